Context: an optimization exercise on an open-source flow, tuned for small area. The choices shown serve that exercise and are no tape-out recipe.
At most, simulation tests tie the RTL to the original design; equivalence was not proved.
The runs stand in the order in which they began. Some may have run side by side, so a run need not build on the results above it, and the first need not be the original design.
Some runs may be left out. An edit can pass the tests and still lose a function that they never use.
Function not checked in runs 1, 5, 6, 14 and 15: the RTL went through the layout flow alone.
No activity file was given, so power comes from the tool's default toggle rates.

### config.mk
export PLATFORM = sky130hd
export DESIGN_NAME = dc_front
export DESIGN_NICKNAME = dc_front
export VERILOG_FILES = /design/flow/design.v
export SDC_FILE = /design/flow/constraint.sdc
export NUM_CORES = 4
export LEC_CHECK = 0
export CAP_MARGIN = 20
export CORE_MARGIN = 2
export CORE_UTILIZATION = 40
export SLEW_MARGIN = 20
### run.sh
#!/bin/bash
# synth_recipe.tcl (not shown) runs the flow's synth.tcl, then flattens the netlist and writes it again
# the make line also repeats each setting of config.mk as NAME=value (left out here)
make -C /OpenROAD-flow-scripts/flow DESIGN_CONFIG=/design/flow/config.mk WORK_HOME=/design/flow/orfs CLKGATE_MAP_FILE= SYNTH_SCRIPT=/design/flow/synth_recipe.tcl finish
### constraint.sdc
create_clock -name core_clock -period 40.0 [get_ports {clk}]
set_input_delay 8.0000 -clock core_clock [delete_from_list [all_inputs] [get_ports {clk}]]
set_output_delay 8.0000 -clock core_clock [all_outputs]
set_load 0.01 [all_outputs]
### design.v
module dc_front (
    input  wire        clk,
    input  wire        rst,           
    input  wire        mod_bit,       
    input  wire        demod_neg,     
    input  wire        restart_req,   
    input  wire        ts_slow,       
    output reg         sw_valid,      
    output reg  [11:0] coarse,
    output reg         coarse_sat,
    output reg         coarse_first,
    output reg  [34:0] hb,
    output reg         ts_valid,      
    output reg  [15:0] ts_sample,
    output reg         ts_sat,
    output reg         ts_first
);
    reg  [16:0] tstamp;      
    reg  [16:0] age;         
    reg         pend;        
    reg         m_slow;      
    wire cic_inst  = (tstamp[5:0] == 6'd0);
    wire swap_inst = (tstamp[6:0] == 7'd0);
    wire ts_inst   = m_slow ? (tstamp == 17'd0)
                            : (tstamp == 17'd0 || tstamp == 17'd61440);
    wire do_restart = pend && swap_inst;
    wire [16:0] ts_ready_age = m_slow ? 17'd123136 : 17'd61696;    
    always @(posedge clk) begin
        if (rst) begin
            tstamp <= 17'd0;
            age    <= 17'd0;
            pend   <= 1'b0;
            m_slow <= ts_slow;
        end else begin
            tstamp <= (tstamp == 17'd122879) ? 17'd0 : tstamp + 17'd1;
            if (do_restart) begin
                age    <= 17'd1;
                m_slow <= ts_slow;
            end else if (age != 17'h1FFFF) begin
                age <= age + 17'd1;
            end
            if (restart_req)
                pend <= 1'b1;
            else if (do_restart)
                pend <= 1'b0;
        end
    end
    wire signed [27:0] d = (mod_bit ^ demod_neg) ? 28'sd1 : -28'sd1;
    reg  signed [27:0] i1, i2, i3, i4;
    reg  signed [27:0] p1, p2, p3, p4;
    wire signed [27:0] i1n = i1 + d;
    wire signed [27:0] i2n = i2 + i1n;
    wire signed [27:0] i3n = i3 + i2n;
    wire signed [27:0] i4n = i4 + i3n;
    wire signed [27:0] c1 = i4 - p1;
    wire signed [27:0] c2 = c1 - p2;
    wire signed [27:0] c3 = c2 - p3;
    wire signed [27:0] y  = c3 - p4;
    always @(posedge clk) begin
        if (rst) begin
            i1 <= 28'sd0; i2 <= 28'sd0; i3 <= 28'sd0; i4 <= 28'sd0;
            p1 <= 28'sd0; p2 <= 28'sd0; p3 <= 28'sd0; p4 <= 28'sd0;
        end else if (do_restart) begin
            i1 <= d; i2 <= d; i3 <= d; i4 <= d;
            p1 <= 28'sd0; p2 <= 28'sd0; p3 <= 28'sd0; p4 <= 28'sd0;
        end else begin
            i1 <= i1n; i2 <= i2n; i3 <= i3n; i4 <= i4n;
            if (cic_inst) begin
                p1 <= i4; p2 <= c1; p3 <= c2; p4 <= c3;
            end
        end
    end
    wire               accept = (age >= 17'd320);
    wire signed [27:0] ya     = accept ? y : 28'sd0;
    reg signed [27:0] hist [0:9];
    integer k;
    always @(posedge clk) begin
        if (rst || do_restart) begin
            for (k = 0; k < 10; k = k + 1)
                hist[k] <= 28'sd0;
        end else if (cic_inst) begin
            hist[0] <= ya;
            for (k = 1; k < 10; k = k + 1)
                hist[k] <= hist[k-1];
        end
    end
    wire signed [29:0] csum = ya + hist[0] + hist[1] + hist[2];
    wire        [29:0] cmag = csum[29] ? -csum : csum;
    wire        [15:0] cq   = (cmag + 30'd8192) >> 14;
    reg  signed [11:0] cval;
    reg                csat;
    always @(*) begin
        csat = 1'b0;
        if (!csum[29] && cq > 16'd2047) begin
            cval = 12'sd2047;  csat = 1'b1;
        end else if (csum[29] && cq > 16'd2048) begin
            cval = -12'sd2048; csat = 1'b1;
        end else if (csum[29]) begin
            cval = -cq[11:0];
        end else begin
            cval = cq[11:0];
        end
    end
    wire signed [34:0] hval =  35'sd3   * ya
                             - 35'sd25  * hist[1]
                             + 35'sd150 * hist[3]
                             + 35'sd256 * hist[4]
                             + 35'sd150 * hist[5]
                             - 35'sd25  * hist[7]
                             + 35'sd3   * hist[9];
    reg  signed [35:0] acc;
    reg                ts_done_first;    
    wire signed [35:0] tsum = acc + ya;
    wire        [35:0] tmag = tsum[35] ? -tsum : tsum;
    wire        [35:0] tnum = tmag + (m_slow ? 36'd245760 : 36'd122880);
    wire        [20:0] tsh  = m_slow ? tnum[35:15] : tnum[34:14];
    wire        [20:0] tq   = tsh / 21'd15;
    reg  signed [15:0] tval;
    reg                tsat;
    always @(*) begin
        tsat = 1'b0;
        if (!tsum[35] && tq > 21'd32767) begin
            tval = 16'sd32767;  tsat = 1'b1;
        end else if (tsum[35] && tq > 21'd32768) begin
            tval = -16'sd32768; tsat = 1'b1;
        end else if (tsum[35]) begin
            tval = -tq[15:0];
        end else begin
            tval = tq[15:0];
        end
    end
    always @(posedge clk) begin
        if (rst || do_restart) begin
            acc <= 36'sd0;
        end else if (cic_inst) begin
            if (ts_inst)
                acc <= 36'sd0;
            else
                acc <= tsum;
        end
    end
    always @(posedge clk) begin
        if (rst) begin
            sw_valid      <= 1'b0;
            ts_valid      <= 1'b0;
            ts_done_first <= 1'b0;
            coarse        <= 12'd0;
            coarse_sat    <= 1'b0;
            coarse_first  <= 1'b0;
            hb            <= 35'd0;
            ts_sample     <= 16'd0;
            ts_sat        <= 1'b0;
            ts_first      <= 1'b0;
        end else begin
            sw_valid <= swap_inst && (age >= 17'd512);
            if (swap_inst && age >= 17'd512) begin
                coarse       <= cval;
                coarse_sat   <= csat;
                coarse_first <= (age == 17'd512);
                hb           <= hval;
            end
            ts_valid <= cic_inst && ts_inst && (age >= ts_ready_age);
            if (cic_inst && ts_inst && age >= ts_ready_age) begin
                ts_sample <= tval;
                ts_sat    <= tsat;
                ts_first  <= !ts_done_first;
            end
            if (do_restart)
                ts_done_first <= 1'b0;
            else if (cic_inst && ts_inst && age >= ts_ready_age)
                ts_done_first <= 1'b1;
        end
    end
endmodule
==> run_results.csv, run 1 <==
group,metric,value,unit
floorplanning,start_util,40.1,%
critical_path,critPathLaunchType,"register",
sta,maxSlewHeadroom,16.9,%
finish,seq_area,12900,um2
sta,worst_pin_slew,1.25,ns
hold_path,hp-class,"register to register",
clock_network,clk_path_buf_depth,3,
clock_network,cts_htree_levels,3,
detailed_routing,wl_per_cell,15.9,um
sta,finClkSkew,0.0251,ns
grt,grt_pass1_vias,47988,
detailed_routing,route.vias.total,48202,
hold_path,worst_hold_startpoint,"hist[6][23]",
sta,tns,0,ns
critical_path,cp-end-kind,"register",
synthesis,synth_edf_count,1,
finish,num_antenna_cells,0,
placed_design,dp_hpwl,114000,um
finish,largest_register_ffs,280,
detailed_routing,drt_iter0_drc,2345,
floorplanning,ios,75,
sta,setup_viol,0,
synthesis,synth_area_leaders,"dfxtp_1, fa_1, ha_1",
floorplanning,core_area,149000,um2
hold_path,hold_path_depth,2,
finish,instances_no_fill,9373,
detailed_routing,drc_errors,0,
synthesis,yosysMostFrequentCell,"nand2_1",
outcome,run_status,"finished clean",
sta,fmax,35.6,MHz
sta,rsz0062_at_grt,"no",
floorplanning,chipHeight,391,um
detailed_routing,vias_per_cell,5.14,
critical_path,path_common_cell,"a21oi_1",
synthesis,synth_top_cells_by_count,"nand2_1, inv_1, a21oi_1, ha_1, dfxtp_1",
synthesis,yosysSeqAreaShare,21.6,%
clock_network,cts_tree,"built",
finish,drive_above_1_share,3.63,%
grt,antenna_found_initial,6,
flow_run,drv_cap,0,
grt,grt_pass1_wl,246000,um
finish,final_nets,8465,
synthesis,synth_area,60000,um2
grt,grt_max_degree,195,
placed_design,post-place-cells,9218,
finish,syn_to_final_growth,9.39,%
detailed_routing,routed_wl,149000,um
grt,grt-ovfl-total,0,
critical_path,slowest_delay,0.92,ns
critical_path,cp_max_fo,30,
grt,grt_usage,19.6,%
clock_network,tritoncts.num_buffers,83,
finish,fillCellCount,14914,
floorplanning,die_w,391,um
floorplanning,rows,142,
detailed_routing,dr.pass1.iters,5,
critical_path,cpMaxStageDelayCell,"o41ai_2",
synthesis,syn_area_per_cell,8.17,um2
synthesis,syn_nets,8514,
sta,period_minus_slack,28.08,ns
clock_network,postCtsSetupBuffers,0,
placed_design,gp_congestion,0.887,
sta,hold_violations,0,
synthesis,post-synth-top-area-cell,"dfxtp_1",
synthesis,synth-async-reset-ratio,0,%
clock_network,cts_sinks,646,
finish,multi_input_area,42200,um2
critical_path,cp-startpoint,"i4[0]",
synthesis,ys_warn_count,2,
sta,fin_crit_sh,70.2,%
sta,layout_setup_ws,11.92,ns
synthesis,ys.flop_type,"dfxtp_1",
synthesis,synthCells,7339,
critical_path,r2r_cells,107,
placed_design,io_buffer_count,74,
critical_path,critical_path_class,"register to register",
clock_network,worstSkewPairLatency,0.70,ns
clock_network,ctsHoldBuffers,0,
placed_design,post-place-ws,12.17,ns
floorplanning,dieArea,153000,um2
clock_network,clk_pin_slew,0.06,ns
synthesis,ys_ff_latch,646,
detailed_routing,antenna_left,0,
synthesis,ys_types,117,
critical_path,cp.required,40.59,ns
finish,top_register,"hist",
critical_path,arrival,28.67,ns
sta,finalMaxSlewViolations,0,
finish,largestRegisters,"hist: 280 flops, acc: 36 flops, hb: 35 flops",
clock_network,cts_root_buffer,"clkbuf_16",
critical_path,rr_startpoint,"i4[0]",
clock_network,cts_resized,0,
critical_path,rrSetupSlack,11.92,ns
synthesis,yosys.area.top_type_share,21.5,%
## worst paths after layout
kind,endpoint
min,hist[7][23]
min reg2reg,hist[7][23]
max reg2reg,ts_sample[2]
max,ts_sample[2]
## critical path: cells and delay by family, from the launching register on
kind,cells,cell delay [ns]
flops,1,0.33
simple gates,29,7.82
compound gates,52,12.51
buf+inv,7,1.48
xor+xnor,8,2.34
mux,1,0.42
fa+ha+maj,10,3.03
## metrics by stage
stage	util (%)	hold WS, ns	cell area (um2)
after floorplan	-	0.432	60000
after global placement	41.9	0.436	62600
after detailed placement	41.9	0.443	62600
after CTS	43.9	0.443	65600
after global routing	43.9	0.463	65600
final	43.9	0.446	65600
## metal layers
metal,track usage [%],vias to the layer above,wire [um]
li1,-,24231,-
met1,25.5,22994,68200
met2,33.5,756,70200
met3,3.07,219,6800
met4,5.57,2,4030
met5,0,-,13
## placed cells by master, fill, tap and decap left out, types with 16 or more instances in the layout
| cell | count |
|---|---|
| clkbuf_16 | 83 |
| o21ai_0 | 219 |
| xor2_1 | 144 |
| o21a_1 | 40 |
| nor3_1 | 77 |
| ha_1 | 659 |
| nand2_1 | 1204 |
| or4_1 | 24 |
| and3_1 | 31 |
| nor2b_1 | 33 |
| o211ai_1 | 36 |
| a21o_1 | 103 |
| nand3_1 | 71 |
| or3_1 | 24 |
| and2_1 | 40 |
| clkinv_2 | 16 |
| dfxtp_1 | 645 |
| a21boi_0 | 21 |
| clkdlybuf4s50_1 | 73 |
| buf_4 | 39 |
| nor4_1 | 27 |
| nor2_1 | 357 |
| fa_1 | 510 |
| a22oi_1 | 32 |
| nand4_1 | 33 |
| o31ai_1 | 26 |
| a211oi_1 | 61 |
| o21ai_1 | 26 |
| nand2b_1 | 49 |
| inv_1 | 1049 |
| a31oi_1 | 24 |
| a21oi_1 | 803 |
| xnor2_1 | 286 |
| o21bai_1 | 143 |
## final cells by class
| cell class | instances | area share, % |
|---|---|---|
| Sequential cell | 646 | 19.7 |
| Tap cell | 2016 | 3.85 |
| Inverter | 1051 | 6.03 |
| Clock inverter | 46 | 1.01 |
| Timing Repair Buffer | 117 | 1.67 |
| Multi-Input combinational cell | 5391 | 64.3 |
| Clock buffer | 106 | 3.45 |
## kinds of logic (layout without fill, tap and decap cells)
| group | Yosys count | in the layout | synth area share (%) |
|---|---|---|---|
| compound gates | 1716 | 1716 | 17.7 |
| xor+xnor | 433 | 433 | 6.38 |
| fa+ha+maj | 1172 | 1172 | 30.8 |
| buf+inv | 1302 | 1320 | 8.21 |
| flops | 646 | 646 | 21.6 |
| mux | 21 | 21 | 0.394 |
| simple gates | 2049 | 2049 | 14.9 |
Power of run 1 is not shown: the default activity estimate is doubtful for this run.
==> run 2, diff against run 1 <==
==> design.v (replaced) <==
module dc_front (
    input  wire        clk,
    input  wire        rst,           
    input  wire        mod_bit,       
    input  wire        demod_neg,     
    input  wire        restart_req,   
    input  wire        ts_slow,       
    output reg         sw_valid,
    output wire [11:0] coarse,
    output wire        coarse_sat,
    output reg         coarse_first,
    output wire [34:0] hb,
    output reg         ts_valid,
    output wire [15:0] ts_sample,
    output wire        ts_sat,
    output wire        ts_first
);
    genvar gi;
    reg  [5:0]  kk;
    reg  [10:0] ub;
    wire        kend      = (kk == 6'd63);         
    wire        fh        = ~kk[5];                
    wire        swblk     = ~ub[0];                
    wire        swap_inst = kend & ub[0];
    reg         pend, m_slow, armed, done1;
    reg  [3:0]  blk;                               
    wire        ts_inst = kend & ((ub == 11'd1919) | (~m_slow & (ub == 11'd959)));
    wire        do_restart = pend & swap_inst;
    always @(posedge clk) begin
        if (rst) begin
            kk     <= 6'd63;
            ub     <= 11'd1919;
            pend   <= 1'b0;
            m_slow <= ts_slow;
            blk    <= 4'd0;
            armed  <= 1'b0;
            done1  <= 1'b0;
        end else begin
            kk <= kk + 6'd1;
            if (kend)
                ub <= (ub == 11'd1919) ? 11'd0 : ub + 11'd1;
            if (restart_req)
                pend <= 1'b1;
            else if (do_restart)
                pend <= 1'b0;
            if (do_restart)
                m_slow <= ts_slow;
            if (do_restart)
                blk <= 4'd1;
            else if (kend && blk != 4'd9)
                blk <= blk + 4'd1;
            if (do_restart)
                armed <= 1'b0;
            else if (ts_inst && blk >= 4'd4)
                armed <= 1'b1;
            if (do_restart)
                done1 <= 1'b0;
            else if (ts_inst && armed)
                done1 <= 1'b1;
        end
    end
    reg tsp, tf, yacc, tsblk, ts_s, accclr;
    always @(posedge clk) begin
        if (rst) begin
            sw_valid <= 1'b0;
            tsp      <= 1'b0;
            ts_valid <= 1'b0;
        end else begin
            sw_valid <= swap_inst & (blk >= 4'd8);
            if (kend)
                tsp <= ts_inst & armed;
            ts_valid <= tsp & kend;
        end
        coarse_first <= (blk == 4'd8);
        if (kend) begin
            yacc   <= (blk >= 4'd5);
            tsblk  <= ts_inst;
            ts_s   <= m_slow;
            accclr <= tsblk;
        end
        if (ts_inst)
            tf <= ~done1;
    end
    wire clean = (blk <= 4'd8);        
    wire        bin = mod_bit ^ demod_neg;
    reg  [24:0] I1, I2, I3, D4, SN;
    wire [24:0] I1n = I1 + {24'd0, bin};
    wire [24:0] I2n = I2 + I1n;
    wire [24:0] I3n = I3 + I2n;
    always @(posedge clk) begin
        if (rst) begin
            I1 <= 25'd0; I2 <= 25'd0; I3 <= 25'd0;
        end else begin
            I1 <= I1n; I2 <= I2n; I3 <= I3n;
        end
        D4 <= (kend ? 25'd0 : D4) + I3n;
        SN <= kend ? D4 : {1'b0, SN[24:1]};
    end
    wire k0 = (kk == 6'd0);
    reg  [31:0] P2, P3, QQ;
    reg         bw2, bw3, bw4, cq1, cq2;
    wire c1b = SN[0];
    wire p2b = P2[31], p3b = P3[31], qob = QQ[31];
    wire bi2 = bw2 & ~k0, bi3 = bw3 & ~k0, bi4 = bw4 & ~k0;
    wire qi1 = cq1 & ~k0, qi2 = cq2 & ~k0;
    wire c2b = c1b ^ p2b ^ bi2;
    wire c3b = c2b ^ p3b ^ bi3;
    wire yb  = c1b ^ qob ^ bi4;
    wire qs1 = c1b ^ c2b ^ qi1;
    wire qnb = qs1 ^ c3b ^ qi2;
    wire ymask = fh & (kk[4:0] <= 5'd24);
    always @(posedge clk) begin
        bw2 <= (~c1b & (p2b | bi2)) | (p2b & bi2);
        bw3 <= (~c2b & (p3b | bi3)) | (p3b & bi3);
        bw4 <= (~c1b & (qob | bi4)) | (qob & bi4);
        cq1 <= (c1b & c2b) | (qi1 & (c1b ^ c2b));
        cq2 <= (qs1 & c3b) | (qi2 & (qs1 ^ c3b));
        P2  <= {P2[30:0], fh ? c1b : p2b};
        P3  <= {P3[30:0], fh ? c2b : p3b};
        QQ  <= {QQ[30:0], fh ? (qnb & ymask) : qob};
    end
    wire ys    = yb & ymask;                   
    wire zvb   = (kk[4:0] == 5'd23);           
    wire yr    = yacc ? ys : (fh & zvb);       
    reg [159:0] E;
    reg [95:0]  O;
    wire e_in = swblk ? (fh ? yr : (clean ? zvb : E[159])) : E[159];
    wire o_in = (~swblk & fh) ? yr : O[95];
    always @(posedge clk) begin
        E <= {E[158:0], e_in};
        O <= {O[94:0], o_in};
    end
    wire g32 = ~((kk == 6'd61) | (kk == 6'd62));
    wire g33 = ~(kk == 6'd62);
    wire hst = (kk == 6'd29);
    wire hc  = ~g32;
    wire n1a = ~(E[92] & g32),  n1b = ~E[95],  n1c = ~E[96];
    wire n4a = ~(E[156] & g32), n4b = ~E[159], n4c = ~E[0];
    wire nqa = ~(QQ[28] & g32), nqb = ~(QQ[29] & g33);
    reg  [4:0] hcar;
    wire [4:0] hcin = hst ? 5'd8 : hcar;
    wire [5:0] hsum = hcin
        + n1a + n1b + n1c
        + (E[61] & g33) + E[62] + E[64] + E[67]
        + (O[4] & ~hst)
        + (E[29] & g33) + E[30] + E[32] + E[35]
        + n4a + n4b + n4c
        + (E[124] & g32) + (E[125] & g33)
        + nqa + nqb
        + hc;
    wire cst = (kk == 6'd36);
    wire ncq = ~QQ[3];
    reg  [2:0] ccar;
    wire [2:0] ccin = cst ? 3'd1 : ccar;
    wire [3:0] csum = ccin + O[35] + E[99] + O[67] + ncq + (kk <= 6'd47);
    wire [24:0] qpar;
    generate
        for (gi = 0; gi < 25; gi = gi + 1) begin : g_q
            assign qpar[gi] = QQ[30 - gi];
        end
    endgenerate
    wire        w = (D4 < qpar);
    reg  [33:0] HB;
    reg  [26:0] PP;
    wire [33:0] hres = {9'd0, D4} + {8'd0, D4, 1'b0} + HB + (w ? 34'h006000000 : 34'd0);
    wire [26:0] xs   = {2'd0, D4} + PP + {1'b0, w, 25'd0};
    wire        cinc = (xs[12:0] == 13'h1FFF) & (xs[26] | xs[25]);
    wire [13:0] cq   = xs[26:13] + {13'd0, cinc};
    wire        c_lo = (cq[13:11] == 3'd0);
    wire        c_hi = cq[13] | (cq[12] & cq[11]);
    wire [11:0] cval = c_lo ? 12'h800 : (c_hi ? 12'h7FF : cq[11:0]);
    always @(posedge clk) begin
        hcar <= hsum[5:1];
        ccar <= csum[3:1];
        HB   <= kend ? hres : {hsum[0], HB[33:1]};
        PP[26:13] <= {csum[0], PP[26:14]};
        PP[12:0]  <= kend ? {c_lo | c_hi, cval} : PP[13:1];
    end
    assign hb         = {HB, 1'b0};
    assign coarse     = PP[11:0];
    assign coarse_sat = PP[12];
    reg  [31:0] A;
    reg  [2:0]  hi;
    reg         ca1, ca2;
    wire ain = A[31] & ~accclr;
    wire tc  = tsblk & (ts_s ? (kk >= 6'd13 && kk <= 6'd16) : (kk >= 6'd12 && kk <= 6'd15));
    wire ci1 = ca1 & ~k0, ci2 = ca2 & ~k0;
    wire s1  = ain ^ ys ^ ci1;
    wire co1 = (ain & ys) | (ci1 & (ain ^ ys));
    wire xb  = s1 ^ tc ^ ci2;
    wire co2 = (s1 & tc) | (ci2 & (s1 ^ tc));
    always @(posedge clk) begin
        ca1 <= co1;
        ca2 <= co2;
        A   <= {A[30:0], fh ? xb : A[31]};
        if (kk == 6'd31)
            hi <= (accclr ? 3'd0 : hi) + {2'd0, co1 | co2};
    end
    wire xsb = fh ? xb : ((kk == 6'd32) ? hi[0] : (kk == 6'd33) ? hi[1] :
                          (kk == 6'd34) ? hi[2] : 1'b0);
    wire [5:0] sk    = ts_s ? 6'd14 : 6'd13;
    wire       rst_r = (kk == sk);
    wire       act   = (kk >= sk) && (kk <= sk + 6'd21);
    reg  [3:0] rho;
    reg        tlz, tle;
    wire [3:0] rho_i = rst_r ? 4'd0 : rho;
    wire [3:0] rho_p = ~xsb ? rho_i : ((rho_i == 4'hF) ? 4'h1 : rho_i + 4'd1);
    wire       cbit  = ts_s ? (kk >= 6'd30 && kk <= 6'd33) : (kk >= 6'd29 && kk <= 6'd32);
    wire       tle_i = rst_r ? 1'b1 : tle;
    always @(posedge clk) begin
        if (act) begin
            rho <= {rho_p[0], rho_p[3:1]};
            tle <= (xsb == cbit) ? tle_i : (cbit & ~xsb);
        end
        if (k0)
            tlz <= ~xb;
        else if (kk < sk)
            tlz <= tlz & ~xb;
    end
    wire [3:0] rr  = {rho[1:0], rho[3:2]};
    wire       rz  = (rr == 4'h0) | (rr == 4'hF);
    wire [3:0] rq  = rz ? {4{tlz & tle}} : rr;
    wire       p2s = (kk == 6'd46);
    wire       ab  = ts_s ? A[31] : A[0];
    wire [1:0] ri  = kk[1:0] - 2'd2;                     
    wire       rb  = (kk >= 6'd46 && kk <= 6'd49) ? rq[ri] : 1'b0;
    reg        bb, bq;
    reg [17:0] QR;
    wire bbi = bb & ~p2s, bqi = bq & ~p2s;
    wire ap  = ab ^ rb ^ bbi;
    wire bbo = (~ab & (rb | bbi)) | (rb & bbi);
    wire qd  = QR[3] & (kk >= 6'd50);
    wire qb  = qd ^ ap ^ bqi;
    wire bqo = (~qd & (ap | bqi)) | (ap & bqi);
    always @(posedge clk) begin
        bb <= bbo;
        bq <= bqo;
        QR <= {QR[16:0], qb};
    end
    wire [17:0] tq;
    generate
        for (gi = 0; gi < 18; gi = gi + 1) begin : g_tq
            assign tq[gi] = QR[17 - gi];
        end
    endgenerate
    wire t_lo = (tq[17:15] == 3'd0);
    wire t_hi = tq[17] | (tq[16] & tq[15]);
    assign ts_sample = t_lo ? 16'h8000 : (t_hi ? 16'h7FFF : tq[15:0]);
    assign ts_sat    = t_lo | t_hi;
    assign ts_first  = tf;
endmodule
==> run_results.csv, run 2 <==
group,metric,value,unit
floorplanning,rows,92,
floorplanning,ios,75,
synthesis,synth_edf_count,15,
floorplanning,core_area,63300,um2
synthesis,syn_nets,2663,
critical_path,cp-end-kind,"register",
detailed_routing,drt_iter0_drc,914,
power_and_ir_drop,pwr-share-clk,28.4,%
power_and_ir_drop,switchingPower,776,uW
detailed_routing,vias_per_cell,4.88,
flow_run,drv_cap,0,
power_and_ir_drop,vdd.ir_drop.worst,0.0684,mV
critical_path,cp.required,40.51,ns
synthesis,synthMuxAreaShare,0.457,%
clock_network,cts_tree,"built",
sta,rsz0062_at_grt,"no",
clock_network,postCtsSetupBuffers,0,
sta,tns,0,ns
synthesis,ys_types,89,
sta,setup_viol,0,
synthesis,synth_adder_area_share,13.8,%
synthesis,yosysSeqAreaShare,51.0,%
clock_network,worstSkewPairLatency,0.60,ns
synthesis,yosys.area_share.simple,13.8,%
critical_path,arrival,14.64,ns
placed_design,dp_hpwl,35000,um
power_and_ir_drop,power_density,77.5,nW/um2
sta,finalMaxSlewViolations,0,
detailed_routing,drc_errors,0,
hold_path,hp-class,"register to register",
floorplanning,die_w,258,um
placed_design,io_buffer_count,73,
finish,final_area,29600,um2
finish,final_cell_mix,"dfxtp_1, nand2_1, ha_1",
synthesis,yosysMostFrequentCell,"dfxtp_1",
power_and_ir_drop,switching_share,33.8,%
synthesis,synth_top_cells_by_count,"dfxtp_1, nand2_1, ha_1, a21oi_1, nor2b_1",
finish,top_register,"E",
critical_path,critical_path_class,"input pin to register",
critical_path,cp_max_fo,4,
synthesis,synth-async-reset-ratio,0,%
finish,syn_to_final_growth,15.1,%
grt,grt_usage,15.3,%
power_and_ir_drop,power_leakage,13.2,nW
placed_design,gp_congestion,0.864,
finish,multi_input_area,11900,um2
sta,hold_violations,0,
critical_path,path_common_cell,"ha_1",
power_and_ir_drop,comb_power_share,34.5,%
finish,layout_commonest_cell,"dfxtp_1",
critical_path,critPathBufInv,2,
synthesis,ys_warn_count,1,
synthesis,synth_compound_area_share,12.4,%
synthesis,synth_comb_area_leader,"adder cells",
sta,maxSlewHeadroom,26.9,%
clock_network,cts_root_buffer,"clkbuf_16",
synthesis,syn_area_per_cell,10.7,um2
sta,worst_pin_slew,1.09,ns
clock_network,cts_htree_levels,3,
synthesis,synth_area_leaders,"dfxtp_1, ha_1, fa_1",
placed_design,placed_cell_area,27200,um2
synthesis,yosys.area.top_type_share,49.3,%
clock_network,ctsHoldBuffers,0,
finish,num_antenna_cells,0,
critical_path,critPathLaunchType,"input pin",
sta,fin_crit_sh,35.3,%
detailed_routing,dr.pass1.iters,5,
synthesis,synth_xor_area_share,5.72,%
floorplanning,chipHeight,258,um
critical_path,slowest_delay,0.54,ns
floorplanning,dieArea,66300,um2
finish,largest_register_ffs,160,
critical_path,cp_top_family,"compound AO/OA/AOI/OAI gates",
synthesis,synthCells,2407,
grt,grt_pass1_wl,84300,um
clock_network,tritoncts.num_buffers,68,
detailed_routing,routed_wl,49700,um
synthesis,ys.flop_type,"dfxtp_1",
synthesis,synth_area,25700,um2
finish,largestRegisters,"E: 160 flops, O: 96 flops, HB: 34 flops",
clock_network,cts_sinks,648,
floorplanning,start_util,40.6,%
power_and_ir_drop,internal_power,1.52,mW
finish,fillCellCount,5773,
outcome,run_status,"finished clean",
synthesis,post-synth-top-area-cell,"dfxtp_1",
finish,final_nets,2747,
grt,antenna_found_initial,0,
sta,finClkSkew,0.0234,ns
clock_network,clk_path_buf_depth,3,
sta,fmax,70.8,MHz
detailed_routing,wl_per_cell,14.7,um
sta,period_minus_slack,14.12,ns
detailed_routing,antenna_left,0,
finish,seq_area,13100,um2
grt,grt_max_degree,60,
grt,grt_pass1_vias,16891,
finish,drive_above_1_share,6.72,%
grt,grt-ovfl-total,0,
power_and_ir_drop,pwr-share-seq,37.0,%
detailed_routing,route.vias.total,16549,
critical_path,cpMaxStageDelayCell,"a2111oi_0",
clock_network,cts_resized,0,
synthesis,ys_ff_latch,648,
clock_network,clk_pin_slew,0.06,ns
==> run 2: changes by cell type after synthesis, sizes merged, moves of 259 or more <==
cell,delta
fa,-453
nand2,-973
ha,-466
a21oi,-687
inv,-937
nor2,-259
==> run 2: layout make-up <==
class / instances / share of cell area, %
clock buffer: 95 / 6.74
clock inverter: 28 / 1.25
inverter: 113 / 1.43
multi-input combinational: 1584 / 40.1
sequential: 648 / 44.3
tap: 846 / 3.58
timing repair buffer: 76 / 2.54
==> run 2: power by group through the flow <==
stage                     sequential, mW  clock (mW)  combinational [mW]
after floorplan                    0.829           0               0.596
after global routing               0.864       0.698               0.898
after global placement             0.862           0               0.767
after detailed placement           0.864           0               0.791
after CTS                          0.852       0.671               0.798
final                              0.849       0.652               0.792
==> run 2: final timing paths <==
kind / slack [ns] / end / startpoint / cells past startpoint
worst max-delay path: 25.88 / D4[24] / mod_bit / 29
worst min-delay path: 0.32 / O[37] / O[36] / 0
worst max register to register: 33.42 / PP[2] / D4[1] / 23
worst min register to register: 0.32 / O[37] / O[36] / 0
==> run 2: worst register-to-register path, delay by kind of cell (launching register included) <==
family / cells / cell delay [ns]
compound gates: 13 / 3.57
fa+ha+maj: 4 / 1.30
flops: 1 / 0.54
simple gates: 6 / 1.00
==> run 2: cells by family after synthesis <==
logic type / Yosys count
AND/OR/NAND/NOR: 694
flip-flops: 648
AO/OA/AOI/OAI: 461
adder cells (fa/ha/maj): 250
buffers and inverters: 175
XOR/XNOR: 168
multiplexers: 10
other: 1
==> run 2: routing by layer <==
metal	track usage, %	part of all wire, %	up-vias
met5	0	0	-
met4	5.36	2.7	0
met3	2.96	3.7	103
met2	24.2	44	254
met1	20.9	49	7803
li1	-	-	8389
==> run 2: stage by stage <==
stage          worst slack [ns]  hold slack (ns)  power (mW)  cells  util, %
2_1_floorplan             26.49            0.310        1.42   2407        -
3_3_place_gp              25.43            0.310        1.63   3267     43.0
3_5_place_dp              25.33            0.312        1.65   3267     43.0
4_1_cts                   25.91            0.313        2.32   3390     46.7
5_1_grt                   25.35            0.316        2.46   3390     46.7
6_report                  25.88            0.316        2.29   3390     46.7
==> run 3, diff against run 2 <==
--- a/config.mk
+++ b/config.mk
@@ -8,4 +8,7 @@
 export CAP_MARGIN = 20
 export CORE_MARGIN = 2
 export CORE_UTILIZATION = 40
+export CTS_BUF_LIST = sky130_fd_sc_hd__clkbuf_8
+export CTS_CLUSTER_DIAMETER = 40
+export CTS_CLUSTER_SIZE = 16
 export SLEW_MARGIN = 20
==> run_results.csv, run 3 <==
group,metric,value,unit
detailed_routing,drc_errors,0,
outcome,run_status,"finished clean",
synthesis,ys_types,89,
synthesis,syn_nets,2663,
floorplanning,rows,92,
clock_network,clk_path_buf_depth,3,
finish,largestRegisters,"E: 160 flops, O: 96 flops, HB: 34 flops",
clock_network,ctsHoldBuffers,0,
detailed_routing,routed_wl,49400,um
floorplanning,die_w,258,um
detailed_routing,vias_per_cell,4.85,
critical_path,critPathLaunchType,"input pin",
grt,grt_max_degree,60,
clock_network,postCtsSetupBuffers,0,
placed_design,io_buffer_count,73,
critical_path,critical_path_class,"input pin to register",
clock_network,cts_sinks,648,
grt,grt_pass1_wl,83900,um
placed_design,gp_congestion,0.864,
synthesis,syn_area_per_cell,10.7,um2
synthesis,synth_area_leaders,"dfxtp_1, ha_1, fa_1",
sta,period_minus_slack,14.05,ns
floorplanning,chipHeight,258,um
hold_path,hp-class,"register to register",
synthesis,synth-async-reset-ratio,0,%
detailed_routing,wl_per_cell,14.4,um
clock_network,cts_resized,0,
critical_path,cp-end-kind,"register",
grt,grt_pass1_vias,16919,
synthesis,synth_compound_area_share,12.4,%
synthesis,yosys.area.top_type_share,49.3,%
grt,antenna_found_initial,1,
clock_network,cts_htree_levels,3,
critical_path,r2r_cells,23,
sta,finClkSkew,0.0440,ns
sta,fmax,71.2,MHz
critical_path,slowest_delay,0.54,ns
synthesis,yosys.area_share.simple,13.8,%
clock_network,clk_pin_slew,0.08,ns
sta,timing.hold.ws,0.321,ns
finish,final_cell_mix,"dfxtp_1, nand2_1, ha_1",
clock_network,cts_tree,"built",
synthesis,synth_edf_count,15,
sta,hold_violations,0,
synthesis,yosysMostFrequentCell,"dfxtp_1",
critical_path,path_common_cell,"ha_1",
sta,worst_pin_slew,1.09,ns
clock_network,cts_root_buffer,"clkbuf_8",
power_and_ir_drop,power_leakage,13.0,nW
critical_path,cp.required,40.60,ns
power_and_ir_drop,power_density,75.0,nW/um2
sta,setup_viol,0,
synthesis,synthMuxAreaShare,0.457,%
sta,fin_crit_sh,35.1,%
synthesis,synth_adder_area_share,13.8,%
flow_run,drv_cap,0,
detailed_routing,drt_iter0_drc,890,
finish,final_nets,2764,
critical_path,cp_max_fo,4,
synthesis,ys_warn_count,1,
floorplanning,dieArea,66300,um2
synthesis,yosysSeqAreaShare,51.0,%
sta,maxSlewHeadroom,27.1,%
synthesis,synth_top_cells_by_count,"dfxtp_1, nand2_1, ha_1, a21oi_1, nor2b_1",
synthesis,ys.flop_type,"dfxtp_1",
floorplanning,core_area,63300,um2
synthesis,synth_area,25700,um2
sta,layout_setup_ws,25.95,ns
hold_path,hold_path_depth,0,
sta,rsz0062_at_grt,"no",
power_and_ir_drop,vdd.ir_drop.worst,0.0696,mV
placed_design,post-place-ws,25.33,ns
floorplanning,start_util,40.6,%
placed_design,placed_cell_area,27200,um2
clock_network,worstSkewPairLatency,0.67,ns
detailed_routing,route.vias.total,16608,
synthesis,synth_xor_area_share,5.72,%
synthesis,synth_comb_area_leader,"adder cells",
finish,syn_to_final_growth,13.4,%
sta,finalMaxSlewViolations,0,
synthesis,synthCells,2407,
placed_design,dp_hpwl,35000,um
clock_network,tritoncts.num_buffers,85,
finish,final_area,29200,um2
finish,top_register,"E",
floorplanning,ios,75,
detailed_routing,dr.pass1.iters,5,
detailed_routing,antenna_left,0,
grt,grt-ovfl-total,0,
synthesis,ys_ff_latch,648,
synthesis,post-synth-top-area-cell,"dfxtp_1",
finish,drive_above_1_share,7.96,%
sta,tns,0,ns
finish,layout_commonest_cell,"dfxtp_1",
finish,largest_register_ffs,160,
grt,grt_usage,15.2,%
critical_path,arrival,14.65,ns
critical_path,cpMaxStageDelayCell,"a2111oi_0",
-- run 3: cell counts after synthesis --
Identical to the previous run, type by type.
-- run 3: layout make-up --
type	instances	area [um2]
Clock inverter	60	653
Clock buffer	93	1280
Timing Repair Buffer	76	751
Sequential cell	648	13100
Multi-Input combinational cell	1584	11900
Antenna cell	1	2.50
Inverter	113	424
Fill cell	5853	34100
Tap cell	846	1060
-- run 3: path summary, 6_finish.rpt --
| check | from | end | slack (ns) |
|---|---|---|---|
| setup / recovery | mod_bit | D4[24] | 25.95 |
| hold / removal | A[3] | A[4] | 0.32 |
| setup reg to reg | D4[1] | PP[2] | 33.48 |
| hold reg to reg | A[3] | A[4] | 0.32 |
-- run 3: worst max-delay path, delay by kind of cell --
family | cells | cell delay, ns
AOI/OAI and AO/OA | 10 | 2.34
xor gates and xnor gates | 6 | 1.14
adders and majority gates | 5 | 1.33
buffers and inverters | 2 | 0.59
and+or+nand+nor | 6 | 1.27
-- run 3: cell families (layout without fill, tap and decap cells) --
logic type,after synthesis,count (layout)
and+or+nand+nor,694,694
DFF,648,648
AOI/OAI and AO/OA,461,461
adders and majority gates,250,250
buffers and inverters,175,342
xor gates and xnor gates,168,168
muxes,10,10
other,1,2
-- run 3: stage by stage --
stage | total power [mW] | utilization (%) | cells
2_1_floorplan | 1.42 | - | 2407
3_3_place_gp | 1.63 | 43.0 | 3267
3_5_place_dp | 1.65 | 43.0 | 3267
4_1_cts | 2.22 | 46.1 | 3420
5_1_grt | 2.36 | 46.1 | 3421
6_report | 2.19 | 46.1 | 3421
-- run 3: power by group --
part           switching (mW)  internal (mW)
clock network           0.270          0.276
registers              0.0882          0.760
logic                   0.426          0.366
total                   0.785           1.40
-- run 3: routing by layer --
metal  share of wire, %  vias up  track usage, %
li1                   -     8444               -
met1                 50     7798            20.7
met2                 44      271            23.9
met3                4.2       95            3.26
met4                2.6        0            5.07
met5                  0        -               0
==> run 4, diff against run 3 <==
--- a/config.mk
+++ b/config.mk
@@ -8,7 +8,7 @@
 export CAP_MARGIN = 20
 export CORE_MARGIN = 2
 export CORE_UTILIZATION = 40
-export CTS_BUF_LIST = sky130_fd_sc_hd__clkbuf_8
-export CTS_CLUSTER_DIAMETER = 40
-export CTS_CLUSTER_SIZE = 16
+export CTS_BUF_LIST = sky130_fd_sc_hd__clkbuf_4
+export CTS_CLUSTER_DIAMETER = 25
+export CTS_CLUSTER_SIZE = 10
 export SLEW_MARGIN = 20
==> run_results.csv, run 4 <==
group,metric,value,unit
placed_design,gp_congestion,0.864,
critical_path,critPathBufInv,2,
finish,fillCellCount,5871,
finish,syn_to_final_growth,15.5,%
hold_path,hp-class,"register to register",
critical_path,critPathLaunchType,"input pin",
detailed_routing,drt_iter0_drc,908,
power_and_ir_drop,internal_power,1.49,mW
critical_path,cpMaxStageDelayCell,"a2111oi_0",
sta,finClkSkew,0.0558,ns
synthesis,yosys.area.top_type_share,49.3,%
critical_path,cp_max_fo,4,
power_and_ir_drop,switchingPower,806,uW
placed_design,post-place-ws,25.33,ns
flow_run,drv_cap,0,
detailed_routing,dr.pass1.iters,5,
synthesis,post-synth-top-area-cell,"dfxtp_1",
synthesis,ys_ff_latch,648,
synthesis,ys_warn_count,1,
synthesis,synth_xor_area_share,5.72,%
floorplanning,start_util,40.6,%
sta,setup_viol,0,
grt,grt_max_degree,60,
critical_path,cp_top_family,"compound AO/OA/AOI/OAI gates",
critical_path,critical_path_class,"input pin to register",
clock_network,cts_tree,"built",
floorplanning,rows,92,
synthesis,synth_top_cells_by_count,"dfxtp_1, nand2_1, ha_1, a21oi_1, nor2b_1",
floorplanning,chipHeight,258,um
grt,grt_pass1_vias,17579,
floorplanning,dieArea,66300,um2
sta,fmax,72.6,MHz
sta,worst_pin_slew,1.09,ns
grt,grt-ovfl-total,0,
synthesis,synth_comb_area_leader,"adder cells",
sta,period_minus_slack,13.77,ns
clock_network,cts_root_buffer,"clkbuf_4",
synthesis,yosysMostFrequentCell,"dfxtp_1",
sta,rsz0062_at_grt,"no",
floorplanning,die_w,258,um
critical_path,cp-end-kind,"register",
detailed_routing,wl_per_cell,14.1,um
finish,instances_no_fill,3550,
power_and_ir_drop,comb_power_share,34.6,%
clock_network,worstSkewPairLatency,0.98,ns
synthesis,syn_area_per_cell,10.7,um2
critical_path,path_common_cell,"ha_1",
synthesis,ys.flop_type,"dfxtp_1",
clock_network,clk_pin_slew,0.09,ns
grt,grt_pass1_wl,85200,um
finish,drive_above_1_share,11.7,%
finish,final_cell_mix,"dfxtp_1, nand2_1, ha_1",
detailed_routing,routed_wl,50200,um
sta,layout_setup_ws,26.23,ns
critical_path,cp.required,40.89,ns
grt,grt_usage,15.6,%
power_and_ir_drop,pwr-share-clk,28.4,%
power_and_ir_drop,power_density,77.2,nW/um2
synthesis,synth_area_leaders,"dfxtp_1, ha_1, fa_1",
sta,maxSlewHeadroom,27.0,%
synthesis,synth_area,25700,um2
clock_network,ctsHoldBuffers,0,
critical_path,arrival,14.66,ns
floorplanning,core_area,63300,um2
synthesis,synth_adder_area_share,13.8,%
synthesis,synth-async-reset-ratio,0,%
power_and_ir_drop,power_leakage,13.4,nW
power_and_ir_drop,vdd.ir_drop.worst,0.0791,mV
detailed_routing,antenna_left,0,
synthesis,yosysSeqAreaShare,51.0,%
sta,hold_violations,0,
finish,top_register,"E",
detailed_routing,route.vias.total,17156,
power_and_ir_drop,pwr-share-seq,37.0,%
clock_network,cts_htree_levels,4,
power_and_ir_drop,switching_share,35.2,%
sta,fin_crit_sh,34.4,%
synthesis,ys_types,89,
critical_path,slowest_delay,0.54,ns
synthesis,synthMuxAreaShare,0.457,%
floorplanning,ios,75,
detailed_routing,drc_errors,0,
clock_network,tritoncts.num_buffers,153,
clock_network,postCtsSetupBuffers,0,
placed_design,dp_hpwl,35000,um
synthesis,syn_nets,2663,
finish,largestRegisters,"E: 160 flops, O: 96 flops, HB: 34 flops",
sta,tns,0,ns
finish,layout_commonest_cell,"dfxtp_1",
grt,antenna_found_initial,3,
outcome,run_status,"finished clean",
placed_design,io_buffer_count,73,
detailed_routing,vias_per_cell,4.83,
synthesis,synthCells,2407,
synthesis,synth_compound_area_share,12.4,%
synthesis,yosys.area_share.simple,13.8,%
synthesis,synth_edf_count,15,
sta,finalMaxSlewViolations,0,
clock_network,cts_sinks,648,
clock_network,cts_resized,0,
finish,final_nets,2832,
finish,largest_register_ffs,160,
placed_design,post-place-cells,3267,
clock_network,clk_path_buf_depth,3,
[run 4: final timing paths]
| check | endpoint | from | slack (ns) | cells after the start |
|---|---|---|---|---|
| max | D4[24] | mod_bit | 26.23 | 29 |
| min | E[94] | E[93] | 0.29 | 0 |
| max reg2reg | PP[0] | D4[1] | 33.47 | 23 |
| min reg2reg | E[94] | E[93] | 0.29 | 0 |
[run 4: area by class of cell]
class / instances / area (um2) / area share (%)
Sequential cell: 648 / 13100 / 44.2
Clock buffer: 174 / 1310 / 4.40
Inverter: 113 / 424 / 1.43
Timing Repair Buffer: 76 / 751 / 2.53
Multi-Input combinational cell: 1584 / 11900 / 40.0
Tap cell: 846 / 1060 / 3.57
Clock inverter: 105 / 1140 / 3.84
Antenna cell: 4 / 10.0 / 0.0337
[run 4: kinds of logic (layout without fill, tap and decap cells)]
logic type                 count (synthesis)  in the layout
buffers and inverters                    175            468
and+or+nand+nor                          694            694
other                                      1              5
AOI/OAI and AO/OA                        461            461
xor gates and xnor gates                 168            168
DFF                                      648            648
muxes                                     10             10
adders and majority gates                250            250
[run 4: routing by layer]
layer,wire (um),track usage [%]
met3,2250,4.21
met4,1120,7.19
met5,0,0
met1,24400,20.4
met2,22400,24.1
[run 4: power groups by stage]
stage / logic, mW / clock network (mW) / registers [mW]
detailed placement: 0.791 / 0 / 0.864
CTS: 0.800 / 0.675 / 0.851
finish: 0.793 / 0.651 / 0.848
global placement: 0.767 / 0 / 0.862
floorplan: 0.596 / 0 / 0.829
global route: 0.900 / 0.709 / 0.864
[run 4: per-stage QoR]
| stage | utilization [%] | hold slack, ns | total power [mW] | area [um2] |
|---|---|---|---|---|
| floorplan | - | 0.310 | 1.42 | 25700 |
| global placement | 43.0 | 0.310 | 1.63 | 27200 |
| detailed placement | 43.0 | 0.312 | 1.65 | 27200 |
| CTS | 46.9 | 0.271 | 2.33 | 29700 |
| global route | 46.9 | 0.286 | 2.47 | 29700 |
| finish | 46.9 | 0.285 | 2.29 | 29700 |
==> run 5, diff against run 4 <==
--- a/design.v
+++ b/design.v
@@ -84,16 +84,32 @@
     wire clean = (blk <= 4'd8);        
     wire        bin = mod_bit ^ demod_neg;
     reg  [24:0] I1, I2, I3, D4, SN;
-    wire [24:0] I1n = I1 + {24'd0, bin};
-    wire [24:0] I2n = I2 + I1n;
-    wire [24:0] I3n = I3 + I2n;
+    wire [24:0] I1n, I2n, I3n, D4n;
+    wire [25:0] ca, cb, cc, cd;
+    assign ca[0] = bin;
+    assign cb[0] = 1'b0;
+    assign cc[0] = 1'b0;
+    assign cd[0] = 1'b0;
+    generate
+        for (gi = 0; gi < 25; gi = gi + 1) begin : g_int
+            wire dd = D4[gi] & ~kend;
+            assign I1n[gi]   = I1[gi] ^ ca[gi];
+            assign ca[gi+1]  = I1[gi] & ca[gi];
+            assign I2n[gi]   = I2[gi] ^ I1n[gi] ^ cb[gi];
+            assign cb[gi+1]  = (I2[gi] & I1n[gi]) | (cb[gi] & (I2[gi] ^ I1n[gi]));
+            assign I3n[gi]   = I3[gi] ^ I2n[gi] ^ cc[gi];
+            assign cc[gi+1]  = (I3[gi] & I2n[gi]) | (cc[gi] & (I3[gi] ^ I2n[gi]));
+            assign D4n[gi]   = dd ^ I3n[gi] ^ cd[gi];
+            assign cd[gi+1]  = (dd & I3n[gi]) | (cd[gi] & (dd ^ I3n[gi]));
+        end
+    endgenerate
     always @(posedge clk) begin
         if (rst) begin
             I1 <= 25'd0; I2 <= 25'd0; I3 <= 25'd0;
         end else begin
             I1 <= I1n; I2 <= I2n; I3 <= I3n;
         end
-        D4 <= (kend ? 25'd0 : D4) + I3n;
+        D4 <= D4n;
         SN <= kend ? D4 : {1'b0, SN[24:1]};
     end
     wire k0 = (kk == 6'd0);
@@ -130,65 +146,169 @@
         E <= {E[158:0], e_in};
         O <= {O[94:0], o_in};
     end
-    wire g32 = ~((kk == 6'd61) | (kk == 6'd62));
-    wire g33 = ~(kk == 6'd62);
-    wire hst = (kk == 6'd29);
-    wire hc  = ~g32;
-    wire n1a = ~(E[92] & g32),  n1b = ~E[95],  n1c = ~E[96];
-    wire n4a = ~(E[156] & g32), n4b = ~E[159], n4c = ~E[0];
-    wire nqa = ~(QQ[28] & g32), nqb = ~(QQ[29] & g33);
+    wire g32 = ~kk[5] | ~(kk[4:1] == 4'hF);        
+    wire g33 = ~kend;                              
+    wire hst = (kk == 6'd30);
+    wire [19:0] hx;
+    assign hx[0]  = ~(E[93] & g32);
+    assign hx[1]  = ~E[96];
+    assign hx[2]  = ~E[97];
+    assign hx[3]  = E[62] & g33;
+    assign hx[4]  = E[63];
+    assign hx[5]  = E[65];
+    assign hx[6]  = E[68];
+    assign hx[7]  = O[5] & ~hst;
+    assign hx[8]  = E[30] & g33;
+    assign hx[9]  = E[31];
+    assign hx[10] = E[33];
+    assign hx[11] = E[36];
+    assign hx[12] = ~(E[157] & g32);
+    assign hx[13] = ~E[0];
+    assign hx[14] = ~E[1];
+    assign hx[15] = E[125] & g32;
+    assign hx[16] = E[126] & g33;
+    assign hx[17] = ~(QQ[29] & g32);
+    assign hx[18] = ~(QQ[30] & g33);
+    assign hx[19] = ~g32;                          
     reg  [4:0] hcar;
-    wire [4:0] hcin = hst ? 5'd8 : hcar;
-    wire [5:0] hsum = hcin
-        + n1a + n1b + n1c
-        + (E[61] & g33) + E[62] + E[64] + E[67]
-        + (O[4] & ~hst)
-        + (E[29] & g33) + E[30] + E[32] + E[35]
-        + n4a + n4b + n4c
-        + (E[124] & g32) + (E[125] & g33)
-        + nqa + nqb
-        + hc;
-    wire cst = (kk == 6'd36);
-    wire ncq = ~QQ[3];
-    reg  [2:0] ccar;
-    wire [2:0] ccin = cst ? 3'd1 : ccar;
-    wire [3:0] csum = ccin + O[35] + E[99] + O[67] + ncq + (kk <= 6'd47);
-    wire [24:0] qpar;
+    wire [4:0] hc = hst ? 5'd8 : hcar;
+    wire [9:0]  s1, k1;
+    wire [20:0] w1 = {hc[0], hx};
     generate
-        for (gi = 0; gi < 25; gi = gi + 1) begin : g_q
-            assign qpar[gi] = QQ[30 - gi];
+        for (gi = 0; gi < 3; gi = gi + 1) begin : g_h1a
+            assign s1[gi] = w1[3*gi] ^ w1[3*gi+1] ^ w1[3*gi+2];
+            assign k1[gi] = (w1[3*gi] & w1[3*gi+1]) | (w1[3*gi+2] & (w1[3*gi] ^ w1[3*gi+1]));
+        end
+        for (gi = 3; gi < 7; gi = gi + 1) begin : g_h1b
+            assign s1[gi] = w1[3*gi] ^ w1[3*gi+1] ^ w1[3*gi+2];
+            assign k1[gi] = (w1[3*gi] & w1[3*gi+1]) | (w1[3*gi+2] & (w1[3*gi] ^ w1[3*gi+1]));
         end
     endgenerate
-    wire        w = (D4 < qpar);
+    assign s1[7] = s1[0] ^ s1[1] ^ s1[2];
+    assign k1[7] = (s1[0] & s1[1]) | (s1[2] & (s1[0] ^ s1[1]));
+    assign s1[8] = s1[3] ^ s1[4] ^ s1[5];
+    assign k1[8] = (s1[3] & s1[4]) | (s1[5] & (s1[3] ^ s1[4]));
+    assign s1[9] = s1[6] ^ s1[7] ^ s1[8];
+    assign k1[9] = (s1[6] & s1[7]) | (s1[8] & (s1[6] ^ s1[7]));
+    wire hbit = s1[9];
+    wire [4:0] s2, k2;
+    wire [10:0] w2 = {hc[1], k1};
+    assign s2[0] = w2[0] ^ w2[1] ^ w2[2];
+    assign k2[0] = (w2[0] & w2[1]) | (w2[2] & (w2[0] ^ w2[1]));
+    assign s2[1] = w2[3] ^ w2[4] ^ w2[5];
+    assign k2[1] = (w2[3] & w2[4]) | (w2[5] & (w2[3] ^ w2[4]));
+    assign s2[2] = w2[6] ^ w2[7] ^ w2[8];
+    assign k2[2] = (w2[6] & w2[7]) | (w2[8] & (w2[6] ^ w2[7]));
+    assign s2[3] = w2[9] ^ w2[10] ^ s2[0];
+    assign k2[3] = (w2[9] & w2[10]) | (s2[0] & (w2[9] ^ w2[10]));
+    assign s2[4] = s2[1] ^ s2[2] ^ s2[3];
+    assign k2[4] = (s2[1] & s2[2]) | (s2[3] & (s2[1] ^ s2[2]));
+    wire [2:0] s4, k4;
+    assign s4[0] = k2[0] ^ k2[1] ^ k2[2];
+    assign k4[0] = (k2[0] & k2[1]) | (k2[2] & (k2[0] ^ k2[1]));
+    assign s4[1] = k2[3] ^ k2[4] ^ hc[2];
+    assign k4[1] = (k2[3] & k2[4]) | (hc[2] & (k2[3] ^ k2[4]));
+    assign s4[2] = s4[0] ^ s4[1];
+    assign k4[2] = s4[0] & s4[1];
+    wire [1:0] s8, k8;
+    assign s8[0] = k4[0] ^ k4[1] ^ k4[2];
+    assign k8[0] = (k4[0] & k4[1]) | (k4[2] & (k4[0] ^ k4[1]));
+    assign s8[1] = s8[0] ^ hc[3];
+    assign k8[1] = s8[0] & hc[3];
+    wire s16 = k8[0] ^ k8[1] ^ hc[4];
+    wire k16 = (k8[0] & k8[1]) | (hc[4] & (k8[0] ^ k8[1]));
+    wire cst = (kk == 6'd37);
+    reg  [2:0] ccar;
+    wire [2:0] ccn = cst ? 3'd1 : ccar;
+    wire px0 = O[36], px1 = E[100], px2 = O[68], px3 = ~QQ[4], px4 = (kk <= 6'd48);
+    wire ps0 = px0 ^ px1 ^ px2;
+    wire pk0 = (px0 & px1) | (px2 & (px0 ^ px1));
+    wire ps1 = px3 ^ px4 ^ ccn[0];
+    wire pk1 = (px3 & px4) | (ccn[0] & (px3 ^ px4));
+    wire pbit = ps0 ^ ps1;
+    wire pk2 = ps0 & ps1;
+    wire pt0 = pk0 ^ pk1 ^ pk2;
+    wire pu0 = (pk0 & pk1) | (pk2 & (pk0 ^ pk1));
+    wire pc1 = pt0 ^ ccn[1];
+    wire pu1 = pt0 & ccn[1];
+    wire pc2 = pu0 ^ pu1 ^ ccn[2];
+    wire pv  = (pu0 & pu1) | (ccn[2] & (pu0 ^ pu1));
     reg  [33:0] HB;
     reg  [26:0] PP;
-    wire [33:0] hres = {9'd0, D4} + {8'd0, D4, 1'b0} + HB + (w ? 34'h006000000 : 34'd0);
-    wire [26:0] xs   = {2'd0, D4} + PP + {1'b0, w, 25'd0};
+    always @(posedge clk) begin
+        hcar <= {k16, s16, s8[1], s4[2], s2[4]};
+        ccar <= {pv, pc2, pc1};
+        HB   <= {hbit, HB[33:1]};
+        PP   <= {pbit, PP[26:1]};
+    end
+    wire [24:0] qp;
+    wire [25:0] bq;
+    assign bq[0] = 1'b0;
+    generate
+        for (gi = 0; gi < 25; gi = gi + 1) begin : g_w
+            assign qp[gi]   = QQ[31 - gi];
+            assign bq[gi+1] = (~SN[gi] & qp[gi]) | (bq[gi] & ~(SN[gi] ^ qp[gi]));
+        end
+    endgenerate
+    wire w = bq[25];
+    wire [33:0] ha, hbv;        
+    wire [34:0] hcy;
+    generate
+        for (gi = 0; gi < 34; gi = gi + 1) begin : g_hcs
+            wire x0 = (gi < 25) ? SN[gi] : ((gi == 26) ? w : 1'b0);
+            wire x1 = (gi >= 1 && gi <= 25) ? SN[gi-1] : 1'b0;
+            wire x2 = HB[gi];
+            wire x3 = (gi == 25) ? w : 1'b0;
+            wire a0 = (gi == 25) ? x3 : x0;
+            assign ha[gi] = a0 ^ x1 ^ x2;
+            assign hcy[gi+1] = (a0 & x1) | (x2 & (a0 ^ x1));
+        end
+    endgenerate
+    assign hcy[0] = 1'b0;
+    wire [34:0] hr;
+    wire [33:0] hsumv;
+    assign hr[0] = 1'b0;
+    generate
+        for (gi = 0; gi < 34; gi = gi + 1) begin : g_hcp
+            assign hsumv[gi] = ha[gi] ^ hcy[gi] ^ hr[gi];
+            assign hr[gi+1]  = (ha[gi] & hcy[gi]) | (hr[gi] & (ha[gi] ^ hcy[gi]));
+        end
+    endgenerate
+    assign hb = {hsumv, 1'b0};
+    wire [26:0] xs;
+    wire [27:0] xc;
+    assign xc[0] = 1'b0;
+    generate
+        for (gi = 0; gi < 27; gi = gi + 1) begin : g_xs
+            wire y0 = (gi < 25) ? SN[gi] : ((gi == 25) ? w : 1'b0);
+            assign xs[gi]   = y0 ^ PP[gi] ^ xc[gi];
+            assign xc[gi+1] = (y0 & PP[gi]) | (xc[gi] & (y0 ^ PP[gi]));
+        end
+    endgenerate
     wire        cinc = (xs[12:0] == 13'h1FFF) & (xs[26] | xs[25]);
-    wire [13:0] cq   = xs[26:13] + {13'd0, cinc};
-    wire        c_lo = (cq[13:11] == 3'd0);
-    wire        c_hi = cq[13] | (cq[12] & cq[11]);
-    wire [11:0] cval = c_lo ? 12'h800 : (c_hi ? 12'h7FF : cq[11:0]);
-    always @(posedge clk) begin
-        hcar <= hsum[5:1];
-        ccar <= csum[3:1];
-        HB   <= kend ? hres : {hsum[0], HB[33:1]};
-        PP[26:13] <= {csum[0], PP[26:14]};
-        PP[12:0]  <= kend ? {c_lo | c_hi, cval} : PP[13:1];
-    end
-    assign hb         = {HB, 1'b0};
-    assign coarse     = PP[11:0];
-    assign coarse_sat = PP[12];
+    wire [13:0] cq;
+    wire [14:0] ic;
+    assign ic[0] = cinc;
+    generate
+        for (gi = 0; gi < 14; gi = gi + 1) begin : g_ci
+            assign cq[gi]   = xs[13 + gi] ^ ic[gi];
+            assign ic[gi+1] = xs[13 + gi] & ic[gi];
+        end
+    endgenerate
+    wire c_lo = (cq[13:11] == 3'd0);
+    wire c_hi = cq[13] | (cq[12] & cq[11]);
+    assign coarse     = c_lo ? 12'h800 : (c_hi ? 12'h7FF : cq[11:0]);
+    assign coarse_sat = c_lo | c_hi;
     reg  [31:0] A;
     reg  [2:0]  hi;
     reg         ca1, ca2;
     wire ain = A[31] & ~accclr;
     wire tc  = tsblk & (ts_s ? (kk >= 6'd13 && kk <= 6'd16) : (kk >= 6'd12 && kk <= 6'd15));
     wire ci1 = ca1 & ~k0, ci2 = ca2 & ~k0;
-    wire s1  = ain ^ ys ^ ci1;
+    wire s1a = ain ^ ys ^ ci1;
     wire co1 = (ain & ys) | (ci1 & (ain ^ ys));
-    wire xb  = s1 ^ tc ^ ci2;
-    wire co2 = (s1 & tc) | (ci2 & (s1 ^ tc));
+    wire xb  = s1a ^ tc ^ ci2;
+    wire co2 = (s1a & tc) | (ci2 & (s1a ^ tc));
     always @(posedge clk) begin
         ca1 <= co1;
         ca2 <= co2;
@@ -224,18 +344,18 @@
     wire       ab  = ts_s ? A[31] : A[0];
     wire [1:0] ri  = kk[1:0] - 2'd2;                     
     wire       rb  = (kk >= 6'd46 && kk <= 6'd49) ? rq[ri] : 1'b0;
-    reg        bb, bq;
+    reg        bbr, bqr;
     reg [17:0] QR;
-    wire bbi = bb & ~p2s, bqi = bq & ~p2s;
+    wire bbi = bbr & ~p2s, bqi = bqr & ~p2s;
     wire ap  = ab ^ rb ^ bbi;
     wire bbo = (~ab & (rb | bbi)) | (rb & bbi);
     wire qd  = QR[3] & (kk >= 6'd50);
     wire qb  = qd ^ ap ^ bqi;
     wire bqo = (~qd & (ap | bqi)) | (ap & bqi);
     always @(posedge clk) begin
-        bb <= bbo;
-        bq <= bqo;
-        QR <= {QR[16:0], qb};
+        bbr <= bbo;
+        bqr <= bqo;
+        QR  <= {QR[16:0], qb};
     end
     wire [17:0] tq;
     generate
--- a/config.mk
+++ b/config.mk
@@ -8,7 +8,7 @@
 export CAP_MARGIN = 20
 export CORE_MARGIN = 2
 export CORE_UTILIZATION = 40
-export CTS_BUF_LIST = sky130_fd_sc_hd__clkbuf_4
-export CTS_CLUSTER_DIAMETER = 25
-export CTS_CLUSTER_SIZE = 10
+export CTS_BUF_LIST = sky130_fd_sc_hd__clkbuf_8
+export CTS_CLUSTER_DIAMETER = 40
+export CTS_CLUSTER_SIZE = 16
 export SLEW_MARGIN = 20
==> run_results.csv, run 5 <==
group,metric,value,unit
outcome,run_status,"finished clean",
hold_path,whs_endpoint,"P2[23]",
power_and_ir_drop,power_leakage,10.6,nW
critical_path,cpMaxStageDelayCell,"or3_1",
critical_path,path_common_cell,"fa_1",
synthesis,yosysSeqAreaShare,61.6,%
synthesis,yosys.area.top_type_share,59.5,%
sta,finalMaxSlewViolations,0,
placed_design,post-place-cells,2309,
sta,period_minus_slack,22.66,ns
power_and_ir_drop,comb_power_share,34.8,%
synthesis,synth_area,21300,um2
power_and_ir_drop,switching_share,32.8,%
sta,layout_setup_ws,17.34,ns
hold_path,hp-class,"register to register",
grt,grt-ovfl-total,0,
clock_network,cts_htree_levels,3,
clock_network,clk_pin_slew,0.08,ns
floorplanning,ios,75,
grt,grt_max_degree,80,
critical_path,critical_path_class,"register to primary output",
synthesis,ys_ff_latch,648,
synthesis,synth_area_leaders,"dfxtp_1, fa_1, ha_1",
sta,hold_violations,0,
power_and_ir_drop,switchingPower,689,uW
clock_network,ctsHoldBuffers,0,
synthesis,ys_warn_count,1,
critical_path,cp-end-kind,"primary output",
finish,top_register,"E",
power_and_ir_drop,pwr-share-seq,39.9,%
grt,grt_pass1_vias,11447,
synthesis,synthCells,1579,
finish,layout_commonest_cell,"dfxtp_1",
critical_path,r2r_cells,32,
detailed_routing,drt_iter0_drc,326,
detailed_routing,wl_per_cell,13.6,um
sta,setup_viol,0,
finish,largest_register_ffs,160,
finish,syn_to_final_growth,15.6,%
finish,final_nets,1982,
sta,fmax,44.1,MHz
sta,tns,0,ns
critical_path,arrival,14.66,ns
clock_network,clk_path_buf_depth,3,
power_and_ir_drop,pwr-share-clk,25.3,%
finish,largestRegisters,"E: 160 flops, O: 96 flops, HB: 34 flops",
floorplanning,dieArea,55100,um2
detailed_routing,routed_wl,33400,um
floorplanning,chipHeight,235,um
clock_network,tritoncts.num_buffers,82,
placed_design,io_buffer_count,73,
detailed_routing,route.vias.total,10662,
critical_path,critPathLaunchType,"register",
synthesis,yosysMostFrequentCell,"dfxtp_1",
synthesis,syn_nets,1855,
clock_network,cts_sinks,648,
clock_network,cts_root_buffer,"clkbuf_8",
sta,maxSlewHeadroom,36.4,%
placed_design,post-place-ws,17.83,ns
synthesis,syn_area_per_cell,13.5,um2
placed_design,gp_congestion,0.790,
hold_path,worst_hold_startpoint,"P2[22]",
critical_path,slowest_delay,0.57,ns
sta,rsz0062_at_grt,"no",
power_and_ir_drop,vdd.ir_drop.worst,0.140,mV
critical_path,rrSetupSlack,28.44,ns
clock_network,worstSkewPairLatency,0.66,ns
synthesis,synth_top_cells_by_count,"dfxtp_1, fa_1, inv_1, ha_1, nand2_1",
sta,fin_crit_sh,56.7,%
hold_path,hold_path_depth,0,
synthesis,post-synth-top-area-cell,"dfxtp_1",
placed_design,dp_hpwl,22800,um
synthesis,synth_edf_count,15,
synthesis,ys.flop_type,"dfxtp_1",
power_and_ir_drop,internal_power,1.41,mW
clock_network,cts_resized,0,
critical_path,cp_max_fo,12,
finish,drive_above_1_share,9.10,%
grt,grt_pass1_wl,56900,um
critical_path,reg2reg_to,"D4[24]",
clock_network,cts_tree,"built",
floorplanning,core_area,52700,um2
detailed_routing,antenna_left,0,
critical_path,rr_startpoint,"I1[0]",
detailed_routing,dr.pass1.iters,4,
finish,final_cell_mix,"dfxtp_1, inv_1, fa_1",
critical_path,cp.required,32.00,ns
detailed_routing,drc_errors,0,
synthesis,ys_types,69,
detailed_routing,vias_per_cell,4.34,
sta,worst_pin_slew,0.953,ns
sta,finClkSkew,0.0326,ns
synthesis,synth-async-reset-ratio,0,%
clock_network,postCtsSetupBuffers,0,
floorplanning,rows,84,
finish,instances_no_fill,2459,
flow_run,drv_cap,0,
power_and_ir_drop,power_density,85.2,nW/um2
floorplanning,start_util,40.5,%
grt,grt_usage,12.8,%
floorplanning,die_w,235,um
grt,antenna_found_initial,1,
-- run 5: cell count changes after synthesis, sizes merged, moves of 27 or more --
cell   change
nor2      -44
ha       -100
fa       +120
xor2      -56
nand2    -144
a21oi    -105
nand3     -27
xnor2     -85
a21o      -64
inv       +65
o21ai     -44
nor2b     -62
-- run 5: logic make-up after synthesis --
group           synth area share [%]
flops                           61.6
simple gates                    6.85
fa+ha+maj                       22.1
buf+inv                         3.86
compound gates                  4.21
xor+xnor                        1.11
mux                            0.299
other cells                   0.0176
-- run 5: final cells by class --
class	instances	area (um2)
Antenna cell	1	2.50
Clock buffer	87	1200
Clock inverter	61	681
Fill cell	4706	28000
Inverter	178	668
Multi-Input combinational cell	720	7370
Sequential cell	648	13100
Tap cell	688	861
Timing Repair Buffer	76	748
-- run 5: how the worst max path moves through the flow --
stage,from,end,cells past startpoint
after global routing,SN[0],coarse[10],50
after detailed placement,SN[0],coarse_sat,49
after floorplan,SN[0],coarse[0],49
final,SN[0],coarse_sat,49
after global placement,SN[0],coarse_sat,49
after CTS,SN[0],coarse_sat,49
-- run 5: critical path: cells and delay by family, from the launching register on --
family,cells,cell delay [ns]
adder cells (fa/ha/maj),39,11.44
buffers and inverters,6,0.88
AND/OR/NAND/NOR,2,0.83
XOR/XNOR,1,0.24
flip-flops,1,0.51
AO/OA/AOI/OAI,1,0.11
-- run 5: layer usage --
| metal | wire, um | vias to the layer above | track usage [%] |
|---|---|---|---|
| met5 | 0 | - | 0 |
| li1 | - | 5248 | - |
| met3 | 1490 | 75 | 3.05 |
| met2 | 14800 | 184 | 19.4 |
| met1 | 16200 | 5155 | 17.4 |
| met4 | 885 | 0 | 5.47 |
-- run 5: stage by stage --
| step | util, % | hold slack [ns] | total power, mW | cell area, um2 |
|---|---|---|---|---|
| finish | 46.8 | 0.314 | 2.10 | 24600 |
| floorplan | - | 0.310 | 1.25 | 21300 |
| CTS | 46.8 | 0.309 | 2.15 | 24600 |
| global placement | 43.2 | 0.311 | 1.58 | 22800 |
| detailed placement | 43.2 | 0.312 | 1.59 | 22800 |
| global route | 46.8 | 0.311 | 2.26 | 24600 |
-- run 5: power by group through the flow --
stage | sequential, mW | clock [mW] | combinational [mW]
finish | 0.837 | 0.531 | 0.731
global placement | 0.850 | 0 | 0.729
detailed placement | 0.852 | 0 | 0.743
global route | 0.855 | 0.578 | 0.831
CTS | 0.840 | 0.552 | 0.756
floorplan | 0.828 | 0 | 0.427
==> run 6, diff against run 5 <==
--- a/config.mk
+++ b/config.mk
@@ -9,6 +9,6 @@
 export CORE_MARGIN = 2
 export CORE_UTILIZATION = 40
 export CTS_BUF_LIST = sky130_fd_sc_hd__clkbuf_8
-export CTS_CLUSTER_DIAMETER = 40
-export CTS_CLUSTER_SIZE = 16
+export CTS_CLUSTER_DIAMETER = 50
+export CTS_CLUSTER_SIZE = 24
 export SLEW_MARGIN = 20
==> run_results.csv, run 6 <==
group,metric,value,unit
critical_path,crit_cells,49,
critical_path,cp.required,32.00,ns
finish,final_cell_mix,"dfxtp_1, inv_1, fa_1",
power_and_ir_drop,switchingPower,679,uW
critical_path,cp_top_family,"adder cells",
synthesis,syn_nets,1855,
power_and_ir_drop,pwr-share-seq,42.1,%
critical_path,rr_startpoint,"I1[0]",
sta,maxSlewHeadroom,37.5,%
power_and_ir_drop,switching_share,34.1,%
synthesis,synth-async-reset-ratio,0,%
critical_path,critPathBufInv,6,
floorplanning,die_w,235,um
floorplanning,rows,84,
finish,layout_commonest_cell,"dfxtp_1",
sta,rsz0062_at_grt,"no",
power_and_ir_drop,total_power,1.99,mW
clock_network,tritoncts.num_buffers,52,
synthesis,synth_area_leaders,"dfxtp_1, fa_1, ha_1",
detailed_routing,route.vias.total,10450,
critical_path,cp-startpoint,"SN[0]",
clock_network,cts_htree_levels,2,
critical_path,critical_path_class,"register to primary output",
floorplanning,chipHeight,235,um
synthesis,post-synth-top-area-cell,"dfxtp_1",
hold_path,hp-class,"register to register",
synthesis,syn_area_per_cell,13.5,um2
clock_network,ctsHoldBuffers,0,
clock_network,cts_root_buffer,"clkbuf_8",
critical_path,slowest_delay,0.57,ns
synthesis,synth_top_cells_by_count,"dfxtp_1, fa_1, inv_1, ha_1, nand2_1",
detailed_routing,routed_wl,32800,um
power_and_ir_drop,power_density,82.5,nW/um2
sta,finClkSkew,0.0313,ns
grt,grt_usage,12.5,%
synthesis,yosysMostFrequentCell,"dfxtp_1",
finish,syn_to_final_growth,13.0,%
critical_path,critPathLaunchType,"register",
synthesis,synth_area,21300,um2
grt,antenna_found_initial,1,
sta,fmax,44.1,MHz
floorplanning,start_util,40.5,%
synthesis,synthCells,1579,
critical_path,crit_path_end,"coarse_sat",
floorplanning,dieArea,55100,um2
clock_network,postCtsSetupBuffers,0,
sta,fin_crit_sh,56.7,%
synthesis,ys.flop_type,"dfxtp_1",
synthesis,yosysSeqAreaShare,61.6,%
grt,grt-ovfl-total,0,
finish,drive_above_1_share,6.41,%
clock_network,worstSkewPairLatency,0.66,ns
detailed_routing,drt_iter0_drc,353,
synthesis,yosys.area.top_type_share,59.5,%
sta,tns,0,ns
synthesis,synth_edf_count,15,
clock_network,cts_tree,"built",
synthesis,ys_types,69,
floorplanning,ios,75,
power_and_ir_drop,pwr-share-clk,21.2,%
floorplanning,core_area,52700,um2
finish,final_nets,1952,
finish,largest_register_ffs,160,
detailed_routing,antenna_left,0,
finish,largestRegisters,"E: 160 flops, O: 96 flops, HB: 34 flops",
critical_path,cp_max_fo,12,
clock_network,clk_path_buf_depth,3,
critical_path,arrival,14.67,ns
synthesis,ys_ff_latch,648,
grt,grt_pass1_vias,11131,
clock_network,clk_pin_slew,0.12,ns
critical_path,path_common_cell,"fa_1",
power_and_ir_drop,comb_power_share,36.7,%
sta,period_minus_slack,22.67,ns
detailed_routing,drc_errors,0,
critical_path,reg2reg_to,"D4[24]",
sta,hold_violations,0,
finish,fillCellCount,4742,
clock_network,cts_sinks,648,
placed_design,io_buffer_count,73,
finish,instances_no_fill,2406,
finish,finish.utilization,45.8,%
power_and_ir_drop,vdd.ir_drop.worst,0.128,mV
synthesis,ys_warn_count,1,
grt,grt_max_degree,80,
power_and_ir_drop,power_leakage,10.3,nW
finish,top_register,"E",
critical_path,cpMaxStageDelayCell,"or3_1",
critical_path,cp-end-kind,"primary output",
sta,worst_pin_slew,0.938,ns
flow_run,drv_cap,0,
placed_design,dp_hpwl,22800,um
detailed_routing,dr.pass1.iters,4,
detailed_routing,vias_per_cell,4.34,
clock_network,cts_resized,0,
sta,setup_viol,0,
sta,finalMaxSlewViolations,0,
grt,grt_pass1_wl,55900,um
critical_path,r2r_cells,32,
outcome,run_status,"finished clean",
power_and_ir_drop,internal_power,1.31,mW
critical_path,rrSetupSlack,28.45,ns
placed_design,post-place-cells,2309,
placed_design,gp_congestion,0.790,
detailed_routing,wl_per_cell,13.6,um
==> run 6: cell types whose count changed in the layout (fill, tap and decap cells not counted), moves of 3 or more <==
| cell | before | now |
|---|---|---|
| inv_12 | 1 | 4 |
| bufinv_16 | 8 | 2 |
| inv_6 | 18 | 4 |
| clkbuf_8 | 87 | 57 |
| clkinvlp_4 | 10 | 4 |
| inv_16 | 0 | 5 |
| inv_8 | 1 | 7 |
| clkinv_2 | 11 | 1 |
==> run 6: stage by stage <==
stage / hold slack, ns / setup WS (ns) / area [um2]
after floorplan: 0.310 / 19.15 / 21300
after global placement: 0.311 / 18.07 / 22800
after detailed placement: 0.312 / 17.83 / 22800
after CTS: 0.324 / 17.10 / 24100
after global routing: 0.318 / 16.63 / 24100
final: 0.326 / 17.33 / 24100
==> run 6: cell families after synthesis <==
group           count (synthesis)  share of synthesized area (%)
mux                             5                          0.299
other cells                     1                         0.0176
compound gates                130                           4.21
buf+inv                       211                           3.86
xor+xnor                       27                           1.11
fa+ha+maj                     270                           22.1
simple gates                  287                           6.85
flops                         648                           61.6
==> run 6: layer usage <==
| metal | track usage (%) | wire, um | part of all wire, % | vias to the layer above |
|---|---|---|---|---|
| met5 | 0 | 0 | 0 | - |
| met1 | 17.6 | 16100 | 49 | 5082 |
| met2 | 19.1 | 14600 | 44 | 145 |
| li1 | - | - | - | 5163 |
| met3 | 2.26 | 1160 | 3.5 | 60 |
| met4 | 4.79 | 954 | 2.9 | 0 |
==> run 6: cell type report <==
cell class              count  area, um2  share of cell area [%]
multi-input cells         720       7370                    30.6
flip-flops and latches    648      13100                    54.5
clock buffers              57        785                    3.26
repair buffers             76        748                    3.11
inverters                 178        668                    2.77
clock inverters            38        539                    2.24
well taps                 688        861                    3.57
diodes                      1       2.50                  0.0104
==> run 6: power by group through the flow <==
| stage | sequential (mW) | clock (mW) | combinational, mW |
|---|---|---|---|
| global route | 0.854 | 0.462 | 0.831 |
| finish | 0.837 | 0.422 | 0.730 |
| floorplan | 0.828 | 0 | 0.427 |
| detailed placement | 0.852 | 0 | 0.743 |
| CTS | 0.840 | 0.440 | 0.756 |
| global placement | 0.850 | 0 | 0.729 |
==> run 6: how the worst min path moves through the flow <==
stage	slack, ns	cells past startpoint	endpoint	from
4_1_cts	0.32	0	E[153]	E[152]
2_1_floorplan	0.31	0	A[10]	A[9]
3_3_place_gp	0.31	0	O[86]	O[85]
6_report	0.33	0	E[153]	E[152]
3_5_place_dp	0.31	0	E[138]	E[137]
5_1_grt	0.32	0	P3[23]	P3[22]
==> run 6: worst register-to-register path: cells and delay by family, from the launching register on <==
| family | cells | cell delay [ns] |
|---|---|---|
| xor gates and xnor gates | 2 | 0.33 |
| adders and majority gates | 27 | 10.65 |
| buffers and inverters | 3 | 0.21 |
| DFF | 1 | 0.32 |
==> run 7, diff against run 6 <==
--- a/design.v
+++ b/design.v
@@ -113,27 +113,27 @@
         SN <= kend ? D4 : {1'b0, SN[24:1]};
     end
     wire k0 = (kk == 6'd0);
-    reg  [31:0] P2, P3, QQ;
-    reg         bw2, bw3, bw4, cq1, cq2;
+    reg  [31:0] P2, P3, NQ;
+    reg         bw2, bw3, cy4, cq1, cq2;
     wire c1b = SN[0];
-    wire p2b = P2[31], p3b = P3[31], qob = QQ[31];
-    wire bi2 = bw2 & ~k0, bi3 = bw3 & ~k0, bi4 = bw4 & ~k0;
+    wire p2b = P2[31], p3b = P3[31], nqo = NQ[31];
+    wire bi2 = bw2 & ~k0, bi3 = bw3 & ~k0, ci4 = cy4 | k0;
     wire qi1 = cq1 & ~k0, qi2 = cq2 & ~k0;
     wire c2b = c1b ^ p2b ^ bi2;
     wire c3b = c2b ^ p3b ^ bi3;
-    wire yb  = c1b ^ qob ^ bi4;
+    wire yb  = c1b ^ nqo ^ ci4;
     wire qs1 = c1b ^ c2b ^ qi1;
     wire qnb = qs1 ^ c3b ^ qi2;
     wire ymask = fh & (kk[4:0] <= 5'd24);
     always @(posedge clk) begin
         bw2 <= (~c1b & (p2b | bi2)) | (p2b & bi2);
         bw3 <= (~c2b & (p3b | bi3)) | (p3b & bi3);
-        bw4 <= (~c1b & (qob | bi4)) | (qob & bi4);
+        cy4 <= (c1b & nqo) | (ci4 & (c1b ^ nqo));
         cq1 <= (c1b & c2b) | (qi1 & (c1b ^ c2b));
         cq2 <= (qs1 & c3b) | (qi2 & (qs1 ^ c3b));
         P2  <= {P2[30:0], fh ? c1b : p2b};
         P3  <= {P3[30:0], fh ? c2b : p3b};
-        QQ  <= {QQ[30:0], fh ? (qnb & ymask) : qob};
+        NQ  <= {NQ[30:0], fh ? ~(qnb & ymask) : nqo};
     end
     wire ys    = yb & ymask;                   
     wire zvb   = (kk[4:0] == 5'd23);           
@@ -167,8 +167,8 @@
     assign hx[14] = ~E[1];
     assign hx[15] = E[125] & g32;
     assign hx[16] = E[126] & g33;
-    assign hx[17] = ~(QQ[29] & g32);
-    assign hx[18] = ~(QQ[30] & g33);
+    assign hx[17] = NQ[29] | ~g32;
+    assign hx[18] = NQ[30] | ~g33;
     assign hx[19] = ~g32;                          
     reg  [4:0] hcar;
     wire [4:0] hc = hst ? 5'd8 : hcar;
@@ -220,7 +220,7 @@
     wire cst = (kk == 6'd37);
     reg  [2:0] ccar;
     wire [2:0] ccn = cst ? 3'd1 : ccar;
-    wire px0 = O[36], px1 = E[100], px2 = O[68], px3 = ~QQ[4], px4 = (kk <= 6'd48);
+    wire px0 = O[36], px1 = E[100], px2 = O[68], px3 = NQ[4], px4 = (kk <= 6'd48);
     wire ps0 = px0 ^ px1 ^ px2;
     wire pk0 = (px0 & px1) | (px2 & (px0 ^ px1));
     wire ps1 = px3 ^ px4 ^ ccn[0];
@@ -241,16 +241,16 @@
         HB   <= {hbit, HB[33:1]};
         PP   <= {pbit, PP[26:1]};
     end
-    wire [24:0] qp;
-    wire [25:0] bq;
-    assign bq[0] = 1'b0;
+    wire [24:0] nqp;
+    wire [25:0] cw;
+    assign cw[0] = 1'b1;
     generate
         for (gi = 0; gi < 25; gi = gi + 1) begin : g_w
-            assign qp[gi]   = QQ[31 - gi];
-            assign bq[gi+1] = (~SN[gi] & qp[gi]) | (bq[gi] & ~(SN[gi] ^ qp[gi]));
+            assign nqp[gi]  = NQ[31 - gi];
+            assign cw[gi+1] = (SN[gi] & nqp[gi]) | (cw[gi] & (SN[gi] ^ nqp[gi]));
         end
     endgenerate
-    wire w = bq[25];
+    wire w = ~cw[25];
     wire [33:0] ha, hbv;        
     wire [34:0] hcy;
     generate
@@ -309,10 +309,14 @@
     wire co1 = (ain & ys) | (ci1 & (ain ^ ys));
     wire xb  = s1a ^ tc ^ ci2;
     wire co2 = (s1a & tc) | (ci2 & (s1a ^ tc));
+    reg  xd;
+    wire qb;
+    wire qwr = tsblk & (kk >= 6'd46);
     always @(posedge clk) begin
         ca1 <= co1;
         ca2 <= co2;
-        A   <= {A[30:0], fh ? xb : A[31]};
+        xd  <= A[31];
+        A   <= {A[30:0], fh ? xb : (qwr ? qb : A[31])};
         if (kk == 6'd31)
             hi <= (accclr ? 3'd0 : hi) + {2'd0, co1 | co2};
     end
@@ -341,26 +345,24 @@
     wire       rz  = (rr == 4'h0) | (rr == 4'hF);
     wire [3:0] rq  = rz ? {4{tlz & tle}} : rr;
     wire       p2s = (kk == 6'd46);
-    wire       ab  = ts_s ? A[31] : A[0];
+    wire       ab  = ts_s ? A[31] : xd;
     wire [1:0] ri  = kk[1:0] - 2'd2;                     
     wire       rb  = (kk >= 6'd46 && kk <= 6'd49) ? rq[ri] : 1'b0;
     reg        bbr, bqr;
-    reg [17:0] QR;
     wire bbi = bbr & ~p2s, bqi = bqr & ~p2s;
     wire ap  = ab ^ rb ^ bbi;
     wire bbo = (~ab & (rb | bbi)) | (rb & bbi);
-    wire qd  = QR[3] & (kk >= 6'd50);
-    wire qb  = qd ^ ap ^ bqi;
+    wire qd  = A[3] & (kk >= 6'd50);
+    assign qb = qd ^ ap ^ bqi;
     wire bqo = (~qd & (ap | bqi)) | (ap & bqi);
     always @(posedge clk) begin
         bbr <= bbo;
         bqr <= bqo;
-        QR  <= {QR[16:0], qb};
     end
     wire [17:0] tq;
     generate
         for (gi = 0; gi < 18; gi = gi + 1) begin : g_tq
-            assign tq[gi] = QR[17 - gi];
+            assign tq[gi] = A[17 - gi];
         end
     endgenerate
     wire t_lo = (tq[17:15] == 3'd0);
--- a/config.mk
+++ b/config.mk
@@ -9,6 +9,6 @@
 export CORE_MARGIN = 2
 export CORE_UTILIZATION = 40
 export CTS_BUF_LIST = sky130_fd_sc_hd__clkbuf_8
-export CTS_CLUSTER_DIAMETER = 50
-export CTS_CLUSTER_SIZE = 24
+export CTS_CLUSTER_DIAMETER = 40
+export CTS_CLUSTER_SIZE = 16
 export SLEW_MARGIN = 20
==> run_results.csv, run 7 <==
group,metric,value,unit
synthesis,synthCells,1601,
sta,worst_pin_slew,0.831,ns
flow_run,drv_cap,0,
critical_path,cp_max_fo,13,
finish,top_register,"E",
grt,met3_usage,3.46,%
synthesis,yosysMostFrequentCell,"dfxtp_1",
synthesis,synth_area_leaders,"dfxtp_1, fa_1, ha_1",
floorplanning,chipHeight,233,um
power_and_ir_drop,switchingPower,612,uW
synthesis,yosys.area.top_type_share,58.8,%
synthesis,synth_area,21000,um2
critical_path,critPathBufInv,5,
synthesis,ys_types,51,
finish,largest_register_ffs,160,
sta,fmax,44.7,MHz
sta,finalMaxSlewViolations,0,
clock_network,clk_pin_slew,0.09,ns
sta,maxSlewHeadroom,44.4,%
detailed_routing,drt_iter0_drc,498,
finish,final_nets,1997,
finish,largestRegisters,"E: 160 flops, O: 96 flops, HB: 34 flops",
grt,grtUsageMet1,18.1,%
synthesis,syn_area_per_cell,13.1,um2
critical_path,crit_cells,49,
grt,grt_pass1_vias,11290,
critical_path,r2r_cells,32,
synthesis,ys_warn_count,1,
clock_network,clk_path_buf_depth,3,
finish,seq_area,12800,um2
synthesis,ys_ff_latch,631,
clock_network,cts_sinks,631,
sta,period_minus_slack,22.38,ns
synthesis,syn_nets,1877,
floorplanning,start_util,40.7,%
detailed_routing,drc_errors,0,
hold_path,hp-class,"register to register",
critical_path,cp-end-kind,"primary output",
clock_network,cts_tree,"built",
synthesis,synth-async-reset-ratio,0,%
critical_path,critical_path_class,"register to primary output",
finish,multi_input_area,7410,um2
clock_network,worstSkewPairLatency,0.64,ns
sta,fin_crit_sh,55.9,%
synthesis,ys.flop_type,"dfxtp_1",
finish,drive_above_1_share,8.57,%
finish,fillCellCount,4561,
finish,layout_commonest_cell,"dfxtp_1",
detailed_routing,wl_per_cell,13.4,um
synthesis,synth_edf_count,15,
critical_path,cpMaxStageDelayCell,"xor3_1",
finish,final_cell_mix,"dfxtp_1, inv_1, fa_1",
finish,final_area,24200,um2
clock_network,ctsHoldBuffers,0,
hold_path,hold_path_depth,0,
finish,num_antenna_cells,0,
power_and_ir_drop,pwr-share-clk,26.0,%
grt,grt-ovfl-total,0,
outcome,run_status,"finished clean",
placed_design,dp_hpwl,23400,um
detailed_routing,route.vias.total,10733,
grt,grt_pass1_wl,56300,um
grt,antenna_found_initial,0,
critical_path,arrival,14.38,ns
critical_path,path_common_cell,"fa_1",
clock_network,tritoncts.num_buffers,79,
synthesis,yosysSeqAreaShare,60.9,%
detailed_routing,dr.pass1.iters,4,
sta,rsz0062_at_grt,"no",
floorplanning,core_area,51600,um2
floorplanning,rows,83,
detailed_routing,vias_per_cell,4.35,
grt,grt_usage,13.1,%
sta,tns,0,ns
finish,instances_no_fill,2465,
critical_path,slowest_delay,0.63,ns
placed_design,placed_cell_area,22400,um2
floorplanning,ios,75,
power_and_ir_drop,total_power,1.90,mW
placed_design,io_buffer_count,73,
power_and_ir_drop,power_density,78.4,nW/um2
floorplanning,dieArea,54300,um2
placed_design,post-place-ws,18.25,ns
clock_network,cts_resized,0,
synthesis,post-synth-top-area-cell,"dfxtp_1",
grt,met2_usage,19.8,%
power_and_ir_drop,pwr-share-seq,41.8,%
finish,syn_to_final_growth,15.3,%
floorplanning,die_w,233,um
sta,finClkSkew,0.0351,ns
power_and_ir_drop,internal_power,1.29,mW
detailed_routing,routed_wl,33100,um
grt,grt_max_degree,60,
clock_network,postCtsSetupBuffers,0,
power_and_ir_drop,power_leakage,10.4,nW
placed_design,post-place-cells,2320,
power_and_ir_drop,switching_share,32.3,%
detailed_routing,antenna_left,0,
grt,busiest_layer,"met2",
placed_design,gp_congestion,0.845,
power_and_ir_drop,comb_power_share,32.3,%
sta,layout_setup_ws,17.62,ns
synthesis,synth_top_cells_by_count,"dfxtp_1, fa_1, inv_1, nand2_1, ha_1",
power_and_ir_drop,vdd.ir_drop.worst,0.0484,mV
clock_network,cts_htree_levels,3,
critical_path,cp.required,32.00,ns
sta,setup_viol,0,
critical_path,critPathLaunchType,"register",
clock_network,cts_root_buffer,"clkbuf_8",
sta,hold_violations,0,
critical_path,cp_top_family,"adder cells",
run 7: cell count changes in the layout (fill, tap and decap cells not counted), sizes merged, moves of 4 or more:
cell,delta
a21oi,+17
clkbuf,+34
clkinv,+13
clkinvlp,+8
dfxtp,-17
inv,-16
nand2,+21
nand3b,-4
nor2,+12
nor3,+10
nor3b,+4
o21a,-8
run 7: routing by layer:
layer	share of wire, %	vias to the layer above
met5	0	-
met4	2.5	0
met2	44	192
li1	-	5275
met1	49	5207
met3	4.7	59
run 7: kinds of logic (layout without fill, tap and decap cells):
kind of cell | Yosys count | in the layout | synth area share (%)
flops | 631 | 631 | 60.9
simple gates | 328 | 328 | 7.52
fa+ha+maj | 270 | 270 | 22.4
buf+inv | 208 | 392 | 3.78
compound gates | 131 | 131 | 3.96
xor+xnor | 28 | 28 | 1.24
mux | 4 | 4 | 0.197
other cells | 1 | 1 | 0.0179
run 7: path summary, 6_finish.rpt:
path | slack [ns] | to | from
worst min-delay path | 0.30 | E[100] | E[99]
worst max register to register | 28.75 | D4[24] | I1[0]
worst min register to register | 0.30 | E[100] | E[99]
worst max-delay path | 17.62 | coarse[11] | SN[0]
run 7: through the flow:
stage | util [%] | hold slack [ns]
2_1_floorplan | - | 0.310
3_3_place_gp | 43.5 | 0.311
3_5_place_dp | 43.5 | 0.312
4_1_cts | 46.9 | 0.309
5_1_grt | 46.9 | 0.306
6_report | 46.9 | 0.304
run 7: cell type report:
class                      instances  area share, %
clock buffer                      91           5.18
clock inverter                    54           2.11
inverter                         169           2.62
multi-input combinational        762           30.6
sequential                       631           52.8
tap                              680           3.52
timing repair buffer              78           3.15
run 7: power by group through the flow:
stage	combinational, mW	clock (mW)	sequential, mW
2_1_floorplan	0.368	0	0.785
3_3_place_gp	0.607	0	0.804
3_5_place_dp	0.619	0	0.808
4_1_cts	0.627	0.510	0.795
5_1_grt	0.694	0.537	0.807
6_report	0.612	0.493	0.793
==> run 8, diff against run 7 <==
--- a/config.mk
+++ b/config.mk
@@ -9,6 +9,6 @@
 export CORE_MARGIN = 2
 export CORE_UTILIZATION = 40
 export CTS_BUF_LIST = sky130_fd_sc_hd__clkbuf_8
-export CTS_CLUSTER_DIAMETER = 40
-export CTS_CLUSTER_SIZE = 16
+export CTS_CLUSTER_DIAMETER = 45
+export CTS_CLUSTER_SIZE = 20
 export SLEW_MARGIN = 20
==> run_results.csv, run 8 <==
group,metric,value,unit
detailed_routing,routed_wl,32500,um
finish,largest_register_ffs,160,
detailed_routing,drc_errors,0,
synthesis,synth-async-reset-ratio,0,%
synthesis,ys_ff_latch,631,
clock_network,tritoncts.num_buffers,58,
finish,top_register,"E",
power_and_ir_drop,vdd.ir_drop.worst,0.0480,mV
clock_network,cts_sinks,631,
placed_design,io_buffer_count,73,
sta,tns,0,ns
outcome,run_status,"finished clean",
detailed_routing,wl_per_cell,13.4,um
grt,busiest_layer,"met2",
finish,final_nets,1976,
grt,grtUsageMet1,18.2,%
detailed_routing,drt_iter0_drc,514,
critical_path,crit_path_end,"coarse[11]",
grt,grt_usage,12.7,%
critical_path,cp-end-kind,"primary output",
synthesis,syn_nets,1877,
clock_network,postCtsSetupBuffers,0,
clock_network,clk_pin_slew,0.11,ns
synthesis,syn_area_per_cell,13.1,um2
grt,grt_max_degree,60,
clock_network,cts_tree,"built",
sta,fin_crit_sh,56.0,%
grt,grt_pass1_wl,55200,um
critical_path,r2r_cells,32,
grt,grt_pass1_vias,11009,
detailed_routing,dr.pass1.iters,4,
sta,period_minus_slack,22.41,ns
critical_path,rrSetupSlack,28.72,ns
synthesis,synth_area,21000,um2
synthesis,yosys.area.top_type_share,58.8,%
detailed_routing,antenna_left,0,
critical_path,rr_startpoint,"I1[0]",
clock_network,clk_path_buf_depth,3,
placed_design,dp_hpwl,23400,um
synthesis,yosysSeqAreaShare,60.9,%
sta,hold_violations,0,
grt,antenna_found_initial,1,
critical_path,cp_max_fo,13,
power_and_ir_drop,power_density,76.6,nW/um2
detailed_routing,route.vias.total,10593,
hold_path,worst_hold_startpoint,"O[43]",
critical_path,path_common_cell,"fa_1",
grt,met2_usage,19.3,%
finish,final_cell_mix,"dfxtp_1, fa_1, inv_1",
critical_path,reg2reg_to,"D4[24]",
detailed_routing,vias_per_cell,4.36,
sta,fmax,44.6,MHz
finish,largestRegisters,"E: 160 flops, O: 96 flops, HB: 34 flops",
synthesis,post-synth-top-area-cell,"dfxtp_1",
synthesis,ys_warn_count,1,
sta,finalMaxSlewViolations,0,
power_and_ir_drop,power_leakage,10.3,nW
sta,setup_viol,0,
critical_path,cp-startpoint,"SN[0]",
synthesis,ys.flop_type,"dfxtp_1",
synthesis,synth_edf_count,15,
finish,finish.utilization,46.1,%
finish,drive_above_1_share,6.80,%
floorplanning,chipHeight,233,um
clock_network,cts_htree_levels,2,
finish,num_antenna_cells,0,
sta,maxSlewHeadroom,44.0,%
floorplanning,dieArea,54300,um2
synthesis,synth_area_leaders,"dfxtp_1, fa_1, ha_1",
critical_path,critPathLaunchType,"register",
critical_path,arrival,14.41,ns
flow_run,drv_cap,0,
sta,rsz0062_at_grt,"no",
sta,finClkSkew,0.0443,ns
critical_path,cpMaxStageDelayCell,"xor3_1",
critical_path,critical_path_class,"register to primary output",
finish,fillCellCount,4590,
finish,syn_to_final_growth,13.5,%
placed_design,gp_congestion,0.845,
clock_network,worstSkewPairLatency,0.70,ns
clock_network,ctsHoldBuffers,0,
clock_network,cts_resized,0,
sta,layout_setup_ws,17.59,ns
clock_network,cts_root_buffer,"clkbuf_8",
floorplanning,rows,83,
critical_path,cp.required,32.00,ns
finish,layout_commonest_cell,"dfxtp_1",
grt,grt-ovfl-total,0,
hold_path,hp-class,"register to register",
floorplanning,ios,75,
synthesis,synthCells,1601,
floorplanning,core_area,51600,um2
floorplanning,die_w,233,um
sta,timing.hold.ws,0.323,ns
placed_design,post-place-ws,18.25,ns
synthesis,synth_top_cells_by_count,"dfxtp_1, fa_1, inv_1, nand2_1, ha_1",
grt,met3_usage,2.54,%
critical_path,slowest_delay,0.63,ns
synthesis,yosysMostFrequentCell,"dfxtp_1",
floorplanning,start_util,40.7,%
sta,worst_pin_slew,0.836,ns
synthesis,ys_types,51,
==> run 8: report_power, final <==
group	internal, mW	leakage (nW)	switching, mW
logic	0.305	4.40	0.306
clock network	0.175	0.699	0.245
registers	0.734	5.16	0.0585
==> run 8: logic make-up (layout without fill, tap and decap cells) <==
family                   after synthesis  after routing  synth area share (%)
flip-flops                           631            631                  60.9
AND/OR/NAND/NOR                      328            328                  7.52
adder cells (fa/ha/maj)              270            270                  22.4
buffers and inverters                208            356                  3.78
AO/OA/AOI/OAI                        131            131                  3.96
XOR/XNOR                              28             28                  1.24
multiplexers                           4              4                 0.197
other                                  1              1                0.0179
==> run 8: area by class of cell <==
class / instances / area [um2] / area share, %
multi-input cells: 762 / 7410 / 31.1
clock buffers: 64 / 881 / 3.70
flip-flops and latches: 631 / 12800 / 53.7
clock inverters: 45 / 492 / 2.07
well taps: 680 / 851 / 3.57
inverters: 169 / 634 / 2.66
repair buffers: 78 / 763 / 3.21
==> run 8: worst min path at each step <==
stage | to | slack, ns | cells past startpoint
3_3_place_gp | E[152] | 0.31 | 0
6_report | O[44] | 0.32 | 0
2_1_floorplan | A[19] | 0.31 | 0
4_1_cts | O[92] | 0.32 | 0
5_1_grt | O[71] | 0.33 | 0
3_5_place_dp | E[11] | 0.31 | 0
==> run 8: routing by layer <==
layer	wire [um]	share of wire (%)	vias to the layer above
met2	14300	44	152
met4	735	2.3	0
met3	1340	4.1	46
met1	16100	49	5170
li1	-	-	5225
met5	0	0	-
==> run 8: worst max-delay path: cells and delay by family (launching register included) <==
kind | cells | cell delay, ns
adders and majority gates | 39 | 11.23
buffers and inverters | 5 | 0.80
xor gates and xnor gates | 2 | 0.78
DFF | 1 | 0.54
AOI/OAI and AO/OA | 2 | 0.22
and+or+nand+nor | 1 | 0.19
==> run 8: metrics by stage <==
stage / total power, mW / instance area, um2 / std cells
after floorplan: 1.15 / 21000 / 1601
after global placement: 1.41 / 22400 / 2320
after detailed placement: 1.43 / 22400 / 2320
after CTS: 1.86 / 23800 / 2429
after global routing: 1.96 / 23800 / 2429
final: 1.82 / 23800 / 2429
==> run 9, diff against run 8 <==
==> flow/run.sh (new file) <==
#!/bin/bash
cp standard.sh standard_sh.txt
export CTS_ARGS="-sink_clustering_enable -repair_clock_nets -dont_use_dummy_load -buf_list sky130_fd_sc_hd__clkbuf_8 -sink_clustering_size 16 -sink_clustering_max_diameter 40"
export BUFFER_PORTS_ARGS="-buffer_cell sky130_fd_sc_hd__buf_1"
bash standard.sh > standard.log 2>&1
==> standard.sh (new file) <==
#!/bin/bash
# synth_recipe.tcl (not shown) runs the flow's synth.tcl, then flattens the netlist and writes it again
# the make line also repeats each setting of config.mk as NAME=value (left out here)
make -C /OpenROAD-flow-scripts/flow DESIGN_CONFIG=/design/flow/config.mk WORK_HOME=/design/flow/orfs CLKGATE_MAP_FILE= SYNTH_SCRIPT=/design/flow/synth_recipe.tcl "${@:-finish}"
--- a/config.mk
+++ b/config.mk
@@ -8,7 +8,4 @@
 export CAP_MARGIN = 20
 export CORE_MARGIN = 2
 export CORE_UTILIZATION = 40
-export CTS_BUF_LIST = sky130_fd_sc_hd__clkbuf_8
-export CTS_CLUSTER_DIAMETER = 45
-export CTS_CLUSTER_SIZE = 20
 export SLEW_MARGIN = 20
removed: run.sh
==> run_results.csv, run 9 <==
group,metric,value,unit
outcome,run_status,"finished clean",
flow_run,drv_cap,0,
clock_network,cts_resized,0,
critical_path,critPathLaunchType,"register",
synthesis,ys_types,51,
critical_path,cp_max_fo,13,
clock_network,ctsHoldBuffers,0,
synthesis,synth_compound_area_share,3.96,%
synthesis,yosys.area.top_type_share,58.8,%
critical_path,r2r_cells,32,
clock_network,cts_sinks,631,
clock_network,clk_pin_slew,0.09,ns
floorplanning,rows,83,
sta,setup_viol,0,
critical_path,slowest_delay,0.66,ns
grt,grt_usage,12.8,%
critical_path,critPathBufInv,5,
synthesis,syn_area_per_cell,13.1,um2
finish,finish.utilization,44.6,%
placed_design,post-place-cells,2320,
critical_path,rr_startpoint,"I1[0]",
finish,final_nets,1993,
synthesis,yosys.area_share.simple,7.52,%
placed_design,placed_cell_area,22000,um2
sta,layout_setup_ws,17.99,ns
detailed_routing,wl_per_cell,13.4,um
synthesis,ys_ff_latch,631,
sta,tns,0,ns
clock_network,postCtsSetupBuffers,0,
detailed_routing,antenna_left,0,
grt,grt_pass1_wl,55000,um
synthesis,post-synth-top-area-cell,"dfxtp_1",
finish,top_register,"E",
critical_path,arrival,14.01,ns
critical_path,cpMaxStageDelayCell,"xor3_1",
clock_network,worstSkewPairLatency,0.65,ns
power_and_ir_drop,total_power,1.66,mW
floorplanning,die_w,233,um
floorplanning,ios,75,
finish,final_cell_mix,"dfxtp_1, fa_1, inv_1",
finish,instances_no_fill,2395,
hold_path,worst_hold_startpoint,"E[141]",
floorplanning,core_area,51600,um2
power_and_ir_drop,comb_power_share,30.5,%
sta,fin_crit_sh,55.0,%
synthesis,yosysSeqAreaShare,60.9,%
synthesis,synth_adder_area_share,22.4,%
power_and_ir_drop,switching_share,33.7,%
finish,final_area,23000,um2
detailed_routing,dr.pass1.iters,4,
finish,largestRegisters,"E: 160 flops, O: 96 flops, HB: 34 flops",
power_and_ir_drop,switchingPower,560,uW
detailed_routing,drt_iter0_drc,491,
hold_path,hold_path_depth,0,
clock_network,cts_root_buffer,"clkbuf_8",
floorplanning,start_util,40.7,%
sta,fmax,45.4,MHz
finish,fillCellCount,4706,
power_and_ir_drop,power_density,72.1,nW/um2
synthesis,synth_xor_area_share,1.24,%
synthesis,ys_warn_count,1,
synthesis,syn_nets,1877,
finish,largest_register_ffs,160,
synthesis,ys.flop_type,"dfxtp_1",
critical_path,reg2reg_to,"D4[24]",
finish,layout_commonest_cell,"dfxtp_1",
hold_path,whs_endpoint,"E[142]",
placed_design,post-place-ws,18.59,ns
synthesis,synth-async-reset-ratio,0,%
critical_path,rrSetupSlack,28.76,ns
synthesis,synth_comb_area_leader,"adder cells",
synthesis,synthMuxAreaShare,0.197,%
sta,timing.hold.ws,0.265,ns
finish,syn_to_final_growth,9.71,%
detailed_routing,routed_wl,32000,um
clock_network,cts_htree_levels,3,
detailed_routing,drc_errors,0,
critical_path,cp.required,32.00,ns
grt,grt_pass1_vias,10994,
finish,num_antenna_cells,0,
critical_path,cp_top_family,"adder cells",
critical_path,cp-end-kind,"primary output",
critical_path,path_common_cell,"fa_1",
synthesis,yosysMostFrequentCell,"dfxtp_1",
floorplanning,dieArea,54300,um2
grt,grt_max_degree,60,
critical_path,crit_cells,49,
sta,worst_pin_slew,0.898,ns
clock_network,cts_tree,"built",
synthesis,synth_edf_count,15,
critical_path,critical_path_class,"register to primary output",
sta,finalMaxSlewViolations,0,
floorplanning,chipHeight,233,um
grt,grt-ovfl-total,0,
sta,rsz0062_at_grt,"no",
synthesis,synth_top_cells_by_count,"dfxtp_1, fa_1, inv_1, nand2_1, ha_1",
power_and_ir_drop,power_leakage,9.90,nW
sta,maxSlewHeadroom,39.9,%
power_and_ir_drop,pwr-share-seq,47.7,%
detailed_routing,route.vias.total,10477,
synthesis,synthCells,1601,
synthesis,synth_area_leaders,"dfxtp_1, fa_1, ha_1",
sta,hold_violations,0,
clock_network,tritoncts.num_buffers,75,
power_and_ir_drop,pwr-share-clk,21.8,%
clock_network,clk_path_buf_depth,3,
placed_design,io_buffer_count,73,
power_and_ir_drop,vdd.ir_drop.worst,0.0443,mV
synthesis,synth_area,21000,um2
hold_path,hp-class,"register to register",
power_and_ir_drop,internal_power,1.10,mW
sta,period_minus_slack,22.01,ns
placed_design,gp_congestion,0.838,
placed_design,dp_hpwl,22700,um
sta,finClkSkew,0.0582,ns
finish,drive_above_1_share,5.19,%
grt,antenna_found_initial,1,
detailed_routing,vias_per_cell,4.37,
## run 9: cell counts after synthesis
Identical to the previous run, type by type.
## run 9: worst max-delay path by stage
stage                      end  start  slack [ns]
CTS                 coarse[11]  SN[0]       17.93
global route        coarse[11]  SN[0]       17.36
floorplan            coarse[0]  SN[0]       19.37
global placement    coarse[11]  SN[0]       18.97
finish              coarse[11]  SN[0]       17.99
detailed placement  coarse[11]  SN[0]       18.59
## run 9: final cells by class
class                   instances  area (um2)  area share, %
clock buffers                  75        1030           4.48
inverters                     169         634           2.76
multi-input cells             762        7410           32.2
flip-flops and latches        631       12800           55.5
well taps                     680         851           3.70
repair buffers                 78         313           1.36
## run 9: power by group through the flow
stage / logic [mW] / registers, mW / clock network, mW
floorplan: 0.368 / 0.785 / 0
global placement: 0.502 / 0.804 / 0
detailed placement: 0.512 / 0.807 / 0
finish: 0.506 / 0.793 / 0.362
global route: 0.584 / 0.807 / 0.405
CTS: 0.519 / 0.794 / 0.380
## run 9: layer usage
metal  part of all wire [%]  global-route usage, %  vias up
met5                      0                      0        -
met4                    2.4                   4.58        0
met3                    4.6                   3.43       66
met2                     42                   18.7      158
met1                     51                   18.2     5050
li1                       -                      -     5203
## run 9: cells by family (layout without fill, tap and decap cells)
family	Yosys count	count (layout)
and+or+nand+nor	328	328
buffers and inverters	208	322
xor gates and xnor gates	28	28
AOI/OAI and AO/OA	131	131
DFF	631	631
adders and majority gates	270	270
other	1	1
muxes	4	4
==> run 10, diff against run 9 <==
==> flow/run.sh (replaced) <==
#!/bin/bash
cp standard.sh standard_sh.txt
export CTS_ARGS="-sink_clustering_enable -repair_clock_nets -dont_use_dummy_load -buf_list sky130_fd_sc_hd__clkbuf_16 -sink_clustering_size 36 -sink_clustering_max_diameter 50"
export BUFFER_PORTS_ARGS="-buffer_cell sky130_fd_sc_hd__buf_1"
bash standard.sh > standard.log 2>&1
==> run_results.csv, run 10 <==
group,metric,value,unit
outcome,run_status,"finished clean",
synthesis,synth_adder_area_share,22.4,%
synthesis,synth_area_leaders,"dfxtp_1, fa_1, ha_1",
finish,top_register,"E",
placed_design,dp_hpwl,22700,um
placed_design,io_buffer_count,73,
finish,final_cell_mix,"dfxtp_1, fa_1, inv_1",
grt,antenna_found_initial,1,
clock_network,clk_path_buf_depth,3,
synthesis,synth_compound_area_share,3.96,%
synthesis,syn_nets,1877,
synthesis,synth-async-reset-ratio,0,%
grt,grt_max_degree,60,
critical_path,rrSetupSlack,28.77,ns
floorplanning,ios,75,
finish,finish.utilization,44.8,%
sta,finalMaxSlewViolations,0,
placed_design,placed_cell_area,22000,um2
floorplanning,start_util,40.7,%
hold_path,whs_endpoint,"E[86]",
floorplanning,chipHeight,233,um
hold_path,hp-class,"register to register",
sta,period_minus_slack,21.97,ns
finish,num_antenna_cells,0,
critical_path,r2r_cells,32,
critical_path,arrival,13.97,ns
critical_path,critical_path_class,"register to primary output",
detailed_routing,vias_per_cell,4.38,
clock_network,cts_root_buffer,"clkbuf_16",
clock_network,cts_resized,0,
synthesis,ys_ff_latch,631,
critical_path,cp-end-kind,"primary output",
critical_path,cpMaxStageDelayCell,"xor3_1",
synthesis,yosys.area.top_type_share,58.8,%
detailed_routing,route.vias.total,10365,
sta,hold_violations,0,
clock_network,cts_tree,"built",
grt,grt-ovfl-total,0,
critical_path,rr_startpoint,"I1[0]",
sta,setup_viol,0,
floorplanning,core_area,51600,um2
finish,largest_register_ffs,160,
finish,syn_to_final_growth,10.3,%
synthesis,synth_xor_area_share,1.24,%
finish,largestRegisters,"E: 160 flops, O: 96 flops, HB: 34 flops",
floorplanning,die_w,233,um
detailed_routing,wl_per_cell,13.4,um
synthesis,post-synth-top-area-cell,"dfxtp_1",
sta,maxSlewHeadroom,40.8,%
synthesis,syn_area_per_cell,13.1,um2
synthesis,yosys.area_share.simple,7.52,%
sta,finClkSkew,0.0577,ns
synthesis,synthCells,1601,
synthesis,ys_types,51,
grt,grt_pass1_vias,10866,
grt,grt_usage,12.6,%
critical_path,path_common_cell,"fa_1",
placed_design,gp_congestion,0.838,
sta,tns,0,ns
synthesis,ys_warn_count,1,
sta,rsz0062_at_grt,"no",
power_and_ir_drop,vdd.ir_drop.worst,0.0488,mV
sta,fmax,45.5,MHz
clock_network,worstSkewPairLatency,0.59,ns
clock_network,postCtsSetupBuffers,0,
synthesis,synthMuxAreaShare,0.197,%
critical_path,critPathLaunchType,"register",
synthesis,synth_edf_count,15,
clock_network,cts_htree_levels,2,
synthesis,synth_area,21000,um2
finish,final_area,23100,um2
synthesis,ys.flop_type,"dfxtp_1",
clock_network,clk_pin_slew,0.08,ns
sta,fin_crit_sh,54.9,%
finish,drive_above_1_share,3.56,%
critical_path,cp-startpoint,"SN[0]",
clock_network,tritoncts.num_buffers,46,
finish,layout_commonest_cell,"dfxtp_1",
finish,fillCellCount,4653,
detailed_routing,drc_errors,0,
hold_path,worst_hold_startpoint,"E[85]",
synthesis,synth_comb_area_leader,"adder cells",
power_and_ir_drop,power_leakage,9.92,nW
critical_path,reg2reg_to,"D4[24]",
sta,worst_pin_slew,0.884,ns
flow_run,drv_cap,0,
critical_path,cp.required,32.00,ns
grt,grt_pass1_wl,54500,um
critical_path,slowest_delay,0.66,ns
floorplanning,dieArea,54300,um2
clock_network,cts_sinks,631,
detailed_routing,routed_wl,31700,um
synthesis,yosysMostFrequentCell,"dfxtp_1",
detailed_routing,antenna_left,0,
synthesis,yosysSeqAreaShare,60.9,%
clock_network,ctsHoldBuffers,0,
floorplanning,rows,83,
critical_path,cp_max_fo,13,
detailed_routing,drt_iter0_drc,537,
finish,final_nets,1964,
hold_path,hold_path_depth,0,
power_and_ir_drop,power_density,73.3,nW/um2
detailed_routing,dr.pass1.iters,4,
synthesis,synth_top_cells_by_count,"dfxtp_1, fa_1, inv_1, nand2_1, ha_1",
==> run 10: changes by cell type in the layout (fill, tap and decap cells not counted) <==
cell / change
clkbuf_16: +46
clkbuf_8: -75
==> run 10: worst max-delay path by stage <==
stage	end	slack (ns)	cells past startpoint
final	coarse[11]	18.03	49
after global routing	coarse[11]	17.42	49
after CTS	coarse[11]	17.99	49
after detailed placement	coarse[11]	18.59	49
after global placement	coarse[11]	18.97	49
after floorplan	coarse[0]	19.37	50
==> run 10: cell families after synthesis <==
logic type / count (synthesis)
multiplexers: 4
adder cells (fa/ha/maj): 270
AND/OR/NAND/NOR: 328
other: 1
AO/OA/AOI/OAI: 131
flip-flops: 631
XOR/XNOR: 28
buffers and inverters: 208
==> run 10: metrics by stage <==
step / worst slack [ns] / hold WS (ns) / total power [mW] / instances
floorplan: 19.37 / 0.310 / 1.15 / 1601
global placement: 18.97 / 0.311 / 1.31 / 2320
detailed placement: 18.59 / 0.312 / 1.32 / 2320
CTS: 17.99 / 0.262 / 1.73 / 2366
global route: 17.42 / 0.274 / 1.83 / 2366
finish: 18.03 / 0.273 / 1.70 / 2366
==> run 10: where the power goes <==
| part | internal (mW) | switching (mW) |
|---|---|---|
| Sequential | 0.734 | 0.0582 |
| Combinational | 0.200 | 0.306 |
| Clock | 0.202 | 0.195 |
| Total | 1.14 | 0.559 |
==> run 10: final cells by class <==
| class | count | area [um2] | share of cell area, % |
|---|---|---|---|
| sequential | 631 | 12800 | 55.2 |
| multi-input combinational | 762 | 7410 | 32.0 |
| clock buffer | 46 | 1150 | 4.98 |
| tap | 680 | 851 | 3.68 |
| inverter | 169 | 634 | 2.74 |
| timing repair buffer | 78 | 313 | 1.35 |
==> run 10: worst max-delay path, delay by kind of cell, from the launching register on <==
family          cells  cell delay, ns
simple gates        1            0.18
xor+xnor            2            0.81
compound gates      2            0.22
flops               1            0.54
fa+ha+maj          39           11.26
buf+inv             5            0.40
==> run 10: layer usage <==
layer | global-route usage [%] | vias up | share of wire, %
met4 | 4.42 | 0 | 2.6
met5 | 0 | - | 0
met3 | 2.48 | 57 | 4.0
met1 | 18.1 | 5030 | 50
li1 | - | 5150 | -
met2 | 18.8 | 128 | 43
==> run 11, diff against run 10 <==
==> flow/run.sh (replaced) <==
#!/bin/bash
cp standard.sh standard_sh.txt
export CTS_ARGS="-sink_clustering_enable -repair_clock_nets -dont_use_dummy_load -buf_list sky130_fd_sc_hd__clkbuf_8 -sink_clustering_size 20 -sink_clustering_max_diameter 40"
export BUFFER_PORTS_ARGS="-buffer_cell sky130_fd_sc_hd__buf_1"
bash standard.sh > standard.log 2>&1
==> run_results.csv, run 11 <==
group,metric,value,unit
detailed_routing,drt_iter0_drc,418,
sta,period_minus_slack,22.01,ns
clock_network,cts_tree,"built",
power_and_ir_drop,switchingPower,559,uW
synthesis,syn_nets,1877,
synthesis,yosysMostFrequentCell,"dfxtp_1",
floorplanning,die_w,233,um
synthesis,ys_warn_count,1,
sta,fmax,45.4,MHz
finish,layout_commonest_cell,"dfxtp_1",
floorplanning,chipHeight,233,um
placed_design,dp_hpwl,22700,um
synthesis,synth_area_leaders,"dfxtp_1, fa_1, ha_1",
sta,worst_pin_slew,0.900,ns
critical_path,cp-startpoint,"SN[0]",
power_and_ir_drop,vdd.ir_drop.worst,0.0489,mV
synthesis,post-synth-top-area-cell,"dfxtp_1",
sta,rsz0062_at_grt,"no",
grt,met3_usage,3.43,%
finish,final_cell_mix,"dfxtp_1, fa_1, inv_1",
floorplanning,core_area,51600,um2
grt,antenna_found_initial,1,
critical_path,critical_path_class,"register to primary output",
clock_network,cts_sinks,631,
synthesis,yosys.area.top_type_share,58.8,%
floorplanning,rows,83,
grt,busiest_layer,"met2",
outcome,run_status,"finished clean",
critical_path,cp_max_fo,13,
synthesis,synth_edf_count,15,
detailed_routing,route.vias.total,10451,
grt,grt_pass1_wl,55000,um
detailed_routing,vias_per_cell,4.36,
clock_network,tritoncts.num_buffers,75,
floorplanning,ios,75,
clock_network,postCtsSetupBuffers,0,
grt,met2_usage,18.6,%
detailed_routing,antenna_left,0,
clock_network,worstSkewPairLatency,0.66,ns
flow_run,drv_cap,0,
sta,finalMaxSlewViolations,0,
critical_path,rr_startpoint,"I1[0]",
power_and_ir_drop,power_leakage,9.90,nW
detailed_routing,dr.pass1.iters,4,
critical_path,cp.required,32.00,ns
power_and_ir_drop,comb_power_share,30.5,%
critical_path,slowest_delay,0.66,ns
synthesis,synthCells,1601,
power_and_ir_drop,power_density,72.1,nW/um2
critical_path,critPathBufInv,5,
power_and_ir_drop,pwr-share-clk,21.8,%
clock_network,clk_pin_slew,0.10,ns
sta,fin_crit_sh,55.0,%
critical_path,cp_top_family,"adder cells",
placed_design,gp_congestion,0.838,
critical_path,critPathLaunchType,"register",
synthesis,ys_ff_latch,631,
grt,grt_pass1_vias,11010,
detailed_routing,drc_errors,0,
critical_path,cp-end-kind,"primary output",
floorplanning,dieArea,54300,um2
power_and_ir_drop,pwr-share-seq,47.8,%
sta,maxSlewHeadroom,39.8,%
synthesis,synth-async-reset-ratio,0,%
finish,final_area,23000,um2
synthesis,ys.flop_type,"dfxtp_1",
synthesis,ys_types,51,
hold_path,worst_hold_startpoint,"E[24]",
synthesis,synth_area,21000,um2
detailed_routing,wl_per_cell,13.4,um
clock_network,cts_resized,0,
synthesis,synth_top_cells_by_count,"dfxtp_1, fa_1, inv_1, nand2_1, ha_1",
finish,top_register,"E",
critical_path,arrival,14.01,ns
finish,syn_to_final_growth,9.71,%
placed_design,io_buffer_count,73,
hold_path,hp-class,"register to register",
finish,largest_register_ffs,160,
synthesis,yosysSeqAreaShare,60.9,%
clock_network,cts_root_buffer,"clkbuf_8",
grt,grtUsageMet1,18.2,%
sta,finClkSkew,0.0680,ns
finish,final_nets,1993,
finish,num_antenna_cells,0,
clock_network,ctsHoldBuffers,0,
grt,grt-ovfl-total,0,
finish,largestRegisters,"E: 160 flops, O: 96 flops, HB: 34 flops",
sta,setup_viol,0,
power_and_ir_drop,switching_share,33.7,%
floorplanning,start_util,40.7,%
finish,drive_above_1_share,5.19,%
clock_network,clk_path_buf_depth,3,
critical_path,cpMaxStageDelayCell,"xor3_1",
critical_path,path_common_cell,"fa_1",
synthesis,syn_area_per_cell,13.1,um2
grt,grt_usage,12.8,%
placed_design,placed_cell_area,22000,um2
grt,grt_max_degree,60,
clock_network,cts_htree_levels,3,
sta,tns,0,ns
power_and_ir_drop,internal_power,1.10,mW
detailed_routing,routed_wl,32000,um
sta,hold_violations,0,
run 11: area by class of cell:
| cell class | count | area [um2] |
|---|---|---|
| fill | 4697 | 28600 |
| sequential | 631 | 12800 |
| multi-input combinational | 762 | 7410 |
| clock buffer | 75 | 1030 |
| tap | 680 | 851 |
| inverter | 169 | 634 |
| timing repair buffer | 78 | 313 |
run 11: logic make-up after synthesis:
family / synth area share (%)
flip-flops: 60.9
AND/OR/NAND/NOR: 7.52
adder cells (fa/ha/maj): 22.4
buffers and inverters: 3.78
AO/OA/AOI/OAI: 3.96
XOR/XNOR: 1.24
multiplexers: 0.197
other: 0.0179
run 11: path summary, 6_finish.rpt:
kind / endpoint / slack [ns] / cells past startpoint
setup / recovery: coarse[11] / 17.99 / 49
hold / removal: E[25] / 0.26 / 0
setup reg to reg: D4[24] / 28.76 / 32
hold reg to reg: E[25] / 0.26 / 0
run 11: metrics by stage:
stage / power, mW / worst slack [ns] / cells / hold slack (ns) / utilization (%)
2_1_floorplan: 1.15 / 19.37 / 1601 / 0.310 / -
3_3_place_gp: 1.31 / 18.97 / 2320 / 0.311 / 42.6
3_5_place_dp: 1.32 / 18.59 / 2320 / 0.312 / 42.6
4_1_cts: 1.69 / 17.93 / 2395 / 0.257 / 44.6
5_1_grt: 1.80 / 17.35 / 2395 / 0.246 / 44.6
6_report: 1.66 / 17.99 / 2395 / 0.258 / 44.6
run 11: power groups by stage:
stage | clock network [mW] | logic (mW) | registers (mW)
floorplan | 0 | 0.368 | 0.785
global placement | 0 | 0.502 | 0.804
detailed placement | 0 | 0.512 | 0.807
CTS | 0.379 | 0.519 | 0.794
global route | 0.405 | 0.585 | 0.807
finish | 0.361 | 0.505 | 0.793
run 11: metal layers:
layer  share of wire, %  vias to the layer above
li1                   -                     5201
met1                 51                     5039
met2                 42                      149
met3                5.0                       62
met4                2.4                        0
met5                  0                        -
==> run 12, diff against run 11 <==
--- a/design.v
+++ b/design.v
@@ -140,11 +140,14 @@
     wire yr    = yacc ? ys : (fh & zvb);       
     reg [159:0] E;
     reg [95:0]  O;
+    wire hbit, pd;
     wire e_in = swblk ? (fh ? yr : (clean ? zvb : E[159])) : E[159];
     wire o_in = (~swblk & fh) ? yr : O[95];
+    wire hwr  = ~swblk & (kk >= 6'd30) & (kk <= 6'd61);
+    wire pwr  = ~swblk & (kk >= 6'd38);
     always @(posedge clk) begin
-        E <= {E[158:0], e_in};
-        O <= {O[94:0], o_in};
+        E <= {E[158:126], hwr ? hbit : E[125], E[124:0], e_in};
+        O <= {O[94:6], pwr ? pd : O[5], O[4:0], o_in};
     end
     wire g32 = ~kk[5] | ~(kk[4:1] == 4'hF);        
     wire g33 = ~kend;                              
@@ -166,7 +169,7 @@
     assign hx[13] = ~E[0];
     assign hx[14] = ~E[1];
     assign hx[15] = E[125] & g32;
-    assign hx[16] = E[126] & g33;
+    assign hx[16] = e5d & g33;
     assign hx[17] = NQ[29] | ~g32;
     assign hx[18] = NQ[30] | ~g33;
     assign hx[19] = ~g32;                          
@@ -190,7 +193,7 @@
     assign k1[8] = (s1[3] & s1[4]) | (s1[5] & (s1[3] ^ s1[4]));
     assign s1[9] = s1[6] ^ s1[7] ^ s1[8];
     assign k1[9] = (s1[6] & s1[7]) | (s1[8] & (s1[6] ^ s1[7]));
-    wire hbit = s1[9];
+    assign hbit = s1[9];
     wire [4:0] s2, k2;
     wire [10:0] w2 = {hc[1], k1};
     assign s2[0] = w2[0] ^ w2[1] ^ w2[2];
@@ -233,14 +236,28 @@
     wire pu1 = pt0 & ccn[1];
     wire pc2 = pu0 ^ pu1 ^ ccn[2];
     wire pv  = (pu0 & pu1) | (ccn[2] & (pu0 ^ pu1));
-    reg  [33:0] HB;
-    reg  [26:0] PP;
+    reg        e5d, pdr;
+    reg  [1:0] hq;
+    assign pd = pdr;
     always @(posedge clk) begin
         hcar <= {k16, s16, s8[1], s4[2], s2[4]};
         ccar <= {pv, pc2, pc1};
-        HB   <= {hbit, HB[33:1]};
-        PP   <= {pbit, PP[26:1]};
+        e5d  <= E[125];
+        hq   <= {hbit, hq[1]};
+        pdr  <= pbit;
     end
+    wire [33:0] HB;
+    wire [26:0] PP;
+    generate
+        for (gi = 0; gi < 32; gi = gi + 1) begin : g_hbw
+            assign HB[gi] = E[159 - gi];
+        end
+        for (gi = 0; gi < 26; gi = gi + 1) begin : g_ppw
+            assign PP[gi] = O[31 - gi];
+        end
+    endgenerate
+    assign HB[33:32] = hq;
+    assign PP[26]    = pdr;
     wire [24:0] nqp;
     wire [25:0] cw;
     assign cw[0] = 1'b1;
==> flow/run.sh (replaced) <==
#!/bin/bash
cp standard.sh standard_sh.txt
export CTS_ARGS="-sink_clustering_enable -repair_clock_nets -dont_use_dummy_load -buf_list sky130_fd_sc_hd__clkbuf_8 -sink_clustering_size 16 -sink_clustering_max_diameter 40"
export BUFFER_PORTS_ARGS="-buffer_cell sky130_fd_sc_hd__buf_1"
bash standard.sh > standard.log 2>&1
==> run_results.csv, run 12 <==
group,metric,value,unit
finish,syn_to_final_growth,9.70,%
critical_path,slowest_delay,0.57,ns
finish,largest_register_ffs,160,
synthesis,yosys.area.top_type_share,55.7,%
clock_network,cts_resized,0,
synthesis,ys_types,62,
synthesis,synth_area_leaders,"dfxtp_1, fa_1, ha_1",
synthesis,synth_edf_count,15,
grt,grt_pass1_vias,11043,
placed_design,post-place-ws,18.12,ns
finish,finish.utilization,44.2,%
grt,grt_pass1_wl,54400,um
sta,worst_pin_slew,1.03,ns
floorplanning,chipHeight,228,um
clock_network,ctsHoldBuffers,0,
detailed_routing,drc_errors,0,
floorplanning,rows,82,
critical_path,path_common_cell,"fa_1",
floorplanning,die_w,228,um
finish,fillCellCount,4623,
clock_network,cts_tree,"built",
critical_path,cp_max_fo,11,
clock_network,postCtsSetupBuffers,0,
sta,rsz0062_at_grt,"no",
grt,grt_max_degree,99,
placed_design,post-place-cells,2262,
floorplanning,dieArea,52000,um2
finish,final_nets,1939,
synthesis,ys.flop_type,"dfxtp_1",
critical_path,critical_path_class,"register to primary output",
flow_run,drv_cap,0,
finish,final_area,22000,um2
detailed_routing,route.vias.total,10305,
grt,grt-ovfl-total,0,
sta,period_minus_slack,22.46,ns
synthesis,syn_nets,1830,
critical_path,cpMaxStageDelayCell,"nor3_2",
power_and_ir_drop,total_power,1.55,mW
finish,top_register,"E",
synthesis,synth_top_cells_by_count,"dfxtp_1, fa_1, inv_1, ha_1, nand2_1",
clock_network,cts_sinks,574,
detailed_routing,wl_per_cell,13.6,um
grt,antenna_found_initial,3,
sta,setup_viol,0,
finish,largestRegisters,"E: 160 flops, O: 96 flops",
sta,tns,0,ns
clock_network,clk_path_buf_depth,3,
hold_path,hp-class,"register to register",
synthesis,synthCells,1553,
detailed_routing,vias_per_cell,4.42,
sta,maxSlewHeadroom,31.2,%
sta,finalMaxSlewViolations,0,
clock_network,cts_htree_levels,3,
power_and_ir_drop,power_leakage,9.52,nW
synthesis,syn_area_per_cell,12.9,um2
sta,hold_violations,0,
critical_path,cp.required,32.00,ns
sta,layout_setup_ws,17.54,ns
clock_network,clk_pin_slew,0.08,ns
floorplanning,start_util,40.3,%
placed_design,gp_congestion,0.843,
outcome,run_status,"finished clean",
critical_path,cp-end-kind,"primary output",
placed_design,io_buffer_count,73,
detailed_routing,antenna_left,0,
finish,instances_no_fill,2333,
critical_path,critPathLaunchType,"register",
critical_path,arrival,14.46,ns
sta,fmax,44.5,MHz
grt,grt_usage,12.9,%
detailed_routing,dr.pass1.iters,4,
clock_network,cts_root_buffer,"clkbuf_8",
power_and_ir_drop,vdd.ir_drop.worst,0.0307,mV
detailed_routing,routed_wl,31600,um
synthesis,synth_area,20100,um2
placed_design,dp_hpwl,22500,um
finish,drive_above_1_share,5.54,%
detailed_routing,drt_iter0_drc,511,
synthesis,yosysMostFrequentCell,"dfxtp_1",
power_and_ir_drop,power_density,70.5,nW/um2
clock_network,tritoncts.num_buffers,70,
synthesis,synth-async-reset-ratio,0,%
synthesis,post-synth-top-area-cell,"dfxtp_1",
floorplanning,core_area,49900,um2
placed_design,placed_cell_area,21100,um2
synthesis,ys_ff_latch,574,
floorplanning,ios,75,
sta,timing.hold.ws,0.273,ns
finish,layout_commonest_cell,"dfxtp_1",
sta,finClkSkew,0.0726,ns
synthesis,ys_warn_count,1,
sta,fin_crit_sh,56.2,%
synthesis,yosysSeqAreaShare,58.0,%
clock_network,worstSkewPairLatency,0.64,ns
finish,final_cell_mix,"dfxtp_1, fa_1, inv_1",
## run 12: report_power, final
group | internal, mW | switching, mW
combinational | 0.192 | 0.271
sequential | 0.684 | 0.0673
clock | 0.155 | 0.183
total | 1.03 | 0.521
## run 12: kinds of logic after synthesis
kind of cell	Yosys count	synth area share, %
flip-flops	574	58.0
adder cells (fa/ha/maj)	271	23.4
XOR/XNOR	30	1.38
buffers and inverters	208	3.96
other	1	0.0187
AO/OA/AOI/OAI	147	4.91
AND/OR/NAND/NOR	313	7.79
multiplexers	9	0.530
## run 12: area by class of cell
| cell class | count | area [um2] | area share, % |
|---|---|---|---|
| multi-input cells | 771 | 7640 | 34.7 |
| repair buffers | 77 | 305 | 1.39 |
| flip-flops and latches | 574 | 11600 | 52.9 |
| clock buffers | 70 | 963 | 4.37 |
| well taps | 672 | 841 | 3.82 |
| inverters | 168 | 631 | 2.86 |
| diodes | 1 | 2.50 | 0.0114 |
## run 12: worst max-delay path, delay by kind of cell (launching register included)
kind | cells | cell delay, ns
AND/OR/NAND/NOR | 3 | 0.85
buffers and inverters | 5 | 0.38
XOR/XNOR | 1 | 0.16
adder cells (fa/ha/maj) | 39 | 11.40
AO/OA/AOI/OAI | 4 | 0.54
flip-flops | 1 | 0.52
## run 12: worst paths after layout
path                from         end  slack (ns)  cells past startpoint
setup / recovery   SN[0]  coarse[10]       17.54                     52
hold / removal    E[101]      E[102]        0.27                      0
setup reg to reg   kk[0]      D4[24]       28.63                     31
hold reg to reg   E[101]      E[102]        0.27                      0
## run 12: metal layers
metal / part of all wire (%) / vias to the layer above / track usage (%)
li1: - / 5089 / -
met1: 49 / 4985 / 18.0
met2: 44 / 157 / 19.5
met3: 4.3 / 74 / 3.25
met4: 2.6 / 0 / 4.62
met5: 0 / - / 0
==> run 13, diff against run 12 <==
==> flow/run.sh (replaced) <==
#!/bin/bash
cp standard.sh standard_sh.txt
export CTS_ARGS="-sink_clustering_enable -repair_clock_nets -dont_use_dummy_load -buf_list sky130_fd_sc_hd__clkbuf_8 -sink_clustering_size 24 -sink_clustering_max_diameter 45 -sink_buffer_max_cap_derate 0.5"
export BUFFER_PORTS_ARGS="-buffer_cell sky130_fd_sc_hd__buf_1"
bash standard.sh > standard.log 2>&1
==> run_results.csv, run 13 <==
group,metric,value,unit
synthesis,synth_area,20100,um2
finish,layout_commonest_cell,"dfxtp_1",
floorplanning,ios,75,
critical_path,r2r_cells,31,
placed_design,dp_hpwl,22500,um
clock_network,cts_sinks,574,
sta,finClkSkew,0.0888,ns
grt,grt_max_degree,99,
synthesis,synth_edf_count,15,
power_and_ir_drop,internal_power,1.00,mW
power_and_ir_drop,pwr-share-seq,49.6,%
placed_design,io_buffer_count,73,
detailed_routing,route.vias.total,10206,
finish,syn_to_final_growth,8.81,%
power_and_ir_drop,switching_share,33.8,%
floorplanning,start_util,40.3,%
sta,fmax,44.5,MHz
grt,grt_usage,12.7,%
synthesis,syn_nets,1830,
detailed_routing,drt_iter0_drc,403,
detailed_routing,wl_per_cell,13.4,um
floorplanning,chipHeight,228,um
sta,worst_pin_slew,1.03,ns
placed_design,gp_congestion,0.843,
power_and_ir_drop,pwr-share-clk,19.9,%
finish,top_register,"E",
synthesis,synthCells,1553,
power_and_ir_drop,power_density,69.3,nW/um2
grt,grt-ovfl-total,0,
floorplanning,dieArea,52000,um2
grt,antenna_found_initial,3,
power_and_ir_drop,vdd.ir_drop.worst,0.0308,mV
clock_network,tritoncts.num_buffers,57,
clock_network,cts_htree_levels,2,
synthesis,ys.flop_type,"dfxtp_1",
synthesis,synth_area_leaders,"dfxtp_1, fa_1, ha_1",
clock_network,clk_pin_slew,0.08,ns
critical_path,path_common_cell,"fa_1",
sta,maxSlewHeadroom,31.1,%
placed_design,placed_cell_area,21100,um2
clock_network,cts_tree,"built",
finish,drive_above_1_share,4.80,%
detailed_routing,vias_per_cell,4.40,
sta,fin_crit_sh,56.2,%
synthesis,ys_warn_count,1,
synthesis,synth_top_cells_by_count,"dfxtp_1, fa_1, inv_1, ha_1, nand2_1",
sta,finalMaxSlewViolations,0,
finish,largestRegisters,"E: 160 flops, O: 96 flops",
power_and_ir_drop,comb_power_share,30.5,%
floorplanning,core_area,49900,um2
floorplanning,rows,82,
synthesis,yosys.area.top_type_share,55.7,%
clock_network,ctsHoldBuffers,0,
critical_path,cp_max_fo,11,
floorplanning,die_w,228,um
synthesis,synth-async-reset-ratio,0,%
finish,largest_register_ffs,160,
critical_path,arrival,14.47,ns
synthesis,syn_area_per_cell,12.9,um2
sta,hold_violations,0,
finish,final_area,21800,um2
synthesis,yosysSeqAreaShare,58.0,%
critical_path,critPathLaunchType,"register",
synthesis,yosysMostFrequentCell,"dfxtp_1",
hold_path,hp-class,"register to register",
clock_network,postCtsSetupBuffers,0,
sta,rsz0062_at_grt,"no",
power_and_ir_drop,total_power,1.51,mW
synthesis,ys_ff_latch,574,
clock_network,cts_resized,0,
critical_path,cpMaxStageDelayCell,"nor3_2",
critical_path,cp-end-kind,"primary output",
detailed_routing,drc_errors,0,
hold_path,hold_path_depth,0,
sta,period_minus_slack,22.47,ns
finish,fillCellCount,4646,
power_and_ir_drop,power_leakage,9.43,nW
finish,final_cell_mix,"dfxtp_1, fa_1, inv_1",
critical_path,critical_path_class,"register to primary output",
critical_path,cp.required,32.00,ns
outcome,run_status,"finished clean",
detailed_routing,dr.pass1.iters,5,
sta,setup_viol,0,
detailed_routing,antenna_left,0,
critical_path,slowest_delay,0.56,ns
synthesis,post-synth-top-area-cell,"dfxtp_1",
grt,grt_pass1_wl,54000,um
flow_run,drv_cap,0,
detailed_routing,routed_wl,31200,um
power_and_ir_drop,switchingPower,512,uW
clock_network,cts_root_buffer,"clkbuf_8",
clock_network,worstSkewPairLatency,0.67,ns
sta,tns,0,ns
finish,finish.utilization,43.8,%
synthesis,ys_types,62,
clock_network,clk_path_buf_depth,3,
grt,grt_pass1_vias,10866,
finish,final_nets,1926,
[run 13: cell counts after synthesis]
Identical to the previous run, type by type.
[run 13: power by group through the flow]
stage	sequential [mW]	clock (mW)	combinational (mW)
finish	0.752	0.301	0.462
global route	0.767	0.336	0.536
CTS	0.754	0.316	0.474
detailed placement	0.765	0	0.471
global placement	0.763	0	0.453
floorplan	0.734	0	0.357
[run 13: path summary, 6_finish.rpt]
| check | start | end | slack (ns) |
|---|---|---|---|
| setup / recovery | SN[0] | coarse[10] | 17.53 |
| hold / removal | NQ[13] | NQ[14] | 0.27 |
| hold reg to reg | NQ[13] | NQ[14] | 0.27 |
| setup reg to reg | kk[0] | D4[24] | 28.53 |
[run 13: area by class of cell]
| cell class | instances | area, um2 | share of cell area (%) |
|---|---|---|---|
| Sequential cell | 574 | 11600 | 53.3 |
| Clock buffer | 57 | 785 | 3.59 |
| Timing Repair Buffer | 77 | 305 | 1.40 |
| Inverter | 168 | 631 | 2.89 |
| Antenna cell | 1 | 2.50 | 0.0115 |
| Multi-Input combinational cell | 771 | 7640 | 35.0 |
| Tap cell | 672 | 841 | 3.85 |
[run 13: cells by family after synthesis]
logic type / share of synthesized area [%]
AO/OA/AOI/OAI: 4.91
AND/OR/NAND/NOR: 7.79
other: 0.0187
flip-flops: 58.0
XOR/XNOR: 1.38
adder cells (fa/ha/maj): 23.4
multiplexers: 0.530
buffers and inverters: 3.96
[run 13: worst max-delay path: cells and delay by family, from the launching register on]
family / cells / cell delay (ns)
xor+xnor: 1 / 0.15
fa+ha+maj: 39 / 11.37
flops: 1 / 0.52
simple gates: 3 / 0.84
compound gates: 4 / 0.54
buf+inv: 5 / 0.38
[run 13: per-stage QoR]
| stage | instances | setup WS [ns] | hold slack (ns) |
|---|---|---|---|
| 6_report | 2320 | 17.53 | 0.275 |
| 5_1_grt | 2320 | 16.71 | 0.279 |
| 4_1_cts | 2319 | 17.36 | 0.262 |
| 3_5_place_dp | 2262 | 18.12 | 0.312 |
| 3_3_place_gp | 2262 | 18.39 | 0.310 |
| 2_1_floorplan | 1553 | 19.05 | 0.310 |
[run 13: metal layers]
layer,vias up,global-route usage [%],routed length (um)
met2,135,19.4,13600
met4,0,4.13,749
met5,-,0,0
met1,4952,18.0,15500
li1,5061,-,-
met3,58,2.78,1290
==> run 14, diff against run 13 <==
--- a/design.v
+++ b/design.v
@@ -104,11 +104,7 @@
         end
     endgenerate
     always @(posedge clk) begin
-        if (rst) begin
-            I1 <= 25'd0; I2 <= 25'd0; I3 <= 25'd0;
-        end else begin
-            I1 <= I1n; I2 <= I2n; I3 <= I3n;
-        end
+        I1 <= I1n; I2 <= I2n; I3 <= I3n;
         D4 <= D4n;
         SN <= kend ? D4 : {1'b0, SN[24:1]};
     end
--- a/config.mk
+++ b/config.mk
@@ -7,5 +7,6 @@
 export LEC_CHECK = 0
 export CAP_MARGIN = 20
 export CORE_MARGIN = 2
-export CORE_UTILIZATION = 40
+export CORE_UTILIZATION = 60
+export PLACE_DENSITY = 0.7
 export SLEW_MARGIN = 20
==> run_results.csv, run 14 <==
group,metric,value,unit
clock_network,clk_path_buf_depth,3,
critical_path,cp_top_family,"adder cells",
grt,antenna_found_initial,0,
critical_path,cp_max_fo,11,
finish,num_antenna_cells,0,
floorplanning,core_area,32400,um2
critical_path,reg2reg_to,"D4[24]",
sta,hold_violations,0,
synthesis,syn_area_per_cell,13.4,um2
detailed_routing,vias_per_cell,4.87,
floorplanning,ios,75,
clock_network,tritoncts.num_buffers,47,
synthesis,syn_nets,1741,
sta,finalMaxSlewViolations,0,
floorplanning,die_w,185,um
floorplanning,start_util,60.5,%
finish,largest_register_ffs,160,
finish,syn_to_final_growth,7.00,%
synthesis,synth_edf_count,15,
finish,final_nets,1836,
critical_path,cp-end-kind,"primary output",
critical_path,path_common_cell,"fa_1",
critical_path,crit_path_end,"coarse[10]",
sta,setup_viol,0,
grt,grt-ovfl-total,0,
critical_path,arrival,14.35,ns
clock_network,cts_root_buffer,"clkbuf_8",
finish,final_cell_mix,"dfxtp_1, fa_1, inv_1",
hold_path,hp-class,"register to register",
sta,rsz0062_at_grt,"no",
critical_path,critPathBufInv,5,
synthesis,synth_area_leaders,"dfxtp_1, fa_1, ha_1",
clock_network,worstSkewPairLatency,0.58,ns
grt,grt_pass1_wl,49400,um
finish,layout_commonest_cell,"dfxtp_1",
detailed_routing,antenna_left,0,
synthesis,synth-async-reset-ratio,0,%
clock_network,postCtsSetupBuffers,0,
clock_network,clk_pin_slew,0.11,ns
placed_design,dp_hpwl,20900,um
synthesis,synth_area,19600,um2
synthesis,synthCells,1465,
sta,tns,0,ns
critical_path,cp.required,32.00,ns
placed_design,gp_congestion,0.832,
grt,grt_max_degree,54,
synthesis,ys.flop_type,"dfxtp_1",
floorplanning,chipHeight,185,um
critical_path,slowest_delay,0.58,ns
clock_network,cts_resized,0,
finish,largestRegisters,"E: 160 flops, O: 96 flops",
critical_path,critPathLaunchType,"register",
grt,grt_usage,18.2,%
sta,period_minus_slack,22.35,ns
critical_path,cp-startpoint,"SN[0]",
synthesis,yosysMostFrequentCell,"dfxtp_1",
floorplanning,dieArea,34100,um2
synthesis,yosys.area.top_type_share,57.1,%
finish,top_register,"E",
grt,grt_pass1_vias,10174,
synthesis,ys_ff_latch,574,
placed_design,io_buffer_count,73,
flow_run,drv_cap,0,
synthesis,ys_warn_count,1,
synthesis,ys_types,60,
clock_network,cts_htree_levels,2,
detailed_routing,route.vias.total,9732,
sta,maxSlewHeadroom,39.1,%
detailed_routing,routed_wl,28600,um
floorplanning,rows,66,
critical_path,cpMaxStageDelayCell,"nor3_2",
outcome,run_status,"finished clean",
clock_network,cts_tree,"built",
sta,fmax,44.7,MHz
critical_path,rr_startpoint,"I1[0]",
critical_path,r2r_cells,32,
clock_network,cts_sinks,574,
sta,worst_pin_slew,0.906,ns
clock_network,ctsHoldBuffers,0,
detailed_routing,drc_errors,0,
detailed_routing,wl_per_cell,14.3,um
synthesis,post-synth-top-area-cell,"dfxtp_1",
synthesis,synth_top_cells_by_count,"dfxtp_1, fa_1, inv_1, nand2_1, ha_1",
critical_path,crit_cells,52,
finish,drive_above_1_share,4.30,%
critical_path,rrSetupSlack,28.59,ns
detailed_routing,dr.pass1.iters,4,
detailed_routing,drt_iter0_drc,368,
sta,finClkSkew,0.0737,ns
critical_path,critical_path_class,"register to primary output",
synthesis,yosysSeqAreaShare,59.4,%
sta,fin_crit_sh,55.9,%
==> run 14: metal layers <==
metal / track usage, % / vias up / routed length [um]
li1: - / 4771 / -
met1: 26.1 / 4781 / 13800
met2: 29.1 / 137 / 13100
met3: 3.14 / 43 / 1150
met4: 4.44 / 0 / 498
met5: 0 / - / 0
==> run 14: how the worst min path moves through the flow <==
stage	depth (start not counted)	endpoint	start
final	0	E[8]	E[7]
after global routing	0	E[8]	E[7]
after CTS	0	E[8]	E[7]
after detailed placement	0	NQ[7]	NQ[6]
after global placement	0	E[85]	E[84]
after floorplan	0	A[19]	A[18]
==> run 14: area by class of cell <==
type                    instances  area (um2)
inverters                     169         634
repair buffers                 77         304
flip-flops and latches        574       11600
well taps                     442         553
clock buffers                  47         647
fillers                      2520       11400
multi-input cells             691        7180
==> run 14: cell families after synthesis <==
family                     after synthesis  share of synthesized area (%)
buffers and inverters                  200                           3.92
other                                    1                         0.0191
xor gates and xnor gates                31                           1.46
AOI/OAI and AO/OA                      126                           4.42
muxes                                    8                          0.492
DFF                                    574                           59.4
and+or+nand+nor                        255                           6.30
adders and majority gates              270                           24.0
==> run 14: stage by stage <==
| stage | utilization (%) | hold WS [ns] | std cells | area [um2] | setup WS, ns |
|---|---|---|---|---|---|
| floorplan | - | 0.310 | 1465 | 19600 | 19.05 |
| CTS | 64.7 | 0.274 | 2000 | 21000 | 17.54 |
| detailed placement | 62.7 | 0.312 | 1953 | 20300 | 18.09 |
| global route | 64.7 | 0.267 | 2000 | 21000 | 16.94 |
| global placement | 62.7 | 0.310 | 1953 | 20300 | 18.45 |
| finish | 64.7 | 0.271 | 2000 | 21000 | 17.65 |
==> run 14: worst register-to-register path: cells and delay by family, from the launching register on <==
family / cells / cell delay (ns)
fa+ha+maj: 27 / 10.57
flops: 1 / 0.29
xor+xnor: 2 / 0.33
buf+inv: 3 / 0.19
Power of run 14 is not shown: the default activity estimate is doubtful for this run.
==> run 15, diff against run 14 <==
==> flow/run.sh (replaced) <==
#!/bin/bash
cp standard.sh standard_sh.txt
export CTS_ARGS="-sink_clustering_enable -repair_clock_nets -dont_use_dummy_load -buf_list sky130_fd_sc_hd__clkbuf_8 -sink_clustering_size 24 -sink_clustering_max_diameter 45 -sink_buffer_max_cap_derate 0.7"
export BUFFER_PORTS_ARGS="-buffer_cell sky130_fd_sc_hd__buf_1"
bash standard.sh > standard.log 2>&1
--- a/config.mk
+++ b/config.mk
@@ -7,6 +7,5 @@
 export LEC_CHECK = 0
 export CAP_MARGIN = 20
 export CORE_MARGIN = 2
-export CORE_UTILIZATION = 60
-export PLACE_DENSITY = 0.7
+export CORE_UTILIZATION = 40
 export SLEW_MARGIN = 20
==> run_results.csv, run 15 <==
group,metric,value,unit
clock_network,tritoncts.num_buffers,53,
synthesis,ys_ff_latch,574,
synthesis,yosysSeqAreaShare,59.4,%
floorplanning,core_area,48600,um2
synthesis,post-synth-top-area-cell,"dfxtp_1",
flow_run,drv_cap,0,
grt,grt_max_degree,49,
critical_path,cp_max_fo,11,
grt,grt-ovfl-total,0,
clock_network,cts_root_buffer,"clkbuf_8",
hold_path,hp-class,"register to register",
floorplanning,ios,75,
critical_path,r2r_cells,32,
placed_design,gp_congestion,0.807,
sta,rsz0062_at_grt,"no",
critical_path,critical_path_class,"register to primary output",
hold_path,worst_hold_startpoint,"O[58]",
clock_network,clk_pin_slew,0.11,ns
placed_design,dp_hpwl,21400,um
finish,num_antenna_cells,0,
detailed_routing,antenna_left,0,
floorplanning,start_util,40.3,%
clock_network,clk_path_buf_depth,3,
detailed_routing,routed_wl,29800,um
critical_path,critPathBufInv,5,
synthesis,yosysMostFrequentCell,"dfxtp_1",
critical_path,rrSetupSlack,28.51,ns
clock_network,cts_tree,"built",
detailed_routing,route.vias.total,9802,
floorplanning,rows,81,
finish,layout_commonest_cell,"dfxtp_1",
sta,fmax,44.6,MHz
sta,fin_crit_sh,56.0,%
clock_network,cts_sinks,574,
synthesis,ys_warn_count,1,
synthesis,ys.flop_type,"dfxtp_1",
synthesis,ys_types,60,
clock_network,ctsHoldBuffers,0,
outcome,run_status,"finished clean",
grt,grt_pass1_vias,10386,
finish,finish.utilization,43.7,%
detailed_routing,drc_errors,0,
clock_network,cts_htree_levels,2,
synthesis,synth-async-reset-ratio,0,%
synthesis,synth_area,19600,um2
synthesis,yosys.area.top_type_share,57.1,%
critical_path,cp.required,32.00,ns
clock_network,cts_resized,0,
detailed_routing,wl_per_cell,13.6,um
sta,period_minus_slack,22.42,ns
synthesis,synth_edf_count,15,
floorplanning,chipHeight,225,um
finish,largestRegisters,"E: 160 flops, O: 96 flops",
grt,grt_pass1_wl,51200,um
sta,finClkSkew,0.0722,ns
critical_path,cp-end-kind,"primary output",
synthesis,synth_area_leaders,"dfxtp_1, fa_1, ha_1",
detailed_routing,dr.pass1.iters,4,
synthesis,synth_top_cells_by_count,"dfxtp_1, fa_1, inv_1, nand2_1, ha_1",
detailed_routing,vias_per_cell,4.49,
synthesis,syn_nets,1741,
sta,tns,0,ns
critical_path,critPathLaunchType,"register",
sta,worst_pin_slew,1.01,ns
critical_path,rr_startpoint,"I1[0]",
finish,syn_to_final_growth,8.53,%
finish,final_nets,1841,
clock_network,worstSkewPairLatency,0.63,ns
hold_path,whs_endpoint,"O[59]",
floorplanning,die_w,225,um
critical_path,path_common_cell,"fa_1",
synthesis,synthCells,1465,
critical_path,reg2reg_to,"D4[24]",
grt,antenna_found_initial,1,
critical_path,cp_top_family,"adder cells",
finish,largest_register_ffs,160,
hold_path,hold_path_depth,0,
critical_path,cpMaxStageDelayCell,"nor3_2",
sta,setup_viol,0,
finish,final_cell_mix,"dfxtp_1, fa_1, inv_1",
sta,finalMaxSlewViolations,0,
finish,top_register,"E",
detailed_routing,drt_iter0_drc,370,
sta,maxSlewHeadroom,31.9,%
finish,drive_above_1_share,4.61,%
finish,fillCellCount,4479,
critical_path,slowest_delay,0.55,ns
placed_design,io_buffer_count,73,
synthesis,syn_area_per_cell,13.4,um2
sta,hold_violations,0,
grt,grt_usage,12.6,%
critical_path,arrival,14.42,ns
clock_network,postCtsSetupBuffers,0,
floorplanning,dieArea,50700,um2
run 15: cell count changes in the layout (fill, tap and decap cells not counted):
cell      change
clkbuf_8      +6
buf_4         -1
run 15: logic make-up after synthesis:
logic type | synth area share [%]
AO/OA/AOI/OAI | 4.42
XOR/XNOR | 1.46
adder cells (fa/ha/maj) | 24.0
buffers and inverters | 3.92
flip-flops | 59.4
multiplexers | 0.492
other | 0.0191
AND/OR/NAND/NOR | 6.30
run 15: through the flow:
step	area (um2)	cells	worst slack, ns	hold slack [ns]
6_report	21300	2185	17.58	0.284
5_1_grt	21300	2185	16.72	0.276
4_1_cts	21300	2185	17.42	0.279
3_5_place_dp	20500	2132	18.07	0.312
3_3_place_gp	20500	2132	18.42	0.310
2_1_floorplan	19600	1465	19.05	0.310
run 15: layout make-up:
type | instances | area (um2) | share of cell area (%)
Multi-Input combinational cell | 691 | 7180 | 33.8
Sequential cell | 574 | 11600 | 54.8
Clock buffer | 53 | 729 | 3.43
Inverter | 169 | 634 | 2.98
Timing Repair Buffer | 76 | 297 | 1.40
Tap cell | 622 | 778 | 3.66
run 15: per-layer routing:
metal | track usage [%] | part of all wire [%]
met1 | 17.5 | 48
met2 | 19.4 | 45
met3 | 2.59 | 4.2
met4 | 4.91 | 2.8
met5 | 0 | 0
run 15: worst max path at each step:
stage	slack [ns]	to	startpoint	cells after the start
finish	17.58	coarse[10]	SN[0]	52
global route	16.72	coarse[10]	SN[0]	52
CTS	17.42	coarse[10]	SN[0]	52
detailed placement	18.07	coarse[10]	SN[0]	52
global placement	18.42	coarse[10]	SN[0]	52
floorplan	19.05	coarse[0]	SN[0]	52
Power of run 15 is not shown: the default activity estimate is doubtful for this run.
==> run 16, diff against run 15 <==
--- a/design.v
+++ b/design.v
@@ -254,16 +254,8 @@
     endgenerate
     assign HB[33:32] = hq;
     assign PP[26]    = pdr;
-    wire [24:0] nqp;
-    wire [25:0] cw;
-    assign cw[0] = 1'b1;
-    generate
-        for (gi = 0; gi < 25; gi = gi + 1) begin : g_w
-            assign nqp[gi]  = NQ[31 - gi];
-            assign cw[gi+1] = (SN[gi] & nqp[gi]) | (cw[gi] & (SN[gi] ^ nqp[gi]));
-        end
-    endgenerate
-    wire w = ~cw[25];
+    wire [2:0] qtop = ~{NQ[7], NQ[8], NQ[9]};
+    wire w = (SN[24:22] < qtop);
     wire [33:0] ha, hbv;        
     wire [34:0] hcy;
     generate
==> flow/run.sh (replaced) <==
#!/bin/bash
cp standard.sh standard_sh.txt
export CTS_ARGS="-sink_clustering_enable -repair_clock_nets -dont_use_dummy_load -buf_list sky130_fd_sc_hd__clkbuf_8 -sink_clustering_size 16 -sink_clustering_max_diameter 40"
export BUFFER_PORTS_ARGS="-buffer_cell sky130_fd_sc_hd__buf_1"
bash standard.sh > standard.log 2>&1
==> run_results.csv, run 16 <==
group,metric,value,unit
placed_design,post-place-cells,2082,
grt,grtUsageMet1,18.1,%
synthesis,synthCells,1429,
placed_design,placed_cell_area,20100,um2
grt,busiest_layer,"met2",
grt,grt-ovfl-total,0,
sta,finalMaxSlewViolations,0,
finish,num_antenna_cells,0,
critical_path,cp_top_family,"adder cells",
detailed_routing,routed_wl,29700,um
sta,maxSlewHeadroom,34.7,%
synthesis,yosys.area.top_type_share,58.4,%
placed_design,io_buffer_count,73,
critical_path,crit_cells,49,
placed_design,gp_congestion,0.805,
synthesis,ys.flop_type,"dfxtp_1",
clock_network,postCtsSetupBuffers,0,
sta,hold_violations,0,
floorplanning,die_w,223,um
synthesis,yosysSeqAreaShare,60.8,%
clock_network,cts_resized,0,
grt,grt_pass1_vias,10009,
flow_run,drv_cap,0,
synthesis,synth-async-reset-ratio,0,%
synthesis,syn_area_per_cell,13.4,um2
grt,grt_max_degree,60,
critical_path,cp.required,32.00,ns
detailed_routing,dr.pass1.iters,6,
detailed_routing,antenna_left,0,
synthesis,syn_nets,1682,
floorplanning,chipHeight,223,um
hold_path,hold_path_depth,0,
hold_path,worst_hold_startpoint,"E[99]",
critical_path,critical_path_class,"register to primary output",
floorplanning,core_area,47500,um2
synthesis,synth_area_leaders,"dfxtp_1, fa_1, ha_1",
clock_network,cts_htree_levels,3,
sta,worst_pin_slew,0.978,ns
critical_path,critPathBufInv,5,
detailed_routing,route.vias.total,9570,
synthesis,post-synth-top-area-cell,"dfxtp_1",
clock_network,clk_path_buf_depth,3,
critical_path,cp-end-kind,"primary output",
finish,final_nets,1793,
floorplanning,start_util,40.3,%
detailed_routing,vias_per_cell,4.44,
critical_path,path_common_cell,"fa_1",
floorplanning,rows,80,
synthesis,synth_area,19200,um2
finish,top_register,"E",
clock_network,cts_sinks,574,
critical_path,reg2reg_to,"D4[24]",
sta,period_minus_slack,22.20,ns
clock_network,worstSkewPairLatency,0.64,ns
finish,final_area,21000,um2
finish,syn_to_final_growth,9.84,%
clock_network,ctsHoldBuffers,0,
detailed_routing,drt_iter0_drc,398,
sta,setup_viol,0,
grt,met3_usage,3.28,%
critical_path,cp-startpoint,"SN[0]",
critical_path,arrival,14.20,ns
floorplanning,dieArea,49700,um2
grt,antenna_found_initial,0,
grt,met2_usage,18.6,%
synthesis,ys_types,60,
floorplanning,ios,75,
finish,final_cell_mix,"dfxtp_1, fa_1, inv_1",
finish,largest_register_ffs,160,
synthesis,ys_warn_count,1,
clock_network,clk_pin_slew,0.08,ns
critical_path,rr_startpoint,"I1[0]",
grt,grt_pass1_wl,50400,um
grt,grt_usage,12.7,%
sta,finClkSkew,0.0790,ns
clock_network,cts_tree,"built",
synthesis,synth_top_cells_by_count,"dfxtp_1, fa_1, inv_1, nand2_1, ha_1",
critical_path,r2r_cells,32,
hold_path,whs_endpoint,"E[100]",
finish,instances_no_fill,2153,
critical_path,cpMaxStageDelayCell,"dfxtp_1",
finish,drive_above_1_share,5.79,%
outcome,run_status,"finished clean",
finish,largestRegisters,"E: 160 flops, O: 96 flops",
critical_path,rrSetupSlack,28.33,ns
hold_path,hp-class,"register to register",
critical_path,cp_max_fo,12,
clock_network,tritoncts.num_buffers,71,
detailed_routing,drc_errors,0,
sta,fin_crit_sh,55.5,%
sta,rsz0062_at_grt,"no",
synthesis,synth_edf_count,15,
critical_path,slowest_delay,0.52,ns
synthesis,yosysMostFrequentCell,"dfxtp_1",
critical_path,critPathLaunchType,"register",
synthesis,ys_ff_latch,574,
placed_design,dp_hpwl,20500,um
sta,tns,0,ns
clock_network,cts_root_buffer,"clkbuf_8",
detailed_routing,wl_per_cell,13.8,um
sta,fmax,45.1,MHz
finish,layout_commonest_cell,"dfxtp_1",
## run 16: cell types whose count changed in the layout (fill, tap and decap cells not counted), moves of 9 or more
cell      previous run  this run
nand3_1             16        25
ha_1                95        70
o21a_1               3        14
nand2b_1            23        12
a21o_1              17         4
nor2_1              49        35
clkbuf_8            53        71
## run 16: how the worst max path moves through the flow
stage	endpoint	slack [ns]
5_1_grt	coarse[3]	17.08
6_report	coarse[3]	17.80
4_1_cts	coarse[3]	17.72
3_3_place_gp	coarse[9]	18.58
2_1_floorplan	coarse[0]	19.26
3_5_place_dp	coarse[3]	18.44
## run 16: cell families after synthesis
group | share of synthesized area (%)
AO/OA/AOI/OAI | 4.45
adder cells (fa/ha/maj) | 23.1
flip-flops | 60.8
AND/OR/NAND/NOR | 6.05
other | 0.0196
buffers and inverters | 4.16
multiplexers | 0.392
XOR/XNOR | 1.10
## run 16: cell type report
| cell class | instances | area, um2 |
|---|---|---|
| inverter | 170 | 638 |
| sequential | 574 | 11600 |
| multi-input combinational | 647 | 6720 |
| fill | 4290 | 26500 |
| clock buffer | 71 | 977 |
| timing repair buffer | 76 | 297 |
| tap | 615 | 769 |
## run 16: worst reg2reg max path, delay by kind of cell, from the launching register on
| kind | cells | cell delay [ns] |
|---|---|---|
| XOR/XNOR | 2 | 0.34 |
| flip-flops | 1 | 0.30 |
| adder cells (fa/ha/maj) | 27 | 10.77 |
| buffers and inverters | 3 | 0.19 |
## run 16: routing by layer
metal / share of wire (%) / vias to the layer above
li1: - / 4702
met1: 50 / 4638
met2: 44 / 164
met3: 4.2 / 66
met4: 2.6 / 0
met5: 0 / -
## run 16: stage by stage
step	util (%)	hold WS [ns]	worst slack (ns)
2_1_floorplan	-	0.310	19.26
3_3_place_gp	42.2	0.310	18.58
3_5_place_dp	42.2	0.312	18.44
4_1_cts	44.3	0.276	17.72
5_1_grt	44.3	0.283	17.08
6_report	44.3	0.278	17.80
Power of run 16 is not shown: the default activity estimate is doubtful for this run.
==> run 17, diff against run 16 <==
==> flow/run.sh (replaced) <==
#!/bin/bash
cp standard.sh standard_sh.txt
export CTS_ARGS="-sink_clustering_enable -repair_clock_nets -dont_use_dummy_load -buf_list sky130_fd_sc_hd__clkbuf_8 -sink_clustering_size 20 -sink_clustering_max_diameter 40 -sink_buffer_max_cap_derate 0.85"
export BUFFER_PORTS_ARGS="-buffer_cell sky130_fd_sc_hd__buf_1"
bash standard.sh > standard.log 2>&1
==> run_results.csv, run 17 <==
group,metric,value,unit
clock_network,clk_path_buf_depth,3,
hold_path,hp-class,"register to register",
floorplanning,rows,80,
outcome,run_status,"finished clean",
clock_network,ctsHoldBuffers,0,
hold_path,whs_endpoint,"O[79]",
critical_path,cpMaxStageDelayCell,"dfxtp_1",
finish,largestRegisters,"E: 160 flops, O: 96 flops",
floorplanning,chipHeight,223,um
floorplanning,dieArea,49700,um2
clock_network,cts_root_buffer,"clkbuf_8",
grt,grt_usage,12.6,%
detailed_routing,routed_wl,29700,um
sta,finalMaxSlewViolations,0,
synthesis,synth-async-reset-ratio,0,%
synthesis,ys_warn_count,1,
finish,seq_area,11600,um2
detailed_routing,antenna_left,0,
synthesis,post-synth-top-area-cell,"dfxtp_1",
hold_path,hold_path_depth,0,
detailed_routing,wl_per_cell,13.8,um
grt,grt_pass1_wl,50500,um
synthesis,synth_top_cells_by_count,"dfxtp_1, fa_1, inv_1, nand2_1, ha_1",
critical_path,rr_startpoint,"I1[0]",
synthesis,ys.flop_type,"dfxtp_1",
placed_design,post-place-cells,2082,
floorplanning,start_util,40.3,%
clock_network,worstSkewPairLatency,0.63,ns
detailed_routing,route.vias.total,9559,
sta,hold_violations,0,
clock_network,cts_resized,0,
sta,tns,0,ns
placed_design,io_buffer_count,73,
floorplanning,die_w,223,um
sta,period_minus_slack,22.19,ns
critical_path,critPathLaunchType,"register",
finish,final_nets,1793,
finish,fillCellCount,4297,
finish,syn_to_final_growth,9.84,%
finish,top_register,"E",
clock_network,cts_htree_levels,3,
grt,grt_pass1_vias,10024,
sta,maxSlewHeadroom,35.6,%
floorplanning,core_area,47500,um2
clock_network,postCtsSetupBuffers,0,
finish,largest_register_ffs,160,
finish,final_cell_mix,"dfxtp_1, fa_1, inv_1",
critical_path,rrSetupSlack,28.33,ns
critical_path,cp_top_family,"adder cells",
sta,setup_viol,0,
finish,drive_above_1_share,5.79,%
finish,instances_no_fill,2153,
synthesis,ys_ff_latch,574,
critical_path,slowest_delay,0.52,ns
grt,grt_max_degree,60,
sta,fin_crit_sh,55.5,%
synthesis,yosysSeqAreaShare,60.8,%
placed_design,dp_hpwl,20500,um
placed_design,gp_congestion,0.805,
clock_network,clk_pin_slew,0.11,ns
synthesis,synth_area_leaders,"dfxtp_1, fa_1, ha_1",
hold_path,worst_hold_startpoint,"O[78]",
sta,fmax,45.1,MHz
critical_path,cp.required,32.00,ns
sta,worst_pin_slew,0.965,ns
clock_network,cts_sinks,574,
detailed_routing,wl_met1,14700,um
synthesis,syn_nets,1682,
critical_path,reg2reg_to,"D4[24]",
grt,grt-ovfl-total,0,
critical_path,critPathBufInv,5,
synthesis,synth_edf_count,15,
detailed_routing,vias_per_cell,4.44,
finish,multi_input_area,6720,um2
clock_network,cts_tree,"built",
synthesis,yosysMostFrequentCell,"dfxtp_1",
clock_network,tritoncts.num_buffers,71,
critical_path,cp_max_fo,12,
sta,rsz0062_at_grt,"no",
critical_path,path_common_cell,"fa_1",
synthesis,yosys.area.top_type_share,58.4,%
grt,antenna_found_initial,0,
synthesis,synthCells,1429,
detailed_routing,wl_met2,12800,um
floorplanning,ios,75,
sta,finClkSkew,0.0799,ns
critical_path,cp-end-kind,"primary output",
detailed_routing,top_layer,"met4",
flow_run,drv_cap,0,
finish,layout_commonest_cell,"dfxtp_1",
critical_path,critical_path_class,"register to primary output",
finish,num_antenna_cells,0,
synthesis,syn_area_per_cell,13.4,um2
detailed_routing,drc_errors,0,
detailed_routing,drt_iter0_drc,379,
synthesis,synth_area,19200,um2
critical_path,r2r_cells,32,
synthesis,ys_types,60,
detailed_routing,wl_met3,1370,um
detailed_routing,dr.pass1.iters,6,
critical_path,arrival,14.19,ns
[run 17: worst register-to-register path: cells and delay by family, from the launching register on]
kind | cells | cell delay [ns]
XOR/XNOR | 2 | 0.34
buffers and inverters | 3 | 0.19
flip-flops | 1 | 0.30
adder cells (fa/ha/maj) | 27 | 10.78
[run 17: per-stage QoR]
stage / util, % / instance area [um2] / hold WS (ns) / worst slack (ns)
finish: 44.3 / 21000 / 0.255 / 17.81
global route: 44.3 / 21000 / 0.266 / 17.08
CTS: 44.3 / 21000 / 0.276 / 17.73
detailed placement: 42.2 / 20100 / 0.312 / 18.44
global placement: 42.2 / 20100 / 0.310 / 18.58
floorplan: - / 19200 / 0.310 / 19.26
[run 17: how the worst max path moves through the flow]
stage,from,end,slack [ns],cells past startpoint
floorplan,SN[0],coarse[0],19.26,49
global placement,SN[0],coarse[9],18.58,49
detailed placement,SN[0],coarse[3],18.44,49
CTS,SN[0],coarse[3],17.73,49
global route,SN[0],coarse[3],17.08,49
finish,SN[0],coarse[3],17.81,49
[run 17: cell families after synthesis]
kind of cell	after synthesis	share of synthesized area [%]
fa+ha+maj	247	23.1
buf+inv	208	4.16
flops	574	60.8
compound gates	129	4.45
mux	7	0.392
other cells	1	0.0196
simple gates	239	6.05
xor+xnor	24	1.10
[run 17: area by class of cell]
cell class,instances,area share [%]
clock buffer,71,4.64
timing repair buffer,76,1.41
multi-input combinational,647,31.9
inverter,170,3.03
tap,615,3.66
sequential,574,55.3
[run 17: layer usage]
layer  vias up  track usage [%]
li1       4703                -
met1      4617             18.1
met2       166             18.5
met3        73             3.29
met4         0             4.52
met5         -                0
Power of run 17 is not shown: the default activity estimate is doubtful for this run.
==> run 18, diff against run 17 <==
--- a/design.v
+++ b/design.v
@@ -95,10 +95,10 @@
             wire dd = D4[gi] & ~kend;
             assign I1n[gi]   = I1[gi] ^ ca[gi];
             assign ca[gi+1]  = I1[gi] & ca[gi];
-            assign I2n[gi]   = I2[gi] ^ I1n[gi] ^ cb[gi];
-            assign cb[gi+1]  = (I2[gi] & I1n[gi]) | (cb[gi] & (I2[gi] ^ I1n[gi]));
-            assign I3n[gi]   = I3[gi] ^ I2n[gi] ^ cc[gi];
-            assign cc[gi+1]  = (I3[gi] & I2n[gi]) | (cc[gi] & (I3[gi] ^ I2n[gi]));
+            assign I2n[gi]   = ~(~I2[gi] ^ I1n[gi] ^ cb[gi]);
+            assign cb[gi+1]  = ~((~I2[gi] & ~I1n[gi]) | (~cb[gi] & (~I2[gi] | ~I1n[gi])));
+            assign I3n[gi]   = ~(~I3[gi] ^ I2n[gi] ^ cc[gi]);
+            assign cc[gi+1]  = ~((~I3[gi] & ~I2n[gi]) | (~cc[gi] & (~I3[gi] | ~I2n[gi])));
             assign D4n[gi]   = dd ^ I3n[gi] ^ cd[gi];
             assign cd[gi+1]  = (dd & I3n[gi]) | (cd[gi] & (dd ^ I3n[gi]));
         end
@@ -286,8 +286,8 @@
     generate
         for (gi = 0; gi < 27; gi = gi + 1) begin : g_xs
             wire y0 = (gi < 25) ? SN[gi] : ((gi == 25) ? w : 1'b0);
-            assign xs[gi]   = y0 ^ PP[gi] ^ xc[gi];
-            assign xc[gi+1] = (y0 & PP[gi]) | (xc[gi] & (y0 ^ PP[gi]));
+            assign xs[gi]   = ~(~PP[gi] ^ y0 ^ xc[gi]);
+            assign xc[gi+1] = ~((~PP[gi] & ~y0) | (~xc[gi] & (~PP[gi] | ~y0)));
         end
     endgenerate
     wire        cinc = (xs[12:0] == 13'h1FFF) & (xs[26] | xs[25]);
==> flow/run.sh (replaced) <==
#!/bin/bash
cp standard.sh standard_sh.txt
export CTS_ARGS="-sink_clustering_enable -repair_clock_nets -dont_use_dummy_load -buf_list sky130_fd_sc_hd__clkbuf_8 -sink_clustering_size 20 -sink_clustering_max_diameter 40 -sink_buffer_max_cap_derate 0.6"
export BUFFER_PORTS_ARGS="-buffer_cell sky130_fd_sc_hd__buf_1"
bash standard.sh > standard.log 2>&1
==> run_results.csv, run 18 <==
group,metric,value,unit
outcome,run_status,"finished clean",
grt,grt_max_degree,44,
grt,grt_pass1_wl,49000,um
floorplanning,die_w,221,um
finish,syn_to_final_growth,9.66,%
synthesis,synth_adder_area_share,23.5,%
synthesis,synthCells,1346,
critical_path,r2r_cells,29,
clock_network,cts_tree,"built",
finish,final_nets,1712,
clock_network,postCtsSetupBuffers,0,
synthesis,synth_area,18800,um2
synthesis,synth_compound_area_share,3.84,%
finish,num_antenna_cells,0,
synthesis,synthMuxAreaShare,0.518,%
synthesis,post-synth-top-area-cell,"dfxtp_1",
critical_path,rr_startpoint,"I1[0]",
synthesis,yosysSeqAreaShare,61.8,%
sta,hold_violations,0,
critical_path,rrSetupSlack,28.68,ns
critical_path,crit_path_end,"hb[34]",
critical_path,critPathBufInv,3,
critical_path,arrival,12.98,ns
critical_path,cp_top_family,"adder cells",
sta,rsz0062_at_grt,"no",
critical_path,reg2reg_to,"D4[24]",
grt,grt-ovfl-total,0,
sta,worst_pin_slew,1.00,ns
sta,period_minus_slack,20.98,ns
sta,maxSlewHeadroom,33.2,%
placed_design,dp_hpwl,19700,um
sta,finClkSkew,0.0732,ns
grt,grt_usage,12.3,%
clock_network,cts_sinks,574,
sta,finalMaxSlewViolations,0,
critical_path,slowest_delay,0.53,ns
grt,antenna_found_initial,0,
synthesis,synth_comb_area_leader,"adder cells",
finish,largest_register_ffs,160,
synthesis,synth-async-reset-ratio,0,%
synthesis,syn_area_per_cell,14.0,um2
critical_path,cp-startpoint,"SN[0]",
clock_network,cts_htree_levels,3,
synthesis,synth_edf_count,15,
synthesis,syn_nets,1599,
floorplanning,start_util,40.5,%
flow_run,drv_cap,0,
finish,final_cell_mix,"dfxtp_1, fa_1, inv_1",
detailed_routing,vias_per_cell,4.39,
synthesis,synth_xor_area_share,1.35,%
synthesis,yosysMostFrequentCell,"dfxtp_1",
clock_network,cts_root_buffer,"clkbuf_8",
floorplanning,dieArea,48800,um2
critical_path,cp-end-kind,"primary output",
detailed_routing,dr.pass1.iters,4,
synthesis,yosys.area.top_type_share,59.4,%
finish,drive_above_1_share,5.56,%
sta,fin_crit_sh,52.5,%
clock_network,ctsHoldBuffers,0,
synthesis,ys_types,60,
critical_path,crit_cells,37,
critical_path,critPathLaunchType,"register",
synthesis,synth_area_leaders,"dfxtp_1, fa_1, ha_1",
detailed_routing,antenna_left,0,
finish,largestRegisters,"E: 160 flops, O: 96 flops",
clock_network,worstSkewPairLatency,0.61,ns
placed_design,io_buffer_count,73,
critical_path,cp_max_fo,6,
placed_design,gp_congestion,0.791,
critical_path,critical_path_class,"register to primary output",
critical_path,cp.required,32.00,ns
sta,fmax,47.7,MHz
floorplanning,rows,79,
critical_path,path_common_cell,"fa_1",
detailed_routing,drt_iter0_drc,298,
floorplanning,core_area,46600,um2
clock_network,clk_path_buf_depth,3,
sta,tns,0,ns
detailed_routing,drc_errors,0,
hold_path,hp-class,"register to register",
synthesis,ys_warn_count,1,
clock_network,clk_pin_slew,0.09,ns
detailed_routing,route.vias.total,9065,
detailed_routing,routed_wl,27800,um
floorplanning,ios,75,
synthesis,yosys.area_share.simple,6.19,%
synthesis,ys_ff_latch,574,
synthesis,ys.flop_type,"dfxtp_1",
finish,top_register,"E",
floorplanning,chipHeight,221,um
synthesis,synth_top_cells_by_count,"dfxtp_1, fa_1, inv_1, nand2_1, ha_1",
finish,final_area,20700,um2
clock_network,tritoncts.num_buffers,66,
finish,layout_commonest_cell,"dfxtp_1",
sta,setup_viol,0,
critical_path,cpMaxStageDelayCell,"dfxtp_1",
detailed_routing,wl_per_cell,13.5,um
grt,grt_pass1_vias,9875,
placed_design,placed_cell_area,19800,um2
clock_network,cts_resized,0,
run 18: area by class of cell:
| class | instances | area (um2) |
|---|---|---|
| clock buffers | 66 | 908 |
| well taps | 607 | 759 |
| repair buffers | 76 | 297 |
| flip-flops and latches | 574 | 11600 |
| multi-input cells | 637 | 6660 |
| inverters | 104 | 390 |
| fillers | 4220 | 25900 |
run 18: logic make-up after synthesis:
group	after synthesis
other	1
buffers and inverters	135
flip-flops	574
multiplexers	8
AND/OR/NAND/NOR	237
XOR/XNOR	29
AO/OA/AOI/OAI	115
adder cells (fa/ha/maj)	247
run 18: worst reg2reg max path: cells and delay by family (launching register included):
kind / cells / cell delay, ns
xor+xnor: 2 / 0.30
fa+ha+maj: 27 / 10.56
flops: 1 / 0.31
run 18: worst min-delay path by stage:
| stage | from | endpoint | slack (ns) | cells after the start |
|---|---|---|---|---|
| after floorplan | A[18] | A[19] | 0.31 | 0 |
| after global placement | E[104] | E[105] | 0.31 | 0 |
| after detailed placement | E[127] | E[128] | 0.31 | 0 |
| after CTS | O[56] | O[57] | 0.27 | 0 |
| after global routing | O[56] | O[57] | 0.27 | 0 |
| final | O[56] | O[57] | 0.27 | 0 |
run 18: per-stage QoR:
stage          cells  utilization [%]  hold WS (ns)  worst slack (ns)
3_3_place_gp    1998             42.4         0.311             19.63
4_1_cts         2064             44.4         0.272             18.78
3_5_place_dp    1998             42.4         0.312             19.40
5_1_grt         2064             44.4         0.273             18.36
2_1_floorplan   1346                -         0.310             20.08
6_report        2064             44.4         0.267             19.02
run 18: per-layer routing:
metal / vias to the layer above / GRT usage, % / wire (um)
met3: 65 / 3.11 / 1340
met1: 4387 / 18.0 / 13900
met4: 0 / 4.50 / 762
li1: 4451 / - / -
met2: 162 / 17.7 / 11800
met5: - / 0 / 0
Power of run 18 is not shown: the default activity estimate is doubtful for this run.
==> run 19, diff against run 18 <==
==> flow/run.sh (replaced) <==
#!/bin/bash
cp standard.sh standard_sh.txt
export CTS_ARGS="-sink_clustering_enable -repair_clock_nets -dont_use_dummy_load -buf_list sky130_fd_sc_hd__clkbuf_8 -sink_clustering_size 20 -sink_clustering_max_diameter 40 -sink_buffer_max_cap_derate 0.7"
export BUFFER_PORTS_ARGS="-buffer_cell sky130_fd_sc_hd__buf_1"
bash standard.sh > standard.log 2>&1
==> run_results.csv, run 19 <==
group,metric,value,unit
synthesis,yosysMostFrequentCell,"dfxtp_1",
floorplanning,chipHeight,221,um
synthesis,synth-async-reset-ratio,0,%
detailed_routing,top_layer,"met4",
synthesis,synth_area,18800,um2
floorplanning,core_area,46600,um2
floorplanning,die_w,221,um
detailed_routing,routed_wl,27800,um
clock_network,cts_htree_levels,3,
hold_path,worst_hold_startpoint,"O[56]",
clock_network,clk_path_buf_depth,3,
placed_design,io_buffer_count,73,
clock_network,postCtsSetupBuffers,0,
clock_network,tritoncts.num_buffers,66,
clock_network,worstSkewPairLatency,0.61,ns
synthesis,ys.flop_type,"dfxtp_1",
critical_path,rrSetupSlack,28.68,ns
synthesis,ys_warn_count,1,
finish,num_antenna_cells,0,
critical_path,cp.required,32.00,ns
grt,grt_max_degree,44,
finish,instances_no_fill,2064,
critical_path,path_common_cell,"fa_1",
placed_design,gp_congestion,0.791,
critical_path,rr_startpoint,"I1[0]",
critical_path,critPathLaunchType,"register",
detailed_routing,wl_per_cell,13.5,um
grt,grt_usage,12.3,%
critical_path,cp-end-kind,"primary output",
critical_path,reg2reg_to,"D4[24]",
sta,fin_crit_sh,52.5,%
finish,largest_register_ffs,160,
detailed_routing,wl_met3,1340,um
sta,rsz0062_at_grt,"no",
synthesis,synth_edf_count,15,
synthesis,syn_area_per_cell,14.0,um2
floorplanning,ios,75,
detailed_routing,wl_met2,11800,um
detailed_routing,route.vias.total,9065,
placed_design,post-place-cells,1998,
grt,grt-ovfl-total,0,
finish,drive_above_1_share,5.56,%
synthesis,post-synth-top-area-cell,"dfxtp_1",
clock_network,cts_resized,0,
critical_path,cp_max_fo,6,
synthesis,syn_nets,1599,
detailed_routing,wl_met1,13900,um
critical_path,critical_path_class,"register to primary output",
finish,finish.utilization,44.4,%
sta,tns,0,ns
detailed_routing,vias_per_cell,4.39,
detailed_routing,drt_iter0_drc,298,
flow_run,drv_cap,0,
finish,final_nets,1712,
synthesis,synth_top_cells_by_count,"dfxtp_1, fa_1, inv_1, nand2_1, ha_1",
hold_path,hp-class,"register to register",
finish,top_register,"E",
outcome,run_status,"finished clean",
floorplanning,dieArea,48800,um2
critical_path,r2r_cells,29,
finish,final_cell_mix,"dfxtp_1, fa_1, inv_1",
sta,hold_violations,0,
sta,period_minus_slack,20.98,ns
critical_path,critPathBufInv,3,
finish,layout_commonest_cell,"dfxtp_1",
critical_path,cp_top_family,"adder cells",
grt,grt_pass1_vias,9875,
sta,worst_pin_slew,1.00,ns
clock_network,ctsHoldBuffers,0,
detailed_routing,antenna_left,0,
clock_network,clk_pin_slew,0.09,ns
finish,syn_to_final_growth,9.66,%
synthesis,synthCells,1346,
floorplanning,rows,79,
grt,grt_pass1_wl,49000,um
placed_design,dp_hpwl,19700,um
grt,antenna_found_initial,0,
synthesis,ys_ff_latch,574,
critical_path,arrival,12.98,ns
sta,finalMaxSlewViolations,0,
clock_network,cts_sinks,574,
synthesis,synth_area_leaders,"dfxtp_1, fa_1, ha_1",
critical_path,cpMaxStageDelayCell,"dfxtp_1",
sta,maxSlewHeadroom,33.2,%
sta,setup_viol,0,
hold_path,hold_path_depth,0,
sta,fmax,47.7,MHz
detailed_routing,drc_errors,0,
finish,largestRegisters,"E: 160 flops, O: 96 flops",
clock_network,cts_root_buffer,"clkbuf_8",
synthesis,ys_types,60,
synthesis,yosysSeqAreaShare,61.8,%
hold_path,whs_endpoint,"O[57]",
floorplanning,start_util,40.5,%
sta,finClkSkew,0.0732,ns
detailed_routing,dr.pass1.iters,4,
clock_network,cts_tree,"built",
synthesis,yosys.area.top_type_share,59.4,%
critical_path,slowest_delay,0.53,ns
run 19: metal layers:
metal,vias to the layer above,GRT usage [%]
li1,4451,-
met1,4387,18.0
met2,162,17.7
met3,65,3.11
met4,0,4.50
met5,-,0
run 19: cell families after synthesis:
family	synth area share (%)
other	0.0199
xor gates and xnor gates	1.35
DFF	61.8
adders and majority gates	23.5
and+or+nand+nor	6.19
buffers and inverters	2.84
AOI/OAI and AO/OA	3.84
muxes	0.518
run 19: worst max path at each step:
stage / startpoint / end / slack [ns] / cells past startpoint
final: SN[0] / hb[34] / 19.02 / 37
after global routing: SN[0] / coarse[9] / 18.36 / 48
after CTS: SN[0] / hb[34] / 18.78 / 37
after detailed placement: SN[0] / hb[34] / 19.40 / 37
after global placement: SN[0] / hb[34] / 19.63 / 37
after floorplan: SN[0] / hb[34] / 20.08 / 36
run 19: cell type report:
| class | count | area, um2 |
|---|---|---|
| Timing Repair Buffer | 76 | 297 |
| Tap cell | 607 | 759 |
| Multi-Input combinational cell | 637 | 6660 |
| Sequential cell | 574 | 11600 |
| Clock buffer | 66 | 908 |
| Fill cell | 4220 | 25900 |
| Inverter | 104 | 390 |
run 19: metrics by stage:
| stage | instance area, um2 | setup WS [ns] | hold slack, ns |
|---|---|---|---|
| 2_1_floorplan | 18800 | 20.08 | 0.310 |
| 3_3_place_gp | 19800 | 19.63 | 0.311 |
| 3_5_place_dp | 19800 | 19.40 | 0.312 |
| 4_1_cts | 20700 | 18.78 | 0.272 |
| 5_1_grt | 20700 | 18.36 | 0.273 |
| 6_report | 20700 | 19.02 | 0.267 |
Power of run 19 is not shown: the default activity estimate is doubtful for this run.
==> run 20, diff against run 19 <==
==> flow/run.sh (replaced) <==
#!/bin/bash
cp standard.sh standard_sh.txt
export CTS_ARGS="-sink_clustering_enable -repair_clock_nets -dont_use_dummy_load -buf_list sky130_fd_sc_hd__clkbuf_16 -sink_clustering_size 40 -sink_clustering_max_diameter 60 -sink_buffer_max_cap_derate 0.7"
export BUFFER_PORTS_ARGS="-buffer_cell sky130_fd_sc_hd__buf_1"
bash standard.sh > standard.log 2>&1
==> run_results.csv, run 20 <==
group,metric,value,unit
outcome,run_status,"finished clean",
finish,num_antenna_cells,0,
grt,grt-ovfl-total,0,
synthesis,synthCells,1346,
sta,rsz0062_at_grt,"no",
critical_path,cp_max_fo,6,
floorplanning,core_area,46600,um2
synthesis,synth_area,18800,um2
synthesis,synth-async-reset-ratio,0,%
finish,syn_to_final_growth,9.36,%
finish,final_nets,1680,
sta,period_minus_slack,20.88,ns
clock_network,clk_path_buf_depth,3,
detailed_routing,route.vias.total,8927,
grt,grt_max_degree,44,
sta,setup_viol,0,
floorplanning,die_w,221,um
detailed_routing,routed_wl,27300,um
sta,fmax,47.9,MHz
hold_path,hp-class,"register to register",
sta,finClkSkew,0.0574,ns
finish,final_cell_mix,"dfxtp_1, fa_1, inv_1",
finish,largestRegisters,"E: 160 flops, O: 96 flops",
critical_path,cp-end-kind,"primary output",
critical_path,rr_startpoint,"I1[0]",
sta,maxSlewHeadroom,32.7,%
critical_path,rrSetupSlack,28.69,ns
detailed_routing,vias_per_cell,4.39,
grt,grt_pass1_wl,48200,um
floorplanning,start_util,40.5,%
synthesis,syn_nets,1599,
synthesis,ys.flop_type,"dfxtp_1",
placed_design,dp_hpwl,19700,um
finish,layout_commonest_cell,"dfxtp_1",
floorplanning,rows,79,
critical_path,slowest_delay,0.53,ns
synthesis,ys_ff_latch,574,
clock_network,worstSkewPairLatency,0.56,ns
floorplanning,dieArea,48800,um2
sta,finalMaxSlewViolations,0,
synthesis,ys_warn_count,1,
sta,hold_violations,0,
critical_path,path_common_cell,"fa_1",
placed_design,io_buffer_count,73,
synthesis,synth_area_leaders,"dfxtp_1, fa_1, ha_1",
sta,fin_crit_sh,52.2,%
critical_path,arrival,12.88,ns
critical_path,r2r_cells,29,
grt,grt_pass1_vias,9650,
floorplanning,chipHeight,221,um
clock_network,ctsHoldBuffers,0,
clock_network,cts_sinks,574,
synthesis,synth_top_cells_by_count,"dfxtp_1, fa_1, inv_1, nand2_1, ha_1",
critical_path,cpMaxStageDelayCell,"dfxtp_1",
critical_path,cp.required,32.00,ns
sta,tns,0,ns
detailed_routing,drc_errors,0,
floorplanning,ios,75,
grt,grt_usage,12.0,%
clock_network,cts_resized,0,
critical_path,critical_path_class,"register to primary output",
detailed_routing,wl_per_cell,13.5,um
sta,timing.hold.ws,0.269,ns
clock_network,postCtsSetupBuffers,0,
clock_network,tritoncts.num_buffers,34,
finish,drive_above_1_share,3.44,%
placed_design,gp_congestion,0.791,
synthesis,syn_area_per_cell,14.0,um2
detailed_routing,dr.pass1.iters,4,
finish,finish.utilization,44.3,%
synthesis,yosysMostFrequentCell,"dfxtp_1",
hold_path,whs_endpoint,"O[77]",
synthesis,synth_edf_count,15,
finish,top_register,"E",
clock_network,cts_root_buffer,"clkbuf_16",
hold_path,hold_path_depth,0,
critical_path,critPathLaunchType,"register",
finish,fillCellCount,4224,
clock_network,cts_htree_levels,2,
grt,antenna_found_initial,0,
critical_path,reg2reg_to,"D4[24]",
flow_run,drv_cap,0,
detailed_routing,antenna_left,0,
synthesis,ys_types,60,
sta,worst_pin_slew,1.01,ns
synthesis,yosys.area.top_type_share,59.4,%
detailed_routing,drt_iter0_drc,337,
synthesis,post-synth-top-area-cell,"dfxtp_1",
finish,largest_register_ffs,160,
clock_network,cts_tree,"built",
hold_path,worst_hold_startpoint,"O[76]",
clock_network,clk_pin_slew,0.11,ns
synthesis,yosysSeqAreaShare,61.8,%
[run 20: how the worst max path moves through the flow]
stage | startpoint | to | depth (start not counted)
after CTS | SN[0] | hb[34] | 37
after global placement | SN[0] | hb[34] | 37
after floorplan | SN[0] | hb[34] | 36
after global routing | SN[0] | coarse[9] | 48
final | SN[0] | hb[34] | 37
after detailed placement | SN[0] | hb[34] | 37
[run 20: kinds of logic (layout without fill, tap and decap cells)]
| logic type | after synthesis | count (layout) | synth area share [%] |
|---|---|---|---|
| muxes | 8 | 8 | 0.518 |
| and+or+nand+nor | 237 | 237 | 6.19 |
| other | 1 | 1 | 0.0199 |
| xor gates and xnor gates | 29 | 29 | 1.35 |
| buffers and inverters | 135 | 214 | 2.84 |
| DFF | 574 | 574 | 61.8 |
| AOI/OAI and AO/OA | 115 | 115 | 3.84 |
| adders and majority gates | 247 | 247 | 23.5 |
[run 20: through the flow]
step	instances	area [um2]	setup WS [ns]
floorplan	1346	18800	20.08
global placement	1998	19800	19.63
detailed placement	1998	19800	19.40
CTS	2032	20600	18.91
global route	2032	20600	18.51
finish	2032	20600	19.12
[run 20: layout make-up]
type                    count  area [um2]  area share [%]
clock buffers              34         851            4.13
inverters                 104         390            1.89
repair buffers             76         297            1.44
multi-input cells         637        6660            32.3
flip-flops and latches    574       11600            56.5
well taps                 607         759            3.69
[run 20: metal layers]
metal	up-vias	GRT usage [%]	wire (um)
li1	4393	-	-
met3	33	2.30	1120
met4	0	2.92	505
met5	-	0	0
met1	4368	17.8	13900
met2	133	18.1	11800
[run 20: critical path: cells and delay by family (launching register included)]
family                   cells  cell delay (ns)
adder cells (fa/ha/maj)     33            11.42
flip-flops                   1             0.53
buffers and inverters        3             0.28
XOR/XNOR                     1             0.15
Power of run 20 is not shown: the default activity estimate is doubtful for this run.
==> run 21, diff against run 20 <==
==> flow/run.sh (replaced) <==
#!/bin/bash
cp standard.sh standard_sh.txt
export CTS_ARGS="-sink_clustering_enable -repair_clock_nets -dont_use_dummy_load -buf_list {sky130_fd_sc_hd__clkbuf_4 sky130_fd_sc_hd__clkbuf_8 sky130_fd_sc_hd__clkbuf_16} -sink_clustering_size 30 -sink_clustering_max_diameter 50"
export BUFFER_PORTS_ARGS="-buffer_cell sky130_fd_sc_hd__buf_1"
bash standard.sh > standard.log 2>&1
==> run_results.csv, run 21 <==
group,metric,value,unit
outcome,run_status,"finished clean",
placed_design,gp_congestion,0.791,
detailed_routing,dr.pass1.iters,4,
grt,grt_usage,12.1,%
finish,final_cell_mix,"dfxtp_1, fa_1, inv_1",
finish,multi_input_area,6660,um2
clock_network,clk_pin_slew,0.10,ns
synthesis,yosys.area.top_type_share,59.4,%
detailed_routing,antenna_left,0,
placed_design,dp_hpwl,19700,um
finish,top_register,"E",
floorplanning,dieArea,48800,um2
synthesis,synth_top_cells_by_count,"dfxtp_1, fa_1, inv_1, nand2_1, ha_1",
clock_network,tritoncts.num_buffers,41,
synthesis,ys.flop_type,"dfxtp_1",
finish,finish.utilization,44.6,%
synthesis,synth_edf_count,15,
critical_path,cp-end-kind,"primary output",
critical_path,rr_startpoint,"I1[0]",
clock_network,cts_htree_levels,2,
detailed_routing,vias_per_cell,4.39,
floorplanning,die_w,221,um
floorplanning,ios,75,
grt,grt-ovfl-total,0,
floorplanning,rows,79,
clock_network,cts_tree,"built",
finish,final_area,20800,um2
detailed_routing,wl_per_cell,13.5,um
critical_path,cpMaxStageDelayCell,"dfxtp_1",
critical_path,crit_path_end,"hb[34]",
detailed_routing,drt_iter0_drc,312,
detailed_routing,route.vias.total,8955,
finish,final_nets,1687,
grt,grt_max_degree,44,
sta,fin_crit_sh,52.3,%
synthesis,yosysSeqAreaShare,61.8,%
sta,setup_viol,0,
synthesis,yosysMostFrequentCell,"dfxtp_1",
synthesis,post-synth-top-area-cell,"dfxtp_1",
clock_network,worstSkewPairLatency,0.59,ns
sta,finClkSkew,0.0746,ns
sta,timing.hold.ws,0.260,ns
critical_path,cp_max_fo,6,
synthesis,syn_area_per_cell,14.0,um2
placed_design,io_buffer_count,73,
finish,num_antenna_cells,0,
critical_path,r2r_cells,29,
floorplanning,chipHeight,221,um
finish,largestRegisters,"E: 160 flops, O: 96 flops",
detailed_routing,drc_errors,0,
sta,tns,0,ns
synthesis,synthCells,1346,
detailed_routing,routed_wl,27600,um
grt,grt_pass1_vias,9692,
critical_path,critical_path_class,"register to primary output",
synthesis,synth_area_leaders,"dfxtp_1, fa_1, ha_1",
finish,seq_area,11600,um2
synthesis,synth-async-reset-ratio,0,%
clock_network,cts_sinks,574,
clock_network,cts_root_buffer,"clkbuf_16",
placed_design,placed_cell_area,19800,um2
critical_path,cp.required,32.00,ns
critical_path,arrival,12.90,ns
hold_path,hp-class,"register to register",
finish,largest_register_ffs,160,
sta,hold_violations,0,
grt,grt_pass1_wl,48400,um
finish,syn_to_final_growth,10.3,%
critical_path,reg2reg_to,"D4[24]",
sta,period_minus_slack,20.90,ns
floorplanning,core_area,46600,um2
sta,fmax,47.8,MHz
synthesis,synth_area,18800,um2
sta,maxSlewHeadroom,32.5,%
synthesis,ys_ff_latch,574,
critical_path,critPathLaunchType,"register",
sta,finalMaxSlewViolations,0,
synthesis,ys_warn_count,1,
critical_path,cp-startpoint,"SN[0]",
critical_path,path_common_cell,"fa_1",
clock_network,cts_resized,0,
critical_path,rrSetupSlack,28.77,ns
finish,layout_commonest_cell,"dfxtp_1",
finish,fillCellCount,4205,
clock_network,postCtsSetupBuffers,0,
critical_path,slowest_delay,0.53,ns
flow_run,drv_cap,0,
finish,drive_above_1_share,3.91,%
sta,rsz0062_at_grt,"no",
floorplanning,start_util,40.5,%
synthesis,syn_nets,1599,
sta,worst_pin_slew,1.01,ns
grt,antenna_found_initial,0,
clock_network,clk_path_buf_depth,3,
clock_network,ctsHoldBuffers,0,
synthesis,ys_types,60,
-- run 21: cell counts after synthesis --
No cell type changed its count.
-- run 21: worst min-delay path by stage --
stage            from  endpoint  cells after the start
2_1_floorplan   A[18]     A[19]                      0
6_report        O[56]     O[57]                      0
3_3_place_gp   E[104]    E[105]                      0
4_1_cts         O[56]     O[57]                      0
3_5_place_dp   E[127]    E[128]                      0
5_1_grt         O[56]     O[57]                      0
-- run 21: worst max-delay path, delay by kind of cell (launching register included) --
| family | cells | cell delay (ns) |
|---|---|---|
| DFF | 1 | 0.53 |
| xor gates and xnor gates | 1 | 0.15 |
| adders and majority gates | 33 | 11.44 |
| buffers and inverters | 3 | 0.28 |
-- run 21: kinds of logic after synthesis --
group | Yosys count | synth area share [%]
flops | 574 | 61.8
fa+ha+maj | 247 | 23.5
simple gates | 237 | 6.19
buf+inv | 135 | 2.84
compound gates | 115 | 3.84
xor+xnor | 29 | 1.35
mux | 8 | 0.518
other cells | 1 | 0.0199
-- run 21: routing by layer --
layer,vias to the layer above,GRT usage (%),part of all wire [%]
li1,4410,-,-
met1,4349,18.0,50
met2,145,17.7,43
met3,51,2.19,4.2
met4,0,4.39,2.7
met5,-,0,0
-- run 21: cell type report --
class / count / share of cell area (%)
timing repair buffer: 76 / 1.43
sequential: 574 / 56.0
clock buffer: 41 / 4.94
tap: 607 / 3.66
multi-input combinational: 637 / 32.1
inverter: 104 / 1.88
-- run 21: through the flow --
step | setup slack [ns] | cells
floorplan | 20.08 | 1346
global placement | 19.63 | 1998
detailed placement | 19.40 | 1998
CTS | 18.88 | 2039
global route | 18.49 | 2039
finish | 19.10 | 2039
Power of run 21 is not shown: the default activity estimate is doubtful for this run.
==> run 22, diff against run 21 <==
==> flow/run.sh (replaced) <==
#!/bin/bash
cp standard.sh standard_sh.txt
export CTS_ARGS="-sink_clustering_enable -repair_clock_nets -dont_use_dummy_load -buf_list sky130_fd_sc_hd__clkbuf_8 -sink_clustering_size 20 -sink_clustering_max_diameter 40 -sink_buffer_max_cap_derate 0.55"
export BUFFER_PORTS_ARGS="-buffer_cell sky130_fd_sc_hd__buf_1"
bash standard.sh > standard.log 2>&1
--- a/config.mk
+++ b/config.mk
@@ -7,5 +7,6 @@
 export LEC_CHECK = 0
 export CAP_MARGIN = 20
 export CORE_MARGIN = 2
-export CORE_UTILIZATION = 40
+export CORE_UTILIZATION = 65
+export PLACE_DENSITY = 0.75
 export SLEW_MARGIN = 20
==> run_results.csv, run 22 <==
group,metric,value,unit
floorplanning,core_area,28600,um2
finish,layout_commonest_cell,"dfxtp_1",
synthesis,ys_warn_count,1,
sta,timing.hold.ws,0.271,ns
synthesis,yosysSeqAreaShare,61.8,%
sta,finClkSkew,0.0627,ns
synthesis,synth_area,18800,um2
placed_design,placed_cell_area,19500,um2
detailed_routing,drc_errors,0,
finish,top_register,"E",
detailed_routing,routed_wl,27100,um
finish,fillCellCount,1939,
detailed_routing,route.vias.total,9107,
clock_network,cts_htree_levels,2,
finish,final_area,20200,um2
critical_path,critical_path_class,"register to primary output",
synthesis,syn_area_per_cell,14.0,um2
synthesis,yosys.area.top_type_share,59.4,%
synthesis,synth-async-reset-ratio,0,%
finish,final_nets,1697,
synthesis,post-synth-top-area-cell,"dfxtp_1",
floorplanning,rows,62,
synthesis,ys_types,60,
finish,num_antenna_cells,0,
finish,drive_above_1_share,4.58,%
clock_network,cts_root_buffer,"clkbuf_8",
sta,worst_pin_slew,0.961,ns
critical_path,slowest_delay,0.61,ns
placed_design,post-place-ws,19.33,ns
critical_path,critPathLaunchType,"register",
placed_design,dp_hpwl,19600,um
synthesis,yosysMostFrequentCell,"dfxtp_1",
flow_run,drv_cap,0,
synthesis,ys.flop_type,"dfxtp_1",
synthesis,synth_edf_count,15,
sta,maxSlewHeadroom,35.8,%
sta,tns,0,ns
clock_network,cts_sinks,574,
detailed_routing,vias_per_cell,4.99,
detailed_routing,wl_per_cell,14.9,um
synthesis,synth_area_leaders,"dfxtp_1, fa_1, ha_1",
critical_path,cp-end-kind,"primary output",
sta,layout_setup_ws,18.80,ns
critical_path,rr_startpoint,"I1[0]",
grt,grt_usage,19.4,%
hold_path,hp-class,"register to register",
grt,antenna_found_initial,0,
finish,largestRegisters,"E: 160 flops, O: 96 flops",
placed_design,gp_congestion,0.833,
floorplanning,start_util,65.8,%
critical_path,arrival,13.20,ns
synthesis,ys_ff_latch,574,
hold_path,whs_endpoint,"E[128]",
critical_path,cp.required,32.00,ns
critical_path,rrSetupSlack,28.75,ns
finish,syn_to_final_growth,7.09,%
clock_network,postCtsSetupBuffers,0,
floorplanning,chipHeight,174,um
sta,finalMaxSlewViolations,0,
clock_network,clk_path_buf_depth,3,
synthesis,synth_top_cells_by_count,"dfxtp_1, fa_1, inv_1, nand2_1, ha_1",
sta,setup_viol,0,
floorplanning,die_w,174,um
clock_network,worstSkewPairLatency,0.61,ns
synthesis,synthCells,1346,
clock_network,cts_tree,"built",
hold_path,worst_hold_startpoint,"E[127]",
sta,period_minus_slack,21.20,ns
placed_design,io_buffer_count,73,
synthesis,syn_nets,1599,
detailed_routing,antenna_left,0,
critical_path,cp_max_fo,12,
hold_path,hold_path_depth,0,
grt,grt-ovfl-total,0,
floorplanning,ios,75,
critical_path,path_common_cell,"fa_1",
clock_network,clk_pin_slew,0.11,ns
finish,largest_register_ffs,160,
sta,hold_violations,0,
clock_network,ctsHoldBuffers,0,
sta,fin_crit_sh,53.0,%
sta,fmax,47.2,MHz
grt,grt_pass1_vias,9767,
outcome,run_status,"finished clean",
grt,grt_pass1_wl,47200,um
detailed_routing,drt_iter0_drc,455,
critical_path,r2r_cells,29,
critical_path,cpMaxStageDelayCell,"or3_1",
detailed_routing,dr.pass1.iters,5,
floorplanning,dieArea,30400,um2
sta,rsz0062_at_grt,"no",
finish,final_cell_mix,"dfxtp_1, fa_1, inv_1",
clock_network,cts_resized,0,
grt,grt_max_degree,42,
critical_path,reg2reg_to,"D4[24]",
clock_network,tritoncts.num_buffers,51,
[run 22: cell counts after synthesis]
Identical to the previous run, type by type.
[run 22: worst max-delay path by stage]
stage          slack (ns)          to  startpoint
2_1_floorplan       20.08      hb[34]       SN[0]
3_3_place_gp        19.56      hb[34]       SN[0]
3_5_place_dp        19.33  coarse[10]       SN[0]
4_1_cts             18.68  coarse[10]       SN[0]
5_1_grt             18.09  coarse[10]       SN[0]
6_report            18.80  coarse[10]       SN[0]
[run 22: logic make-up (layout without fill, tap and decap cells)]
| logic type | count (synthesis) | count (layout) | synth area share (%) |
|---|---|---|---|
| adder cells (fa/ha/maj) | 247 | 247 | 23.5 |
| other | 1 | 1 | 0.0199 |
| flip-flops | 574 | 574 | 61.8 |
| AND/OR/NAND/NOR | 237 | 237 | 6.19 |
| AO/OA/AOI/OAI | 115 | 115 | 3.84 |
| buffers and inverters | 135 | 231 | 2.84 |
| multiplexers | 8 | 8 | 0.518 |
| XOR/XNOR | 29 | 29 | 1.35 |
[run 22: per-stage QoR]
stage	std cells	utilization [%]
4_1_cts	1826	70.5
3_3_place_gp	1775	68.0
2_1_floorplan	1346	-
3_5_place_dp	1775	68.0
5_1_grt	1826	70.5
6_report	1826	70.5
[run 22: final cells by class]
type,instances,area [um2],area share (%)
Timing Repair Buffer,76,297,1.47
Tap cell,384,480,2.38
Inverter,104,390,1.94
Clock buffer,51,702,3.48
Sequential cell,574,11600,57.7
Multi-Input combinational cell,637,6660,33.0
[run 22: per-layer routing]
metal | vias to the layer above | part of all wire [%] | GRT usage (%)
li1 | 4423 | - | -
met1 | 4454 | 47 | 27.9
met2 | 178 | 45 | 30.1
met3 | 52 | 5.1 | 3.89
met4 | 0 | 2.3 | 6.34
met5 | - | 0 | 0
[run 22: critical path: cells and delay by family, from the launching register on]
kind / cells / cell delay (ns)
AND/OR/NAND/NOR: 1 / 0.61
buffers and inverters: 4 / 0.31
adder cells (fa/ha/maj): 39 / 10.55
flip-flops: 1 / 0.56
AO/OA/AOI/OAI: 2 / 0.39
XOR/XNOR: 1 / 0.22
Power of run 22 is not shown: the default activity estimate is doubtful for this run.
==> run 23, diff against run 22 <==
==> flow/run.sh (replaced) <==
#!/bin/bash
cp standard.sh standard_sh.txt
export CTS_ARGS="-sink_clustering_enable -repair_clock_nets -dont_use_dummy_load -buf_list sky130_fd_sc_hd__clkbuf_8 -sink_clustering_size 20 -sink_clustering_max_diameter 40 -sink_buffer_max_cap_derate 0.7"
export BUFFER_PORTS_ARGS="-buffer_cell sky130_fd_sc_hd__buf_1"
bash standard.sh > standard.log 2>&1
--- a/config.mk
+++ b/config.mk
@@ -7,6 +7,6 @@
 export LEC_CHECK = 0
 export CAP_MARGIN = 20
 export CORE_MARGIN = 2
-export CORE_UTILIZATION = 65
-export PLACE_DENSITY = 0.75
+export CORE_UTILIZATION = 75
+export PLACE_DENSITY = 0.85
 export SLEW_MARGIN = 20
==> run_results.csv, run 23 <==
group,metric,value,unit
critical_path,critical_path_class,"register to primary output",
synthesis,synth_area_leaders,"dfxtp_1, fa_1, ha_1",
sta,finClkSkew,0.0813,ns
critical_path,cp.required,32.00,ns
synthesis,synth_adder_area_share,23.5,%
floorplanning,rows,58,
detailed_routing,drc_errors,0,
grt,grt_usage,24.3,%
flow_run,drv_cap,0,
critical_path,cp_max_fo,12,
sta,worst_pin_slew,0.975,ns
detailed_routing,drt_iter0_drc,489,
finish,final_area,20000,um2
finish,layout_commonest_cell,"dfxtp_1",
hold_path,hp-class,"register to register",
detailed_routing,routed_wl,29400,um
critical_path,rr_startpoint,"I1[0]",
synthesis,ys_warn_count,1,
finish,num_antenna_cells,0,
clock_network,clk_path_buf_depth,3,
detailed_routing,route.vias.total,9310,
synthesis,synth-async-reset-ratio,0,%
critical_path,path_common_cell,"fa_1",
floorplanning,dieArea,26400,um2
detailed_routing,vias_per_cell,5.27,
grt,antenna_found_initial,1,
placed_design,io_buffer_count,73,
floorplanning,chipHeight,162,um
synthesis,synth_area,18800,um2
clock_network,cts_htree_levels,2,
grt,grt-ovfl-total,0,
synthesis,ys.flop_type,"dfxtp_1",
finish,largest_register_ffs,160,
finish,fillCellCount,1337,
sta,tns,0,ns
synthesis,synth_compound_area_share,3.84,%
critical_path,cp-end-kind,"primary output",
floorplanning,ios,75,
synthesis,yosys.area.top_type_share,59.4,%
sta,maxSlewHeadroom,34.9,%
placed_design,dp_hpwl,20900,um
critical_path,rrSetupSlack,28.56,ns
sta,period_minus_slack,21.29,ns
synthesis,syn_nets,1599,
critical_path,cpMaxStageDelayCell,"or3_1",
clock_network,worstSkewPairLatency,0.59,ns
finish,final_nets,1692,
placed_design,post-place-cells,1720,
placed_design,placed_cell_area,19400,um2
synthesis,ys_ff_latch,574,
placed_design,gp_congestion,0.882,
clock_network,cts_sinks,574,
critical_path,critPathLaunchType,"register",
critical_path,arrival,13.29,ns
grt,grt_max_degree,57,
floorplanning,die_w,162,um
sta,rsz0062_at_grt,"no",
synthesis,synth_edf_count,15,
sta,finalMaxSlewViolations,0,
synthesis,synth_xor_area_share,1.35,%
finish,top_register,"E",
detailed_routing,wl_per_cell,16.6,um
synthesis,syn_area_per_cell,14.0,um2
sta,setup_viol,0,
clock_network,postCtsSetupBuffers,0,
synthesis,synth_top_cells_by_count,"dfxtp_1, fa_1, inv_1, nand2_1, ha_1",
finish,final_cell_mix,"dfxtp_1, fa_1, inv_1",
hold_path,worst_hold_startpoint,"O[33]",
sta,fmax,47.0,MHz
outcome,run_status,"finished clean",
floorplanning,core_area,24900,um2
grt,grt_pass1_wl,50600,um
detailed_routing,antenna_left,0,
finish,instances_no_fill,1767,
synthesis,synthCells,1346,
detailed_routing,dr.pass1.iters,5,
synthesis,ys_types,60,
synthesis,synthMuxAreaShare,0.518,%
finish,drive_above_1_share,4.24,%
clock_network,cts_tree,"built",
synthesis,yosysMostFrequentCell,"dfxtp_1",
grt,grt_pass1_vias,10307,
synthesis,yosys.area_share.simple,6.19,%
clock_network,cts_root_buffer,"clkbuf_8",
sta,fin_crit_sh,53.2,%
floorplanning,start_util,75.7,%
finish,syn_to_final_growth,6.40,%
synthesis,post-synth-top-area-cell,"dfxtp_1",
finish,largestRegisters,"E: 160 flops, O: 96 flops",
clock_network,tritoncts.num_buffers,47,
sta,hold_violations,0,
synthesis,synth_comb_area_leader,"adder cells",
clock_network,clk_pin_slew,0.10,ns
critical_path,slowest_delay,0.60,ns
clock_network,ctsHoldBuffers,0,
clock_network,cts_resized,0,
critical_path,cp-startpoint,"SN[0]",
synthesis,yosysSeqAreaShare,61.8,%
## run 23: critical path: cells and delay by family, from the launching register on
kind	cells	cell delay, ns
XOR/XNOR	1	0.25
flip-flops	1	0.57
AND/OR/NAND/NOR	1	0.60
AO/OA/AOI/OAI	2	0.42
adder cells (fa/ha/maj)	39	10.55
buffers and inverters	4	0.31
## run 23: path summary, 6_finish.rpt
check,endpoint,cells after the start
min reg2reg,O[34],0
max reg2reg,D4[24],29
min,O[34],0
max,coarse[3],47
## run 23: stage by stage
stage	hold slack, ns	setup WS [ns]	utilization [%]
after floorplan	0.310	20.08	-
after global placement	0.310	19.56	77.9
after detailed placement	0.312	19.31	77.9
after CTS	0.262	18.58	80.5
after global routing	0.255	18.10	80.5
final	0.265	18.71	80.5
## run 23: routing by layer
layer,vias to the layer above,part of all wire [%],global-route usage (%)
met4,0,2.2,6.56
met3,62,3.9,3.57
met1,4652,43,32.8
li1,4410,-,-
met5,-,0,0
met2,186,51,42.1
## run 23: kinds of logic after synthesis
group,Yosys count
and+or+nand+nor,237
adders and majority gates,247
buffers and inverters,135
AOI/OAI and AO/OA,115
xor gates and xnor gates,29
muxes,8
other,1
DFF,574
## run 23: cell type report
type                            count  area, um2  share of cell area, %
Clock buffer                       47        647                   3.23
Inverter                          104        390                   1.95
Multi-Input combinational cell    637       6660                   33.2
Sequential cell                   574      11600                   58.1
Tap cell                          330        413                   2.06
Timing Repair Buffer               75        289                   1.44
Power of run 23 is not shown: the default activity estimate is doubtful for this run.
==> run 24, diff against run 23 <==
--- a/config.mk
+++ b/config.mk
@@ -7,6 +7,6 @@
 export LEC_CHECK = 0
 export CAP_MARGIN = 20
 export CORE_MARGIN = 2
-export CORE_UTILIZATION = 75
-export PLACE_DENSITY = 0.85
+export CORE_UTILIZATION = 55
+export PLACE_DENSITY = 0.65
 export SLEW_MARGIN = 20
==> run_results.csv, run 24 <==
group,metric,value,unit
synthesis,yosysMostFrequentCell,"dfxtp_1",
synthesis,ys_types,60,
flow_run,drv_cap,0,
finish,final_nets,1700,
synthesis,ys_warn_count,1,
floorplanning,dieArea,35700,um2
finish,syn_to_final_growth,7.70,%
clock_network,cts_sinks,574,
detailed_routing,vias_per_cell,4.79,
grt,antenna_found_initial,0,
synthesis,synth_compound_area_share,3.84,%
critical_path,arrival,13.20,ns
sta,rsz0062_at_grt,"no",
synthesis,synth_adder_area_share,23.5,%
sta,worst_pin_slew,0.976,ns
sta,fin_crit_sh,53.0,%
floorplanning,core_area,33600,um2
critical_path,critical_path_class,"register to primary output",
clock_network,ctsHoldBuffers,0,
sta,tns,0,ns
synthesis,yosysSeqAreaShare,61.8,%
clock_network,cts_htree_levels,2,
synthesis,synth_area,18800,um2
finish,largestRegisters,"E: 160 flops, O: 96 flops",
grt,grt_usage,16.7,%
critical_path,cpMaxStageDelayCell,"or3_1",
floorplanning,chipHeight,189,um
finish,top_register,"E",
detailed_routing,drt_iter0_drc,277,
critical_path,cp.required,32.00,ns
synthesis,syn_area_per_cell,14.0,um2
clock_network,clk_path_buf_depth,3,
finish,drive_above_1_share,4.78,%
critical_path,slowest_delay,0.61,ns
synthesis,synth_comb_area_leader,"adder cells",
clock_network,cts_root_buffer,"clkbuf_8",
synthesis,yosys.area_share.simple,6.19,%
floorplanning,die_w,189,um
synthesis,post-synth-top-area-cell,"dfxtp_1",
sta,fmax,47.2,MHz
finish,instances_no_fill,1893,
synthesis,syn_nets,1599,
placed_design,gp_congestion,0.807,
synthesis,synth_xor_area_share,1.35,%
critical_path,r2r_cells,29,
sta,hold_violations,0,
clock_network,postCtsSetupBuffers,0,
clock_network,worstSkewPairLatency,0.66,ns
synthesis,synth_edf_count,15,
critical_path,critPathLaunchType,"register",
sta,maxSlewHeadroom,34.8,%
floorplanning,start_util,56.0,%
placed_design,post-place-cells,1840,
clock_network,tritoncts.num_buffers,53,
synthesis,synth_top_cells_by_count,"dfxtp_1, fa_1, inv_1, nand2_1, ha_1",
grt,grt_pass1_vias,9668,
synthesis,ys_ff_latch,574,
grt,grt-ovfl-total,0,
grt,grt_pass1_wl,47600,um
detailed_routing,wl_per_cell,14.4,um
clock_network,cts_tree,"built",
floorplanning,rows,67,
clock_network,clk_pin_slew,0.10,ns
synthesis,synthCells,1346,
synthesis,ys.flop_type,"dfxtp_1",
detailed_routing,drc_errors,0,
critical_path,cp_max_fo,12,
detailed_routing,dr.pass1.iters,4,
floorplanning,ios,75,
critical_path,cp-startpoint,"SN[0]",
placed_design,dp_hpwl,19700,um
finish,num_antenna_cells,0,
critical_path,cp-end-kind,"primary output",
sta,period_minus_slack,21.20,ns
synthesis,synth-async-reset-ratio,0,%
synthesis,synth_area_leaders,"dfxtp_1, fa_1, ha_1",
detailed_routing,routed_wl,27300,um
grt,grt_max_degree,42,
detailed_routing,antenna_left,0,
hold_path,hold_path_depth,0,
critical_path,path_common_cell,"fa_1",
finish,final_cell_mix,"dfxtp_1, fa_1, inv_1",
synthesis,yosys.area.top_type_share,59.4,%
detailed_routing,route.vias.total,9074,
hold_path,hp-class,"register to register",
outcome,run_status,"finished clean",
critical_path,rr_startpoint,"I1[0]",
synthesis,synthMuxAreaShare,0.518,%
sta,finClkSkew,0.0701,ns
sta,setup_viol,0,
finish,largest_register_ffs,160,
hold_path,worst_hold_startpoint,"O[86]",
finish,layout_commonest_cell,"dfxtp_1",
placed_design,io_buffer_count,73,
sta,finalMaxSlewViolations,0,
clock_network,cts_resized,0,
[run 24: kinds of logic (layout without fill, tap and decap cells)]
| kind of cell | Yosys count | count (layout) |
|---|---|---|
| compound gates | 115 | 115 |
| mux | 8 | 8 |
| other cells | 1 | 1 |
| flops | 574 | 574 |
| simple gates | 237 | 237 |
| xor+xnor | 29 | 29 |
| buf+inv | 135 | 234 |
| fa+ha+maj | 247 | 247 |
[run 24: path summary, 6_finish.rpt]
| path | to | slack [ns] |
|---|---|---|
| setup / recovery | coarse[2] | 18.80 |
| hold / removal | O[87] | 0.26 |
| setup reg to reg | D4[24] | 28.62 |
| hold reg to reg | O[87] | 0.26 |
[run 24: stage by stage]
step	util [%]	cell area, um2	setup WS, ns	hold slack, ns
2_1_floorplan	-	18800	20.08	0.310
3_3_place_gp	58.2	19600	19.55	0.310
3_5_place_dp	58.2	19600	19.36	0.312
4_1_cts	60.4	20300	18.66	0.250
5_1_grt	60.4	20300	18.08	0.251
6_report	60.4	20300	18.80	0.256
[run 24: cell type report]
type	instances	area, um2
flip-flops and latches	574	11600
fillers	2674	13300
multi-input cells	637	6660
clock buffers	53	729
inverters	104	390
repair buffers	77	304
well taps	448	561
[run 24: worst max-delay path: cells and delay by family, from the launching register on]
family                     cells  cell delay [ns]
adders and majority gates     39            10.56
and+or+nand+nor                1             0.61
DFF                            1             0.52
buffers and inverters          4             0.30
xor gates and xnor gates       1             0.21
AOI/OAI and AO/OA              2             0.41
[run 24: routing by layer]
layer,GRT usage (%),part of all wire (%),routed length [um],up-vias
met4,5.35,1.9,526,0
met3,3.95,4.7,1290,49
li1,-,-,-,4432
met2,25.0,44,12100,138
met5,0,0,0,-
met1,24.3,49,13400,4455
Power of run 24 is not shown: the default activity estimate is doubtful for this run.
==> run 25, diff against run 24 <==
--- a/config.mk
+++ b/config.mk
@@ -7,6 +7,6 @@
 export LEC_CHECK = 0
 export CAP_MARGIN = 20
 export CORE_MARGIN = 2
-export CORE_UTILIZATION = 55
-export PLACE_DENSITY = 0.65
+export CORE_UTILIZATION = 65
+export PLACE_DENSITY = 0.75
 export SLEW_MARGIN = 20
==> run_results.csv, run 25 <==
group,metric,value,unit
outcome,run_status,"finished clean",
clock_network,cts_tree,"built",
critical_path,cpMaxStageDelayCell,"or3_1",
floorplanning,chipHeight,174,um
grt,grt_usage,19.4,%
placed_design,dp_hpwl,19600,um
detailed_routing,routed_wl,27100,um
synthesis,synth-async-reset-ratio,0,%
synthesis,synth_top_cells_by_count,"dfxtp_1, fa_1, inv_1, nand2_1, ha_1",
synthesis,yosysMostFrequentCell,"dfxtp_1",
hold_path,hp-class,"register to register",
clock_network,cts_htree_levels,2,
sta,setup_viol,0,
synthesis,synth_edf_count,15,
detailed_routing,dr.pass1.iters,5,
sta,tns,0,ns
sta,finalMaxSlewViolations,0,
clock_network,postCtsSetupBuffers,0,
critical_path,cp_max_fo,12,
finish,final_cell_mix,"dfxtp_1, fa_1, inv_1",
clock_network,cts_sinks,574,
critical_path,path_common_cell,"fa_1",
sta,hold_violations,0,
sta,fmax,47.2,MHz
detailed_routing,wl_per_cell,14.9,um
sta,worst_pin_slew,0.961,ns
floorplanning,dieArea,30400,um2
detailed_routing,drc_errors,0,
placed_design,gp_congestion,0.833,
synthesis,synthCells,1346,
clock_network,tritoncts.num_buffers,51,
sta,maxSlewHeadroom,35.8,%
grt,grt_pass1_wl,47200,um
sta,finClkSkew,0.0627,ns
synthesis,ys_ff_latch,574,
finish,syn_to_final_growth,7.09,%
synthesis,syn_nets,1599,
synthesis,ys_warn_count,1,
critical_path,cp-end-kind,"primary output",
sta,period_minus_slack,21.20,ns
critical_path,cp.required,32.00,ns
flow_run,drv_cap,0,
synthesis,synth_area,18800,um2
synthesis,yosys.area.top_type_share,59.4,%
critical_path,critical_path_class,"register to primary output",
clock_network,ctsHoldBuffers,0,
synthesis,synth_area_leaders,"dfxtp_1, fa_1, ha_1",
grt,grt_max_degree,42,
floorplanning,die_w,174,um
finish,layout_commonest_cell,"dfxtp_1",
finish,top_register,"E",
grt,grt_pass1_vias,9767,
floorplanning,start_util,65.8,%
finish,multi_input_area,6660,um2
synthesis,ys.flop_type,"dfxtp_1",
finish,num_antenna_cells,0,
finish,largest_register_ffs,160,
synthesis,post-synth-top-area-cell,"dfxtp_1",
grt,antenna_found_initial,0,
clock_network,clk_path_buf_depth,3,
critical_path,critPathLaunchType,"register",
detailed_routing,drt_iter0_drc,455,
clock_network,worstSkewPairLatency,0.61,ns
floorplanning,ios,75,
finish,seq_area,11600,um2
synthesis,ys_types,60,
finish,final_nets,1697,
clock_network,cts_root_buffer,"clkbuf_8",
finish,drive_above_1_share,4.58,%
synthesis,syn_area_per_cell,14.0,um2
floorplanning,core_area,28600,um2
synthesis,yosysSeqAreaShare,61.8,%
critical_path,arrival,13.20,ns
detailed_routing,route.vias.total,9107,
detailed_routing,vias_per_cell,4.99,
sta,rsz0062_at_grt,"no",
clock_network,clk_pin_slew,0.11,ns
clock_network,cts_resized,0,
finish,fillCellCount,1939,
placed_design,io_buffer_count,73,
critical_path,slowest_delay,0.61,ns
detailed_routing,antenna_left,0,
sta,fin_crit_sh,53.0,%
grt,grt-ovfl-total,0,
floorplanning,rows,62,
finish,largestRegisters,"E: 160 flops, O: 96 flops",
## run 25: cell counts after synthesis
Identical to the previous run, type by type.
## run 25: worst paths after layout
check / start / end / slack (ns) / depth (start not counted)
setup / recovery: SN[0] / coarse[10] / 18.80 / 47
hold / removal: E[127] / E[128] / 0.27 / 0
setup reg to reg: I1[0] / D4[24] / 28.75 / 29
hold reg to reg: E[127] / E[128] / 0.27 / 0
## run 25: area by class of cell
class / instances / share of cell area (%)
timing repair buffer: 76 / 1.47
tap: 384 / 2.38
inverter: 104 / 1.94
sequential: 574 / 57.7
multi-input combinational: 637 / 33.0
clock buffer: 51 / 3.48
## run 25: routing by layer
| metal | GRT usage [%] | wire (um) |
|---|---|---|
| met2 | 30.1 | 12300 |
| met1 | 27.9 | 12800 |
| met5 | 0 | 0 |
| met3 | 3.89 | 1390 |
| met4 | 6.34 | 615 |
## run 25: cell families after synthesis
family                     count (synthesis)  synth area share, %
other                                      1               0.0199
and+or+nand+nor                          237                 6.19
adders and majority gates                247                 23.5
buffers and inverters                    135                 2.84
AOI/OAI and AO/OA                        115                 3.84
muxes                                      8                0.518
DFF                                      574                 61.8
xor gates and xnor gates                  29                 1.35
## run 25: stage by stage
| step | worst slack [ns] | utilization, % | hold slack [ns] | std cells | cell area, um2 |
|---|---|---|---|---|---|
| floorplan | 20.08 | - | 0.310 | 1346 | 18800 |
| global placement | 19.56 | 68.0 | 0.311 | 1775 | 19500 |
| detailed placement | 19.33 | 68.0 | 0.312 | 1775 | 19500 |
| CTS | 18.68 | 70.5 | 0.271 | 1826 | 20200 |
| global route | 18.09 | 70.5 | 0.273 | 1826 | 20200 |
| finish | 18.80 | 70.5 | 0.271 | 1826 | 20200 |
## run 25: worst max-delay path: cells and delay by family, from the launching register on
| family | cells | cell delay [ns] |
|---|---|---|
| AND/OR/NAND/NOR | 1 | 0.61 |
| flip-flops | 1 | 0.56 |
| adder cells (fa/ha/maj) | 39 | 10.55 |
| buffers and inverters | 4 | 0.31 |
| XOR/XNOR | 1 | 0.22 |
| AO/OA/AOI/OAI | 2 | 0.39 |
Power of run 25 is not shown: the default activity estimate is doubtful for this run.
==> run 26, diff against run 25 <==
--- a/config.mk
+++ b/config.mk
@@ -7,6 +7,6 @@
 export LEC_CHECK = 0
 export CAP_MARGIN = 20
 export CORE_MARGIN = 2
-export CORE_UTILIZATION = 65
-export PLACE_DENSITY = 0.75
+export CORE_UTILIZATION = 70
+export PLACE_DENSITY = 0.8
 export SLEW_MARGIN = 20
==> run_results.csv, run 26 <==
group,metric,value,unit
outcome,run_status,"finished clean",
clock_network,cts_tree,"built",
flow_run,drv_cap,0,
grt,grtUsageMet1,29.3,%
finish,num_antenna_cells,0,
sta,hold_violations,0,
placed_design,placed_cell_area,19400,um2
critical_path,reg2reg_to,"D4[24]",
floorplanning,ios,75,
clock_network,cts_htree_levels,2,
sta,finalMaxSlewViolations,0,
clock_network,cts_resized,0,
synthesis,yosys.area.top_type_share,59.4,%
finish,fillCellCount,1692,
clock_network,worstSkewPairLatency,0.60,ns
finish,multi_input_area,6660,um2
hold_path,worst_hold_startpoint,"O[42]",
floorplanning,rows,60,
sta,fin_crit_sh,53.2,%
synthesis,post-synth-top-area-cell,"dfxtp_1",
critical_path,slowest_delay,0.56,ns
critical_path,critPathLaunchType,"register",
detailed_routing,vias_per_cell,5.16,
grt,grt-ovfl-total,0,
hold_path,hp-class,"register to register",
grt,grt_usage,21.2,%
clock_network,postCtsSetupBuffers,0,
critical_path,cp.required,32.00,ns
sta,layout_setup_ws,18.74,ns
grt,grt_pass1_wl,47900,um
finish,finish.utilization,75.3,%
clock_network,cts_root_buffer,"clkbuf_8",
synthesis,synthCells,1346,
critical_path,path_common_cell,"fa_1",
sta,tns,0,ns
critical_path,critical_path_class,"register to primary output",
critical_path,rr_startpoint,"I1[0]",
grt,grt_max_degree,42,
floorplanning,chipHeight,168,um
synthesis,synth-async-reset-ratio,0,%
placed_design,post-place-ws,19.34,ns
grt,met2_usage,33.9,%
finish,final_cell_mix,"dfxtp_1, fa_1, inv_1",
grt,grt_pass1_vias,9939,
hold_path,hold_path_depth,0,
finish,layout_commonest_cell,"dfxtp_1",
critical_path,rrSetupSlack,28.58,ns
floorplanning,dieArea,28200,um2
critical_path,arrival,13.26,ns
critical_path,cpMaxStageDelayCell,"or3_1",
synthesis,ys_types,60,
clock_network,ctsHoldBuffers,0,
clock_network,clk_pin_slew,0.11,ns
detailed_routing,route.vias.total,9184,
synthesis,ys_warn_count,1,
synthesis,synth_edf_count,15,
synthesis,syn_nets,1599,
synthesis,yosysMostFrequentCell,"dfxtp_1",
finish,largestRegisters,"E: 160 flops, O: 96 flops",
detailed_routing,wl_per_cell,15.5,um
sta,setup_viol,0,
synthesis,synth_top_cells_by_count,"dfxtp_1, fa_1, inv_1, nand2_1, ha_1",
sta,rsz0062_at_grt,"no",
detailed_routing,drt_iter0_drc,438,
floorplanning,die_w,168,um
detailed_routing,dr.pass1.iters,4,
floorplanning,core_area,26700,um2
sta,period_minus_slack,21.26,ns
placed_design,io_buffer_count,73,
sta,worst_pin_slew,0.959,ns
critical_path,critPathBufInv,4,
finish,drive_above_1_share,4.38,%
sta,fmax,47.0,MHz
detailed_routing,antenna_left,0,
placed_design,gp_congestion,0.797,
critical_path,r2r_cells,29,
clock_network,tritoncts.num_buffers,48,
sta,maxSlewHeadroom,36.0,%
finish,final_nets,1694,
finish,largest_register_ffs,160,
synthesis,ys_ff_latch,574,
grt,met3_usage,4.96,%
floorplanning,start_util,70.7,%
finish,syn_to_final_growth,6.58,%
finish,top_register,"E",
finish,final_area,20100,um2
synthesis,yosysSeqAreaShare,61.8,%
critical_path,cp-end-kind,"primary output",
critical_path,cp_top_family,"adder cells",
detailed_routing,routed_wl,27600,um
grt,antenna_found_initial,0,
critical_path,cp_max_fo,12,
placed_design,dp_hpwl,19800,um
sta,finClkSkew,0.0618,ns
hold_path,whs_endpoint,"O[43]",
finish,seq_area,11600,um2
clock_network,clk_path_buf_depth,3,
synthesis,ys.flop_type,"dfxtp_1",
clock_network,cts_sinks,574,
synthesis,synth_area,18800,um2
synthesis,syn_area_per_cell,14.0,um2
detailed_routing,drc_errors,0,
grt,busiest_layer,"met2",
synthesis,synth_area_leaders,"dfxtp_1, fa_1, ha_1",
==> run 26: changes by cell type in the layout (fill, tap and decap cells not counted) <==
cell / delta
clkbuf_8: -3
==> run 26: routing by layer <==
| layer | part of all wire [%] | vias up | wire [um] |
|---|---|---|---|
| met3 | 5.3 | 59 | 1460 |
| met4 | 2.5 | 0 | 691 |
| met5 | 0 | - | 0 |
| met1 | 46 | 4538 | 12700 |
| li1 | - | 4406 | - |
| met2 | 46 | 181 | 12800 |
==> run 26: worst reg2reg max path, delay by kind of cell (launching register included) <==
kind / cells / cell delay, ns
XOR/XNOR: 2 / 0.33
adder cells (fa/ha/maj): 27 / 10.69
flip-flops: 1 / 0.30
==> run 26: area by class of cell <==
class | count | share of cell area, %
clock buffer | 48 | 3.29
inverter | 104 | 1.94
multi-input combinational | 637 | 33.2
sequential | 574 | 58.0
tap | 341 | 2.12
timing repair buffer | 76 | 1.48
==> run 26: worst max path at each step <==
stage,from,end,slack (ns),cells after the start
2_1_floorplan,SN[0],hb[34],20.08,36
3_3_place_gp,SN[0],hb[34],19.60,37
3_5_place_dp,SN[0],coarse[1],19.34,48
4_1_cts,SN[0],coarse[1],18.65,48
5_1_grt,SN[0],coarse[1],18.08,48
6_report,SN[0],coarse[1],18.74,48
==> run 26: cells by family (layout without fill, tap and decap cells) <==
| family | Yosys count | after routing | share of synthesized area (%) |
|---|---|---|---|
| fa+ha+maj | 247 | 247 | 23.5 |
| simple gates | 237 | 237 | 6.19 |
| flops | 574 | 574 | 61.8 |
| compound gates | 115 | 115 | 3.84 |
| buf+inv | 135 | 228 | 2.84 |
| mux | 8 | 8 | 0.518 |
| other cells | 1 | 1 | 0.0199 |
| xor+xnor | 29 | 29 | 1.35 |
==> run 26: stage by stage <==
step                std cells  hold slack (ns)
floorplan                1346            0.310
global placement         1732            0.310
detailed placement       1732            0.312
CTS                      1780            0.279
global route             1780            0.271
finish                   1780            0.286
Power of run 26 is not shown: the default activity estimate is doubtful for this run.
==> run 27, diff against run 26 <==
==> flow/run.sh (replaced) <==
#!/bin/bash
cp standard.sh standard_sh.txt
export CTS_ARGS="-sink_clustering_enable -repair_clock_nets -dont_use_dummy_load -buf_list sky130_fd_sc_hd__clkbuf_8 -sink_clustering_size 24 -sink_clustering_max_diameter 30 -sink_buffer_max_cap_derate 0.7"
export BUFFER_PORTS_ARGS="-buffer_cell sky130_fd_sc_hd__buf_1"
bash standard.sh > standard.log 2>&1
--- a/config.mk
+++ b/config.mk
@@ -7,6 +7,6 @@
 export LEC_CHECK = 0
 export CAP_MARGIN = 20
 export CORE_MARGIN = 2
-export CORE_UTILIZATION = 70
-export PLACE_DENSITY = 0.8
+export CORE_UTILIZATION = 65
+export PLACE_DENSITY = 0.75
 export SLEW_MARGIN = 20
==> run_results.csv, run 27 <==
group,metric,value,unit
outcome,run_status,"finished clean",
critical_path,path_common_cell,"fa_1",
synthesis,ys_warn_count,1,
finish,num_antenna_cells,0,
clock_network,ctsHoldBuffers,0,
critical_path,rrSetupSlack,28.70,ns
grt,grt_max_degree,42,
placed_design,gp_congestion,0.833,
clock_network,cts_htree_levels,3,
clock_network,clk_pin_slew,0.08,ns
floorplanning,die_w,174,um
grt,grt_usage,20.1,%
synthesis,synth-async-reset-ratio,0,%
critical_path,slowest_delay,0.61,ns
critical_path,critical_path_class,"register to primary output",
sta,finClkSkew,0.0733,ns
critical_path,crit_cells,47,
clock_network,cts_root_buffer,"clkbuf_8",
sta,setup_viol,0,
sta,tns,0,ns
synthesis,post-synth-top-area-cell,"dfxtp_1",
critical_path,cp.required,32.00,ns
detailed_routing,routed_wl,28000,um
sta,timing.hold.ws,0.260,ns
clock_network,postCtsSetupBuffers,0,
grt,grt_pass1_vias,10107,
placed_design,placed_cell_area,19500,um2
synthesis,syn_nets,1599,
critical_path,critPathBufInv,4,
placed_design,dp_hpwl,19600,um
synthesis,yosysSeqAreaShare,61.8,%
synthesis,yosys.area.top_type_share,59.4,%
synthesis,yosysMostFrequentCell,"dfxtp_1",
finish,final_area,20700,um2
finish,final_cell_mix,"dfxtp_1, fa_1, inv_1",
clock_network,worstSkewPairLatency,0.61,ns
floorplanning,chipHeight,174,um
sta,worst_pin_slew,0.940,ns
placed_design,io_buffer_count,73,
floorplanning,dieArea,30400,um2
detailed_routing,antenna_left,0,
floorplanning,rows,62,
critical_path,crit_path_end,"coarse[10]",
clock_network,tritoncts.num_buffers,86,
floorplanning,ios,75,
grt,grt_pass1_wl,48600,um
critical_path,cp_max_fo,12,
synthesis,synth_area_leaders,"dfxtp_1, fa_1, ha_1",
critical_path,cpMaxStageDelayCell,"or3_1",
sta,finalMaxSlewViolations,0,
critical_path,critPathLaunchType,"register",
finish,top_register,"E",
critical_path,cp-startpoint,"SN[0]",
detailed_routing,drt_iter0_drc,479,
detailed_routing,drc_errors,0,
sta,hold_violations,0,
synthesis,ys_ff_latch,574,
finish,final_nets,1732,
finish,largest_register_ffs,160,
finish,layout_commonest_cell,"dfxtp_1",
critical_path,cp_top_family,"adder cells",
finish,drive_above_1_share,6.84,%
critical_path,reg2reg_to,"D4[24]",
synthesis,synth_edf_count,15,
grt,antenna_found_initial,0,
floorplanning,start_util,65.8,%
hold_path,hp-class,"register to register",
flow_run,drv_cap,0,
synthesis,synth_top_cells_by_count,"dfxtp_1, fa_1, inv_1, nand2_1, ha_1",
finish,largestRegisters,"E: 160 flops, O: 96 flops",
clock_network,cts_resized,0,
synthesis,ys_types,60,
clock_network,cts_tree,"built",
critical_path,r2r_cells,29,
clock_network,clk_path_buf_depth,3,
sta,rsz0062_at_grt,"no",
critical_path,rr_startpoint,"I1[0]",
finish,syn_to_final_growth,9.64,%
floorplanning,core_area,28600,um2
critical_path,cp-end-kind,"primary output",
sta,maxSlewHeadroom,37.3,%
critical_path,arrival,13.14,ns
clock_network,cts_sinks,574,
synthesis,synthCells,1346,
synthesis,ys.flop_type,"dfxtp_1",
detailed_routing,wl_per_cell,15.0,um
detailed_routing,route.vias.total,9343,
synthesis,synth_area,18800,um2
sta,fmax,47.3,MHz
detailed_routing,dr.pass1.iters,5,
grt,grt-ovfl-total,0,
sta,period_minus_slack,21.14,ns
synthesis,syn_area_per_cell,14.0,um2
detailed_routing,vias_per_cell,5.02,
sta,fin_crit_sh,52.8,%
-- run 27: worst min path at each step --
| stage | from | endpoint | cells after the start |
|---|---|---|---|
| after floorplan | A[18] | A[19] | 0 |
| after detailed placement | A[27] | A[28] | 0 |
| after CTS | P2[28] | P2[29] | 0 |
| final | P2[28] | P2[29] | 0 |
| after global routing | P2[28] | P2[29] | 0 |
| after global placement | E[120] | E[121] | 0 |
-- run 27: logic make-up (layout without fill, tap and decap cells) --
family | after synthesis | after routing | synth area share, %
compound gates | 115 | 115 | 3.84
xor+xnor | 29 | 29 | 1.35
fa+ha+maj | 247 | 247 | 23.5
buf+inv | 135 | 266 | 2.84
flops | 574 | 574 | 61.8
mux | 8 | 8 | 0.518
other cells | 1 | 1 | 0.0199
simple gates | 237 | 237 | 6.19
-- run 27: area by class of cell --
cell class	instances	area, um2
flip-flops and latches	574	11600
well taps	384	480
inverters	104	390
multi-input cells	637	6660
fillers	1881	7970
repair buffers	76	297
clock buffers	86	1180
-- run 27: metrics by stage --
step                setup WS, ns  cells  util, %
detailed placement         19.33   1775     68.0
CTS                        18.73   1861     72.2
floorplan                  20.08   1346        -
global route               18.14   1861     72.2
finish                     18.86   1861     72.2
global placement           19.56   1775     68.0
-- run 27: worst register-to-register path: cells and delay by family (launching register included) --
kind	cells	cell delay [ns]
adders and majority gates	27	10.57
DFF	1	0.30
xor gates and xnor gates	2	0.30
-- run 27: layer usage --
metal  GRT usage [%]  share of wire, %  vias up  routed length (um)
met2            30.9                46      202               12800
met3            4.64               4.9       66                1360
li1                -                 -     4500                   -
met4            6.97               2.7        0                 752
met5               0                 0        -                   0
met1            28.4                47     4575               13100
Power of run 27 is not shown: the default activity estimate is doubtful for this run.
==> run 28, diff against run 27 <==
--- a/design.v
+++ b/design.v
@@ -256,7 +256,7 @@
     assign PP[26]    = pdr;
     wire [2:0] qtop = ~{NQ[7], NQ[8], NQ[9]};
     wire w = (SN[24:22] < qtop);
-    wire [33:0] ha, hbv;        
+    wire [33:0] ha;             
     wire [34:0] hcy;
     generate
         for (gi = 0; gi < 34; gi = gi + 1) begin : g_hcs
==> flow/run.sh (replaced) <==
#!/bin/bash
# The standard layout (standard.sh), with two ORFS settings changed
# through the environment:
#  - clock tree (CTS_ARGS): clkbuf_8 buffers only, sink clusters of at most
#    20 flip-flops within 40 um (cap derate 0.7), and no dummy loads;
#  - port buffers (BUFFER_PORTS_ARGS): every input and output port still
#    gets a buffer, a buf_1 cell.
# standard.sh's full output (synthesis, layout, all tools) is in
# standard.log in this folder.
cp standard.sh standard_sh.txt
export CTS_ARGS="-sink_clustering_enable -repair_clock_nets -dont_use_dummy_load -buf_list sky130_fd_sc_hd__clkbuf_8 -sink_clustering_size 20 -sink_clustering_max_diameter 40 -sink_buffer_max_cap_derate 0.7"
export BUFFER_PORTS_ARGS="-buffer_cell sky130_fd_sc_hd__buf_1"
bash standard.sh > standard.log 2>&1
--- a/config.mk
+++ b/config.mk
@@ -7,6 +7,6 @@
 export LEC_CHECK = 0
 export CAP_MARGIN = 20
 export CORE_MARGIN = 2
-export CORE_UTILIZATION = 65
-export PLACE_DENSITY = 0.75
+export CORE_UTILIZATION = 70
+export PLACE_DENSITY = 0.8
 export SLEW_MARGIN = 20
==> run_results.csv, run 28 <==
group,metric,value,unit
detailed_routing,antenna_left,0,
critical_path,slowest_delay,0.62,ns
finish,final_cell_mix,"dfxtp_1, fa_1, inv_1",
synthesis,post-synth-top-area-cell,"dfxtp_1",
placed_design,placed_cell_area,19500,um2
sta,layout_setup_ws,18.77,ns
synthesis,ys_warn_count,1,
finish,layout_commonest_cell,"dfxtp_1",
placed_design,dp_hpwl,19600,um
grt,grt_pass1_wl,46900,um
floorplanning,rows,60,
hold_path,hp-class,"register to register",
grt,antenna_found_initial,0,
finish,syn_to_final_growth,6.79,%
placed_design,post-place-ws,19.33,ns
finish,largestRegisters,"E: 160 flops, O: 96 flops",
critical_path,critPathBufInv,4,
critical_path,cp_top_family,"adder cells",
finish,num_antenna_cells,0,
finish,top_register,"E",
sta,fmax,47.1,MHz
flow_run,drv_cap,0,
detailed_routing,dr.pass1.iters,5,
synthesis,syn_nets,1592,
clock_network,postCtsSetupBuffers,0,
grt,grt_usage,20.9,%
sta,hold_violations,0,
synthesis,synth_edf_count,15,
sta,period_minus_slack,21.23,ns
sta,finalMaxSlewViolations,0,
grt,grt_max_degree,45,
sta,setup_viol,0,
finish,drive_above_1_share,5.09,%
finish,final_area,20200,um2
clock_network,cts_htree_levels,2,
sta,timing.hold.ws,0.286,ns
detailed_routing,routed_wl,27400,um
critical_path,r2r_cells,32,
detailed_routing,wl_per_cell,15.4,um
synthesis,ys_types,61,
sta,fin_crit_sh,53.1,%
synthesis,synth-async-reset-ratio,0,%
placed_design,io_buffer_count,73,
floorplanning,core_area,26700,um2
clock_network,worstSkewPairLatency,0.59,ns
clock_network,ctsHoldBuffers,0,
synthesis,synth_top_cells_by_count,"dfxtp_1, fa_1, inv_1, nand2_1, ha_1",
synthesis,synthCells,1339,
critical_path,critPathLaunchType,"register",
critical_path,cp_max_fo,12,
sta,finClkSkew,0.0591,ns
synthesis,syn_area_per_cell,14.1,um2
synthesis,yosysSeqAreaShare,61.6,%
clock_network,clk_path_buf_depth,3,
hold_path,hold_path_depth,0,
clock_network,clk_pin_slew,0.10,ns
clock_network,cts_resized,0,
clock_network,cts_root_buffer,"clkbuf_8",
synthesis,synth_area,18900,um2
critical_path,cp-end-kind,"primary output",
detailed_routing,drt_iter0_drc,518,
grt,grt_pass1_vias,9701,
outcome,run_status,"finished clean",
sta,maxSlewHeadroom,34.8,%
sta,worst_pin_slew,0.976,ns
floorplanning,die_w,168,um
synthesis,yosys.area.top_type_share,59.2,%
synthesis,ys.flop_type,"dfxtp_1",
placed_design,gp_congestion,0.877,
critical_path,cpMaxStageDelayCell,"or3_1",
critical_path,arrival,13.23,ns
floorplanning,dieArea,28300,um2
synthesis,synth_area_leaders,"dfxtp_1, fa_1, ha_1",
synthesis,yosysMostFrequentCell,"dfxtp_1",
detailed_routing,route.vias.total,9067,
critical_path,critical_path_class,"register to primary output",
floorplanning,ios,75,
sta,rsz0062_at_grt,"no",
critical_path,cp.required,32.00,ns
clock_network,cts_sinks,574,
detailed_routing,vias_per_cell,5.11,
floorplanning,chipHeight,168,um
grt,grt-ovfl-total,0,
synthesis,ys_ff_latch,574,
detailed_routing,drc_errors,0,
clock_network,tritoncts.num_buffers,50,
clock_network,cts_tree,"built",
finish,largest_register_ffs,160,
floorplanning,start_util,70.7,%
critical_path,path_common_cell,"fa_1",
finish,final_nets,1689,
critical_path,crit_cells,47,
sta,tns,0,ns
run 28: cell types whose count changed after synthesis, moves of 5 or more:
cell	change
xnor2_1	-5
o21ai_0	-6
nand2b_1	+9
o21bai_1	+6
nand4_1	+5
nand2_1	-18
run 28: area by class of cell:
cell class / instances / area [um2]
Sequential cell: 574 / 11600
Fill cell: 1679 / 6550
Timing Repair Buffer: 76 / 297
Tap cell: 341 / 427
Inverter: 104 / 390
Clock buffer: 50 / 688
Multi-Input combinational cell: 630 / 6730
run 28: kinds of logic after synthesis:
kind of cell	Yosys count	synth area share, %
xor gates and xnor gates	26	1.21
muxes	8	0.517
and+or+nand+nor	227	6.32
AOI/OAI and AO/OA	121	4.16
DFF	574	61.6
adders and majority gates	247	23.4
buffers and inverters	135	2.77
other	1	0.0198
run 28: routing by layer:
layer / vias up / global-route usage [%] / share of wire [%]
met3: 45 / 3.62 / 4.0
met1: 4434 / 29.5 / 46
li1: 4416 / - / -
met5: - / 0 / 0
met4: 0 / 5.43 / 1.8
met2: 172 / 34.0 / 48
run 28: worst register-to-register path: cells and delay by family, from the launching register on:
family | cells | cell delay, ns
flip-flops | 1 | 0.68
adder cells (fa/ha/maj) | 25 | 9.30
AND/OR/NAND/NOR | 3 | 0.91
XOR/XNOR | 2 | 0.31
buffers and inverters | 2 | 0.11
run 28: metrics by stage:
stage | utilization, % | cells
final | 75.5 | 1775
after global routing | 75.5 | 1775
after detailed placement | 72.9 | 1725
after CTS | 75.5 | 1775
after floorplan | - | 1339
after global placement | 72.9 | 1725
run 28: final timing paths:
| check | from | endpoint | slack, ns |
|---|---|---|---|
| worst max-delay path | SN[0] | coarse[9] | 18.77 |
| worst min-delay path | O[90] | O[91] | 0.29 |
| worst max register to register | kk[0] | D4[24] | 28.64 |
| worst min register to register | O[90] | O[91] | 0.29 |
Power of run 28 is not shown: the default activity estimate is doubtful for this run.
==> run 29, diff against run 28 <==
--- a/config.mk
+++ b/config.mk
@@ -7,6 +7,7 @@
 export LEC_CHECK = 0
 export CAP_MARGIN = 20
 export CORE_MARGIN = 2
-export CORE_UTILIZATION = 70
-export PLACE_DENSITY = 0.8
+export CORE_UTILIZATION = 65
+export GPL_TIMING_DRIVEN = 0
+export PLACE_DENSITY = 0.75
 export SLEW_MARGIN = 20
==> run_results.csv, run 29 <==
group,metric,value,unit
outcome,run_status,"finished clean",
clock_network,worstSkewPairLatency,0.61,ns
hold_path,worst_hold_startpoint,"NQ[28]",
synthesis,ys_types,61,
sta,setup_viol,0,
detailed_routing,antenna_left,0,
detailed_routing,wl_per_cell,15.1,um
critical_path,path_common_cell,"fa_1",
detailed_routing,dr.pass1.iters,5,
clock_network,cts_resized,0,
synthesis,post-synth-top-area-cell,"dfxtp_1",
critical_path,reg2reg_to,"D4[24]",
sta,fin_crit_sh,54.2,%
finish,final_nets,1719,
hold_path,hold_path_depth,0,
synthesis,syn_nets,1592,
placed_design,dp_hpwl,20100,um
detailed_routing,routed_wl,28000,um
placed_design,io_buffer_count,73,
critical_path,cp_max_fo,10,
floorplanning,dieArea,30400,um2
sta,tns,0,ns
grt,grt_usage,19.9,%
synthesis,ys.flop_type,"dfxtp_1",
synthesis,yosysMostFrequentCell,"dfxtp_1",
sta,period_minus_slack,21.66,ns
detailed_routing,drt_iter0_drc,420,
clock_network,tritoncts.num_buffers,52,
sta,finClkSkew,0.0676,ns
critical_path,critical_path_class,"register to primary output",
clock_network,clk_pin_slew,0.11,ns
placed_design,gp_congestion,0.850,
critical_path,arrival,13.66,ns
critical_path,slowest_delay,0.66,ns
synthesis,ys_ff_latch,574,
synthesis,ys_warn_count,1,
critical_path,critPathLaunchType,"register",
critical_path,cp.required,32.00,ns
clock_network,ctsHoldBuffers,0,
finish,multi_input_area,6730,um2
grt,grt_max_degree,21,
synthesis,syn_area_per_cell,14.1,um2
sta,fmax,46.2,MHz
finish,layout_commonest_cell,"dfxtp_1",
sta,hold_violations,0,
detailed_routing,vias_per_cell,4.97,
critical_path,rrSetupSlack,28.59,ns
sta,maxSlewHeadroom,25.8,%
critical_path,rr_startpoint,"I1[0]",
critical_path,cpMaxStageDelayCell,"dfxtp_1",
floorplanning,die_w,174,um
synthesis,yosysSeqAreaShare,61.6,%
sta,finalMaxSlewViolations,0,
floorplanning,ios,75,
finish,fillCellCount,1959,
grt,grt_pass1_wl,48600,um
clock_network,cts_htree_levels,2,
finish,final_cell_mix,"dfxtp_1, fa_1, inv_1",
clock_network,cts_root_buffer,"clkbuf_8",
synthesis,synth-async-reset-ratio,0,%
synthesis,synth_top_cells_by_count,"dfxtp_1, fa_1, inv_1, nand2_1, ha_1",
finish,largestRegisters,"E: 160 flops, O: 96 flops",
synthesis,synth_area_leaders,"dfxtp_1, fa_1, ha_1",
critical_path,cp-end-kind,"primary output",
grt,antenna_found_initial,0,
finish,top_register,"E",
detailed_routing,route.vias.total,9191,
synthesis,synth_area,18900,um2
grt,grt-ovfl-total,0,
floorplanning,start_util,66.0,%
finish,num_antenna_cells,0,
hold_path,whs_endpoint,"NQ[29]",
floorplanning,chipHeight,174,um
clock_network,clk_path_buf_depth,3,
clock_network,cts_tree,"built",
finish,syn_to_final_growth,7.78,%
clock_network,cts_sinks,574,
finish,drive_above_1_share,5.40,%
detailed_routing,drc_errors,0,
sta,rsz0062_at_grt,"no",
floorplanning,rows,62,
clock_network,postCtsSetupBuffers,0,
finish,seq_area,11600,um2
grt,grt_pass1_vias,9863,
critical_path,r2r_cells,29,
synthesis,yosys.area.top_type_share,59.2,%
floorplanning,core_area,28600,um2
hold_path,hp-class,"register to register",
synthesis,synthCells,1339,
finish,largest_register_ffs,160,
synthesis,synth_edf_count,15,
sta,worst_pin_slew,1.10,ns
flow_run,drv_cap,0,
-- run 29: cell counts after synthesis --
Identical to the previous run, type by type.
-- run 29: logic make-up (layout without fill, tap and decap cells) --
family | Yosys count | after routing | synth area share (%)
other cells | 1 | 1 | 0.0198
xor+xnor | 26 | 26 | 1.21
flops | 574 | 574 | 61.6
mux | 8 | 8 | 0.517
compound gates | 121 | 121 | 4.16
simple gates | 227 | 227 | 6.32
fa+ha+maj | 247 | 247 | 23.4
buf+inv | 135 | 260 | 2.77
-- run 29: through the flow --
stage / cell area (um2) / util [%] / hold WS (ns) / std cells / setup WS (ns)
after floorplan: 18900 / - / 0.310 / 1339 / 20.08
after global placement: 19600 / 68.6 / 0.310 / 1796 / 19.11
after detailed placement: 19600 / 68.6 / 0.312 / 1796 / 18.83
after CTS: 20400 / 71.1 / 0.273 / 1848 / 18.18
after global routing: 20400 / 71.1 / 0.292 / 1848 / 17.58
final: 20400 / 71.1 / 0.287 / 1848 / 18.34
-- run 29: per-layer routing --
metal | track usage, % | up-vias | share of wire [%]
met1 | 29.0 | 4486 | 48
li1 | - | 4476 | -
met4 | 5.24 | 0 | 2.0
met3 | 3.19 | 55 | 3.9
met5 | 0 | - | 0
met2 | 31.6 | 174 | 46
-- run 29: area by class of cell --
type	instances	share of cell area [%]
tap	384	2.36
multi-input combinational	630	33.0
inverter	104	1.92
timing repair buffer	73	1.35
sequential	574	57.2
clock buffer	52	3.51
buffer	31	0.657
-- run 29: worst max-delay path: cells and delay by family, from the launching register on --
family,cells,cell delay [ns]
xor+xnor,2,0.52
buf+inv,5,0.81
compound gates,3,0.54
flops,1,0.66
fa+ha+maj,39,10.55
-- run 29: worst max-delay path by stage --
stage,startpoint,endpoint,slack [ns],depth (start not counted)
floorplan,SN[0],hb[34],20.08,36
global placement,SN[0],coarse[6],19.11,49
detailed placement,SN[0],coarse[6],18.83,49
CTS,SN[0],coarse[6],18.18,49
global route,SN[0],coarse[6],17.58,49
finish,SN[0],coarse[6],18.34,49
Power of run 29 is not shown: the default activity estimate is doubtful for this run.
==> run 30, diff against run 29 <==
--- a/config.mk
+++ b/config.mk
@@ -8,6 +8,5 @@
 export CAP_MARGIN = 20
 export CORE_MARGIN = 2
 export CORE_UTILIZATION = 65
-export GPL_TIMING_DRIVEN = 0
 export PLACE_DENSITY = 0.75
 export SLEW_MARGIN = 20
==> run_results.csv, run 30 <==
group,metric,value,unit
critical_path,slowest_delay,0.61,ns
synthesis,yosys.area_share.simple,6.32,%
clock_network,cts_resized,0,
critical_path,crit_cells,47,
detailed_routing,routed_wl,27000,um
finish,seq_area,11600,um2
floorplanning,rows,62,
clock_network,tritoncts.num_buffers,50,
finish,largestRegisters,"E: 160 flops, O: 96 flops",
placed_design,dp_hpwl,19200,um
detailed_routing,antenna_left,0,
critical_path,critPathLaunchType,"register",
placed_design,io_buffer_count,73,
hold_path,hp-class,"register to register",
clock_network,postCtsSetupBuffers,0,
synthesis,ys_warn_count,1,
critical_path,r2r_cells,29,
finish,syn_to_final_growth,7.10,%
critical_path,critPathBufInv,4,
synthesis,synth_xor_area_share,1.21,%
critical_path,cpMaxStageDelayCell,"or3_1",
critical_path,arrival,13.16,ns
detailed_routing,drc_errors,0,
sta,fmax,47.3,MHz
clock_network,cts_htree_levels,2,
synthesis,ys.flop_type,"dfxtp_1",
synthesis,synth_top_cells_by_count,"dfxtp_1, fa_1, inv_1, nand2_1, ha_1",
sta,period_minus_slack,21.16,ns
sta,hold_violations,0,
grt,grt_pass1_wl,46600,um
critical_path,cp-end-kind,"primary output",
placed_design,placed_cell_area,19500,um2
clock_network,cts_sinks,574,
detailed_routing,wl_per_cell,14.8,um
finish,final_nets,1690,
critical_path,cp.required,32.00,ns
synthesis,synth_edf_count,15,
outcome,run_status,"finished clean",
synthesis,yosysMostFrequentCell,"dfxtp_1",
floorplanning,core_area,28600,um2
sta,tns,0,ns
synthesis,synthCells,1339,
synthesis,synth_area,18900,um2
grt,grt_max_degree,54,
finish,final_cell_mix,"dfxtp_1, fa_1, inv_1",
finish,top_register,"E",
sta,finClkSkew,0.0645,ns
critical_path,cp_max_fo,12,
grt,grt_usage,19.0,%
floorplanning,chipHeight,174,um
floorplanning,dieArea,30400,um2
placed_design,gp_congestion,0.846,
critical_path,cp_top_family,"adder cells",
finish,multi_input_area,6730,um2
synthesis,syn_area_per_cell,14.1,um2
sta,fin_crit_sh,52.9,%
synthesis,yosys.area.top_type_share,59.2,%
grt,antenna_found_initial,0,
clock_network,clk_pin_slew,0.09,ns
critical_path,critical_path_class,"register to primary output",
hold_path,hold_path_depth,0,
synthesis,synth_area_leaders,"dfxtp_1, fa_1, ha_1",
sta,worst_pin_slew,0.948,ns
synthesis,ys_ff_latch,574,
sta,finalMaxSlewViolations,0,
detailed_routing,route.vias.total,9129,
sta,maxSlewHeadroom,36.7,%
critical_path,path_common_cell,"fa_1",
synthesis,synth-async-reset-ratio,0,%
detailed_routing,drt_iter0_drc,380,
synthesis,synth_compound_area_share,4.16,%
finish,fillCellCount,1983,
floorplanning,start_util,66.0,%
clock_network,worstSkewPairLatency,0.59,ns
synthesis,synth_adder_area_share,23.4,%
finish,drive_above_1_share,5.09,%
sta,setup_viol,0,
synthesis,yosysSeqAreaShare,61.6,%
synthesis,ys_types,61,
synthesis,syn_nets,1592,
clock_network,clk_path_buf_depth,3,
sta,rsz0062_at_grt,"no",
grt,grt_pass1_vias,9559,
grt,grt-ovfl-total,0,
finish,final_area,20200,um2
detailed_routing,vias_per_cell,5.02,
clock_network,cts_tree,"built",
synthesis,synthMuxAreaShare,0.517,%
floorplanning,ios,75,
flow_run,drv_cap,0,
detailed_routing,dr.pass1.iters,5,
synthesis,synth_comb_area_leader,"adder cells",
clock_network,cts_root_buffer,"clkbuf_8",
synthesis,post-synth-top-area-cell,"dfxtp_1",
finish,layout_commonest_cell,"dfxtp_1",
clock_network,ctsHoldBuffers,0,
floorplanning,die_w,174,um
finish,largest_register_ffs,160,
## run 30: cell counts after synthesis
Identical to the previous run, type by type.
## run 30: path summary, 6_finish.rpt
path,start,slack (ns),end
worst max register to register,I1[0],28.64,D4[24]
worst min-delay path,E[127],0.28,E[128]
worst max-delay path,SN[0],18.84,coarse[3]
worst min register to register,E[127],0.28,E[128]
## run 30: per-stage QoR
step | util [%] | hold slack (ns) | worst slack, ns | std cells
CTS | 70.7 | 0.293 | 18.73 | 1819
detailed placement | 68.3 | 0.312 | 19.31 | 1769
finish | 70.7 | 0.281 | 18.84 | 1820
global route | 70.7 | 0.294 | 18.15 | 1819
global placement | 68.3 | 0.310 | 19.58 | 1769
floorplan | - | 0.310 | 20.08 | 1339
## run 30: metal layers
metal	up-vias	wire [um]	GRT usage, %	part of all wire, %
met5	-	0	0	0
met4	0	575	5.17	2.1
met3	50	1210	3.46	4.5
met2	157	12200	29.2	45
met1	4498	13000	28.1	48
li1	4424	-	-	-
## run 30: kinds of logic after synthesis
| logic type | count (synthesis) |
|---|---|
| flip-flops | 574 |
| adder cells (fa/ha/maj) | 247 |
| AND/OR/NAND/NOR | 227 |
| buffers and inverters | 135 |
| AO/OA/AOI/OAI | 121 |
| XOR/XNOR | 26 |
| multiplexers | 8 |
| other | 1 |
## run 30: cell type report
class | count | area share, %
Sequential cell | 574 | 57.5
Multi-Input combinational cell | 630 | 33.2
Clock buffer | 50 | 3.40
Tap cell | 384 | 2.37
Inverter | 104 | 1.93
Timing Repair Buffer | 77 | 1.50
Antenna cell | 1 | 0.0124
Power of run 30 is not shown: the default activity estimate is doubtful for this run.

==> port drivers added, routing unchanged <==
The results above use ideal ports. As a check the final layouts listed here were re-extracted and re-timed, cells and wires unchanged. Step 1 sets driving cells, clkbuf_16 on the clock port and buf_2 on the other inputs (assumed; they add their load-dependent delay and slew). Step 2 adds t to the input delays and takes it off the output delays; t is the mean of the earliest and latest rising clock arrival at the registers after step 1. Input paths then give back, and output paths get back, about the clock's delay inside the block. Slacks: ideal / step 1 / step 2; pairs: ideal / step 1.
run | shift t [ns] | setup WS [ns] | hold WS [ns] | worst register clock-pin slew, ns | pins driven straight from the clock port
run 1 | 0.752 | 11.923 / 11.923 / 11.923 | 0.446 / 0.446 / 0.446 | 0.06 / 0.06 | 1
run 2 | 0.645 | 25.876 / 25.907 / 25.262 | 0.316 / 0.316 / 0.316 | 0.07 / 0.07 | 1
run 3 | 0.704 | 25.948 / 25.975 / 25.271 | 0.321 / 0.321 / 0.321 | 0.09 / 0.09 | 1
run 4 | 1.012 | 26.227 / 26.258 / 25.246 | 0.285 / 0.285 / 0.285 | 0.10 / 0.10 | 1
run 5 | 0.695 | 17.337 / 17.289 / 17.984 | 0.314 / 0.314 / 0.314 | 0.09 / 0.09 | 1
run 6 | 0.696 | 17.332 / 17.284 / 17.979 | 0.326 / 0.326 / 0.326 | 0.13 / 0.13 | 1
run 7 | 0.681 | 17.622 / 17.571 / 18.252 | 0.304 / 0.304 / 0.304 | 0.09 / 0.09 | 1
run 8 | 0.726 | 17.586 / 17.533 / 18.258 | 0.323 / 0.323 / 0.323 | 0.11 / 0.11 | 1
run 9 | 0.671 | 17.989 / 17.936 / 18.608 | 0.265 / 0.265 / 0.265 | 0.09 / 0.09 | 1
run 10 | 0.619 | 18.030 / 17.975 / 18.594 | 0.273 / 0.273 / 0.273 | 0.10 / 0.10 | 1
run 11 | 0.676 | 17.988 / 17.938 / 18.614 | 0.258 / 0.258 / 0.258 | 0.11 / 0.11 | 1
run 12 | 0.656 | 17.539 / 17.483 / 18.139 | 0.273 / 0.273 / 0.273 | 0.09 / 0.09 | 1
run 13 | 0.677 | 17.526 / 17.471 / 18.148 | 0.275 / 0.275 / 0.275 | 0.12 / 0.12 | 1
run 14 | 0.600 | 17.653 / 17.604 / 18.204 | 0.271 / 0.271 / 0.271 | 0.13 / 0.13 | 1
run 15 | 0.660 | 17.584 / 17.535 / 18.195 | 0.284 / 0.284 / 0.284 | 0.12 / 0.12 | 1
run 16 | 0.649 | 17.803 / 17.753 / 18.402 | 0.278 / 0.278 / 0.278 | 0.09 / 0.09 | 1
run 17 | 0.656 | 17.811 / 17.761 / 18.417 | 0.255 / 0.255 / 0.255 | 0.11 / 0.11 | 1
run 18 | 0.635 | 19.019 / 18.970 / 19.606 | 0.267 / 0.267 / 0.267 | 0.10 / 0.10 | 1
run 19 | 0.635 | 19.019 / 18.970 / 19.606 | 0.267 / 0.267 / 0.267 | 0.10 / 0.10 | 1
run 20 | 0.579 | 19.118 / 19.065 / 19.644 | 0.269 / 0.269 / 0.269 | 0.12 / 0.12 | 1
run 21 | 0.602 | 19.099 / 19.048 / 19.650 | 0.260 / 0.260 / 0.260 | 0.10 / 0.10 | 1
run 22 | 0.627 | 18.804 / 18.756 / 19.383 | 0.271 / 0.271 / 0.271 | 0.11 / 0.11 | 1
run 23 | 0.602 | 18.707 / 18.663 / 19.265 | 0.265 / 0.265 / 0.265 | 0.12 / 0.12 | 1
run 24 | 0.662 | 18.796 / 18.747 / 19.409 | 0.256 / 0.256 / 0.256 | 0.11 / 0.11 | 1
run 25 | 0.627 | 18.804 / 18.756 / 19.383 | 0.271 / 0.271 / 0.271 | 0.11 / 0.11 | 1
run 26 | 0.611 | 18.740 / 18.696 / 19.307 | 0.286 / 0.286 / 0.286 | 0.11 / 0.11 | 1
run 27 | 0.622 | 18.864 / 18.815 / 19.437 | 0.260 / 0.260 / 0.260 | 0.08 / 0.08 | 1
run 28 | 0.609 | 18.770 / 18.723 / 19.331 | 0.286 / 0.286 / 0.286 | 0.11 / 0.11 | 1
run 29 | 0.617 | 18.337 / 18.291 / 18.908 | 0.287 / 0.287 / 0.287 | 0.11 / 0.11 | 1
run 30 | 0.608 | 18.844 / 18.798 / 19.406 | 0.281 / 0.281 / 0.281 | 0.11 / 0.11 | 1
After both steps setup and hold are still met in every run listed. The setup slack of run 4, which loses most, moves by +0.031 ns with the drivers and by -0.981 ns with both steps.
